Source: an optimization exercise on an open RTL-to-GDS flow (aim: small area, a short achievable clock period and few clock cycles per item). Production flows keep margins and buffers that such runs may drop. Function was checked by simulation only, so behaviour that the tests miss may differ from the original. Runs are listed by start time; runs that overlapped did not see each other's results, and the first one shown may already differ from the original design. Some runs may be left out. An edit can pass the tests and still lose a function that they never use.

## design/flow/config.mk

```make
export PLATFORM = sky130hd
export DESIGN_NAME = fold_repair
export DESIGN_NICKNAME = fold_repair
export VERILOG_FILES = /design/flow/design.v
export SDC_FILE = /design/flow/constraint.sdc
export NUM_CORES = 4
export LEC_CHECK = 0
export CAP_MARGIN = 20
export CORE_MARGIN = 2
export CORE_UTILIZATION = 40
export SLEW_MARGIN = 20
```

## design/flow/constraint.sdc

```tcl
create_clock -name core_clock -period 24.0 [get_ports {clk}]
set_input_delay 4.8000 -clock core_clock [delete_from_list [all_inputs] [get_ports {clk}]]
set_output_delay 4.8000 -clock core_clock [all_outputs]
set_load 0.01 [all_outputs]
```

## design/flow/design.v

```verilog
module fold_repair (
    input  wire         clk,
    input  wire         rst,
    input  wire         cfg_valid,
    output wire         cfg_ready,
    input  wire [4:0]   cfg_k,        
    input  wire [2:0]   cfg_m,        
    input  wire [27:0]  cfg_dlost,    
    input  wire [3:0]   cfg_plost,    
    input  wire         in_valid,
    output wire         in_ready,
    input  wire [255:0] in_data,
    output reg          out_valid,
    input  wire         out_ready,
    output reg  [255:0] out_data,
    output reg          out_lost
);
    function [7:0] gf_mul;
        input [7:0] a;
        input [7:0] b;
        integer i;
        reg [7:0] p;
        reg [8:0] aa;
        begin
            p  = 8'd0;
            aa = {1'b0, a};
            for (i = 0; i < 8; i = i + 1) begin
                if (b[i])
                    p = p ^ aa[7:0];
                aa = {aa[7:0], 1'b0};
                if (aa[8])
                    aa = aa ^ 9'h11D;
            end
            gf_mul = p;
        end
    endfunction
    function [7:0] gf_inv;
        input [7:0] a;
        begin
            case (a)
            8'h00: gf_inv = 8'h00;
            8'h01: gf_inv = 8'h01;
            8'h02: gf_inv = 8'h8E;
            8'h03: gf_inv = 8'hF4;
            8'h04: gf_inv = 8'h47;
            8'h05: gf_inv = 8'hA7;
            8'h06: gf_inv = 8'h7A;
            8'h07: gf_inv = 8'hBA;
            8'h08: gf_inv = 8'hAD;
            8'h09: gf_inv = 8'h9D;
            8'h0A: gf_inv = 8'hDD;
            8'h0B: gf_inv = 8'h98;
            8'h0C: gf_inv = 8'h3D;
            8'h0D: gf_inv = 8'hAA;
            8'h0E: gf_inv = 8'h5D;
            8'h0F: gf_inv = 8'h96;
            8'h10: gf_inv = 8'hD8;
            8'h11: gf_inv = 8'h72;
            8'h12: gf_inv = 8'hC0;
            8'h13: gf_inv = 8'h58;
            8'h14: gf_inv = 8'hE0;
            8'h15: gf_inv = 8'h3E;
            8'h16: gf_inv = 8'h4C;
            8'h17: gf_inv = 8'h66;
            8'h18: gf_inv = 8'h90;
            8'h19: gf_inv = 8'hDE;
            8'h1A: gf_inv = 8'h55;
            8'h1B: gf_inv = 8'h80;
            8'h1C: gf_inv = 8'hA0;
            8'h1D: gf_inv = 8'h83;
            8'h1E: gf_inv = 8'h4B;
            8'h1F: gf_inv = 8'h2A;
            8'h20: gf_inv = 8'h6C;
            8'h21: gf_inv = 8'hED;
            8'h22: gf_inv = 8'h39;
            8'h23: gf_inv = 8'h51;
            8'h24: gf_inv = 8'h60;
            8'h25: gf_inv = 8'h56;
            8'h26: gf_inv = 8'h2C;
            8'h27: gf_inv = 8'h8A;
            8'h28: gf_inv = 8'h70;
            8'h29: gf_inv = 8'hD0;
            8'h2A: gf_inv = 8'h1F;
            8'h2B: gf_inv = 8'h4A;
            8'h2C: gf_inv = 8'h26;
            8'h2D: gf_inv = 8'h8B;
            8'h2E: gf_inv = 8'h33;
            8'h2F: gf_inv = 8'h6E;
            8'h30: gf_inv = 8'h48;
            8'h31: gf_inv = 8'h89;
            8'h32: gf_inv = 8'h6F;
            8'h33: gf_inv = 8'h2E;
            8'h34: gf_inv = 8'hA4;
            8'h35: gf_inv = 8'hC3;
            8'h36: gf_inv = 8'h40;
            8'h37: gf_inv = 8'h5E;
            8'h38: gf_inv = 8'h50;
            8'h39: gf_inv = 8'h22;
            8'h3A: gf_inv = 8'hCF;
            8'h3B: gf_inv = 8'hA9;
            8'h3C: gf_inv = 8'hAB;
            8'h3D: gf_inv = 8'h0C;
            8'h3E: gf_inv = 8'h15;
            8'h3F: gf_inv = 8'hE1;
            8'h40: gf_inv = 8'h36;
            8'h41: gf_inv = 8'h5F;
            8'h42: gf_inv = 8'hF8;
            8'h43: gf_inv = 8'hD5;
            8'h44: gf_inv = 8'h92;
            8'h45: gf_inv = 8'h4E;
            8'h46: gf_inv = 8'hA6;
            8'h47: gf_inv = 8'h04;
            8'h48: gf_inv = 8'h30;
            8'h49: gf_inv = 8'h88;
            8'h4A: gf_inv = 8'h2B;
            8'h4B: gf_inv = 8'h1E;
            8'h4C: gf_inv = 8'h16;
            8'h4D: gf_inv = 8'h67;
            8'h4E: gf_inv = 8'h45;
            8'h4F: gf_inv = 8'h93;
            8'h50: gf_inv = 8'h38;
            8'h51: gf_inv = 8'h23;
            8'h52: gf_inv = 8'h68;
            8'h53: gf_inv = 8'h8C;
            8'h54: gf_inv = 8'h81;
            8'h55: gf_inv = 8'h1A;
            8'h56: gf_inv = 8'h25;
            8'h57: gf_inv = 8'h61;
            8'h58: gf_inv = 8'h13;
            8'h59: gf_inv = 8'hC1;
            8'h5A: gf_inv = 8'hCB;
            8'h5B: gf_inv = 8'h63;
            8'h5C: gf_inv = 8'h97;
            8'h5D: gf_inv = 8'h0E;
            8'h5E: gf_inv = 8'h37;
            8'h5F: gf_inv = 8'h41;
            8'h60: gf_inv = 8'h24;
            8'h61: gf_inv = 8'h57;
            8'h62: gf_inv = 8'hCA;
            8'h63: gf_inv = 8'h5B;
            8'h64: gf_inv = 8'hB9;
            8'h65: gf_inv = 8'hC4;
            8'h66: gf_inv = 8'h17;
            8'h67: gf_inv = 8'h4D;
            8'h68: gf_inv = 8'h52;
            8'h69: gf_inv = 8'h8D;
            8'h6A: gf_inv = 8'hEF;
            8'h6B: gf_inv = 8'hB3;
            8'h6C: gf_inv = 8'h20;
            8'h6D: gf_inv = 8'hEC;
            8'h6E: gf_inv = 8'h2F;
            8'h6F: gf_inv = 8'h32;
            8'h70: gf_inv = 8'h28;
            8'h71: gf_inv = 8'hD1;
            8'h72: gf_inv = 8'h11;
            8'h73: gf_inv = 8'hD9;
            8'h74: gf_inv = 8'hE9;
            8'h75: gf_inv = 8'hFB;
            8'h76: gf_inv = 8'hDA;
            8'h77: gf_inv = 8'h79;
            8'h78: gf_inv = 8'hDB;
            8'h79: gf_inv = 8'h77;
            8'h7A: gf_inv = 8'h06;
            8'h7B: gf_inv = 8'hBB;
            8'h7C: gf_inv = 8'h84;
            8'h7D: gf_inv = 8'hCD;
            8'h7E: gf_inv = 8'hFE;
            8'h7F: gf_inv = 8'hFC;
            8'h80: gf_inv = 8'h1B;
            8'h81: gf_inv = 8'h54;
            8'h82: gf_inv = 8'hA1;
            8'h83: gf_inv = 8'h1D;
            8'h84: gf_inv = 8'h7C;
            8'h85: gf_inv = 8'hCC;
            8'h86: gf_inv = 8'hE4;
            8'h87: gf_inv = 8'hB0;
            8'h88: gf_inv = 8'h49;
            8'h89: gf_inv = 8'h31;
            8'h8A: gf_inv = 8'h27;
            8'h8B: gf_inv = 8'h2D;
            8'h8C: gf_inv = 8'h53;
            8'h8D: gf_inv = 8'h69;
            8'h8E: gf_inv = 8'h02;
            8'h8F: gf_inv = 8'hF5;
            8'h90: gf_inv = 8'h18;
            8'h91: gf_inv = 8'hDF;
            8'h92: gf_inv = 8'h44;
            8'h93: gf_inv = 8'h4F;
            8'h94: gf_inv = 8'h9B;
            8'h95: gf_inv = 8'hBC;
            8'h96: gf_inv = 8'h0F;
            8'h97: gf_inv = 8'h5C;
            8'h98: gf_inv = 8'h0B;
            8'h99: gf_inv = 8'hDC;
            8'h9A: gf_inv = 8'hBD;
            8'h9B: gf_inv = 8'h94;
            8'h9C: gf_inv = 8'hAC;
            8'h9D: gf_inv = 8'h09;
            8'h9E: gf_inv = 8'hC7;
            8'h9F: gf_inv = 8'hA2;
            8'hA0: gf_inv = 8'h1C;
            8'hA1: gf_inv = 8'h82;
            8'hA2: gf_inv = 8'h9F;
            8'hA3: gf_inv = 8'hC6;
            8'hA4: gf_inv = 8'h34;
            8'hA5: gf_inv = 8'hC2;
            8'hA6: gf_inv = 8'h46;
            8'hA7: gf_inv = 8'h05;
            8'hA8: gf_inv = 8'hCE;
            8'hA9: gf_inv = 8'h3B;
            8'hAA: gf_inv = 8'h0D;
            8'hAB: gf_inv = 8'h3C;
            8'hAC: gf_inv = 8'h9C;
            8'hAD: gf_inv = 8'h08;
            8'hAE: gf_inv = 8'hBE;
            8'hAF: gf_inv = 8'hB7;
            8'hB0: gf_inv = 8'h87;
            8'hB1: gf_inv = 8'hE5;
            8'hB2: gf_inv = 8'hEE;
            8'hB3: gf_inv = 8'h6B;
            8'hB4: gf_inv = 8'hEB;
            8'hB5: gf_inv = 8'hF2;
            8'hB6: gf_inv = 8'hBF;
            8'hB7: gf_inv = 8'hAF;
            8'hB8: gf_inv = 8'hC5;
            8'hB9: gf_inv = 8'h64;
            8'hBA: gf_inv = 8'h07;
            8'hBB: gf_inv = 8'h7B;
            8'hBC: gf_inv = 8'h95;
            8'hBD: gf_inv = 8'h9A;
            8'hBE: gf_inv = 8'hAE;
            8'hBF: gf_inv = 8'hB6;
            8'hC0: gf_inv = 8'h12;
            8'hC1: gf_inv = 8'h59;
            8'hC2: gf_inv = 8'hA5;
            8'hC3: gf_inv = 8'h35;
            8'hC4: gf_inv = 8'h65;
            8'hC5: gf_inv = 8'hB8;
            8'hC6: gf_inv = 8'hA3;
            8'hC7: gf_inv = 8'h9E;
            8'hC8: gf_inv = 8'hD2;
            8'hC9: gf_inv = 8'hF7;
            8'hCA: gf_inv = 8'h62;
            8'hCB: gf_inv = 8'h5A;
            8'hCC: gf_inv = 8'h85;
            8'hCD: gf_inv = 8'h7D;
            8'hCE: gf_inv = 8'hA8;
            8'hCF: gf_inv = 8'h3A;
            8'hD0: gf_inv = 8'h29;
            8'hD1: gf_inv = 8'h71;
            8'hD2: gf_inv = 8'hC8;
            8'hD3: gf_inv = 8'hF6;
            8'hD4: gf_inv = 8'hF9;
            8'hD5: gf_inv = 8'h43;
            8'hD6: gf_inv = 8'hD7;
            8'hD7: gf_inv = 8'hD6;
            8'hD8: gf_inv = 8'h10;
            8'hD9: gf_inv = 8'h73;
            8'hDA: gf_inv = 8'h76;
            8'hDB: gf_inv = 8'h78;
            8'hDC: gf_inv = 8'h99;
            8'hDD: gf_inv = 8'h0A;
            8'hDE: gf_inv = 8'h19;
            8'hDF: gf_inv = 8'h91;
            8'hE0: gf_inv = 8'h14;
            8'hE1: gf_inv = 8'h3F;
            8'hE2: gf_inv = 8'hE6;
            8'hE3: gf_inv = 8'hF0;
            8'hE4: gf_inv = 8'h86;
            8'hE5: gf_inv = 8'hB1;
            8'hE6: gf_inv = 8'hE2;
            8'hE7: gf_inv = 8'hF1;
            8'hE8: gf_inv = 8'hFA;
            8'hE9: gf_inv = 8'h74;
            8'hEA: gf_inv = 8'hF3;
            8'hEB: gf_inv = 8'hB4;
            8'hEC: gf_inv = 8'h6D;
            8'hED: gf_inv = 8'h21;
            8'hEE: gf_inv = 8'hB2;
            8'hEF: gf_inv = 8'h6A;
            8'hF0: gf_inv = 8'hE3;
            8'hF1: gf_inv = 8'hE7;
            8'hF2: gf_inv = 8'hB5;
            8'hF3: gf_inv = 8'hEA;
            8'hF4: gf_inv = 8'h03;
            8'hF5: gf_inv = 8'h8F;
            8'hF6: gf_inv = 8'hD3;
            8'hF7: gf_inv = 8'hC9;
            8'hF8: gf_inv = 8'h42;
            8'hF9: gf_inv = 8'hD4;
            8'hFA: gf_inv = 8'hE8;
            8'hFB: gf_inv = 8'h75;
            8'hFC: gf_inv = 8'h7F;
            8'hFD: gf_inv = 8'hFF;
            8'hFE: gf_inv = 8'h7E;
            8'hFF: gf_inv = 8'hFD;
            endcase
        end
    endfunction
    function [7:0] coef;
        input integer j;
        input integer t;
        reg [7:0] v;
        begin
            v = j ^ (t + 4);
            coef = gf_inv(v);
        end
    endfunction
    localparam [1:0] S_IDLE = 2'd0, S_SETUP = 2'd1, S_RUN = 2'd2;
    reg  [1:0]  state;
    reg  [4:0]  k_r;
    reg  [2:0]  m_r;
    reg  [27:0] dlost_r;      
    reg  [3:0]  plost_r;      
    reg         lost_r;       
    reg  [2:0]  ne_r;         
    reg  [4:0]  epos [0:3];   
    reg  [1:0]  jrow [0:3];   
    reg  [1:0]  tslot [0:27]; 
    reg  [7:0]  mat [0:3][0:7];
    reg  [1:0]  gcol;         
    reg  [1:0]  grow;         
    reg         gnorm;        
    wire [27:0] kmask_in = (cfg_k >= 5'd28) ? 28'hFFFFFFF : ((28'd1 << cfg_k) - 28'd1);
    wire [3:0]  mmask_in = (cfg_m >= 3'd4) ? 4'hF : ((4'd1 << cfg_m) - 4'd1);
    wire [27:0] dl_in    = cfg_dlost & kmask_in;
    wire [3:0]  pl_in    = cfg_plost & mmask_in;
    reg  [5:0]  nd_in;
    reg  [2:0]  np_in;
    reg  [4:0]  ep_in [0:3];
    reg  [1:0]  jr_in [0:3];
    reg  [1:0]  ts_in [0:27];
    reg  [2:0]  cnt;
    integer     t, j;
    always @(*) begin
        nd_in = 6'd0;
        for (t = 0; t < 4; t = t + 1)
            ep_in[t] = 5'd0;
        for (t = 0; t < 28; t = t + 1) begin
            ts_in[t] = nd_in[1:0];
            if (dl_in[t]) begin
                if (nd_in < 6'd4)
                    ep_in[nd_in[1:0]] = t[4:0];
                nd_in = nd_in + 6'd1;
            end
        end
        np_in = 3'd0;
        cnt   = 3'd0;
        for (j = 0; j < 4; j = j + 1)
            jr_in[j] = 2'd0;
        for (j = 0; j < 4; j = j + 1) begin
            if (pl_in[j])
                np_in = np_in + 3'd1;
            else if (mmask_in[j]) begin
                jr_in[cnt[1:0]] = j[1:0];
                cnt = cnt + 3'd1;
            end
        end
    end
    wire lost_in = ({1'b0, nd_in} + {4'd0, np_in}) > {4'd0, cfg_m};
    wire [7:0] piv_inv = gf_inv(mat[gcol][gcol]);
    wire [7:0] gfac    = gnorm ? piv_inv : mat[grow][gcol];
    reg  [7:0] gprod [0:7];
    integer    q;
    always @(*) begin
        for (q = 0; q < 8; q = q + 1)
            gprod[q] = gf_mul(gfac, mat[gcol][q]);
    end
    assign cfg_ready = (state != S_SETUP);
    assign in_ready  = (state == S_RUN) && (!out_valid || out_ready);
    integer r, c;
    always @(posedge clk) begin
        if (rst) begin
            state     <= S_IDLE;
            out_valid <= 1'b0;
        end else begin
            if (out_valid && out_ready)
                out_valid <= 1'b0;
            if (in_valid && in_ready) begin
                out_valid <= 1'b1;
                out_data  <= repaired;
                out_lost  <= lost_r;
            end
            case (state)
                S_SETUP: begin
                    for (q = 0; q < 8; q = q + 1) begin
                        if (gnorm)
                            mat[gcol][q] <= gprod[q];
                        else
                            mat[grow][q] <= mat[grow][q] ^ gprod[q];
                    end
                    if (gnorm) begin
                        gnorm <= 1'b0;
                        grow  <= (gcol == 2'd0) ? 2'd1 : 2'd0;
                    end else if (grow == 2'd3 || (grow == 2'd2 && gcol == 2'd3)) begin
                        if (gcol == 2'd3)
                            state <= S_RUN;
                        else begin
                            gcol  <= gcol + 2'd1;
                            gnorm <= 1'b1;
                        end
                    end else begin
                        grow <= (grow + 2'd1 == gcol) ? grow + 2'd2 : grow + 2'd1;
                    end
                end
                default: ;
            endcase
            if (cfg_valid && cfg_ready) begin
                k_r     <= cfg_k;
                m_r     <= cfg_m;
                dlost_r <= dl_in;
                plost_r <= pl_in;
                lost_r  <= lost_in;
                ne_r    <= lost_in ? 3'd0 : nd_in[2:0];
                for (r = 0; r < 4; r = r + 1) begin
                    epos[r] <= ep_in[r];
                    jrow[r] <= jr_in[r];
                end
                for (t = 0; t < 28; t = t + 1)
                    tslot[t] <= ts_in[t];
                for (r = 0; r < 4; r = r + 1)
                    for (c = 0; c < 4; c = c + 1) begin
                        if (!lost_in && r < nd_in && c < nd_in)
                            mat[r][c] <= gf_inv({6'd0, jr_in[r]} ^ ({3'd0, ep_in[c]} + 8'd4));
                        else
                            mat[r][c] <= (r == c) ? 8'd1 : 8'd0;
                        mat[r][c + 4] <= (r == c) ? 8'd1 : 8'd0;
                    end
                gcol  <= 2'd0;
                grow  <= 2'd0;
                gnorm <= 1'b1;
                state <= S_SETUP;
            end
        end
    end
    wire [27:0] kmask = (k_r >= 5'd28) ? 28'hFFFFFFF : ((28'd1 << k_r) - 28'd1);
    wire [3:0]  mmask = (m_r >= 3'd4) ? 4'hF : ((4'd1 << m_r) - 4'd1);
    reg  [7:0]   din  [0:27];
    reg  [7:0]   pin  [0:3];
    reg  [7:0]   surv [0:27];    
    reg  [7:0]   syn  [0:3];     
    reg  [7:0]   s    [0:3];     
    reg  [7:0]   rebuilt [0:3];
    reg  [7:0]   dfull [0:27];
    reg  [7:0]   pout [0:3];
    reg  [255:0] repaired;
    integer      a, b;
    always @(*) begin
        for (a = 0; a < 28; a = a + 1) begin
            din[a]  = in_data[8*a +: 8];
            surv[a] = (kmask[a] && !dlost_r[a]) ? din[a] : 8'd0;
        end
        for (a = 0; a < 4; a = a + 1)
            pin[a] = in_data[8*(28+a) +: 8];
        for (a = 0; a < 4; a = a + 1) begin
            syn[a] = pin[a];
            for (b = 0; b < 28; b = b + 1)
                syn[a] = syn[a] ^ gf_mul(coef(a, b), surv[b]);
        end
        for (a = 0; a < 4; a = a + 1)
            s[a] = syn[jrow[a]];
        for (a = 0; a < 4; a = a + 1) begin
            rebuilt[a] = 8'd0;
            for (b = 0; b < 4; b = b + 1)
                if (b < ne_r)
                    rebuilt[a] = rebuilt[a] ^ gf_mul(mat[a][b + 4], s[b]);
        end
        for (a = 0; a < 28; a = a + 1) begin
            if (!kmask[a])
                dfull[a] = 8'd0;
            else if (dlost_r[a])
                dfull[a] = rebuilt[tslot[a]];
            else
                dfull[a] = din[a];
        end
        for (a = 0; a < 4; a = a + 1) begin
            if (!mmask[a])
                pout[a] = 8'd0;
            else if (plost_r[a]) begin
                pout[a] = 8'd0;
                for (b = 0; b < 28; b = b + 1)
                    pout[a] = pout[a] ^ gf_mul(coef(a, b), dfull[b]);
            end else
                pout[a] = pin[a];
        end
        for (a = 0; a < 28; a = a + 1)
            repaired[8*a +: 8] = lost_r ? 8'd0 : dfull[a];
        for (a = 0; a < 4; a = a + 1)
            repaired[8*(28+a) +: 8] = lost_r ? 8'd0 : pout[a];
    end
endmodule
```

## design/flow/run.sh

```bash
#!/bin/bash
# synth_recipe.tcl (not shown) runs the flow's synth.tcl, then flattens the netlist and writes it again
# the make line also repeats each setting of config.mk as NAME=value (left out here)
make -C /OpenROAD-flow-scripts/flow DESIGN_CONFIG=/design/flow/config.mk WORK_HOME=/design/flow/orfs CLKGATE_MAP_FILE= SYNTH_SCRIPT=/design/flow/synth_recipe.tcl finish
```

==> results of run 1 <==
==> cell usage in the layout, fill, tap and decap left out, types with 143 or more instances in the layout <==
cell | Yosys | routed
mux4_2 | 243 | 243
nand3_1 | 259 | 255
a211oi_1 | 207 | 199
o22ai_1 | 156 | 155
xnor2_1 | 3125 | 3080
xor2_1 | 1004 | 982
mux2i_1 | 195 | 193
buf_4 | 36 | 997
dfxtp_1 | 143 | 143
clkdlybuf4s50_1 | 0 | 559
edfxtp_1 | 486 | 486
and2_1 | 152 | 151
o21ai_0 | 635 | 627
nand2_1 | 1876 | 1872
xnor3_1 | 644 | 644
nand2b_1 | 153 | 152
a21oi_1 | 609 | 592
inv_1 | 310 | 301
nor2_1 | 1230 | 1217
o211ai_1 | 188 | 188
nor3_1 | 228 | 220
nor2b_1 | 173 | 172
ha_1 | 292 | 288
==> cell usage after synthesis (all sizes together), types with 52 or more instances <==
master / count
and2: 155
nor3: 240
xor3: 54
nand2b: 153
o22ai: 156
nand2: 1880
nand3: 259
mux2: 62
a22oi: 92
ha: 292
xnor3: 647
o311ai: 52
xnor2: 3142
a31oi: 74
a211oi: 236
dfxtp: 143
edfxtp: 486
o211ai: 197
o21ai: 693
a22o: 61
mux2i: 195
o221ai: 93
inv: 319
a21o: 55
o31ai: 54
and3: 61
mux4: 243
a21oi: 621
nor2: 1233
nor2b: 173
o21a: 57
buf: 342
a221oi: 63
xor2: 1011
or2: 55
clkbuf: 943
==> metal layers <==
metal	up-vias	global-route usage [%]	part of all wire [%]
met4	42	36.2	9.3
met1	64700	61.0	37
met2	11200	66.4	38
met3	2659	23.2	15
met5	-	0	0.062
li1	53900	-	-
==> cells by family (layout without fill, tap and decap cells) <==
group,count (synthesis),after routing
other,0,59
muxes,500,500
adders and majority gates,294,294
and+or+nand+nor,4455,4455
xor gates and xnor gates,4854,4854
buffers and inverters,1628,2090
AOI/OAI and AO/OA,2978,2978
DFF,629,629
==> worst max-delay path by stage <==
stage                       to  slack, ns
detailed placement  mat[24][2]       0.24
CTS                 mat[24][2]       1.07
floorplan            mat[2][7]      -0.03
global placement    mat[16][7]       0.22
finish               mat[8][3]       1.07
global route         mat[8][3]      0.005
==> sequential cells by signal (all words and copies together), names as in the netlist, 2 cells and up, named ones only <==
name      cells
mat         256
out_data    256
tslot        52
dlost_r      28
jrow          8
k_r           5
plost_r       4
m_r           3
ne_r          3
gcol          2
grow          2
state         2
==> area by class of cell <==
type,count,area (µm²)
clock buffers,103,2340
multi-input cells,13100,106000
well taps,4305,5390
repair buffers,1593,13700
diodes,59,148
clock inverters,51,566
inverters,343,1300
fillers,31800,174000
flip-flops and latches,629,17500
==> critical path: cells and delay by family <==
kind	cells	cell delay (ns)
AO/OA/AOI/OAI	33	4.63
adder cells (fa/ha/maj)	29	8.58
buffers and inverters	12	1.57
multiplexers	3	0.48
AND/OR/NAND/NOR	26	3.57
==> through the flow <==
stage / instances / setup WS [ns] / area [µm²] / hold slack, ns
after CTS: 20100 / 1.07 / 146000 / 0.502
after detailed placement: 19900 / 0.242 / 143000 / 0.493
final: 20200 / 1.07 / 147000 / 0.503
after global placement: 19900 / 0.224 / 143000 / 0.486
after floorplan: 15300 / -0.0317 / 129000 / 0.458
after global routing: 20100 / 0.00503 / 147000 / 0.539
==> impl_metrics.toml, run 1 <==
[sta]
max_freq_ghz = 0.0436
timing.max_slew.rel_slack_pct = 4.43
tightest_slew_ns = 1.42
finalClockSkew_ns = 0.0720
finalSetupViolCount = 0
rsz0062_at_grt = "false"
layout_min_cycle_time_ns = 22.93
period_share_pct = 95.5
setup_tns_ns = 0
finalHoldViolations = 0
slew_viol_final = 0

[synthesis]
synth_top_area_share_pct = 21.2
yosys.area.top_type = "xnor2_1"
synth_mux_area_share_pct = 6.30
synth_fa_ha_area_share_pct = 2.87
synthArstFlopShare_pct = 0
ys_ff_latch = 629
synth_flop_cell = "edfxtp_1"
synthSimpleGateAreaFrac_pct = 15.5
synthXorXnorAreaFrac_pct = 40.7
synth_cells = 15300
synth_comb_area_leader = "XOR/XNOR gates"
yosysWarnings = 16
ys_seq_area_share_pct = 13.5
synth_fp_nets = 15900
synth_compound_area_share_pct = 16.1
synth_cell_type_count = 140
syn_avg_cell_area_um2 = 8.40
netlist_area_mm2 = 0.129
synth_edf_count = 486
yosys-top-cells-area = "xnor2_1 (21%), edfxtp_1 (11%), xnor3_1 (11%)"

[grt]
overflow = 0
grt_util_all_layers_pct = 49.4
grt_pass1_vias = 118000
grt_max_degree = 164
grt_pass1_wl_um = 1090000
antenna_found_initial = 78

[critical_path]
r2r_start = "k_r[3]"
timing.rr.end = "out_data[227]"
path_max_fanout = 6
arrival_ns = 23.64
worst-r2r-cell-count = 36
cp_slowest_stage_delay_ns = 0.50
reg2reg_setup_slack_ns = 7.02
crit_top_cell = "ha_1"
cp_slowest_cell = "or3_1"
start_kind = "input pin"
crit_type = "in2reg"
cp.required_ns = 24.71
startpoint = "cfg_k[2]"
cp-end-kind = "register"

[die]
chipWidth_um = 572
ioPinCount = 561
fp.dieH_um = 572
rows = 208
core_area_mm2 = 0.321
initial_core_util_pct = 40.2
dieArea_mm2 = 0.327

[final_layout]
synthToLayoutAreaGrowth_pct = 14.1
fin_util_pct = 45.8
drive_gt1_share_pct = 12.4
nNetsFinal = 16300

[clock_network]
cts_tree = "done"
clk_pin_slew_ns = 0.06
cts_buffer_depth = 4
postCtsHoldBufs = 0
cts_resized = 0
clock_sinks = 629
htree_levels = 3
worstSkewPairLatency_ns = 0.87
cts_buffers = 87
clockRootBuffer = "clkbuf_16"
postCtsSetupBuffers = 0

[hold_path]
min_path_cells = 2
hold_path_class = "reg2reg"
min_to = "state[0]"
hold_start = "state[0]"

[drt]
wl_per_cell_um = 41.3
postRouteAntennaNets = 0
vias_per_cell = 6.57
wl_um = 834000
vias = 132000
dr.pass1.iters = 14
drt-initial-drc-count = 24900
drcViolationCount = 0

[placement]
gp_congestion = 1.22
io_buffers = 560
dp_hpwl_um = 656000

[job]
cap_violations = 0

[run_status]
status = "timing/DRC/antenna clean"
Testbench counts, summed over its fixed seeds: cycles 3,244, beats 2,560.
Power of run 1 is not shown: default switching activity piles up to over one toggle a cycle in this logic, so the estimate is an artifact.
==> run 2: changes to the inputs <==
--- a/design/flow/design.v
+++ b/design/flow/design.v
@@ -299,192 +299,952 @@
     endfunction
-    function [7:0] coef;
-        input integer j;
-        input integer t;
-        reg [7:0] v;
+    function [31:0] gen;
+        input [27:0] lb;
         begin
-            v = j ^ (t + 4);
-            coef = gf_inv(v);
+            gen = 32'd0;
+            if (lb[0]) gen[7:0] = gen[7:0] | 8'h47;
+            if (lb[1]) gen[7:0] = gen[7:0] | 8'hA7;
+            if (lb[2]) gen[7:0] = gen[7:0] | 8'h7A;
+            if (lb[3]) gen[7:0] = gen[7:0] | 8'hBA;
+            if (lb[4]) gen[7:0] = gen[7:0] | 8'hAD;
+            if (lb[5]) gen[7:0] = gen[7:0] | 8'h9D;
+            if (lb[6]) gen[7:0] = gen[7:0] | 8'hDD;
+            if (lb[7]) gen[7:0] = gen[7:0] | 8'h98;
+            if (lb[8]) gen[7:0] = gen[7:0] | 8'h3D;
+            if (lb[9]) gen[7:0] = gen[7:0] | 8'hAA;
+            if (lb[10]) gen[7:0] = gen[7:0] | 8'h5D;
+            if (lb[11]) gen[7:0] = gen[7:0] | 8'h96;
+            if (lb[12]) gen[7:0] = gen[7:0] | 8'hD8;
+            if (lb[13]) gen[7:0] = gen[7:0] | 8'h72;
+            if (lb[14]) gen[7:0] = gen[7:0] | 8'hC0;
+            if (lb[15]) gen[7:0] = gen[7:0] | 8'h58;
+            if (lb[16]) gen[7:0] = gen[7:0] | 8'hE0;
+            if (lb[17]) gen[7:0] = gen[7:0] | 8'h3E;
+            if (lb[18]) gen[7:0] = gen[7:0] | 8'h4C;
+            if (lb[19]) gen[7:0] = gen[7:0] | 8'h66;
+            if (lb[20]) gen[7:0] = gen[7:0] | 8'h90;
+            if (lb[21]) gen[7:0] = gen[7:0] | 8'hDE;
+            if (lb[22]) gen[7:0] = gen[7:0] | 8'h55;
+            if (lb[23]) gen[7:0] = gen[7:0] | 8'h80;
+            if (lb[24]) gen[7:0] = gen[7:0] | 8'hA0;
+            if (lb[25]) gen[7:0] = gen[7:0] | 8'h83;
+            if (lb[26]) gen[7:0] = gen[7:0] | 8'h4B;
+            if (lb[27]) gen[7:0] = gen[7:0] | 8'h2A;
+            if (lb[0]) gen[15:8] = gen[15:8] | 8'hA7;
+            if (lb[1]) gen[15:8] = gen[15:8] | 8'h47;
+            if (lb[2]) gen[15:8] = gen[15:8] | 8'hBA;
+            if (lb[3]) gen[15:8] = gen[15:8] | 8'h7A;
+            if (lb[4]) gen[15:8] = gen[15:8] | 8'h9D;
+            if (lb[5]) gen[15:8] = gen[15:8] | 8'hAD;
+            if (lb[6]) gen[15:8] = gen[15:8] | 8'h98;
+            if (lb[7]) gen[15:8] = gen[15:8] | 8'hDD;
+            if (lb[8]) gen[15:8] = gen[15:8] | 8'hAA;
+            if (lb[9]) gen[15:8] = gen[15:8] | 8'h3D;
+            if (lb[10]) gen[15:8] = gen[15:8] | 8'h96;
+            if (lb[11]) gen[15:8] = gen[15:8] | 8'h5D;
+            if (lb[12]) gen[15:8] = gen[15:8] | 8'h72;
+            if (lb[13]) gen[15:8] = gen[15:8] | 8'hD8;
+            if (lb[14]) gen[15:8] = gen[15:8] | 8'h58;
+            if (lb[15]) gen[15:8] = gen[15:8] | 8'hC0;
+            if (lb[16]) gen[15:8] = gen[15:8] | 8'h3E;
+            if (lb[17]) gen[15:8] = gen[15:8] | 8'hE0;
+            if (lb[18]) gen[15:8] = gen[15:8] | 8'h66;
+            if (lb[19]) gen[15:8] = gen[15:8] | 8'h4C;
+            if (lb[20]) gen[15:8] = gen[15:8] | 8'hDE;
+            if (lb[21]) gen[15:8] = gen[15:8] | 8'h90;
+            if (lb[22]) gen[15:8] = gen[15:8] | 8'h80;
+            if (lb[23]) gen[15:8] = gen[15:8] | 8'h55;
+            if (lb[24]) gen[15:8] = gen[15:8] | 8'h83;
+            if (lb[25]) gen[15:8] = gen[15:8] | 8'hA0;
+            if (lb[26]) gen[15:8] = gen[15:8] | 8'h2A;
+            if (lb[27]) gen[15:8] = gen[15:8] | 8'h4B;
+            if (lb[0]) gen[23:16] = gen[23:16] | 8'h7A;
+            if (lb[1]) gen[23:16] = gen[23:16] | 8'hBA;
+            if (lb[2]) gen[23:16] = gen[23:16] | 8'h47;
+            if (lb[3]) gen[23:16] = gen[23:16] | 8'hA7;
+            if (lb[4]) gen[23:16] = gen[23:16] | 8'hDD;
+            if (lb[5]) gen[23:16] = gen[23:16] | 8'h98;
+            if (lb[6]) gen[23:16] = gen[23:16] | 8'hAD;
+            if (lb[7]) gen[23:16] = gen[23:16] | 8'h9D;
+            if (lb[8]) gen[23:16] = gen[23:16] | 8'h5D;
+            if (lb[9]) gen[23:16] = gen[23:16] | 8'h96;
+            if (lb[10]) gen[23:16] = gen[23:16] | 8'h3D;
+            if (lb[11]) gen[23:16] = gen[23:16] | 8'hAA;
+            if (lb[12]) gen[23:16] = gen[23:16] | 8'hC0;
+            if (lb[13]) gen[23:16] = gen[23:16] | 8'h58;
+            if (lb[14]) gen[23:16] = gen[23:16] | 8'hD8;
+            if (lb[15]) gen[23:16] = gen[23:16] | 8'h72;
+            if (lb[16]) gen[23:16] = gen[23:16] | 8'h4C;
+            if (lb[17]) gen[23:16] = gen[23:16] | 8'h66;
+            if (lb[18]) gen[23:16] = gen[23:16] | 8'hE0;
+            if (lb[19]) gen[23:16] = gen[23:16] | 8'h3E;
+            if (lb[20]) gen[23:16] = gen[23:16] | 8'h55;
+            if (lb[21]) gen[23:16] = gen[23:16] | 8'h80;
+            if (lb[22]) gen[23:16] = gen[23:16] | 8'h90;
+            if (lb[23]) gen[23:16] = gen[23:16] | 8'hDE;
+            if (lb[24]) gen[23:16] = gen[23:16] | 8'h4B;
+            if (lb[25]) gen[23:16] = gen[23:16] | 8'h2A;
+            if (lb[26]) gen[23:16] = gen[23:16] | 8'hA0;
+            if (lb[27]) gen[23:16] = gen[23:16] | 8'h83;
+            if (lb[0]) gen[31:24] = gen[31:24] | 8'hBA;
+            if (lb[1]) gen[31:24] = gen[31:24] | 8'h7A;
+            if (lb[2]) gen[31:24] = gen[31:24] | 8'hA7;
+            if (lb[3]) gen[31:24] = gen[31:24] | 8'h47;
+            if (lb[4]) gen[31:24] = gen[31:24] | 8'h98;
+            if (lb[5]) gen[31:24] = gen[31:24] | 8'hDD;
+            if (lb[6]) gen[31:24] = gen[31:24] | 8'h9D;
+            if (lb[7]) gen[31:24] = gen[31:24] | 8'hAD;
+            if (lb[8]) gen[31:24] = gen[31:24] | 8'h96;
+            if (lb[9]) gen[31:24] = gen[31:24] | 8'h5D;
+            if (lb[10]) gen[31:24] = gen[31:24] | 8'hAA;
+            if (lb[11]) gen[31:24] = gen[31:24] | 8'h3D;
+            if (lb[12]) gen[31:24] = gen[31:24] | 8'h58;
+            if (lb[13]) gen[31:24] = gen[31:24] | 8'hC0;
+            if (lb[14]) gen[31:24] = gen[31:24] | 8'h72;
+            if (lb[15]) gen[31:24] = gen[31:24] | 8'hD8;
+            if (lb[16]) gen[31:24] = gen[31:24] | 8'h66;
+            if (lb[17]) gen[31:24] = gen[31:24] | 8'h4C;
+            if (lb[18]) gen[31:24] = gen[31:24] | 8'h3E;
+            if (lb[19]) gen[31:24] = gen[31:24] | 8'hE0;
+            if (lb[20]) gen[31:24] = gen[31:24] | 8'h80;
+            if (lb[21]) gen[31:24] = gen[31:24] | 8'h55;
+            if (lb[22]) gen[31:24] = gen[31:24] | 8'hDE;
+            if (lb[23]) gen[31:24] = gen[31:24] | 8'h90;
+            if (lb[24]) gen[31:24] = gen[31:24] | 8'h2A;
+            if (lb[25]) gen[31:24] = gen[31:24] | 8'h4B;
+            if (lb[26]) gen[31:24] = gen[31:24] | 8'h83;
+            if (lb[27]) gen[31:24] = gen[31:24] | 8'hA0;
         end
     endfunction
-    localparam [1:0] S_IDLE = 2'd0, S_SETUP = 2'd1, S_RUN = 2'd2;
-    reg  [1:0]  state;
-    reg  [4:0]  k_r;
-    reg  [2:0]  m_r;
-    reg  [27:0] dlost_r;      
-    reg  [3:0]  plost_r;      
-    reg         lost_r;       
-    reg  [2:0]  ne_r;         
-    reg  [4:0]  epos [0:3];   
-    reg  [1:0]  jrow [0:3];   
-    reg  [1:0]  tslot [0:27]; 
-    reg  [7:0]  mat [0:3][0:7];
-    reg  [1:0]  gcol;         
-    reg  [1:0]  grow;         
-    reg         gnorm;        
-    wire [27:0] kmask_in = (cfg_k >= 5'd28) ? 28'hFFFFFFF : ((28'd1 << cfg_k) - 28'd1);
-    wire [3:0]  mmask_in = (cfg_m >= 3'd4) ? 4'hF : ((4'd1 << cfg_m) - 4'd1);
-    wire [27:0] dl_in    = cfg_dlost & kmask_in;
-    wire [3:0]  pl_in    = cfg_plost & mmask_in;
-    reg  [5:0]  nd_in;
-    reg  [2:0]  np_in;
-    reg  [4:0]  ep_in [0:3];
-    reg  [1:0]  jr_in [0:3];
-    reg  [1:0]  ts_in [0:27];
+    integer i, t, r, p;
+    reg         pend;
+    reg  [4:0]  ck;
+    reg  [2:0]  cm;
+    reg  [27:0] cdl;
+    reg  [3:0]  cpl;
+    reg  [27:0] keepD;       
+    reg  [3:0]  keepP;       
+    reg  [3:0]  erP;         
+    reg  [3:0]  selD [0:27]; 
+    reg         lost_r;
+    reg  [1:0]  J [0:3];     
+    reg  [3:0]  ev;          
+    reg  [7:0]  X [0:3][0:3];
+    reg  [27:0] rem;         
+    reg  [1:0]  ldi;         
+    reg         busy;
+    reg  [1:0]  ec;          
+    reg  [1:0]  er;          
+    reg         isN;         
+    reg  [255:0] A, S;
+    reg          A_v, S_v;
+    wire o_free  = !out_valid || out_ready;
+    wire a_go    = A_v && !busy && o_free;
+    wire commit  = pend && !A_v && !S_v;
+    wire accept  = in_valid && in_ready;
+    assign cfg_ready = !pend;
+    assign in_ready  = (!pend || commit) && !S_v;
+    wire [27:0] kmask = (ck >= 5'd28) ? 28'hFFFFFFF : ((28'd1 << ck) - 28'd1);
+    wire [3:0]  mmask = (cm >= 3'd4) ? 4'hF : ((4'd1 << cm) - 4'd1);
+    wire [27:0] dl    = cdl & kmask;
+    wire [3:0]  pl    = cpl & mmask;
+    wire [3:0]  surv  = mmask & ~pl;
+    reg  [5:0]  nd;
+    reg  [2:0]  np;
+    reg  [1:0]  jl [0:3];
     reg  [2:0]  cnt;
-    integer     t, j;
     always @(*) begin
-        nd_in = 6'd0;
-        for (t = 0; t < 4; t = t + 1)
-            ep_in[t] = 5'd0;
-        for (t = 0; t < 28; t = t + 1) begin
-            ts_in[t] = nd_in[1:0];
-            if (dl_in[t]) begin
-                if (nd_in < 6'd4)
-                    ep_in[nd_in[1:0]] = t[4:0];
-                nd_in = nd_in + 6'd1;
-            end
-        end
-        np_in = 3'd0;
-        cnt   = 3'd0;
-        for (j = 0; j < 4; j = j + 1)
-            jr_in[j] = 2'd0;
-        for (j = 0; j < 4; j = j + 1) begin
-            if (pl_in[j])
-                np_in = np_in + 3'd1;
-            else if (mmask_in[j]) begin
-                jr_in[cnt[1:0]] = j[1:0];
+        nd = 6'd0;
+        for (t = 0; t < 28; t = t + 1)
+            nd = nd + {5'd0, dl[t]};
+        np = 3'd0;
+        for (i = 0; i < 4; i = i + 1)
+            np = np + {2'd0, pl[i]};
+        for (i = 0; i < 4; i = i + 1)
+            jl[i] = 2'd0;
+        cnt = 3'd0;
+        for (i = 0; i < 4; i = i + 1)
+            if (surv[i]) begin
+                jl[cnt[1:0]] = i[1:0];
                 cnt = cnt + 3'd1;
             end
+    end
+    wire        lost_d = ({1'b0, nd} + {4'd0, np}) > {4'd0, cm};
+    wire [27:0] dle    = lost_d ? 28'd0 : dl;
+    wire [27:0] lb0    = dle & (~dle + 28'd1);
+    wire [31:0] gen0   = gen(lb0);
+    wire [27:0] lbk    = rem & (~rem + 28'd1);
+    wire [31:0] genk   = gen(lbk);
+    wire [223:0] md;
+    wire [7:0]   mp [0:3];
+    genvar gi;
+    generate
+        for (gi = 0; gi < 28; gi = gi + 1) begin : g_md
+            assign md[8*gi +: 8] = A[8*gi +: 8] & {8{keepD[gi]}};
+        end
+        for (gi = 0; gi < 4; gi = gi + 1) begin : g_mp
+            assign mp[gi] = A[8*(28+gi) +: 8] & {8{keepP[gi]}};
+        end
+    endgenerate
+    wire [31:0] q;
+    wire qx224 = md[68] ^ md[86];
+    wire qx225 = md[70] ^ md[84];
+    wire qx226 = md[76] ^ md[94];
+    wire qx227 = md[78] ^ md[92];
+    wire qx228 = md[69] ^ md[87];
+    wire qx229 = md[71] ^ md[85];
+    wire qx230 = md[77] ^ md[95];
+    wire qx231 = md[79] ^ md[93];
+    wire qx232 = md[98] ^ md[191];
+    wire qx233 = md[106] ^ md[183];
+    wire qx234 = md[114] ^ md[175];
+    wire qx235 = md[122] ^ md[167];
+    wire qx236 = md[0] ^ md[99];
+    wire qx237 = md[8] ^ md[107];
+    wire qx238 = md[16] ^ md[115];
+    wire qx239 = md[24] ^ md[123];
+    wire qx240 = md[32] ^ md[137];
+    wire qx241 = md[40] ^ md[129];
+    wire qx242 = md[48] ^ md[153];
+    wire qx243 = md[56] ^ md[145];
+    wire qx244 = md[131] ^ md[206];
+    wire qx245 = md[139] ^ md[198];
+    wire qx246 = md[147] ^ md[222];
+    wire qx247 = md[155] ^ md[214];
+    wire qx248 = md[5] ^ md[7];
+    wire qx249 = md[13] ^ md[15];
+    wire qx250 = md[21] ^ md[23];
+    wire qx251 = md[29] ^ md[31];
+    wire qx252 = md[97] ^ md[190];
+    wire qx253 = md[105] ^ md[182];
+    wire qx254 = md[113] ^ md[174];
+    wire qx255 = md[121] ^ md[166];
+    wire qx256 = md[130] ^ md[205];
+    wire qx257 = md[132] ^ md[207];
+    wire qx258 = md[138] ^ md[197];
+    wire qx259 = md[140] ^ md[199];
+    wire qx260 = md[146] ^ md[221];
+    wire qx261 = md[148] ^ md[223];
+    wire qx262 = md[154] ^ md[213];
+    wire qx263 = md[156] ^ md[215];
+    wire qx264 = md[162] ^ md[186];
+    wire qx265 = md[163] ^ md[187];
+    wire qx266 = md[170] ^ md[178];
+    wire qx267 = md[171] ^ md[179];
+    wire qx268 = md[67] ^ qx227;
+    wire qx269 = md[75] ^ qx225;
+    wire qx270 = md[83] ^ qx226;
+    wire qx271 = md[91] ^ qx224;
+    wire qx272 = md[135] ^ md[189];
+    wire qx273 = md[143] ^ md[181];
+    wire qx274 = md[151] ^ md[173];
+    wire qx275 = md[159] ^ md[165];
+    wire qx276 = md[1] ^ md[3];
+    wire qx277 = md[4] ^ qx230;
+    wire qx278 = md[9] ^ md[11];
+    wire qx279 = md[12] ^ qx228;
+    wire qx280 = md[17] ^ md[19];
+    wire qx281 = md[20] ^ qx231;
+    wire qx282 = md[25] ^ md[27];
+    wire qx283 = md[28] ^ qx229;
+    wire qx284 = md[33] ^ md[41];
+    wire qx285 = md[34] ^ md[42];
+    wire qx286 = md[49] ^ md[57];
+    wire qx287 = md[50] ^ md[58];
+    wire qx288 = md[64] ^ md[80];
+    wire qx289 = md[65] ^ md[88];
+    wire qx290 = md[72] ^ md[81];
+    wire qx291 = md[134] ^ md[150];
+    wire qx292 = md[142] ^ md[158];
+    wire qx293 = md[161] ^ md[185];
+    wire qx294 = md[169] ^ md[177];
+    wire qx295 = md[2] ^ md[82];
+    wire qx296 = md[10] ^ md[90];
+    wire qx297 = md[18] ^ md[66];
+    wire qx298 = md[26] ^ md[74];
+    wire qx299 = md[133] ^ md[193];
+    wire qx300 = md[141] ^ md[201];
+    wire qx301 = md[149] ^ md[209];
+    wire qx302 = md[157] ^ md[217];
+    wire qx303 = md[164] ^ qx233;
+    wire qx304 = md[172] ^ qx232;
+    wire qx305 = md[180] ^ qx235;
+    wire qx306 = md[188] ^ qx234;
+    wire qx307 = md[6] ^ md[202];
+    wire qx308 = md[14] ^ md[194];
+    wire qx309 = md[22] ^ md[218];
+    wire qx310 = md[30] ^ md[210];
+    wire qx311 = md[73] ^ md[89];
+    wire qx312 = md[100] ^ md[219];
+    wire qx313 = md[101] ^ qx257;
+    wire qx314 = md[103] ^ qx240;
+    wire qx315 = md[108] ^ md[211];
+    wire qx316 = md[109] ^ qx259;
+    wire qx317 = md[111] ^ qx241;
+    wire qx318 = md[116] ^ md[203];
+    wire qx319 = md[117] ^ qx261;
+    wire qx320 = md[119] ^ qx242;
+    wire qx321 = md[124] ^ md[195];
+    wire qx322 = md[125] ^ qx263;
+    wire qx323 = md[127] ^ qx243;
+    wire qx324 = md[196] ^ md[212];
+    wire qx325 = md[204] ^ md[220];
+    wire qx326 = qx256 ^ qx262;
+    wire qx327 = qx258 ^ qx260;
+    wire qx328 = md[36] ^ qx244;
+    wire qx329 = md[44] ^ qx245;
+    wire qx330 = md[52] ^ qx246;
+    wire qx331 = md[60] ^ qx247;
+    wire qx332 = md[96] ^ md[144];
+    wire qx333 = md[104] ^ md[152];
+    wire qx334 = md[112] ^ md[128];
+    wire qx335 = md[120] ^ md[136];
+    wire qx336 = md[160] ^ qx267;
+    wire qx337 = md[168] ^ qx265;
+    wire qx338 = md[192] ^ qx236;
+    wire qx339 = md[200] ^ qx237;
+    wire qx340 = md[208] ^ qx238;
+    wire qx341 = md[216] ^ qx239;
+    wire qx342 = qx248 ^ qx264;
+    wire qx343 = qx249 ^ qx266;
+    wire qx344 = md[35] ^ md[47];
+    wire qx345 = md[39] ^ md[43];
+    wire qx346 = md[51] ^ md[63];
+    wire qx347 = md[54] ^ qx251;
+    wire qx348 = md[55] ^ md[59];
+    wire qx349 = md[62] ^ qx250;
+    wire qx350 = md[176] ^ qx253;
+    wire qx351 = md[184] ^ qx252;
+    wire qx352 = qx254 ^ qx255;
+    wire qx353 = qx268 ^ qx280;
+    wire qx354 = qx269 ^ qx282;
+    wire qx355 = qx270 ^ qx276;
+    wire qx356 = qx271 ^ qx278;
+    wire qx357 = qx272 ^ qx283;
+    wire qx358 = qx273 ^ qx281;
+    wire qx359 = qx274 ^ qx279;
+    wire qx360 = qx275 ^ qx277;
+    wire qx361 = qx284 ^ qx286;
+    wire qx362 = qx288 ^ qx292;
+    wire qx363 = qx299 ^ qx300;
+    wire qx364 = qx301 ^ qx302;
+    wire qx365 = md[37] ^ qx319;
+    wire qx366 = md[38] ^ qx323;
+    wire qx367 = md[45] ^ qx322;
+    wire qx368 = md[46] ^ qx320;
+    wire qx369 = md[53] ^ qx313;
+    wire qx370 = md[61] ^ qx316;
+    wire qx371 = qx289 ^ qx291;
+    wire qx372 = qx314 ^ qx327;
+    wire qx373 = qx317 ^ qx326;
+    wire qx374 = md[70] ^ qx287;
+    wire qx375 = md[86] ^ qx285;
+    wire qx376 = md[102] ^ qx338;
+    wire qx377 = md[110] ^ qx339;
+    wire qx378 = md[118] ^ qx340;
+    wire qx379 = md[126] ^ qx341;
+    wire qx380 = qx290 ^ qx296;
+    wire qx381 = qx293 ^ qx304;
+    wire qx382 = qx294 ^ qx303;
+    wire qx383 = qx295 ^ qx305;
+    wire qx384 = qx297 ^ qx308;
+    wire qx385 = qx298 ^ qx307;
+    wire qx386 = qx324 ^ qx350;
+    wire qx387 = qx325 ^ qx351;
+    wire qx388 = md[64] ^ qx306;
+    wire qx389 = md[78] ^ qx312;
+    wire qx390 = md[94] ^ qx318;
+    wire qx391 = qx255 ^ qx321;
+    wire qx392 = qx310 ^ qx371;
+    wire qx393 = qx311 ^ qx342;
+    wire qx394 = qx315 ^ qx356;
+    wire qx395 = qx332 ^ qx357;
+    wire qx396 = qx333 ^ qx358;
+    wire qx397 = qx334 ^ qx359;
+    wire qx398 = qx335 ^ qx360;
+    wire qx399 = qx336 ^ qx352;
+    wire qx400 = md[5] ^ md[73];
+    wire qx401 = md[21] ^ md[89];
+    wire qx402 = md[29] ^ qx290;
+    wire qx403 = md[37] ^ qx355;
+    wire qx404 = md[38] ^ qx306;
+    wire qx405 = md[39] ^ qx330;
+    wire qx406 = md[47] ^ qx331;
+    wire qx407 = md[53] ^ qx353;
+    wire qx408 = md[55] ^ qx328;
+    wire qx409 = md[61] ^ qx354;
+    wire qx410 = md[63] ^ qx329;
+    wire qx411 = md[100] ^ qx345;
+    wire qx412 = md[108] ^ qx344;
+    wire qx413 = md[116] ^ qx348;
+    wire qx414 = md[124] ^ qx346;
+    wire qx415 = md[128] ^ md[136];
+    wire qx416 = md[135] ^ qx366;
+    wire qx417 = md[143] ^ qx368;
+    wire qx418 = md[144] ^ md[152];
+    wire qx419 = md[164] ^ md[195];
+    wire qx420 = md[165] ^ qx370;
+    wire qx421 = md[172] ^ md[203];
+    wire qx422 = md[173] ^ qx369;
+    wire qx423 = md[175] ^ qx362;
+    wire qx424 = md[180] ^ md[211];
+    wire qx425 = md[181] ^ qx367;
+    wire qx426 = md[188] ^ md[219];
+    wire qx427 = md[189] ^ qx309;
+    wire qx428 = md[191] ^ qx362;
+    wire qx429 = md[212] ^ qx365;
+    wire qx430 = md[215] ^ qx343;
+    wire qx431 = qx236 ^ qx346;
+    wire qx432 = qx237 ^ qx348;
+    wire qx433 = qx238 ^ qx344;
+    wire qx434 = qx239 ^ qx345;
+    wire qx435 = qx244 ^ qx245;
+    wire qx436 = qx246 ^ qx247;
+    wire qx437 = qx248 ^ qx337;
+    wire qx438 = qx251 ^ qx285;
+    wire qx439 = qx252 ^ qx254;
+    wire qx440 = qx281 ^ qx311;
+    wire qx441 = qx288 ^ qx361;
+    wire qx442 = qx289 ^ qx347;
+    wire qx443 = qx291 ^ qx402;
+    wire qx444 = qx363 ^ qx364;
+    wire qx445 = md[0] ^ md[125];
+    wire qx446 = md[1] ^ md[43];
+    wire qx447 = md[2] ^ qx229;
+    wire qx448 = md[3] ^ md[6];
+    wire qx449 = md[4] ^ qx233;
+    wire qx450 = md[8] ^ md[117];
+    wire qx451 = md[9] ^ md[35];
+    wire qx452 = md[10] ^ qx231;
+    wire qx453 = md[11] ^ md[14];
+    wire qx454 = md[12] ^ qx232;
+    wire qx455 = md[13] ^ md[72];
+    wire qx456 = md[16] ^ md[46];
+    wire qx457 = md[17] ^ md[41];
+    wire qx458 = md[18] ^ md[54];
+    wire qx459 = md[19] ^ md[22];
+    wire qx460 = md[20] ^ qx235;
+    wire qx461 = md[24] ^ md[101];
+    wire qx462 = md[25] ^ md[33];
+    wire qx463 = md[26] ^ md[62];
+    wire qx464 = md[27] ^ md[30];
+    wire qx465 = md[28] ^ qx234;
+    wire qx466 = md[32] ^ md[126];
+    wire qx467 = md[34] ^ md[158];
+    wire qx468 = md[40] ^ md[118];
+    wire qx469 = md[42] ^ md[150];
+    wire qx470 = md[44] ^ qx391;
+    wire qx471 = md[45] ^ md[80];
+    wire qx472 = md[48] ^ md[110];
+    wire qx473 = md[49] ^ md[167];
+    wire qx474 = md[50] ^ md[142];
+    wire qx475 = md[51] ^ md[88];
+    wire qx476 = md[56] ^ md[102];
+    wire qx477 = md[57] ^ qx242;
+    wire qx478 = md[58] ^ md[134];
+    wire qx479 = md[59] ^ md[115];
+    wire qx480 = md[65] ^ md[67];
+    wire qx481 = md[66] ^ md[81];
+    wire qx482 = md[69] ^ md[196];
+    wire qx483 = md[71] ^ qx381;
+    wire qx484 = md[74] ^ qx272;
+    wire qx485 = md[77] ^ md[204];
+    wire qx486 = md[79] ^ qx382;
+    wire qx487 = md[82] ^ qx275;
+    wire qx488 = md[85] ^ qx225;
+    wire qx489 = md[87] ^ qx294;
+    wire qx490 = md[90] ^ qx274;
+    wire qx491 = md[93] ^ md[220];
+    wire qx492 = md[95] ^ qx293;
+    wire qx493 = md[96] ^ md[99];
+    wire qx494 = md[103] ^ md[194];
+    wire qx495 = md[104] ^ md[107];
+    wire qx496 = md[105] ^ qx388;
+    wire qx497 = md[109] ^ qx305;
+    wire qx498 = md[111] ^ md[202];
+    wire qx499 = md[112] ^ qx387;
+    wire qx500 = md[119] ^ md[210];
+    wire qx501 = md[120] ^ md[123];
+    wire qx502 = md[127] ^ md[218];
+    wire qx503 = md[129] ^ qx349;
+    wire qx504 = md[131] ^ qx401;
+    wire qx505 = md[132] ^ qx309;
+    wire qx506 = md[133] ^ qx273;
+    wire qx507 = md[139] ^ qx443;
+    wire qx508 = md[141] ^ qx312;
+    wire qx509 = md[146] ^ qx429;
+    wire qx510 = md[147] ^ qx400;
+    wire qx511 = md[148] ^ qx385;
+    wire qx512 = md[149] ^ qx373;
+    wire qx513 = md[151] ^ md[197];
+    wire qx514 = md[155] ^ qx392;
+    wire qx515 = md[156] ^ qx384;
+    wire qx516 = md[157] ^ qx318;
+    wire qx517 = md[159] ^ md[205];
+    wire qx518 = md[160] ^ md[185];
+    wire qx519 = md[161] ^ qx376;
+    wire qx520 = md[163] ^ qx407;
+    wire qx521 = md[168] ^ md[177];
+    wire qx522 = md[169] ^ qx377;
+    wire qx523 = md[171] ^ qx409;
+    wire qx524 = md[176] ^ qx278;
+    wire qx525 = md[179] ^ qx296;
+    wire qx526 = md[184] ^ qx276;
+    wire qx527 = md[186] ^ qx380;
+    wire qx528 = md[190] ^ qx250;
+    wire qx529 = md[193] ^ qx375;
+    wire qx530 = md[199] ^ qx335;
+    wire qx531 = md[201] ^ qx365;
+    wire qx532 = md[207] ^ qx334;
+    wire qx533 = md[209] ^ qx374;
+    wire qx534 = md[217] ^ qx389;
+    wire qx535 = md[223] ^ qx332;
+    wire qx536 = qx227 ^ qx267;
+    wire qx537 = qx240 ^ qx421;
+    wire qx538 = qx241 ^ qx372;
+    wire qx539 = qx243 ^ qx424;
+    wire qx540 = qx249 ^ qx287;
+    wire qx541 = qx253 ^ qx279;
+    wire qx542 = qx256 ^ qx414;
+    wire qx543 = qx258 ^ qx413;
+    wire qx544 = qx260 ^ qx295;
+    wire qx545 = qx261 ^ qx383;
+    wire qx546 = qx262 ^ qx411;
+    wire qx547 = qx265 ^ qx432;
+    wire qx548 = qx268 ^ qx320;
+    wire qx549 = qx269 ^ qx323;
+    wire qx550 = qx270 ^ qx337;
+    wire qx551 = qx271 ^ qx360;
+    wire qx552 = qx277 ^ qx439;
+    wire qx553 = qx283 ^ qx315;
+    wire qx554 = qx303 ^ qx445;
+    wire qx555 = qx304 ^ qx450;
+    wire qx556 = qx321 ^ qx343;
+    wire qx557 = qx328 ^ qx336;
+    wire qx558 = qx333 ^ qx430;
+    wire qx559 = qx342 ^ qx442;
+    wire qx560 = qx366 ^ qx423;
+    wire qx561 = qx378 ^ qx395;
+    wire qx562 = qx379 ^ qx396;
+    wire qx563 = qx380 ^ qx553;
+    wire qx564 = qx386 ^ qx412;
+    wire qx565 = qx404 ^ qx476;
+    wire qx566 = qx455 ^ qx514;
+    wire qx567 = md[1] ^ md[57];
+    wire qx568 = md[7] ^ md[15];
+    wire qx569 = md[9] ^ md[220];
+    wire qx570 = md[17] ^ qx463;
+    wire qx571 = md[23] ^ md[31];
+    wire qx572 = md[25] ^ qx263;
+    wire qx573 = md[33] ^ md[172];
+    wire qx574 = md[35] ^ qx313;
+    wire qx575 = md[36] ^ md[91];
+    wire qx576 = md[39] ^ qx419;
+    wire qx577 = md[41] ^ md[51];
+    wire qx578 = md[43] ^ qx316;
+    wire qx579 = md[45] ^ md[187];
+    wire qx580 = md[46] ^ qx437;
+    wire qx581 = md[47] ^ qx537;
+    wire qx582 = md[49] ^ qx397;
+    wire qx583 = md[52] ^ md[75];
+    wire qx584 = md[55] ^ qx539;
+    wire qx585 = md[59] ^ md[222];
+    wire qx586 = md[60] ^ md[149];
+    wire qx587 = md[63] ^ qx426;
+    wire qx588 = md[68] ^ qx226;
+    wire qx589 = md[69] ^ qx490;
+    wire qx590 = md[72] ^ md[106];
+    wire qx591 = md[73] ^ md[137];
+    wire qx592 = md[75] ^ qx296;
+    wire qx593 = md[76] ^ qx224;
+    wire qx594 = md[77] ^ qx487;
+    wire qx595 = md[80] ^ md[121];
+    wire qx596 = md[83] ^ qx324;
+    wire qx597 = md[83] ^ qx434;
+    wire qx598 = md[84] ^ qx329;
+    wire qx599 = md[85] ^ qx452;
+    wire qx600 = md[88] ^ qx257;
+    wire qx601 = md[89] ^ md[145];
+    wire qx602 = md[91] ^ qx385;
+    wire qx603 = md[92] ^ qx355;
+    wire qx604 = md[93] ^ qx398;
+    wire qx605 = md[97] ^ md[99];
+    wire qx606 = md[98] ^ md[122];
+    wire qx607 = md[101] ^ qx448;
+    wire qx608 = md[102] ^ md[170];
+    wire qx609 = md[103] ^ qx233;
+    wire qx610 = md[107] ^ qx496;
+    wire qx611 = md[110] ^ md[162];
+    wire qx612 = md[111] ^ md[182];
+    wire qx613 = md[113] ^ qx339;
+    wire qx614 = md[114] ^ md[154];
+    wire qx615 = md[115] ^ qx535;
+    wire qx616 = md[117] ^ qx228;
+    wire qx617 = md[118] ^ qx454;
+    wire qx618 = md[119] ^ md[174];
+    wire qx619 = md[123] ^ qx416;
+    wire qx620 = md[125] ^ qx230;
+    wire qx621 = md[126] ^ md[178];
+    wire qx622 = md[127] ^ md[166];
+    wire qx623 = md[128] ^ qx250;
+    wire qx624 = md[130] ^ qx298;
+    wire qx625 = md[133] ^ qx386;
+    wire qx626 = md[134] ^ qx307;
+    wire qx627 = md[136] ^ qx431;
+    wire qx628 = md[138] ^ qx297;
+    wire qx629 = md[140] ^ qx310;
+    wire qx630 = md[141] ^ qx373;
+    wire qx631 = md[142] ^ qx308;
+    wire qx632 = md[144] ^ md[176];
+    wire qx633 = md[150] ^ qx390;
+    wire qx634 = md[152] ^ md[184];
+    wire qx635 = md[153] ^ qx375;
+    wire qx636 = md[157] ^ qx492;
+    wire qx637 = md[158] ^ qx529;
+    wire qx638 = md[162] ^ qx266;
+    wire qx639 = md[164] ^ qx396;
+    wire qx640 = md[165] ^ qx399;
+    wire qx641 = md[166] ^ qx435;
+    wire qx642 = md[170] ^ qx264;
+    wire qx643 = md[173] ^ md[183];
+    wire qx644 = md[174] ^ qx435;
+    wire qx645 = md[178] ^ qx285;
+    wire qx646 = md[180] ^ qx259;
+    wire qx647 = md[181] ^ qx310;
+    wire qx648 = md[182] ^ qx436;
+    wire qx649 = md[183] ^ qx398;
+    wire qx650 = md[187] ^ qx331;
+    wire qx651 = md[189] ^ qx353;
+    wire qx652 = md[192] ^ qx327;
+    wire qx653 = md[193] ^ qx237;
+    wire qx654 = md[194] ^ md[201];
+    wire qx655 = md[196] ^ qx301;
+    wire qx656 = md[198] ^ qx284;
+    wire qx657 = md[200] ^ qx326;
+    wire qx658 = md[202] ^ qx390;
+    wire qx659 = md[204] ^ qx302;
+    wire qx660 = md[206] ^ qx284;
+    wire qx661 = md[208] ^ qx381;
+    wire qx662 = md[209] ^ qx239;
+    wire qx663 = md[210] ^ qx394;
+    wire qx664 = md[213] ^ qx246;
+    wire qx665 = md[214] ^ qx286;
+    wire qx666 = md[216] ^ qx330;
+    wire qx667 = md[217] ^ qx238;
+    wire qx668 = md[221] ^ qx247;
+    wire qx669 = qx226 ^ qx356;
+    wire qx670 = qx228 ^ qx374;
+    wire qx671 = qx230 ^ qx242;
+    wire qx672 = qx232 ^ qx612;
+    wire qx673 = qx234 ^ qx459;
+    wire qx674 = qx235 ^ qx464;
+    wire qx675 = qx236 ^ qx259;
+    wire qx676 = qx241 ^ qx461;
+    wire qx677 = qx243 ^ qx420;
+    wire qx678 = qx244 ^ qx349;
+    wire qx679 = qx245 ^ qx372;
+    wire qx680 = qx249 ^ qx478;
+    wire qx681 = qx251 ^ qx456;
+    wire qx682 = qx252 ^ qx297;
+    wire qx683 = qx253 ^ qx298;
+    wire qx684 = qx254 ^ qx325;
+    wire qx685 = qx257 ^ qx307;
+    wire qx686 = qx263 ^ qx523;
+    wire qx687 = qx264 ^ qx292;
+    wire qx688 = qx265 ^ qx433;
+    wire qx689 = qx266 ^ qx292;
+    wire qx690 = qx268 ^ qx275;
+    wire qx691 = qx269 ^ qx274;
+    wire qx692 = qx270 ^ qx359;
+    wire qx693 = qx271 ^ qx467;
+    wire qx694 = qx273 ^ qx299;
+    wire qx695 = qx280 ^ qx388;
+    wire qx696 = qx280 ^ qx469;
+    wire qx697 = qx282 ^ qx494;
+    wire qx698 = qx286 ^ qx340;
+    wire qx699 = qx287 ^ qx405;
+    wire qx700 = qx290 ^ qx521;
+    wire qx701 = qx293 ^ qx322;
+    wire qx702 = qx294 ^ qx319;
+    wire qx703 = qx300 ^ qx367;
+    wire qx704 = qx303 ^ qx337;
+    wire qx705 = qx304 ^ qx354;
+    wire qx706 = qx305 ^ qx317;
+    wire qx707 = qx306 ^ qx382;
+    wire qx708 = qx308 ^ qx544;
+    wire qx709 = qx309 ^ qx440;
+    wire qx710 = qx312 ^ qx629;
+    wire qx711 = qx314 ^ qx324;
+    wire qx712 = qx318 ^ qx515;
+    wire qx713 = qx321 ^ qx460;
+    wire qx714 = qx325 ^ qx495;
+    wire qx715 = qx328 ^ qx657;
+    wire qx716 = qx329 ^ qx509;
+    wire qx717 = qx331 ^ qx357;
+    wire qx718 = qx338 ^ qx403;
+    wire qx719 = qx341 ^ qx556;
+    wire qx720 = qx343 ^ qx508;
+    wire qx721 = qx347 ^ qx451;
+    wire qx722 = qx347 ^ qx561;
+    wire qx723 = qx349 ^ qx446;
+    wire qx724 = qx350 ^ qx438;
+    wire qx725 = qx351 ^ qx491;
+    wire qx726 = qx352 ^ qx525;
+    wire qx727 = qx353 ^ qx358;
+    wire qx728 = qx354 ^ qx522;
+    wire qx729 = qx355 ^ qx422;
+    wire qx730 = qx361 ^ qx363;
+    wire qx731 = qx361 ^ qx364;
+    wire qx732 = qx363 ^ qx410;
+    wire qx733 = qx364 ^ qx406;
+    wire qx734 = qx368 ^ qx393;
+    wire qx735 = qx369 ^ qx393;
+    wire qx736 = qx370 ^ qx462;
+    wire qx737 = qx373 ^ qx606;
+    wire qx738 = qx377 ^ qx493;
+    wire qx739 = qx378 ^ qx528;
+    wire qx740 = qx379 ^ qx472;
+    wire qx741 = qx383 ^ qx466;
+    wire qx742 = qx384 ^ qx543;
+    wire qx743 = qx387 ^ qx397;
+    wire qx744 = qx392 ^ qx502;
+    wire qx745 = qx394 ^ qx471;
+    wire qx746 = qx395 ^ qx545;
+    wire qx747 = qx399 ^ qx433;
+    wire qx748 = qx403 ^ qx499;
+    wire qx749 = qx405 ^ qx731;
+    wire qx750 = qx406 ^ qx428;
+    wire qx751 = qx408 ^ qx468;
+    wire qx752 = qx410 ^ qx547;
+    wire qx753 = qx415 ^ qx568;
+    wire qx754 = qx417 ^ qx479;
+    wire qx755 = qx418 ^ qx571;
+    wire qx756 = qx420 ^ qx438;
+    wire qx757 = qx425 ^ qx453;
+    wire qx758 = qx427 ^ qx531;
+    wire qx759 = qx428 ^ qx579;
+    wire qx760 = qx434 ^ qx632;
+    wire qx761 = qx437 ^ qx485;
+    wire qx762 = qx441 ^ qx732;
+    wire qx763 = qx441 ^ qx733;
+    wire qx764 = qx447 ^ qx692;
+    wire qx765 = qx449 ^ qx621;
+    wire qx766 = qx457 ^ qx559;
+    wire qx767 = qx458 ^ qx512;
+    wire qx768 = qx465 ^ qx608;
+    wire qx769 = qx470 ^ qx481;
+    wire qx770 = qx473 ^ qx520;
+    wire qx771 = qx474 ^ qx524;
+    wire qx772 = qx475 ^ qx538;
+    wire qx773 = qx477 ^ qx560;
+    wire qx774 = qx480 ^ qx501;
+    wire qx775 = qx482 ^ qx540;
+    wire qx776 = qx483 ^ qx550;
+    wire qx777 = qx484 ^ qx575;
+    wire qx778 = qx486 ^ qx558;
+    wire qx779 = qx488 ^ qx527;
+    wire qx780 = qx489 ^ qx532;
+    wire qx781 = qx497 ^ qx541;
+    wire qx782 = qx498 ^ qx563;
+    wire qx783 = qx500 ^ qx750;
+    wire qx784 = qx503 ^ qx591;
+    wire qx785 = qx504 ^ qx714;
+    wire qx786 = qx505 ^ qx546;
+    wire qx787 = qx506 ^ qx681;
+    wire qx788 = qx511 ^ qx597;
+    wire qx789 = qx513 ^ qx678;
+    wire qx790 = qx516 ^ qx555;
+    wire qx791 = qx517 ^ qx679;
+    wire qx792 = qx530 ^ qx706;
+    wire qx793 = qx533 ^ qx534;
+    wire qx794 = qx536 ^ qx645;
+    wire qx795 = qx542 ^ qx602;
+    wire qx796 = qx548 ^ qx565;
+    wire qx797 = qx549 ^ qx570;
+    wire qx798 = qx551 ^ qx603;
+    wire qx799 = qx552 ^ qx709;
+    wire qx800 = qx554 ^ qx661;
+    wire qx801 = qx557 ^ qx614;
+    wire qx802 = qx562 ^ qx624;
+    wire qx803 = qx564 ^ qx566;
+    wire qx804 = qx569 ^ qx703;
+    wire qx805 = qx573 ^ qx746;
+    wire qx806 = qx577 ^ qx639;
+    wire qx807 = qx595 ^ qx619;
+    wire qx808 = qx601 ^ qx635;
+    wire qx809 = qx611 ^ qx713;
+    wire qx810 = qx618 ^ qx674;
+    wire qx811 = qx622 ^ qx673;
+    wire qx812 = qx630 ^ qx743;
+    wire qx813 = qx659 ^ qx736;
+    wire qx814 = qx711 ^ qx780;
+    wire qx815 = qx772 ^ qx807;
+    assign q[0] = (((((qx556 ^ qx690) ^ (qx616 ^ (qx260 ^ ((md[31] ^ md[48]) ^ (md[52] ^ md[68]))))) ^ ((qx710 ^ qx771) ^ qx717)) ^ ((qx741 ^ qx789) ^ (qx811 ^ ((qx412 ^ qx439) ^ qx440)))) ^ ((qx728 ^ qx762) ^ (qx767 ^ qx800)));
+    assign q[1] = ((qx804 ^ ((((qx454 ^ qx631) ^ (qx521 ^ (qx224 ^ qx267))) ^ ((qx642 ^ qx656) ^ qx408)) ^ ((qx533 ^ qx627) ^ qx739))) ^ (qx802 ^ (((qx811 ^ (((qx473 ^ qx482) ^ qx339) ^ (qx371 ^ qx436))) ^ qx729) ^ (qx756 ^ qx782))));
+    assign q[2] = ((qx763 ^ (((qx682 ^ ((qx240 ^ qx418) ^ qx316)) ^ (qx704 ^ qx724)) ^ (qx551 ^ qx651))) ^ (qx716 ^ (((qx768 ^ ((qx446 ^ ((md[113] ^ md[171]) ^ (md[206] ^ md[219]))) ^ (qx600 ^ qx653))) ^ qx754) ^ (qx737 ^ ((qx599 ^ qx627) ^ (qx658 ^ qx701))))));
+    assign q[3] = ((qx791 ^ (((qx633 ^ qx636) ^ qx719) ^ (qx723 ^ (((md[82] ^ (md[151] ^ md[207])) ^ (qx309 ^ qx605)) ^ (qx510 ^ qx587))))) ^ (qx722 ^ ((qx523 ^ qx773) ^ (qx792 ^ (((qx654 ^ ((md[58] ^ md[65]) ^ qx264)) ^ (qx684 ^ qx700)) ^ (qx367 ^ qx529))))));
+    assign q[4] = (((qx788 ^ qx792) ^ qx783) ^ (((((((md[137] ^ md[213]) ^ (md[27] ^ md[81])) ^ (md[96] ^ (md[108] ^ md[135]))) ^ ((qx456 ^ qx472) ^ qx330)) ^ ((qx492 ^ qx524) ^ (qx593 ^ qx642))) ^ ((qx442 ^ qx444) ^ (qx549 ^ qx704))) ^ (((qx775 ^ qx785) ^ qx640) ^ (qx727 ^ qx742))));
+    assign q[5] = ((qx782 ^ (((((qx310 ^ qx401) ^ (qx480 ^ qx586)) ^ (qx329 ^ qx341)) ^ ((qx384 ^ qx391) ^ (qx505 ^ qx588))) ^ (((qx665 ^ qx687) ^ qx547) ^ (qx581 ^ qx594)))) ^ (qx806 ^ ((((qx652 ^ qx702) ^ (qx753 ^ (((md[161] ^ md[16]) ^ (md[53] ^ md[97])) ^ (qx256 ^ qx291)))) ^ (qx695 ^ qx781)) ^ qx686)));
+    assign q[6] = ((qx813 ^ (((qx554 ^ qx589) ^ (qx774 ^ (((md[22] ^ md[26]) ^ (md[78] ^ md[98])) ^ (qx334 ^ qx421)))) ^ (qx558 ^ qx784))) ^ (qx722 ^ (((qx641 ^ (((qx426 ^ qx586) ^ qx330) ^ (qx374 ^ qx487))) ^ qx745) ^ (qx809 ^ (((qx628 ^ qx671) ^ (qx694 ^ qx696)) ^ (qx386 ^ qx550))))));
+    assign q[7] = (((qx742 ^ (((qx414 ^ qx427) ^ (qx466 ^ ((md[10] ^ md[168]) ^ (md[188] ^ md[192])))) ^ ((qx596 ^ qx600) ^ (qx620 ^ qx662)))) ^ qx770) ^ (qx812 ^ ((((qx368 ^ qx399) ^ (qx683 ^ (((md[20] ^ md[71]) ^ qx225) ^ (qx261 ^ qx464)))) ^ ((qx693 ^ qx723) ^ qx486)) ^ ((qx507 ^ qx738) ^ qx677))));
+    assign q[8] = ((((qx563 ^ qx707) ^ (qx727 ^ qx751)) ^ ((qx786 ^ qx790) ^ (qx810 ^ (((qx463 ^ qx478) ^ qx526) ^ qx666)))) ^ (qx791 ^ (((qx620 ^ (((md[23] ^ md[56]) ^ (md[60] ^ md[76])) ^ (qx253 ^ qx255))) ^ (qx691 ^ qx730)) ^ (qx519 ^ qx559))));
+    assign q[9] = (((((qx648 ^ qx810) ^ (qx660 ^ ((qx299 ^ qx485) ^ (qx494 ^ qx518)))) ^ (qx422 ^ qx429)) ^ ((qx669 ^ qx752) ^ qx561)) ^ (qx756 ^ ((((qx338 ^ qx449) ^ (qx567 ^ (qx287 ^ qx295))) ^ ((qx623 ^ qx626) ^ (qx628 ^ qx638))) ^ ((qx379 ^ qx423) ^ (qx440 ^ qx534)))));
+    assign q[10] = (qx815 ^ ((qx809 ^ (((qx623 ^ qx675) ^ qx702) ^ (qx683 ^ ((md[211] ^ (md[163] ^ md[198])) ^ (qx418 ^ qx451))))) ^ (((qx425 ^ qx705) ^ (qx725 ^ (((qx590 ^ qx654) ^ qx313) ^ (qx375 ^ qx432)))) ^ ((qx749 ^ qx801) ^ qx764))));
+    assign q[11] = (((qx566 ^ qx610) ^ (qx814 ^ ((qx584 ^ qx658) ^ qx512))) ^ (qx770 ^ (((qx531 ^ qx637) ^ (qx721 ^ ((((md[159] ^ md[199]) ^ (md[50] ^ md[90])) ^ (qx266 ^ qx518)) ^ (qx340 ^ qx391)))) ^ ((qx734 ^ qx789) ^ qx562))));
+    assign q[12] = ((((qx515 ^ (((qx311 ^ qx493) ^ (qx502 ^ qx643)) ^ (qx526 ^ qx588))) ^ (qx705 ^ qx717)) ^ ((qx747 ^ qx761) ^ (qx795 ^ qx814))) ^ (qx796 ^ (((qx444 ^ qx503) ^ (qx638 ^ (((md[100] ^ md[104]) ^ (md[143] ^ md[19])) ^ ((md[221] ^ md[24]) ^ (md[80] ^ md[88]))))) ^ (qx507 ^ qx699))));
+    assign q[13] = ((((((qx576 ^ qx593) ^ (qx585 ^ ((md[169] ^ md[61]) ^ qx258))) ^ ((qx676 ^ qx689) ^ (qx697 ^ qx753))) ^ ((qx443 ^ qx589) ^ (qx698 ^ qx701))) ^ ((qx496 ^ qx715) ^ (qx710 ^ (((qx267 ^ qx583) ^ qx385) ^ (qx431 ^ qx516))))) ^ ((qx520 ^ qx799) ^ qx805));
+    assign q[14] = (((((((md[30] ^ (md[106] ^ md[18])) ^ (qx272 ^ qx282)) ^ ((qx300 ^ qx335) ^ (qx419 ^ qx583))) ^ ((qx331 ^ qx336) ^ (qx389 ^ qx490))) ^ (((qx539 ^ qx655) ^ qx369) ^ (qx594 ^ qx615))) ^ (((qx644 ^ qx670) ^ (qx693 ^ qx768)) ^ (qx784 ^ qx790))) ^ ((qx748 ^ qx766) ^ qx802));
+    assign q[15] = ((qx776 ^ (((qx372 ^ qx376) ^ (qx682 ^ ((md[79] ^ (md[160] ^ md[200])) ^ (qx459 ^ qx468)))) ^ ((qx721 ^ qx785) ^ qx398))) ^ (qx686 ^ (((qx422 ^ qx625) ^ qx773) ^ (qx795 ^ (((qx352 ^ qx413) ^ (qx469 ^ ((md[28] ^ md[2]) ^ qx227))) ^ ((qx616 ^ qx646) ^ (qx647 ^ qx667)))))));
+    assign q[16] = (((((qx652 ^ qx787) ^ qx394) ^ (qx416 ^ qx707)) ^ ((qx712 ^ qx740) ^ qx763)) ^ (qx764 ^ (((((qx282 ^ qx467) ^ qx607) ^ (qx518 ^ (md[36] ^ (md[15] ^ md[32])))) ^ ((qx664 ^ qx672) ^ qx393)) ^ ((qx497 ^ qx542) ^ (qx552 ^ qx598)))));
+    assign q[17] = ((qx813 ^ (((qx644 ^ qx688) ^ qx425) ^ (qx519 ^ qx637))) ^ ((qx779 ^ ((((qx248 ^ qx298) ^ (qx448 ^ qx634)) ^ (qx279 ^ qx465)) ^ ((qx665 ^ qx672) ^ qx377))) ^ (((qx651 ^ qx699) ^ (qx719 ^ qx744)) ^ (qx509 ^ qx649))));
+    assign q[18] = ((((qx775 ^ (((qx590 ^ qx605) ^ qx322) ^ (qx389 ^ qx662))) ^ qx729) ^ (qx797 ^ (((qx634 ^ ((md[114] ^ md[130]) ^ (md[159] ^ md[186]))) ^ qx358) ^ (qx372 ^ qx578)))) ^ (qx762 ^ (((qx617 ^ qx650) ^ (qx671 ^ (((md[203] ^ md[218]) ^ qx294) ^ (qx415 ^ qx585)))) ^ (qx545 ^ qx747))));
+    assign q[19] = (((qx766 ^ qx778) ^ (qx793 ^ ((qx370 ^ qx581) ^ qx416))) ^ (qx812 ^ (((qx519 ^ qx759) ^ (qx613 ^ ((((md[223] ^ md[42]) ^ qx481) ^ qx504) ^ (qx626 ^ qx668)))) ^ (qx663 ^ qx754))));
+    assign q[20] = ((((qx724 ^ ((qx317 ^ qx510) ^ (qx647 ^ qx697))) ^ (qx741 ^ qx752)) ^ ((qx779 ^ qx786) ^ qx778)) ^ (qx798 ^ (((qx444 ^ qx557) ^ (qx774 ^ (((md[0] ^ md[11]) ^ (md[124] ^ md[153])) ^ ((md[212] ^ md[62]) ^ qx513)))) ^ (qx499 ^ qx560))));
+    assign q[21] = (((((qx541 ^ qx574) ^ (qx613 ^ qx650)) ^ (qx708 ^ (((md[84] ^ (md[177] ^ md[37])) ^ (qx276 ^ qx400)) ^ (qx283 ^ qx326)))) ^ ((qx744 ^ qx769) ^ qx604)) ^ ((qx745 ^ qx800) ^ (qx788 ^ (((qx477 ^ qx506) ^ (qx536 ^ qx587)) ^ ((qx646 ^ qx656) ^ (qx689 ^ qx755))))));
+    assign q[22] = (((((qx599 ^ qx648) ^ (qx680 ^ (((md[64] ^ md[6]) ^ qx301) ^ (md[94] ^ (md[109] ^ md[38]))))) ^ ((qx690 ^ qx765) ^ qx409)) ^ ((qx769 ^ qx801) ^ (qx787 ^ (((qx315 ^ qx332) ^ (qx426 ^ qx495)) ^ (qx342 ^ qx484))))) ^ ((qx582 ^ qx804) ^ (qx808 ^ (((qx526 ^ qx530) ^ (qx537 ^ qx596)) ^ (qx376 ^ qx383)))));
+    assign q[23] = (((qx797 ^ (((((md[4] ^ md[67]) ^ qx224) ^ (md[87] ^ (md[109] ^ md[208]))) ^ ((qx231 ^ qx474) ^ (qx479 ^ qx643))) ^ ((qx653 ^ qx685) ^ qx546))) ^ qx803) ^ (qx805 ^ ((((qx636 ^ qx726) ^ qx538) ^ (qx580 ^ qx740)) ^ (qx748 ^ qx757))));
+    assign q[24] = ((((qx720 ^ (((qx289 ^ qx453) ^ qx452) ^ (qx461 ^ ((md[40] ^ md[7]) ^ qx272)))) ^ (qx739 ^ qx749)) ^ (qx781 ^ (((qx609 ^ qx668) ^ (qx696 ^ qx700)) ^ (qx381 ^ qx470)))) ^ (qx798 ^ (((qx511 ^ qx543) ^ qx417) ^ (qx565 ^ qx715))));
+    assign q[25] = (((((qx376 ^ qx633) ^ (qx641 ^ qx698)) ^ ((qx760 ^ qx794) ^ qx397)) ^ (qx728 ^ qx757)) ^ ((qx735 ^ ((((md[222] ^ (md[154] ^ md[190])) ^ (qx295 ^ qx297)) ^ ((qx457 ^ qx491) ^ qx277)) ^ ((qx460 ^ qx540) ^ (qx609 ^ qx655)))) ^ (qx758 ^ qx783)));
+    assign q[26] = (((((qx548 ^ qx574) ^ (qx670 ^ qx726)) ^ ((qx730 ^ qx760) ^ qx737)) ^ ((qx765 ^ (((md[72] ^ (md[138] ^ md[151])) ^ (qx415 ^ qx458)) ^ (qx319 ^ qx330))) ^ qx610)) ^ ((qx663 ^ qx677) ^ (qx761 ^ (((qx475 ^ ((md[195] ^ md[214]) ^ qx293)) ^ (qx572 ^ qx667)) ^ (qx357 ^ qx408)))));
+    assign q[27] = (qx815 ^ ((((qx483 ^ qx507) ^ (qx522 ^ qx625)) ^ ((qx735 ^ qx793) ^ qx649)) ^ (qx718 ^ (((qx664 ^ (((md[179] ^ md[218]) ^ (md[34] ^ md[74])) ^ (qx315 ^ qx462))) ^ qx417) ^ (qx430 ^ ((qx349 ^ qx535) ^ (qx576 ^ qx631)))))));
+    assign q[28] = (((((qx359 ^ qx444) ^ (qx592 ^ (((md[120] ^ md[140]) ^ (md[145] ^ md[167])) ^ ((md[3] ^ md[54]) ^ qx250)))) ^ ((qx598 ^ qx615) ^ (qx725 ^ qx794))) ^ ((qx695 ^ qx734) ^ qx776)) ^ ((qx751 ^ ((((md[8] ^ (md[112] ^ md[116])) ^ (qx498 ^ qx517)) ^ (qx314 ^ qx427)) ^ ((qx431 ^ qx544) ^ qx356))) ^ qx803));
+    assign q[29] = (((((qx584 ^ qx666) ^ (qx688 ^ qx777)) ^ ((qx755 ^ ((md[92] ^ (md[121] ^ md[13])) ^ (qx278 ^ qx471))) ^ qx712)) ^ (qx582 ^ qx718)) ^ (qx799 ^ ((((qx327 ^ qx371) ^ (qx488 ^ qx508)) ^ ((qx500 ^ ((md[185] ^ md[188]) ^ qx262)) ^ (qx525 ^ qx660))) ^ (((qx685 ^ qx687) ^ qx382) ^ (qx555 ^ qx578)))));
+    assign q[30] = ((qx604 ^ (((qx404 ^ qx527) ^ (qx617 ^ qx691)) ^ ((qx720 ^ qx771) ^ qx407))) ^ (qx716 ^ (((qx580 ^ qx738) ^ (qx777 ^ (((qx302 ^ qx333) ^ (qx419 ^ qx424)) ^ (qx390 ^ qx436)))) ^ (qx808 ^ (((qx447 ^ qx528) ^ (qx532 ^ qx676)) ^ ((qx567 ^ (md[66] ^ (md[122] ^ md[14]))) ^ (qx684 ^ qx694)))))));
+    assign q[31] = (((qx759 ^ (((qx572 ^ qx592) ^ (qx607 ^ qx675)) ^ (qx378 ^ qx387))) ^ (qx767 ^ qx796)) ^ (qx806 ^ ((((qx680 ^ ((qx229 ^ qx240) ^ qx411)) ^ qx564) ^ (qx640 ^ qx669)) ^ ((qx708 ^ ((qx489 ^ qx510) ^ (qx501 ^ (md[95] ^ (md[12] ^ md[216]))))) ^ qx758))));
+    reg  [7:0] syn  [0:3];
+    reg  [7:0] s    [0:3];
+    reg  [7:0] prod [0:3];
+    reg  [7:0] slot [0:3];
+    reg  [1:0] pT;
+    reg  [7:0] pc, ip, scal;
+    always @(*) begin
+        for (i = 0; i < 4; i = i + 1)
+            syn[i] = q[8*i +: 8] ^ mp[i];
+        pT   = isN ? ec : er;
+        pc   = X[pT][J[ec]];
+        ip   = gf_inv(pc);
+        scal = isN ? ip : pc;
+        for (i = 0; i < 4; i = i + 1) begin
+            if (busy) begin
+                if (i == ec)
+                    s[i] = scal;
+                else if (!isN && i == er)
+                    s[i] = 8'd1;
+                else
+                    s[i] = 8'd0;
+            end else
+                s[i] = ev[i] ? syn[J[i]] : 8'd0;
+        end
+        for (p = 0; p < 4; p = p + 1) begin
+            prod[p] = 8'd0;
+            for (r = 0; r < 4; r = r + 1)
+                prod[p] = prod[p] ^ gf_mul(X[r][p], s[r]);
+            slot[p] = prod[p] ^ syn[p];
         end
     end
-    wire lost_in = ({1'b0, nd_in} + {4'd0, np_in}) > {4'd0, cfg_m};
-    wire [7:0] piv_inv = gf_inv(mat[gcol][gcol]);
-    wire [7:0] gfac    = gnorm ? piv_inv : mat[grow][gcol];
-    reg  [7:0] gprod [0:7];
-    integer    q;
+    reg [255:0] merged;
     always @(*) begin
-        for (q = 0; q < 8; q = q + 1)
-            gprod[q] = gf_mul(gfac, mat[gcol][q]);
+        for (t = 0; t < 28; t = t + 1) begin
+            merged[8*t +: 8] = md[8*t +: 8];
+            for (p = 0; p < 4; p = p + 1)
+                if (selD[t][p])
+                    merged[8*t +: 8] = merged[8*t +: 8] | slot[p];
+        end
+        for (p = 0; p < 4; p = p + 1)
+            merged[8*(28+p) +: 8] = mp[p] | (slot[p] & {8{erP[p]}});
     end
-    assign cfg_ready = (state != S_SETUP);
-    assign in_ready  = (state == S_RUN) && (!out_valid || out_ready);
-    integer r, c;
     always @(posedge clk) begin
         if (rst) begin
-            state     <= S_IDLE;
+            pend      <= 1'b0;
+            busy      <= 1'b0;
+            A_v       <= 1'b0;
+            S_v       <= 1'b0;
             out_valid <= 1'b0;
         end else begin
-            if (out_valid && out_ready)
-                out_valid <= 1'b0;
-            if (in_valid && in_ready) begin
-                out_valid <= 1'b1;
-                out_data  <= repaired;
-                out_lost  <= lost_r;
-            end
-            case (state)
-                S_SETUP: begin
-                    for (q = 0; q < 8; q = q + 1) begin
-                        if (gnorm)
-                            mat[gcol][q] <= gprod[q];
-                        else
-                            mat[grow][q] <= mat[grow][q] ^ gprod[q];
+            if (cfg_valid && !pend) begin
+                pend <= 1'b1;
+                ck   <= cfg_k;
+                cm   <= cfg_m;
+                cdl  <= cfg_dlost;
+                cpl  <= cfg_plost;
+            end
+            if (commit)
+                pend <= 1'b0;
+            if (!A_v || a_go) begin
+                A_v <= S_v || accept;
+            end
+            if (S_v) begin
+                if (a_go)
+                    S_v <= 1'b0;
+            end else if (accept && A_v && !a_go)
+                S_v <= 1'b1;
+            out_valid <= a_go || (out_valid && !out_ready);
+            if (commit) begin
+                busy <= (lost_d || nd == 6'd0) ? 1'b0 : 1'b1;
+                ec   <= 2'd0;
+                er   <= 2'd0;
+                isN  <= 1'b1;
+            end else if (busy) begin
+                if (isN) begin
+                    if (ec == 2'd0) begin
+                        if (ev[1]) begin
+                            isN <= 1'b0;
+                            er  <= 2'd1;
+                        end else
+                            busy <= 1'b0;
+                    end else begin
+                        isN <= 1'b0;
+                        er  <= 2'd0;
                     end
-                    if (gnorm) begin
-                        gnorm <= 1'b0;
-                        grow  <= (gcol == 2'd0) ? 2'd1 : 2'd0;
-                    end else if (grow == 2'd3 || (grow == 2'd2 && gcol == 2'd3)) begin
-                        if (gcol == 2'd3)
-                            state <= S_RUN;
+                end else begin
+                    if (er + 2'd1 != ec && er != 2'd3 && ev[er + 2'd1]) begin
+                        er <= er + 2'd1;
+                    end else if (er + 2'd1 == ec && er < 2'd2 && ev[er + 2'd2]) begin
+                        er <= er + 2'd2;
+                    end else begin
+                        if (ec == 2'd3 || !ev[ec + 2'd1])
+                            busy <= 1'b0;
                         else begin
-                            gcol  <= gcol + 2'd1;
-                            gnorm <= 1'b1;
+                            ec  <= ec + 2'd1;
+                            isN <= 1'b1;
                         end
-                    end else begin
-                        grow <= (grow + 2'd1 == gcol) ? grow + 2'd2 : grow + 2'd1;
                     end
                 end
-                default: ;
-            endcase
-            if (cfg_valid && cfg_ready) begin
-                k_r     <= cfg_k;
-                m_r     <= cfg_m;
-                dlost_r <= dl_in;
-                plost_r <= pl_in;
-                lost_r  <= lost_in;
-                ne_r    <= lost_in ? 3'd0 : nd_in[2:0];
-                for (r = 0; r < 4; r = r + 1) begin
-                    epos[r] <= ep_in[r];
-                    jrow[r] <= jr_in[r];
-                end
-                for (t = 0; t < 28; t = t + 1)
-                    tslot[t] <= ts_in[t];
-                for (r = 0; r < 4; r = r + 1)
-                    for (c = 0; c < 4; c = c + 1) begin
-                        if (!lost_in && r < nd_in && c < nd_in)
-                            mat[r][c] <= gf_inv({6'd0, jr_in[r]} ^ ({3'd0, ep_in[c]} + 8'd4));
-                        else
-                            mat[r][c] <= (r == c) ? 8'd1 : 8'd0;
-                        mat[r][c + 4] <= (r == c) ? 8'd1 : 8'd0;
-                    end
-                gcol  <= 2'd0;
-                grow  <= 2'd0;
-                gnorm <= 1'b1;
-                state <= S_SETUP;
             end
         end
-    end
-    wire [27:0] kmask = (k_r >= 5'd28) ? 28'hFFFFFFF : ((28'd1 << k_r) - 28'd1);
-    wire [3:0]  mmask = (m_r >= 3'd4) ? 4'hF : ((4'd1 << m_r) - 4'd1);
-    reg  [7:0]   din  [0:27];
-    reg  [7:0]   pin  [0:3];
-    reg  [7:0]   surv [0:27];    
-    reg  [7:0]   syn  [0:3];     
-    reg  [7:0]   s    [0:3];     
-    reg  [7:0]   rebuilt [0:3];
-    reg  [7:0]   dfull [0:27];
-    reg  [7:0]   pout [0:3];
-    reg  [255:0] repaired;
-    integer      a, b;
-    always @(*) begin
-        for (a = 0; a < 28; a = a + 1) begin
-            din[a]  = in_data[8*a +: 8];
-            surv[a] = (kmask[a] && !dlost_r[a]) ? din[a] : 8'd0;
-        end
-        for (a = 0; a < 4; a = a + 1)
-            pin[a] = in_data[8*(28+a) +: 8];
-        for (a = 0; a < 4; a = a + 1) begin
-            syn[a] = pin[a];
-            for (b = 0; b < 28; b = b + 1)
-                syn[a] = syn[a] ^ gf_mul(coef(a, b), surv[b]);
-        end
-        for (a = 0; a < 4; a = a + 1)
-            s[a] = syn[jrow[a]];
-        for (a = 0; a < 4; a = a + 1) begin
-            rebuilt[a] = 8'd0;
-            for (b = 0; b < 4; b = b + 1)
-                if (b < ne_r)
-                    rebuilt[a] = rebuilt[a] ^ gf_mul(mat[a][b + 4], s[b]);
-        end
-        for (a = 0; a < 28; a = a + 1) begin
-            if (!kmask[a])
-                dfull[a] = 8'd0;
-            else if (dlost_r[a])
-                dfull[a] = rebuilt[tslot[a]];
-            else
-                dfull[a] = din[a];
-        end
-        for (a = 0; a < 4; a = a + 1) begin
-            if (!mmask[a])
-                pout[a] = 8'd0;
-            else if (plost_r[a]) begin
-                pout[a] = 8'd0;
-                for (b = 0; b < 28; b = b + 1)
-                    pout[a] = pout[a] ^ gf_mul(coef(a, b), dfull[b]);
-            end else
-                pout[a] = pin[a];
+        if (!A_v || a_go)
+            A <= S_v ? S : in_data;
+        if (!S_v)
+            S <= in_data;
+        if (a_go) begin
+            out_data <= merged;
+            out_lost <= lost_r;
+        end
+        if (commit) begin
+            keepD  <= kmask & ~dl & {28{!lost_d}};
+            keepP  <= surv & {4{!lost_d}};
+            erP    <= pl & {4{!lost_d}};
+            lost_r <= lost_d;
+            for (i = 0; i < 4; i = i + 1) begin
+                J[i]  <= jl[i];
+                ev[i] <= !lost_d && (nd > i);
+            end
+            for (t = 0; t < 28; t = t + 1)
+                selD[t] <= lb0[t] ? (4'd1 << jl[0]) : 4'd0;
+            for (p = 0; p < 4; p = p + 1)
+                X[0][p] <= gen0[8*p +: 8];
+            rem <= dle ^ lb0;
+            ldi <= 2'd1;
+        end else if (busy) begin
+            if (rem != 28'd0) begin
+                for (p = 0; p < 4; p = p + 1)
+                    X[ldi][p] <= genk[8*p +: 8];
+                for (t = 0; t < 28; t = t + 1)
+                    if (lbk[t])
+                        selD[t] <= 4'd1 << J[ldi];
+                rem <= rem ^ lbk;
+                ldi <= ldi + 2'd1;
+            end
+            for (p = 0; p < 4; p = p + 1)
+                X[pT][p] <= prod[p] ^ ((isN && J[ec] == p) ? ip : 8'd0);
         end
-        for (a = 0; a < 28; a = a + 1)
-            repaired[8*a +: 8] = lost_r ? 8'd0 : dfull[a];
-        for (a = 0; a < 4; a = a + 1)
-            repaired[8*(28+a) +: 8] = lost_r ? 8'd0 : pout[a];
     end
==> run 2 against run 1 <==
Still clean. Clock skew rose by 0.089 ns. Non-clock buffer count shrank 712. Sequential cell count grew 508. Maximum frequency up 83%. Highest routed layer unchanged.
==> impl_metrics.toml, run 2 <==
[run_status]
status = "timing/DRC/antenna clean"

[critical_path]
worst_setup_path_endpoint = "out_data[63]"
cp_slowest_cell = "a31oi_1"
path_max_fanout = 49
start_kind = "register"
reg2reg_setup_slack_ns = 11.50
r2r_start = "ec[0]"
cp-end-kind = "register"
worst-r2r-cell-count = 32
timing.rr.end = "out_data[63]"
cp.required_ns = 24.42
startpoint = "ec[0]"
cpLargestDelayFamily = "compound AO/OA/AOI/OAI gates"
crit_type = "reg2reg"
arrival_ns = 12.92
cp_slowest_stage_delay_ns = 1.26
cp_num_cells = 32
crit_top_cell = "buf_4"
cp.buffers_inverters = 9

[synthesis]
syn_avg_cell_area_um2 = 9.67
synth_fp_nets = 9894
yosys-top-cells-count = "xnor2_1 (1654), nand2_1 (1564), edfxtp_1 (874), xor2_1 (558), nor2_1 (449)"
yosys-top-cells-area = "edfxtp_1 (29%), xnor2_1 (16%), xnor3_1 (6.8%)"
ys_ff_latch = 1137
yosys.area.top_type = "edfxtp_1"
synth_cell_type_count = 115
synth_top_area_share_pct = 28.5
yosysMostFrequentCell = "xnor2_1"
yosysWarnings = 8
synth_edf_count = 874
synthArstFlopShare_pct = 0
synth_flop_cell = "edfxtp_1"
ys_seq_area_share_pct = 34.3
netlist_area_mm2 = 0.0920
synth_cells = 9516

[final_layout]
stdcell_count = 12900
final_common_cell = "xnor2_1"
reg.largest.list = "A x256, S x256, out_data x256"
synthToLayoutAreaGrowth_pct = 14.5
nNetsFinal = 10100
drive_gt1_share_pct = 10.3
final_cell_mix = "xnor2_1 (1629), nand2_1 (1559), edfxtp_1 (874)"

[die]
core_area_mm2 = 0.229
initial_core_util_pct = 40.1
dieArea_mm2 = 0.234
fp.dieH_um = 484
rows = 176
chipWidth_um = 484
ioPinCount = 561

[grt]
grt_pass1_wl_um = 765000
grt_max_degree = 87
antenna_found_initial = 64
grt_pass1_vias = 80100
overflow = 0
grt_util_all_layers_pct = 48.7

[clock_network]
cts_buffer_depth = 3
htree_levels = 3
postCtsHoldBufs = 0
clk_pin_slew_ns = 0.06
cts_resized = 0
cts_buffers = 118
clockRootBuffer = "clkbuf_16"
cts_tree = "done"
clock_sinks = 1137
postCtsSetupBuffers = 0
worstSkewPairLatency_ns = 0.91

[drt]
dr.pass1.iters = 14
vias_per_cell = 6.77
postRouteAntennaNets = 0
drt-initial-drc-count = 18600
vias = 87300
wl_per_cell_um = 45.9
drcViolationCount = 0
wl_um = 592000

[sta]
period_share_pct = 52.1
finalClockSkew_ns = 0.161
setup_tns_ns = 0
finalHoldViolations = 0
slew_viol_final = 0
timing.max_slew.rel_slack_pct = 10.8
tightest_slew_ns = 1.33
layout_min_cycle_time_ns = 12.50
finalSetupViolCount = 0
rsz0062_at_grt = "false"
max_freq_ghz = 0.0800
holdWs_ns = 0.424

[placement]
dp_hpwl_um = 456000
dp.cells = 12700
io_buffers = 560
gp_congestion = 1.15

[job]
cap_violations = 0

[hold_path]
hold_path_class = "reg2reg"
-- run 2: worst min-delay path by stage --
stage | startpoint | endpoint | cells past startpoint
3_3_place_gp | lost_r | out_lost | 0
3_5_place_dp | lost_r | out_lost | 0
5_1_grt | lost_r | out_lost | 0
4_1_cts | lost_r | out_lost | 0
6_report | lost_r | out_lost | 0
2_1_floorplan | lost_r | out_lost | 0
-- run 2: through the flow --
stage / setup WS, ns / instance area, µm² / util, %
floorplan: 1.16 / 92000 / -
global placement: 12.29 / 101000 / 44.0
detailed placement: 12.33 / 101000 / 44.0
CTS: 12.28 / 105000 / 45.9
global route: 11.71 / 105000 / 45.9
finish: 11.50 / 105000 / 45.9
-- run 2: final cells by class --
| type | instances | area (µm²) |
|---|---|---|
| repair buffers | 881 | 8020 |
| flip-flops and latches | 1137 | 31500 |
| inverters | 160 | 601 |
| multi-input cells | 7449 | 57100 |
| diodes | 19 | 47.5 |
| clock buffers | 144 | 3190 |
| clock inverters | 81 | 1050 |
| fillers | 21600 | 124000 |
| well taps | 3026 | 3790 |
-- run 2: kinds of logic (layout without fill, tap and decap cells) --
kind of cell	count (synthesis)	count (layout)	share of synthesized area, %
buffers and inverters	930	1266	4.48
AND/OR/NAND/NOR	2834	2834	13.6
XOR/XNOR	2535	2535	28.9
adder cells (fa/ha/maj)	77	77	1.24
AO/OA/AOI/OAI	1619	1619	12.8
other	0	19	0
flip-flops	1137	1137	34.3
multiplexers	384	384	4.77
-- run 2: metal layers --
layer	share of wire, %	global-route usage (%)
met1	37	61.7
met2	39	66.7
met3	16	24.4
met4	7.2	26.7
met5	0.084	0.429
Testbench counts for the RTL of run 2, summed over its fixed seeds: cycles 2,687, beats 2,560.
Power of run 2 is left out for the same reason.
==> run 3: changes to the inputs <==
--- a/design/flow/design.v
+++ b/design/flow/design.v
@@ -17,21 +17,2 @@
 );
-    function [7:0] gf_mul;
-        input [7:0] a;
-        input [7:0] b;
-        integer i;
-        reg [7:0] p;
-        reg [8:0] aa;
-        begin
-            p  = 8'd0;
-            aa = {1'b0, a};
-            for (i = 0; i < 8; i = i + 1) begin
-                if (b[i])
-                    p = p ^ aa[7:0];
-                aa = {aa[7:0], 1'b0};
-                if (aa[8])
-                    aa = aa ^ 9'h11D;
-            end
-            gf_mul = p;
-        end
-    endfunction
     function [7:0] gf_inv;
@@ -417,2 +398,57 @@
     endfunction
+    function [6:0] optab;
+        input [2:0] e;
+        input [4:0] k;
+        begin
+            case ({e, k})
+                {3'd1, 5'd0}: optab = 7'b1010000;
+                {3'd2, 5'd0}: optab = 7'b0010000;
+                {3'd2, 5'd1}: optab = 7'b0000001;
+                {3'd2, 5'd2}: optab = 7'b0100000;
+                {3'd2, 5'd3}: optab = 7'b0010101;
+                {3'd2, 5'd4}: optab = 7'b1000100;
+                {3'd3, 5'd0}: optab = 7'b0010000;
+                {3'd3, 5'd1}: optab = 7'b0000001;
+                {3'd3, 5'd2}: optab = 7'b0000010;
+                {3'd3, 5'd3}: optab = 7'b0010101;
+                {3'd3, 5'd4}: optab = 7'b0000110;
+                {3'd3, 5'd5}: optab = 7'b0000100;
+                {3'd3, 5'd6}: optab = 7'b0011010;
+                {3'd3, 5'd7}: optab = 7'b0001000;
+                {3'd3, 5'd8}: optab = 7'b1001001;
+                {3'd4, 5'd0}: optab = 7'b0010000;
+                {3'd4, 5'd1}: optab = 7'b0000001;
+                {3'd4, 5'd2}: optab = 7'b0000010;
+                {3'd4, 5'd3}: optab = 7'b0000011;
+                {3'd4, 5'd4}: optab = 7'b0010101;
+                {3'd4, 5'd5}: optab = 7'b0000110;
+                {3'd4, 5'd6}: optab = 7'b0000111;
+                {3'd4, 5'd7}: optab = 7'b0000100;
+                {3'd4, 5'd8}: optab = 7'b0011010;
+                {3'd4, 5'd9}: optab = 7'b0001011;
+                {3'd4, 5'd10}: optab = 7'b0001000;
+                {3'd4, 5'd11}: optab = 7'b0001001;
+                {3'd4, 5'd12}: optab = 7'b0011111;
+                {3'd4, 5'd13}: optab = 7'b0001100;
+                {3'd4, 5'd14}: optab = 7'b0001101;
+                {3'd4, 5'd15}: optab = 7'b1001110;
+                default: optab = 7'b1100000;
+            endcase
+        end
+    endfunction
+    function [4:0] th_add;
+        input [4:0] a;
+        input [4:0] b;
+        integer x, y;
+        reg [5:0] aa, bb;
+        begin
+            aa = {a, 1'b1};
+            bb = {b, 1'b1};
+            th_add = 5'd0;
+            for (x = 0; x < 6; x = x + 1)
+                for (y = 0; y < 6; y = y + 1)
+                    if (x + y >= 1 && x + y <= 5)
+                        th_add[x + y - 1] = th_add[x + y - 1] | (aa[x] & bb[y]);
+        end
+    endfunction
     integer i, t, r, p;
@@ -423,4 +459,3 @@
     reg  [3:0]  cpl;
-    reg  [27:0] keepD;       
-    reg  [3:0]  keepP;       
+    reg  [31:0] keep;        
     reg  [3:0]  erP;         
@@ -430,2 +465,3 @@
     reg  [3:0]  ev;          
+    reg  [2:0]  ne;          
     reg  [7:0]  X [0:3][0:3];
@@ -434,13 +470,23 @@
     reg         busy;
-    reg  [1:0]  ec;          
-    reg  [1:0]  er;          
-    reg         isN;         
-    reg  [255:0] A, S;
-    reg          A_v, S_v;
+    reg  [4:0]  k;
+    reg         onop, oisN;
+    reg  [1:0]  oc, orow;
+    reg  [3:0]  selc, selr;  
+    reg  [3:0]  bg;          
+    reg  [7:0]  scal;
+    reg  [255:0] A, S, B;
+    reg          A_v, S_v, B_v, anew;
+    reg  [31:0]  Bsyn;       
+    reg  [31:0]  Bs;         
+    reg          inr_r, cfgr_r;
     wire o_free  = !out_valid || out_ready;
-    wire a_go    = A_v && !busy && o_free;
-    wire commit  = pend && !A_v && !S_v;
-    wire accept  = in_valid && in_ready;
-    assign cfg_ready = !pend;
-    assign in_ready  = (!pend || commit) && !S_v;
+    wire b_go    = B_v && !busy && o_free;
+    wire b_ld    = !B_v || b_go;
+    wire a_go    = A_v && b_ld;
+    wire a_ld    = !A_v || a_go;
+    wire commit  = pend && !S_v && (!A_v || anew) && b_ld;
+    wire accept  = in_valid && inr_r;
+    wire cfg_acc = cfg_valid && cfgr_r;
+    assign cfg_ready = cfgr_r;
+    assign in_ready  = inr_r;
     wire [27:0] kmask = (ck >= 5'd28) ? 28'hFFFFFFF : ((28'd1 << ck) - 28'd1);
@@ -450,13 +496,31 @@
     wire [3:0]  surv  = mmask & ~pl;
-    reg  [5:0]  nd;
-    reg  [2:0]  np;
+    wire [31:0] keep_d = {surv, kmask & ~dl};
+    reg  [4:0]  h1 [0:13];
+    reg  [4:0]  h2 [0:6];
+    reg  [4:0]  h3 [0:3];
+    reg  [4:0]  ndt;         
+    reg  [4:0]  tot;         
+    reg         lost_d;
     reg  [1:0]  jl [0:3];
     reg  [2:0]  cnt;
+    reg  [2:0]  ne_d;
     always @(*) begin
-        nd = 6'd0;
-        for (t = 0; t < 28; t = t + 1)
-            nd = nd + {5'd0, dl[t]};
-        np = 3'd0;
-        for (i = 0; i < 4; i = i + 1)
-            np = np + {2'd0, pl[i]};
+        for (i = 0; i < 14; i = i + 1)
+            h1[i] = th_add({4'd0, dl[2*i]}, {4'd0, dl[2*i+1]});
+        for (i = 0; i < 7; i = i + 1)
+            h2[i] = th_add(h1[2*i], h1[2*i+1]);
+        for (i = 0; i < 3; i = i + 1)
+            h3[i] = th_add(h2[2*i], h2[2*i+1]);
+        h3[3] = h2[6];
+        ndt = th_add(th_add(h3[0], h3[1]), th_add(h3[2], h3[3]));
+        tot = th_add(ndt, th_add(th_add({4'd0, pl[0]}, {4'd0, pl[1]}),
+                                 th_add({4'd0, pl[2]}, {4'd0, pl[3]})));
+        case (cm)
+            3'd0:    lost_d = tot[0];
+            3'd1:    lost_d = tot[1];
+            3'd2:    lost_d = tot[2];
+            3'd3:    lost_d = tot[3];
+            default: lost_d = tot[4];
+        endcase
+        ne_d = lost_d ? 3'd0 : ({2'd0, ndt[0]} + {2'd0, ndt[1]}) + ({2'd0, ndt[2]} + {2'd0, ndt[3]});
         for (i = 0; i < 4; i = i + 1)
@@ -470,20 +534,30 @@
     end
-    wire        lost_d = ({1'b0, nd} + {4'd0, np}) > {4'd0, cm};
-    wire [27:0] dle    = lost_d ? 28'd0 : dl;
-    wire [27:0] lb0    = dle & (~dle + 28'd1);
-    wire [31:0] gen0   = gen(lb0);
-    wire [27:0] lbk    = rem & (~rem + 28'd1);
-    wire [31:0] genk   = gen(lbk);
-    wire [223:0] md;
-    wire [7:0]   mp [0:3];
-    genvar gi;
-    generate
-        for (gi = 0; gi < 28; gi = gi + 1) begin : g_md
-            assign md[8*gi +: 8] = A[8*gi +: 8] & {8{keepD[gi]}};
-        end
-        for (gi = 0; gi < 4; gi = gi + 1) begin : g_mp
-            assign mp[gi] = A[8*(28+gi) +: 8] & {8{keepP[gi]}};
+    reg  [27:0] lb0;
+    reg  [4:0]  e0;
+    always @(*) begin
+        e0 = 5'd0;
+        for (t = 0; t < 28; t = t + 1) begin
+            lb0[t] = dl[t] && ((dl & ((28'd1 << t) - 28'd1)) == 28'd0);
+            if (lb0[t])
+                e0 = e0 | t[4:0];
         end
-    endgenerate
-    wire [31:0] q;
+    end
+    wire [31:0] gen0 = gen(lb0);
+    wire [4:0]  y0   = e0 + 5'd4;
+    wire [7:0]  ip0  = {3'd0, y0[4:2], y0[1:0] ^ jl[0]};
+    reg  [27:0] lbk;
+    always @(*) begin
+        for (t = 0; t < 28; t = t + 1)
+            lbk[t] = rem[t] && ((rem & ((28'd1 << t) - 28'd1)) == 28'd0);
+    end
+    wire [31:0] genk = gen(lbk);
+    wire        ld   = busy && (rem != 28'd0);
+    wire [31:0]  keep_in = pend ? keep_d : keep;
+    reg  [255:0] a_in;
+    always @(*) begin
+        for (t = 0; t < 32; t = t + 1)
+            a_in[8*t +: 8] = in_data[8*t +: 8] & {8{keep_in[t]}};
+    end
+    wire [223:0] md = A[223:0];
+    wire [31:0]  q;
     wire qx224 = md[68] ^ md[86];
@@ -1112,31 +1186,623 @@
     assign q[31] = (((qx759 ^ (((qx572 ^ qx592) ^ (qx607 ^ qx675)) ^ (qx378 ^ qx387))) ^ (qx767 ^ qx796)) ^ (qx806 ^ ((((qx680 ^ ((qx229 ^ qx240) ^ qx411)) ^ qx564) ^ (qx640 ^ qx669)) ^ ((qx708 ^ ((qx489 ^ qx510) ^ (qx501 ^ (md[95] ^ (md[12] ^ md[216]))))) ^ qx758))));
-    reg  [7:0] syn  [0:3];
-    reg  [7:0] s    [0:3];
-    reg  [7:0] prod [0:3];
-    reg  [7:0] slot [0:3];
-    reg  [1:0] pT;
-    reg  [7:0] pc, ip, scal;
+    reg  [7:0] syn [0:3];
+    reg  [1:0] js  [0:3];
     always @(*) begin
-        for (i = 0; i < 4; i = i + 1)
-            syn[i] = q[8*i +: 8] ^ mp[i];
-        pT   = isN ? ec : er;
-        pc   = X[pT][J[ec]];
-        ip   = gf_inv(pc);
-        scal = isN ? ip : pc;
         for (i = 0; i < 4; i = i + 1) begin
-            if (busy) begin
-                if (i == ec)
-                    s[i] = scal;
-                else if (!isN && i == er)
-                    s[i] = 8'd1;
-                else
-                    s[i] = 8'd0;
-            end else
-                s[i] = ev[i] ? syn[J[i]] : 8'd0;
+            syn[i] = q[8*i +: 8] ^ A[8*(28+i) +: 8];
+            js[i]  = anew ? jl[i] : J[i];
         end
+    end
+    reg  [7:0] s [0:3];
+    always @(*) begin
+        for (i = 0; i < 4; i = i + 1)
+            s[i] = (Bs[8*i +: 8] & {8{bg[i]}}) | (scal & {8{selc[i]}}) | {7'd0, selr[i]};
+    end
+    wire [7:0] prodw [0:3];
+    wire kb0_1 = s[0][0];
+    wire kb0_2 = s[0][1];
+    wire kb0_4 = s[0][2];
+    wire kb0_5 = s[0][0] ^ s[0][2];
+    wire kb0_8 = s[0][3];
+    wire kb0_10 = s[0][1] ^ s[0][3];
+    wire kb0_16 = s[0][4];
+    wire kb0_17 = s[0][0] ^ s[0][4];
+    wire kb0_32 = s[0][5];
+    wire kb0_34 = s[0][1] ^ s[0][5];
+    wire kb0_64 = s[0][6];
+    wire kb0_68 = s[0][2] ^ s[0][6];
+    wire kb0_80 = s[0][4] ^ s[0][6];
+    wire kb0_85 = s[0][0] ^ s[0][2] ^ s[0][4] ^ s[0][6];
+    wire kb0_128 = s[0][7];
+    wire kb0_136 = s[0][3] ^ s[0][7];
+    wire kb0_160 = s[0][5] ^ s[0][7];
+    wire kb0_170 = s[0][1] ^ s[0][3] ^ s[0][5] ^ s[0][7];
+    wire kb1_1 = s[1][0];
+    wire kb1_2 = s[1][1];
+    wire kb1_4 = s[1][2];
+    wire kb1_5 = s[1][0] ^ s[1][2];
+    wire kb1_8 = s[1][3];
+    wire kb1_10 = s[1][1] ^ s[1][3];
+    wire kb1_16 = s[1][4];
+    wire kb1_17 = s[1][0] ^ s[1][4];
+    wire kb1_32 = s[1][5];
+    wire kb1_34 = s[1][1] ^ s[1][5];
+    wire kb1_64 = s[1][6];
+    wire kb1_68 = s[1][2] ^ s[1][6];
+    wire kb1_80 = s[1][4] ^ s[1][6];
+    wire kb1_85 = s[1][0] ^ s[1][2] ^ s[1][4] ^ s[1][6];
+    wire kb1_128 = s[1][7];
+    wire kb1_136 = s[1][3] ^ s[1][7];
+    wire kb1_160 = s[1][5] ^ s[1][7];
+    wire kb1_170 = s[1][1] ^ s[1][3] ^ s[1][5] ^ s[1][7];
+    wire kb2_1 = s[2][0];
+    wire kb2_2 = s[2][1];
+    wire kb2_4 = s[2][2];
+    wire kb2_5 = s[2][0] ^ s[2][2];
+    wire kb2_8 = s[2][3];
+    wire kb2_10 = s[2][1] ^ s[2][3];
+    wire kb2_16 = s[2][4];
+    wire kb2_17 = s[2][0] ^ s[2][4];
+    wire kb2_32 = s[2][5];
+    wire kb2_34 = s[2][1] ^ s[2][5];
+    wire kb2_64 = s[2][6];
+    wire kb2_68 = s[2][2] ^ s[2][6];
+    wire kb2_80 = s[2][4] ^ s[2][6];
+    wire kb2_85 = s[2][0] ^ s[2][2] ^ s[2][4] ^ s[2][6];
+    wire kb2_128 = s[2][7];
+    wire kb2_136 = s[2][3] ^ s[2][7];
+    wire kb2_160 = s[2][5] ^ s[2][7];
+    wire kb2_170 = s[2][1] ^ s[2][3] ^ s[2][5] ^ s[2][7];
+    wire kb3_1 = s[3][0];
+    wire kb3_2 = s[3][1];
+    wire kb3_4 = s[3][2];
+    wire kb3_5 = s[3][0] ^ s[3][2];
+    wire kb3_8 = s[3][3];
+    wire kb3_10 = s[3][1] ^ s[3][3];
+    wire kb3_16 = s[3][4];
+    wire kb3_17 = s[3][0] ^ s[3][4];
+    wire kb3_32 = s[3][5];
+    wire kb3_34 = s[3][1] ^ s[3][5];
+    wire kb3_64 = s[3][6];
+    wire kb3_68 = s[3][2] ^ s[3][6];
+    wire kb3_80 = s[3][4] ^ s[3][6];
+    wire kb3_85 = s[3][0] ^ s[3][2] ^ s[3][4] ^ s[3][6];
+    wire kb3_128 = s[3][7];
+    wire kb3_136 = s[3][3] ^ s[3][7];
+    wire kb3_160 = s[3][5] ^ s[3][7];
+    wire kb3_170 = s[3][1] ^ s[3][3] ^ s[3][5] ^ s[3][7];
+    wire ka00_1 = X[0][0][0];
+    wire ka00_2 = X[0][0][1];
+    wire ka00_4 = X[0][0][2];
+    wire ka00_5 = X[0][0][0] ^ X[0][0][2];
+    wire ka00_8 = X[0][0][3];
+    wire ka00_10 = X[0][0][1] ^ X[0][0][3];
+    wire ka00_16 = X[0][0][4];
+    wire ka00_17 = X[0][0][0] ^ X[0][0][4];
+    wire ka00_32 = X[0][0][5];
+    wire ka00_34 = X[0][0][1] ^ X[0][0][5];
+    wire ka00_64 = X[0][0][6];
+    wire ka00_68 = X[0][0][2] ^ X[0][0][6];
+    wire ka00_80 = X[0][0][4] ^ X[0][0][6];
+    wire ka00_85 = X[0][0][0] ^ X[0][0][2] ^ X[0][0][4] ^ X[0][0][6];
+    wire ka00_128 = X[0][0][7];
+    wire ka00_136 = X[0][0][3] ^ X[0][0][7];
+    wire ka00_160 = X[0][0][5] ^ X[0][0][7];
+    wire ka00_170 = X[0][0][1] ^ X[0][0][3] ^ X[0][0][5] ^ X[0][0][7];
+    wire ka01_1 = X[0][1][0];
+    wire ka01_2 = X[0][1][1];
+    wire ka01_4 = X[0][1][2];
+    wire ka01_5 = X[0][1][0] ^ X[0][1][2];
+    wire ka01_8 = X[0][1][3];
+    wire ka01_10 = X[0][1][1] ^ X[0][1][3];
+    wire ka01_16 = X[0][1][4];
+    wire ka01_17 = X[0][1][0] ^ X[0][1][4];
+    wire ka01_32 = X[0][1][5];
+    wire ka01_34 = X[0][1][1] ^ X[0][1][5];
+    wire ka01_64 = X[0][1][6];
+    wire ka01_68 = X[0][1][2] ^ X[0][1][6];
+    wire ka01_80 = X[0][1][4] ^ X[0][1][6];
+    wire ka01_85 = X[0][1][0] ^ X[0][1][2] ^ X[0][1][4] ^ X[0][1][6];
+    wire ka01_128 = X[0][1][7];
+    wire ka01_136 = X[0][1][3] ^ X[0][1][7];
+    wire ka01_160 = X[0][1][5] ^ X[0][1][7];
+    wire ka01_170 = X[0][1][1] ^ X[0][1][3] ^ X[0][1][5] ^ X[0][1][7];
+    wire ka02_1 = X[0][2][0];
+    wire ka02_2 = X[0][2][1];
+    wire ka02_4 = X[0][2][2];
+    wire ka02_5 = X[0][2][0] ^ X[0][2][2];
+    wire ka02_8 = X[0][2][3];
+    wire ka02_10 = X[0][2][1] ^ X[0][2][3];
+    wire ka02_16 = X[0][2][4];
+    wire ka02_17 = X[0][2][0] ^ X[0][2][4];
+    wire ka02_32 = X[0][2][5];
+    wire ka02_34 = X[0][2][1] ^ X[0][2][5];
+    wire ka02_64 = X[0][2][6];
+    wire ka02_68 = X[0][2][2] ^ X[0][2][6];
+    wire ka02_80 = X[0][2][4] ^ X[0][2][6];
+    wire ka02_85 = X[0][2][0] ^ X[0][2][2] ^ X[0][2][4] ^ X[0][2][6];
+    wire ka02_128 = X[0][2][7];
+    wire ka02_136 = X[0][2][3] ^ X[0][2][7];
+    wire ka02_160 = X[0][2][5] ^ X[0][2][7];
+    wire ka02_170 = X[0][2][1] ^ X[0][2][3] ^ X[0][2][5] ^ X[0][2][7];
+    wire ka03_1 = X[0][3][0];
+    wire ka03_2 = X[0][3][1];
+    wire ka03_4 = X[0][3][2];
+    wire ka03_5 = X[0][3][0] ^ X[0][3][2];
+    wire ka03_8 = X[0][3][3];
+    wire ka03_10 = X[0][3][1] ^ X[0][3][3];
+    wire ka03_16 = X[0][3][4];
+    wire ka03_17 = X[0][3][0] ^ X[0][3][4];
+    wire ka03_32 = X[0][3][5];
+    wire ka03_34 = X[0][3][1] ^ X[0][3][5];
+    wire ka03_64 = X[0][3][6];
+    wire ka03_68 = X[0][3][2] ^ X[0][3][6];
+    wire ka03_80 = X[0][3][4] ^ X[0][3][6];
+    wire ka03_85 = X[0][3][0] ^ X[0][3][2] ^ X[0][3][4] ^ X[0][3][6];
+    wire ka03_128 = X[0][3][7];
+    wire ka03_136 = X[0][3][3] ^ X[0][3][7];
+    wire ka03_160 = X[0][3][5] ^ X[0][3][7];
+    wire ka03_170 = X[0][3][1] ^ X[0][3][3] ^ X[0][3][5] ^ X[0][3][7];
+    wire ka10_1 = X[1][0][0];
+    wire ka10_2 = X[1][0][1];
+    wire ka10_4 = X[1][0][2];
+    wire ka10_5 = X[1][0][0] ^ X[1][0][2];
+    wire ka10_8 = X[1][0][3];
+    wire ka10_10 = X[1][0][1] ^ X[1][0][3];
+    wire ka10_16 = X[1][0][4];
+    wire ka10_17 = X[1][0][0] ^ X[1][0][4];
+    wire ka10_32 = X[1][0][5];
+    wire ka10_34 = X[1][0][1] ^ X[1][0][5];
+    wire ka10_64 = X[1][0][6];
+    wire ka10_68 = X[1][0][2] ^ X[1][0][6];
+    wire ka10_80 = X[1][0][4] ^ X[1][0][6];
+    wire ka10_85 = X[1][0][0] ^ X[1][0][2] ^ X[1][0][4] ^ X[1][0][6];
+    wire ka10_128 = X[1][0][7];
+    wire ka10_136 = X[1][0][3] ^ X[1][0][7];
+    wire ka10_160 = X[1][0][5] ^ X[1][0][7];
+    wire ka10_170 = X[1][0][1] ^ X[1][0][3] ^ X[1][0][5] ^ X[1][0][7];
+    wire ka11_1 = X[1][1][0];
+    wire ka11_2 = X[1][1][1];
+    wire ka11_4 = X[1][1][2];
+    wire ka11_5 = X[1][1][0] ^ X[1][1][2];
+    wire ka11_8 = X[1][1][3];
+    wire ka11_10 = X[1][1][1] ^ X[1][1][3];
+    wire ka11_16 = X[1][1][4];
+    wire ka11_17 = X[1][1][0] ^ X[1][1][4];
+    wire ka11_32 = X[1][1][5];
+    wire ka11_34 = X[1][1][1] ^ X[1][1][5];
+    wire ka11_64 = X[1][1][6];
+    wire ka11_68 = X[1][1][2] ^ X[1][1][6];
+    wire ka11_80 = X[1][1][4] ^ X[1][1][6];
+    wire ka11_85 = X[1][1][0] ^ X[1][1][2] ^ X[1][1][4] ^ X[1][1][6];
+    wire ka11_128 = X[1][1][7];
+    wire ka11_136 = X[1][1][3] ^ X[1][1][7];
+    wire ka11_160 = X[1][1][5] ^ X[1][1][7];
+    wire ka11_170 = X[1][1][1] ^ X[1][1][3] ^ X[1][1][5] ^ X[1][1][7];
+    wire ka12_1 = X[1][2][0];
+    wire ka12_2 = X[1][2][1];
+    wire ka12_4 = X[1][2][2];
+    wire ka12_5 = X[1][2][0] ^ X[1][2][2];
+    wire ka12_8 = X[1][2][3];
+    wire ka12_10 = X[1][2][1] ^ X[1][2][3];
+    wire ka12_16 = X[1][2][4];
+    wire ka12_17 = X[1][2][0] ^ X[1][2][4];
+    wire ka12_32 = X[1][2][5];
+    wire ka12_34 = X[1][2][1] ^ X[1][2][5];
+    wire ka12_64 = X[1][2][6];
+    wire ka12_68 = X[1][2][2] ^ X[1][2][6];
+    wire ka12_80 = X[1][2][4] ^ X[1][2][6];
+    wire ka12_85 = X[1][2][0] ^ X[1][2][2] ^ X[1][2][4] ^ X[1][2][6];
+    wire ka12_128 = X[1][2][7];
+    wire ka12_136 = X[1][2][3] ^ X[1][2][7];
+    wire ka12_160 = X[1][2][5] ^ X[1][2][7];
+    wire ka12_170 = X[1][2][1] ^ X[1][2][3] ^ X[1][2][5] ^ X[1][2][7];
+    wire ka13_1 = X[1][3][0];
+    wire ka13_2 = X[1][3][1];
+    wire ka13_4 = X[1][3][2];
+    wire ka13_5 = X[1][3][0] ^ X[1][3][2];
+    wire ka13_8 = X[1][3][3];
+    wire ka13_10 = X[1][3][1] ^ X[1][3][3];
+    wire ka13_16 = X[1][3][4];
+    wire ka13_17 = X[1][3][0] ^ X[1][3][4];
+    wire ka13_32 = X[1][3][5];
+    wire ka13_34 = X[1][3][1] ^ X[1][3][5];
+    wire ka13_64 = X[1][3][6];
+    wire ka13_68 = X[1][3][2] ^ X[1][3][6];
+    wire ka13_80 = X[1][3][4] ^ X[1][3][6];
+    wire ka13_85 = X[1][3][0] ^ X[1][3][2] ^ X[1][3][4] ^ X[1][3][6];
+    wire ka13_128 = X[1][3][7];
+    wire ka13_136 = X[1][3][3] ^ X[1][3][7];
+    wire ka13_160 = X[1][3][5] ^ X[1][3][7];
+    wire ka13_170 = X[1][3][1] ^ X[1][3][3] ^ X[1][3][5] ^ X[1][3][7];
+    wire ka20_1 = X[2][0][0];
+    wire ka20_2 = X[2][0][1];
+    wire ka20_4 = X[2][0][2];
+    wire ka20_5 = X[2][0][0] ^ X[2][0][2];
+    wire ka20_8 = X[2][0][3];
+    wire ka20_10 = X[2][0][1] ^ X[2][0][3];
+    wire ka20_16 = X[2][0][4];
+    wire ka20_17 = X[2][0][0] ^ X[2][0][4];
+    wire ka20_32 = X[2][0][5];
+    wire ka20_34 = X[2][0][1] ^ X[2][0][5];
+    wire ka20_64 = X[2][0][6];
+    wire ka20_68 = X[2][0][2] ^ X[2][0][6];
+    wire ka20_80 = X[2][0][4] ^ X[2][0][6];
+    wire ka20_85 = X[2][0][0] ^ X[2][0][2] ^ X[2][0][4] ^ X[2][0][6];
+    wire ka20_128 = X[2][0][7];
+    wire ka20_136 = X[2][0][3] ^ X[2][0][7];
+    wire ka20_160 = X[2][0][5] ^ X[2][0][7];
+    wire ka20_170 = X[2][0][1] ^ X[2][0][3] ^ X[2][0][5] ^ X[2][0][7];
+    wire ka21_1 = X[2][1][0];
+    wire ka21_2 = X[2][1][1];
+    wire ka21_4 = X[2][1][2];
+    wire ka21_5 = X[2][1][0] ^ X[2][1][2];
+    wire ka21_8 = X[2][1][3];
+    wire ka21_10 = X[2][1][1] ^ X[2][1][3];
+    wire ka21_16 = X[2][1][4];
+    wire ka21_17 = X[2][1][0] ^ X[2][1][4];
+    wire ka21_32 = X[2][1][5];
+    wire ka21_34 = X[2][1][1] ^ X[2][1][5];
+    wire ka21_64 = X[2][1][6];
+    wire ka21_68 = X[2][1][2] ^ X[2][1][6];
+    wire ka21_80 = X[2][1][4] ^ X[2][1][6];
+    wire ka21_85 = X[2][1][0] ^ X[2][1][2] ^ X[2][1][4] ^ X[2][1][6];
+    wire ka21_128 = X[2][1][7];
+    wire ka21_136 = X[2][1][3] ^ X[2][1][7];
+    wire ka21_160 = X[2][1][5] ^ X[2][1][7];
+    wire ka21_170 = X[2][1][1] ^ X[2][1][3] ^ X[2][1][5] ^ X[2][1][7];
+    wire ka22_1 = X[2][2][0];
+    wire ka22_2 = X[2][2][1];
+    wire ka22_4 = X[2][2][2];
+    wire ka22_5 = X[2][2][0] ^ X[2][2][2];
+    wire ka22_8 = X[2][2][3];
+    wire ka22_10 = X[2][2][1] ^ X[2][2][3];
+    wire ka22_16 = X[2][2][4];
+    wire ka22_17 = X[2][2][0] ^ X[2][2][4];
+    wire ka22_32 = X[2][2][5];
+    wire ka22_34 = X[2][2][1] ^ X[2][2][5];
+    wire ka22_64 = X[2][2][6];
+    wire ka22_68 = X[2][2][2] ^ X[2][2][6];
+    wire ka22_80 = X[2][2][4] ^ X[2][2][6];
+    wire ka22_85 = X[2][2][0] ^ X[2][2][2] ^ X[2][2][4] ^ X[2][2][6];
+    wire ka22_128 = X[2][2][7];
+    wire ka22_136 = X[2][2][3] ^ X[2][2][7];
+    wire ka22_160 = X[2][2][5] ^ X[2][2][7];
+    wire ka22_170 = X[2][2][1] ^ X[2][2][3] ^ X[2][2][5] ^ X[2][2][7];
+    wire ka23_1 = X[2][3][0];
+    wire ka23_2 = X[2][3][1];
+    wire ka23_4 = X[2][3][2];
+    wire ka23_5 = X[2][3][0] ^ X[2][3][2];
+    wire ka23_8 = X[2][3][3];
+    wire ka23_10 = X[2][3][1] ^ X[2][3][3];
+    wire ka23_16 = X[2][3][4];
+    wire ka23_17 = X[2][3][0] ^ X[2][3][4];
+    wire ka23_32 = X[2][3][5];
+    wire ka23_34 = X[2][3][1] ^ X[2][3][5];
+    wire ka23_64 = X[2][3][6];
+    wire ka23_68 = X[2][3][2] ^ X[2][3][6];
+    wire ka23_80 = X[2][3][4] ^ X[2][3][6];
+    wire ka23_85 = X[2][3][0] ^ X[2][3][2] ^ X[2][3][4] ^ X[2][3][6];
+    wire ka23_128 = X[2][3][7];
+    wire ka23_136 = X[2][3][3] ^ X[2][3][7];
+    wire ka23_160 = X[2][3][5] ^ X[2][3][7];
+    wire ka23_170 = X[2][3][1] ^ X[2][3][3] ^ X[2][3][5] ^ X[2][3][7];
+    wire ka30_1 = X[3][0][0];
+    wire ka30_2 = X[3][0][1];
+    wire ka30_4 = X[3][0][2];
+    wire ka30_5 = X[3][0][0] ^ X[3][0][2];
+    wire ka30_8 = X[3][0][3];
+    wire ka30_10 = X[3][0][1] ^ X[3][0][3];
+    wire ka30_16 = X[3][0][4];
+    wire ka30_17 = X[3][0][0] ^ X[3][0][4];
+    wire ka30_32 = X[3][0][5];
+    wire ka30_34 = X[3][0][1] ^ X[3][0][5];
+    wire ka30_64 = X[3][0][6];
+    wire ka30_68 = X[3][0][2] ^ X[3][0][6];
+    wire ka30_80 = X[3][0][4] ^ X[3][0][6];
+    wire ka30_85 = X[3][0][0] ^ X[3][0][2] ^ X[3][0][4] ^ X[3][0][6];
+    wire ka30_128 = X[3][0][7];
+    wire ka30_136 = X[3][0][3] ^ X[3][0][7];
+    wire ka30_160 = X[3][0][5] ^ X[3][0][7];
+    wire ka30_170 = X[3][0][1] ^ X[3][0][3] ^ X[3][0][5] ^ X[3][0][7];
+    wire ka31_1 = X[3][1][0];
+    wire ka31_2 = X[3][1][1];
+    wire ka31_4 = X[3][1][2];
+    wire ka31_5 = X[3][1][0] ^ X[3][1][2];
+    wire ka31_8 = X[3][1][3];
+    wire ka31_10 = X[3][1][1] ^ X[3][1][3];
+    wire ka31_16 = X[3][1][4];
+    wire ka31_17 = X[3][1][0] ^ X[3][1][4];
+    wire ka31_32 = X[3][1][5];
+    wire ka31_34 = X[3][1][1] ^ X[3][1][5];
+    wire ka31_64 = X[3][1][6];
+    wire ka31_68 = X[3][1][2] ^ X[3][1][6];
+    wire ka31_80 = X[3][1][4] ^ X[3][1][6];
+    wire ka31_85 = X[3][1][0] ^ X[3][1][2] ^ X[3][1][4] ^ X[3][1][6];
+    wire ka31_128 = X[3][1][7];
+    wire ka31_136 = X[3][1][3] ^ X[3][1][7];
+    wire ka31_160 = X[3][1][5] ^ X[3][1][7];
+    wire ka31_170 = X[3][1][1] ^ X[3][1][3] ^ X[3][1][5] ^ X[3][1][7];
+    wire ka32_1 = X[3][2][0];
+    wire ka32_2 = X[3][2][1];
+    wire ka32_4 = X[3][2][2];
+    wire ka32_5 = X[3][2][0] ^ X[3][2][2];
+    wire ka32_8 = X[3][2][3];
+    wire ka32_10 = X[3][2][1] ^ X[3][2][3];
+    wire ka32_16 = X[3][2][4];
+    wire ka32_17 = X[3][2][0] ^ X[3][2][4];
+    wire ka32_32 = X[3][2][5];
+    wire ka32_34 = X[3][2][1] ^ X[3][2][5];
+    wire ka32_64 = X[3][2][6];
+    wire ka32_68 = X[3][2][2] ^ X[3][2][6];
+    wire ka32_80 = X[3][2][4] ^ X[3][2][6];
+    wire ka32_85 = X[3][2][0] ^ X[3][2][2] ^ X[3][2][4] ^ X[3][2][6];
+    wire ka32_128 = X[3][2][7];
+    wire ka32_136 = X[3][2][3] ^ X[3][2][7];
+    wire ka32_160 = X[3][2][5] ^ X[3][2][7];
+    wire ka32_170 = X[3][2][1] ^ X[3][2][3] ^ X[3][2][5] ^ X[3][2][7];
+    wire ka33_1 = X[3][3][0];
+    wire ka33_2 = X[3][3][1];
+    wire ka33_4 = X[3][3][2];
+    wire ka33_5 = X[3][3][0] ^ X[3][3][2];
+    wire ka33_8 = X[3][3][3];
+    wire ka33_10 = X[3][3][1] ^ X[3][3][3];
+    wire ka33_16 = X[3][3][4];
+    wire ka33_17 = X[3][3][0] ^ X[3][3][4];
+    wire ka33_32 = X[3][3][5];
+    wire ka33_34 = X[3][3][1] ^ X[3][3][5];
+    wire ka33_64 = X[3][3][6];
+    wire ka33_68 = X[3][3][2] ^ X[3][3][6];
+    wire ka33_80 = X[3][3][4] ^ X[3][3][6];
+    wire ka33_85 = X[3][3][0] ^ X[3][3][2] ^ X[3][3][4] ^ X[3][3][6];
+    wire ka33_128 = X[3][3][7];
+    wire ka33_136 = X[3][3][3] ^ X[3][3][7];
+    wire ka33_160 = X[3][3][5] ^ X[3][3][7];
+    wire ka33_170 = X[3][3][1] ^ X[3][3][3] ^ X[3][3][5] ^ X[3][3][7];
+    wire kt0_0 = (ka00_1 & kb0_1) ^ (ka10_1 & kb1_1) ^ (ka20_1 & kb2_1) ^ (ka30_1 & kb3_1);
+    wire kt0_1 = (ka00_1 & kb0_2) ^ (ka10_1 & kb1_2) ^ (ka20_1 & kb2_2) ^ (ka30_1 & kb3_2);
+    wire kt0_2 = (ka00_2 & kb0_1) ^ (ka10_2 & kb1_1) ^ (ka20_2 & kb2_1) ^ (ka30_2 & kb3_1);
+    wire kt0_3 = (ka00_2 & kb0_2) ^ (ka10_2 & kb1_2) ^ (ka20_2 & kb2_2) ^ (ka30_2 & kb3_2);
+    wire kt0_4 = (ka00_4 & kb0_4) ^ (ka10_4 & kb1_4) ^ (ka20_4 & kb2_4) ^ (ka30_4 & kb3_4);
+    wire kt0_5 = (ka00_4 & kb0_8) ^ (ka10_4 & kb1_8) ^ (ka20_4 & kb2_8) ^ (ka30_4 & kb3_8);
+    wire kt0_6 = (ka00_8 & kb0_4) ^ (ka10_8 & kb1_4) ^ (ka20_8 & kb2_4) ^ (ka30_8 & kb3_4);
+    wire kt0_7 = (ka00_8 & kb0_8) ^ (ka10_8 & kb1_8) ^ (ka20_8 & kb2_8) ^ (ka30_8 & kb3_8);
+    wire kt0_8 = (ka00_5 & kb0_5) ^ (ka10_5 & kb1_5) ^ (ka20_5 & kb2_5) ^ (ka30_5 & kb3_5);
+    wire kt0_9 = (ka00_5 & kb0_10) ^ (ka10_5 & kb1_10) ^ (ka20_5 & kb2_10) ^ (ka30_5 & kb3_10);
+    wire kt0_10 = (ka00_10 & kb0_5) ^ (ka10_10 & kb1_5) ^ (ka20_10 & kb2_5) ^ (ka30_10 & kb3_5);
+    wire kt0_11 = (ka00_10 & kb0_10) ^ (ka10_10 & kb1_10) ^ (ka20_10 & kb2_10) ^ (ka30_10 & kb3_10);
+    wire kt0_12 = (ka00_16 & kb0_16) ^ (ka10_16 & kb1_16) ^ (ka20_16 & kb2_16) ^ (ka30_16 & kb3_16);
+    wire kt0_13 = (ka00_16 & kb0_32) ^ (ka10_16 & kb1_32) ^ (ka20_16 & kb2_32) ^ (ka30_16 & kb3_32);
+    wire kt0_14 = (ka00_32 & kb0_16) ^ (ka10_32 & kb1_16) ^ (ka20_32 & kb2_16) ^ (ka30_32 & kb3_16);
+    wire kt0_15 = (ka00_32 & kb0_32) ^ (ka10_32 & kb1_32) ^ (ka20_32 & kb2_32) ^ (ka30_32 & kb3_32);
+    wire kt0_16 = (ka00_64 & kb0_64) ^ (ka10_64 & kb1_64) ^ (ka20_64 & kb2_64) ^ (ka30_64 & kb3_64);
+    wire kt0_17 = (ka00_64 & kb0_128) ^ (ka10_64 & kb1_128) ^ (ka20_64 & kb2_128) ^ (ka30_64 & kb3_128);
+    wire kt0_18 = (ka00_128 & kb0_64) ^ (ka10_128 & kb1_64) ^ (ka20_128 & kb2_64) ^ (ka30_128 & kb3_64);
+    wire kt0_19 = (ka00_128 & kb0_128) ^ (ka10_128 & kb1_128) ^ (ka20_128 & kb2_128) ^ (ka30_128 & kb3_128);
+    wire kt0_20 = (ka00_80 & kb0_80) ^ (ka10_80 & kb1_80) ^ (ka20_80 & kb2_80) ^ (ka30_80 & kb3_80);
+    wire kt0_21 = (ka00_80 & kb0_160) ^ (ka10_80 & kb1_160) ^ (ka20_80 & kb2_160) ^ (ka30_80 & kb3_160);
+    wire kt0_22 = (ka00_160 & kb0_80) ^ (ka10_160 & kb1_80) ^ (ka20_160 & kb2_80) ^ (ka30_160 & kb3_80);
+    wire kt0_23 = (ka00_160 & kb0_160) ^ (ka10_160 & kb1_160) ^ (ka20_160 & kb2_160) ^ (ka30_160 & kb3_160);
+    wire kt0_24 = (ka00_17 & kb0_17) ^ (ka10_17 & kb1_17) ^ (ka20_17 & kb2_17) ^ (ka30_17 & kb3_17);
+    wire kt0_25 = (ka00_17 & kb0_34) ^ (ka10_17 & kb1_34) ^ (ka20_17 & kb2_34) ^ (ka30_17 & kb3_34);
+    wire kt0_26 = (ka00_34 & kb0_17) ^ (ka10_34 & kb1_17) ^ (ka20_34 & kb2_17) ^ (ka30_34 & kb3_17);
+    wire kt0_27 = (ka00_34 & kb0_34) ^ (ka10_34 & kb1_34) ^ (ka20_34 & kb2_34) ^ (ka30_34 & kb3_34);
+    wire kt0_28 = (ka00_68 & kb0_68) ^ (ka10_68 & kb1_68) ^ (ka20_68 & kb2_68) ^ (ka30_68 & kb3_68);
+    wire kt0_29 = (ka00_68 & kb0_136) ^ (ka10_68 & kb1_136) ^ (ka20_68 & kb2_136) ^ (ka30_68 & kb3_136);
+    wire kt0_30 = (ka00_136 & kb0_68) ^ (ka10_136 & kb1_68) ^ (ka20_136 & kb2_68) ^ (ka30_136 & kb3_68);
+    wire kt0_31 = (ka00_136 & kb0_136) ^ (ka10_136 & kb1_136) ^ (ka20_136 & kb2_136) ^ (ka30_136 & kb3_136);
+    wire kt0_32 = (ka00_85 & kb0_85) ^ (ka10_85 & kb1_85) ^ (ka20_85 & kb2_85) ^ (ka30_85 & kb3_85);
+    wire kt0_33 = (ka00_85 & kb0_170) ^ (ka10_85 & kb1_170) ^ (ka20_85 & kb2_170) ^ (ka30_85 & kb3_170);
+    wire kt0_34 = (ka00_170 & kb0_85) ^ (ka10_170 & kb1_85) ^ (ka20_170 & kb2_85) ^ (ka30_170 & kb3_85);
+    wire kt0_35 = (ka00_170 & kb0_170) ^ (ka10_170 & kb1_170) ^ (ka20_170 & kb2_170) ^ (ka30_170 & kb3_170);
+    wire [14:0] ku0;
+    assign ku0[0] = kt0_0;
+    assign ku0[1] = kt0_1 ^ kt0_2;
+    assign ku0[2] = kt0_0 ^ kt0_3 ^ kt0_4 ^ kt0_8;
+    assign ku0[3] = kt0_1 ^ kt0_2 ^ kt0_5 ^ kt0_6 ^ kt0_9 ^ kt0_10;
+    assign ku0[4] = kt0_0 ^ kt0_3 ^ kt0_4 ^ kt0_7 ^ kt0_11 ^ kt0_12 ^ kt0_24;
+    assign ku0[5] = kt0_1 ^ kt0_2 ^ kt0_5 ^ kt0_6 ^ kt0_13 ^ kt0_14 ^ kt0_25 ^ kt0_26;
+    assign ku0[6] = kt0_0 ^ kt0_3 ^ kt0_4 ^ kt0_7 ^ kt0_8 ^ kt0_12 ^ kt0_15 ^ kt0_16 ^ kt0_20 ^ kt0_24 ^ kt0_27 ^ kt0_28 ^ kt0_32;
+    assign ku0[7] = kt0_1 ^ kt0_2 ^ kt0_5 ^ kt0_6 ^ kt0_9 ^ kt0_10 ^ kt0_13 ^ kt0_14 ^ kt0_17 ^ kt0_18 ^ kt0_21 ^ kt0_22 ^ kt0_25 ^ kt0_26 ^ kt0_29 ^ kt0_30 ^ kt0_33 ^ kt0_34;
+    assign ku0[8] = kt0_3 ^ kt0_4 ^ kt0_7 ^ kt0_11 ^ kt0_12 ^ kt0_15 ^ kt0_16 ^ kt0_19 ^ kt0_23 ^ kt0_27 ^ kt0_28 ^ kt0_31 ^ kt0_35;
+    assign ku0[9] = kt0_5 ^ kt0_6 ^ kt0_13 ^ kt0_14 ^ kt0_17 ^ kt0_18 ^ kt0_29 ^ kt0_30;
+    assign ku0[10] = kt0_7 ^ kt0_12 ^ kt0_15 ^ kt0_16 ^ kt0_19 ^ kt0_20 ^ kt0_31;
+    assign ku0[11] = kt0_13 ^ kt0_14 ^ kt0_17 ^ kt0_18 ^ kt0_21 ^ kt0_22;
+    assign ku0[12] = kt0_15 ^ kt0_16 ^ kt0_19 ^ kt0_23;
+    assign ku0[13] = kt0_17 ^ kt0_18;
+    assign ku0[14] = kt0_19;
+    assign prodw[0][0] = ku0[0] ^ ku0[8] ^ ku0[12] ^ ku0[13] ^ ku0[14];
+    assign prodw[0][1] = ku0[1] ^ ku0[9] ^ ku0[13] ^ ku0[14];
+    assign prodw[0][2] = ku0[2] ^ ku0[8] ^ ku0[10] ^ ku0[12] ^ ku0[13];
+    assign prodw[0][3] = ku0[3] ^ ku0[8] ^ ku0[9] ^ ku0[11] ^ ku0[12];
+    assign prodw[0][4] = ku0[4] ^ ku0[8] ^ ku0[9] ^ ku0[10] ^ ku0[14];
+    assign prodw[0][5] = ku0[5] ^ ku0[9] ^ ku0[10] ^ ku0[11];
+    assign prodw[0][6] = ku0[6] ^ ku0[10] ^ ku0[11] ^ ku0[12];
+    assign prodw[0][7] = ku0[7] ^ ku0[11] ^ ku0[12] ^ ku0[13];
+    wire kt1_0 = (ka01_1 & kb0_1) ^ (ka11_1 & kb1_1) ^ (ka21_1 & kb2_1) ^ (ka31_1 & kb3_1);
+    wire kt1_1 = (ka01_1 & kb0_2) ^ (ka11_1 & kb1_2) ^ (ka21_1 & kb2_2) ^ (ka31_1 & kb3_2);
+    wire kt1_2 = (ka01_2 & kb0_1) ^ (ka11_2 & kb1_1) ^ (ka21_2 & kb2_1) ^ (ka31_2 & kb3_1);
+    wire kt1_3 = (ka01_2 & kb0_2) ^ (ka11_2 & kb1_2) ^ (ka21_2 & kb2_2) ^ (ka31_2 & kb3_2);
+    wire kt1_4 = (ka01_4 & kb0_4) ^ (ka11_4 & kb1_4) ^ (ka21_4 & kb2_4) ^ (ka31_4 & kb3_4);
+    wire kt1_5 = (ka01_4 & kb0_8) ^ (ka11_4 & kb1_8) ^ (ka21_4 & kb2_8) ^ (ka31_4 & kb3_8);
+    wire kt1_6 = (ka01_8 & kb0_4) ^ (ka11_8 & kb1_4) ^ (ka21_8 & kb2_4) ^ (ka31_8 & kb3_4);
+    wire kt1_7 = (ka01_8 & kb0_8) ^ (ka11_8 & kb1_8) ^ (ka21_8 & kb2_8) ^ (ka31_8 & kb3_8);
+    wire kt1_8 = (ka01_5 & kb0_5) ^ (ka11_5 & kb1_5) ^ (ka21_5 & kb2_5) ^ (ka31_5 & kb3_5);
+    wire kt1_9 = (ka01_5 & kb0_10) ^ (ka11_5 & kb1_10) ^ (ka21_5 & kb2_10) ^ (ka31_5 & kb3_10);
+    wire kt1_10 = (ka01_10 & kb0_5) ^ (ka11_10 & kb1_5) ^ (ka21_10 & kb2_5) ^ (ka31_10 & kb3_5);
+    wire kt1_11 = (ka01_10 & kb0_10) ^ (ka11_10 & kb1_10) ^ (ka21_10 & kb2_10) ^ (ka31_10 & kb3_10);
+    wire kt1_12 = (ka01_16 & kb0_16) ^ (ka11_16 & kb1_16) ^ (ka21_16 & kb2_16) ^ (ka31_16 & kb3_16);
+    wire kt1_13 = (ka01_16 & kb0_32) ^ (ka11_16 & kb1_32) ^ (ka21_16 & kb2_32) ^ (ka31_16 & kb3_32);
+    wire kt1_14 = (ka01_32 & kb0_16) ^ (ka11_32 & kb1_16) ^ (ka21_32 & kb2_16) ^ (ka31_32 & kb3_16);
+    wire kt1_15 = (ka01_32 & kb0_32) ^ (ka11_32 & kb1_32) ^ (ka21_32 & kb2_32) ^ (ka31_32 & kb3_32);
+    wire kt1_16 = (ka01_64 & kb0_64) ^ (ka11_64 & kb1_64) ^ (ka21_64 & kb2_64) ^ (ka31_64 & kb3_64);
+    wire kt1_17 = (ka01_64 & kb0_128) ^ (ka11_64 & kb1_128) ^ (ka21_64 & kb2_128) ^ (ka31_64 & kb3_128);
+    wire kt1_18 = (ka01_128 & kb0_64) ^ (ka11_128 & kb1_64) ^ (ka21_128 & kb2_64) ^ (ka31_128 & kb3_64);
+    wire kt1_19 = (ka01_128 & kb0_128) ^ (ka11_128 & kb1_128) ^ (ka21_128 & kb2_128) ^ (ka31_128 & kb3_128);
+    wire kt1_20 = (ka01_80 & kb0_80) ^ (ka11_80 & kb1_80) ^ (ka21_80 & kb2_80) ^ (ka31_80 & kb3_80);
+    wire kt1_21 = (ka01_80 & kb0_160) ^ (ka11_80 & kb1_160) ^ (ka21_80 & kb2_160) ^ (ka31_80 & kb3_160);
+    wire kt1_22 = (ka01_160 & kb0_80) ^ (ka11_160 & kb1_80) ^ (ka21_160 & kb2_80) ^ (ka31_160 & kb3_80);
+    wire kt1_23 = (ka01_160 & kb0_160) ^ (ka11_160 & kb1_160) ^ (ka21_160 & kb2_160) ^ (ka31_160 & kb3_160);
+    wire kt1_24 = (ka01_17 & kb0_17) ^ (ka11_17 & kb1_17) ^ (ka21_17 & kb2_17) ^ (ka31_17 & kb3_17);
+    wire kt1_25 = (ka01_17 & kb0_34) ^ (ka11_17 & kb1_34) ^ (ka21_17 & kb2_34) ^ (ka31_17 & kb3_34);
+    wire kt1_26 = (ka01_34 & kb0_17) ^ (ka11_34 & kb1_17) ^ (ka21_34 & kb2_17) ^ (ka31_34 & kb3_17);
+    wire kt1_27 = (ka01_34 & kb0_34) ^ (ka11_34 & kb1_34) ^ (ka21_34 & kb2_34) ^ (ka31_34 & kb3_34);
+    wire kt1_28 = (ka01_68 & kb0_68) ^ (ka11_68 & kb1_68) ^ (ka21_68 & kb2_68) ^ (ka31_68 & kb3_68);
+    wire kt1_29 = (ka01_68 & kb0_136) ^ (ka11_68 & kb1_136) ^ (ka21_68 & kb2_136) ^ (ka31_68 & kb3_136);
+    wire kt1_30 = (ka01_136 & kb0_68) ^ (ka11_136 & kb1_68) ^ (ka21_136 & kb2_68) ^ (ka31_136 & kb3_68);
+    wire kt1_31 = (ka01_136 & kb0_136) ^ (ka11_136 & kb1_136) ^ (ka21_136 & kb2_136) ^ (ka31_136 & kb3_136);
+    wire kt1_32 = (ka01_85 & kb0_85) ^ (ka11_85 & kb1_85) ^ (ka21_85 & kb2_85) ^ (ka31_85 & kb3_85);
+    wire kt1_33 = (ka01_85 & kb0_170) ^ (ka11_85 & kb1_170) ^ (ka21_85 & kb2_170) ^ (ka31_85 & kb3_170);
+    wire kt1_34 = (ka01_170 & kb0_85) ^ (ka11_170 & kb1_85) ^ (ka21_170 & kb2_85) ^ (ka31_170 & kb3_85);
+    wire kt1_35 = (ka01_170 & kb0_170) ^ (ka11_170 & kb1_170) ^ (ka21_170 & kb2_170) ^ (ka31_170 & kb3_170);
+    wire [14:0] ku1;
+    assign ku1[0] = kt1_0;
+    assign ku1[1] = kt1_1 ^ kt1_2;
+    assign ku1[2] = kt1_0 ^ kt1_3 ^ kt1_4 ^ kt1_8;
+    assign ku1[3] = kt1_1 ^ kt1_2 ^ kt1_5 ^ kt1_6 ^ kt1_9 ^ kt1_10;
+    assign ku1[4] = kt1_0 ^ kt1_3 ^ kt1_4 ^ kt1_7 ^ kt1_11 ^ kt1_12 ^ kt1_24;
+    assign ku1[5] = kt1_1 ^ kt1_2 ^ kt1_5 ^ kt1_6 ^ kt1_13 ^ kt1_14 ^ kt1_25 ^ kt1_26;
+    assign ku1[6] = kt1_0 ^ kt1_3 ^ kt1_4 ^ kt1_7 ^ kt1_8 ^ kt1_12 ^ kt1_15 ^ kt1_16 ^ kt1_20 ^ kt1_24 ^ kt1_27 ^ kt1_28 ^ kt1_32;
+    assign ku1[7] = kt1_1 ^ kt1_2 ^ kt1_5 ^ kt1_6 ^ kt1_9 ^ kt1_10 ^ kt1_13 ^ kt1_14 ^ kt1_17 ^ kt1_18 ^ kt1_21 ^ kt1_22 ^ kt1_25 ^ kt1_26 ^ kt1_29 ^ kt1_30 ^ kt1_33 ^ kt1_34;
+    assign ku1[8] = kt1_3 ^ kt1_4 ^ kt1_7 ^ kt1_11 ^ kt1_12 ^ kt1_15 ^ kt1_16 ^ kt1_19 ^ kt1_23 ^ kt1_27 ^ kt1_28 ^ kt1_31 ^ kt1_35;
+    assign ku1[9] = kt1_5 ^ kt1_6 ^ kt1_13 ^ kt1_14 ^ kt1_17 ^ kt1_18 ^ kt1_29 ^ kt1_30;
+    assign ku1[10] = kt1_7 ^ kt1_12 ^ kt1_15 ^ kt1_16 ^ kt1_19 ^ kt1_20 ^ kt1_31;
+    assign ku1[11] = kt1_13 ^ kt1_14 ^ kt1_17 ^ kt1_18 ^ kt1_21 ^ kt1_22;
+    assign ku1[12] = kt1_15 ^ kt1_16 ^ kt1_19 ^ kt1_23;
+    assign ku1[13] = kt1_17 ^ kt1_18;
+    assign ku1[14] = kt1_19;
+    assign prodw[1][0] = ku1[0] ^ ku1[8] ^ ku1[12] ^ ku1[13] ^ ku1[14];
+    assign prodw[1][1] = ku1[1] ^ ku1[9] ^ ku1[13] ^ ku1[14];
+    assign prodw[1][2] = ku1[2] ^ ku1[8] ^ ku1[10] ^ ku1[12] ^ ku1[13];
+    assign prodw[1][3] = ku1[3] ^ ku1[8] ^ ku1[9] ^ ku1[11] ^ ku1[12];
+    assign prodw[1][4] = ku1[4] ^ ku1[8] ^ ku1[9] ^ ku1[10] ^ ku1[14];
+    assign prodw[1][5] = ku1[5] ^ ku1[9] ^ ku1[10] ^ ku1[11];
+    assign prodw[1][6] = ku1[6] ^ ku1[10] ^ ku1[11] ^ ku1[12];
+    assign prodw[1][7] = ku1[7] ^ ku1[11] ^ ku1[12] ^ ku1[13];
+    wire kt2_0 = (ka02_1 & kb0_1) ^ (ka12_1 & kb1_1) ^ (ka22_1 & kb2_1) ^ (ka32_1 & kb3_1);
+    wire kt2_1 = (ka02_1 & kb0_2) ^ (ka12_1 & kb1_2) ^ (ka22_1 & kb2_2) ^ (ka32_1 & kb3_2);
+    wire kt2_2 = (ka02_2 & kb0_1) ^ (ka12_2 & kb1_1) ^ (ka22_2 & kb2_1) ^ (ka32_2 & kb3_1);
+    wire kt2_3 = (ka02_2 & kb0_2) ^ (ka12_2 & kb1_2) ^ (ka22_2 & kb2_2) ^ (ka32_2 & kb3_2);
+    wire kt2_4 = (ka02_4 & kb0_4) ^ (ka12_4 & kb1_4) ^ (ka22_4 & kb2_4) ^ (ka32_4 & kb3_4);
+    wire kt2_5 = (ka02_4 & kb0_8) ^ (ka12_4 & kb1_8) ^ (ka22_4 & kb2_8) ^ (ka32_4 & kb3_8);
+    wire kt2_6 = (ka02_8 & kb0_4) ^ (ka12_8 & kb1_4) ^ (ka22_8 & kb2_4) ^ (ka32_8 & kb3_4);
+    wire kt2_7 = (ka02_8 & kb0_8) ^ (ka12_8 & kb1_8) ^ (ka22_8 & kb2_8) ^ (ka32_8 & kb3_8);
+    wire kt2_8 = (ka02_5 & kb0_5) ^ (ka12_5 & kb1_5) ^ (ka22_5 & kb2_5) ^ (ka32_5 & kb3_5);
+    wire kt2_9 = (ka02_5 & kb0_10) ^ (ka12_5 & kb1_10) ^ (ka22_5 & kb2_10) ^ (ka32_5 & kb3_10);
+    wire kt2_10 = (ka02_10 & kb0_5) ^ (ka12_10 & kb1_5) ^ (ka22_10 & kb2_5) ^ (ka32_10 & kb3_5);
+    wire kt2_11 = (ka02_10 & kb0_10) ^ (ka12_10 & kb1_10) ^ (ka22_10 & kb2_10) ^ (ka32_10 & kb3_10);
+    wire kt2_12 = (ka02_16 & kb0_16) ^ (ka12_16 & kb1_16) ^ (ka22_16 & kb2_16) ^ (ka32_16 & kb3_16);
+    wire kt2_13 = (ka02_16 & kb0_32) ^ (ka12_16 & kb1_32) ^ (ka22_16 & kb2_32) ^ (ka32_16 & kb3_32);
+    wire kt2_14 = (ka02_32 & kb0_16) ^ (ka12_32 & kb1_16) ^ (ka22_32 & kb2_16) ^ (ka32_32 & kb3_16);
+    wire kt2_15 = (ka02_32 & kb0_32) ^ (ka12_32 & kb1_32) ^ (ka22_32 & kb2_32) ^ (ka32_32 & kb3_32);
+    wire kt2_16 = (ka02_64 & kb0_64) ^ (ka12_64 & kb1_64) ^ (ka22_64 & kb2_64) ^ (ka32_64 & kb3_64);
+    wire kt2_17 = (ka02_64 & kb0_128) ^ (ka12_64 & kb1_128) ^ (ka22_64 & kb2_128) ^ (ka32_64 & kb3_128);
+    wire kt2_18 = (ka02_128 & kb0_64) ^ (ka12_128 & kb1_64) ^ (ka22_128 & kb2_64) ^ (ka32_128 & kb3_64);
+    wire kt2_19 = (ka02_128 & kb0_128) ^ (ka12_128 & kb1_128) ^ (ka22_128 & kb2_128) ^ (ka32_128 & kb3_128);
+    wire kt2_20 = (ka02_80 & kb0_80) ^ (ka12_80 & kb1_80) ^ (ka22_80 & kb2_80) ^ (ka32_80 & kb3_80);
+    wire kt2_21 = (ka02_80 & kb0_160) ^ (ka12_80 & kb1_160) ^ (ka22_80 & kb2_160) ^ (ka32_80 & kb3_160);
+    wire kt2_22 = (ka02_160 & kb0_80) ^ (ka12_160 & kb1_80) ^ (ka22_160 & kb2_80) ^ (ka32_160 & kb3_80);
+    wire kt2_23 = (ka02_160 & kb0_160) ^ (ka12_160 & kb1_160) ^ (ka22_160 & kb2_160) ^ (ka32_160 & kb3_160);
+    wire kt2_24 = (ka02_17 & kb0_17) ^ (ka12_17 & kb1_17) ^ (ka22_17 & kb2_17) ^ (ka32_17 & kb3_17);
+    wire kt2_25 = (ka02_17 & kb0_34) ^ (ka12_17 & kb1_34) ^ (ka22_17 & kb2_34) ^ (ka32_17 & kb3_34);
+    wire kt2_26 = (ka02_34 & kb0_17) ^ (ka12_34 & kb1_17) ^ (ka22_34 & kb2_17) ^ (ka32_34 & kb3_17);
+    wire kt2_27 = (ka02_34 & kb0_34) ^ (ka12_34 & kb1_34) ^ (ka22_34 & kb2_34) ^ (ka32_34 & kb3_34);
+    wire kt2_28 = (ka02_68 & kb0_68) ^ (ka12_68 & kb1_68) ^ (ka22_68 & kb2_68) ^ (ka32_68 & kb3_68);
+    wire kt2_29 = (ka02_68 & kb0_136) ^ (ka12_68 & kb1_136) ^ (ka22_68 & kb2_136) ^ (ka32_68 & kb3_136);
+    wire kt2_30 = (ka02_136 & kb0_68) ^ (ka12_136 & kb1_68) ^ (ka22_136 & kb2_68) ^ (ka32_136 & kb3_68);
+    wire kt2_31 = (ka02_136 & kb0_136) ^ (ka12_136 & kb1_136) ^ (ka22_136 & kb2_136) ^ (ka32_136 & kb3_136);
+    wire kt2_32 = (ka02_85 & kb0_85) ^ (ka12_85 & kb1_85) ^ (ka22_85 & kb2_85) ^ (ka32_85 & kb3_85);
+    wire kt2_33 = (ka02_85 & kb0_170) ^ (ka12_85 & kb1_170) ^ (ka22_85 & kb2_170) ^ (ka32_85 & kb3_170);
+    wire kt2_34 = (ka02_170 & kb0_85) ^ (ka12_170 & kb1_85) ^ (ka22_170 & kb2_85) ^ (ka32_170 & kb3_85);
+    wire kt2_35 = (ka02_170 & kb0_170) ^ (ka12_170 & kb1_170) ^ (ka22_170 & kb2_170) ^ (ka32_170 & kb3_170);
+    wire [14:0] ku2;
+    assign ku2[0] = kt2_0;
+    assign ku2[1] = kt2_1 ^ kt2_2;
+    assign ku2[2] = kt2_0 ^ kt2_3 ^ kt2_4 ^ kt2_8;
+    assign ku2[3] = kt2_1 ^ kt2_2 ^ kt2_5 ^ kt2_6 ^ kt2_9 ^ kt2_10;
+    assign ku2[4] = kt2_0 ^ kt2_3 ^ kt2_4 ^ kt2_7 ^ kt2_11 ^ kt2_12 ^ kt2_24;
+    assign ku2[5] = kt2_1 ^ kt2_2 ^ kt2_5 ^ kt2_6 ^ kt2_13 ^ kt2_14 ^ kt2_25 ^ kt2_26;
+    assign ku2[6] = kt2_0 ^ kt2_3 ^ kt2_4 ^ kt2_7 ^ kt2_8 ^ kt2_12 ^ kt2_15 ^ kt2_16 ^ kt2_20 ^ kt2_24 ^ kt2_27 ^ kt2_28 ^ kt2_32;
+    assign ku2[7] = kt2_1 ^ kt2_2 ^ kt2_5 ^ kt2_6 ^ kt2_9 ^ kt2_10 ^ kt2_13 ^ kt2_14 ^ kt2_17 ^ kt2_18 ^ kt2_21 ^ kt2_22 ^ kt2_25 ^ kt2_26 ^ kt2_29 ^ kt2_30 ^ kt2_33 ^ kt2_34;
+    assign ku2[8] = kt2_3 ^ kt2_4 ^ kt2_7 ^ kt2_11 ^ kt2_12 ^ kt2_15 ^ kt2_16 ^ kt2_19 ^ kt2_23 ^ kt2_27 ^ kt2_28 ^ kt2_31 ^ kt2_35;
+    assign ku2[9] = kt2_5 ^ kt2_6 ^ kt2_13 ^ kt2_14 ^ kt2_17 ^ kt2_18 ^ kt2_29 ^ kt2_30;
+    assign ku2[10] = kt2_7 ^ kt2_12 ^ kt2_15 ^ kt2_16 ^ kt2_19 ^ kt2_20 ^ kt2_31;
+    assign ku2[11] = kt2_13 ^ kt2_14 ^ kt2_17 ^ kt2_18 ^ kt2_21 ^ kt2_22;
+    assign ku2[12] = kt2_15 ^ kt2_16 ^ kt2_19 ^ kt2_23;
+    assign ku2[13] = kt2_17 ^ kt2_18;
+    assign ku2[14] = kt2_19;
+    assign prodw[2][0] = ku2[0] ^ ku2[8] ^ ku2[12] ^ ku2[13] ^ ku2[14];
+    assign prodw[2][1] = ku2[1] ^ ku2[9] ^ ku2[13] ^ ku2[14];
+    assign prodw[2][2] = ku2[2] ^ ku2[8] ^ ku2[10] ^ ku2[12] ^ ku2[13];
+    assign prodw[2][3] = ku2[3] ^ ku2[8] ^ ku2[9] ^ ku2[11] ^ ku2[12];
+    assign prodw[2][4] = ku2[4] ^ ku2[8] ^ ku2[9] ^ ku2[10] ^ ku2[14];
+    assign prodw[2][5] = ku2[5] ^ ku2[9] ^ ku2[10] ^ ku2[11];
+    assign prodw[2][6] = ku2[6] ^ ku2[10] ^ ku2[11] ^ ku2[12];
+    assign prodw[2][7] = ku2[7] ^ ku2[11] ^ ku2[12] ^ ku2[13];
+    wire kt3_0 = (ka03_1 & kb0_1) ^ (ka13_1 & kb1_1) ^ (ka23_1 & kb2_1) ^ (ka33_1 & kb3_1);
+    wire kt3_1 = (ka03_1 & kb0_2) ^ (ka13_1 & kb1_2) ^ (ka23_1 & kb2_2) ^ (ka33_1 & kb3_2);
+    wire kt3_2 = (ka03_2 & kb0_1) ^ (ka13_2 & kb1_1) ^ (ka23_2 & kb2_1) ^ (ka33_2 & kb3_1);
+    wire kt3_3 = (ka03_2 & kb0_2) ^ (ka13_2 & kb1_2) ^ (ka23_2 & kb2_2) ^ (ka33_2 & kb3_2);
+    wire kt3_4 = (ka03_4 & kb0_4) ^ (ka13_4 & kb1_4) ^ (ka23_4 & kb2_4) ^ (ka33_4 & kb3_4);
+    wire kt3_5 = (ka03_4 & kb0_8) ^ (ka13_4 & kb1_8) ^ (ka23_4 & kb2_8) ^ (ka33_4 & kb3_8);
+    wire kt3_6 = (ka03_8 & kb0_4) ^ (ka13_8 & kb1_4) ^ (ka23_8 & kb2_4) ^ (ka33_8 & kb3_4);
+    wire kt3_7 = (ka03_8 & kb0_8) ^ (ka13_8 & kb1_8) ^ (ka23_8 & kb2_8) ^ (ka33_8 & kb3_8);
+    wire kt3_8 = (ka03_5 & kb0_5) ^ (ka13_5 & kb1_5) ^ (ka23_5 & kb2_5) ^ (ka33_5 & kb3_5);
+    wire kt3_9 = (ka03_5 & kb0_10) ^ (ka13_5 & kb1_10) ^ (ka23_5 & kb2_10) ^ (ka33_5 & kb3_10);
+    wire kt3_10 = (ka03_10 & kb0_5) ^ (ka13_10 & kb1_5) ^ (ka23_10 & kb2_5) ^ (ka33_10 & kb3_5);
+    wire kt3_11 = (ka03_10 & kb0_10) ^ (ka13_10 & kb1_10) ^ (ka23_10 & kb2_10) ^ (ka33_10 & kb3_10);
+    wire kt3_12 = (ka03_16 & kb0_16) ^ (ka13_16 & kb1_16) ^ (ka23_16 & kb2_16) ^ (ka33_16 & kb3_16);
+    wire kt3_13 = (ka03_16 & kb0_32) ^ (ka13_16 & kb1_32) ^ (ka23_16 & kb2_32) ^ (ka33_16 & kb3_32);
+    wire kt3_14 = (ka03_32 & kb0_16) ^ (ka13_32 & kb1_16) ^ (ka23_32 & kb2_16) ^ (ka33_32 & kb3_16);
+    wire kt3_15 = (ka03_32 & kb0_32) ^ (ka13_32 & kb1_32) ^ (ka23_32 & kb2_32) ^ (ka33_32 & kb3_32);
+    wire kt3_16 = (ka03_64 & kb0_64) ^ (ka13_64 & kb1_64) ^ (ka23_64 & kb2_64) ^ (ka33_64 & kb3_64);
+    wire kt3_17 = (ka03_64 & kb0_128) ^ (ka13_64 & kb1_128) ^ (ka23_64 & kb2_128) ^ (ka33_64 & kb3_128);
+    wire kt3_18 = (ka03_128 & kb0_64) ^ (ka13_128 & kb1_64) ^ (ka23_128 & kb2_64) ^ (ka33_128 & kb3_64);
+    wire kt3_19 = (ka03_128 & kb0_128) ^ (ka13_128 & kb1_128) ^ (ka23_128 & kb2_128) ^ (ka33_128 & kb3_128);
+    wire kt3_20 = (ka03_80 & kb0_80) ^ (ka13_80 & kb1_80) ^ (ka23_80 & kb2_80) ^ (ka33_80 & kb3_80);
+    wire kt3_21 = (ka03_80 & kb0_160) ^ (ka13_80 & kb1_160) ^ (ka23_80 & kb2_160) ^ (ka33_80 & kb3_160);
+    wire kt3_22 = (ka03_160 & kb0_80) ^ (ka13_160 & kb1_80) ^ (ka23_160 & kb2_80) ^ (ka33_160 & kb3_80);
+    wire kt3_23 = (ka03_160 & kb0_160) ^ (ka13_160 & kb1_160) ^ (ka23_160 & kb2_160) ^ (ka33_160 & kb3_160);
+    wire kt3_24 = (ka03_17 & kb0_17) ^ (ka13_17 & kb1_17) ^ (ka23_17 & kb2_17) ^ (ka33_17 & kb3_17);
+    wire kt3_25 = (ka03_17 & kb0_34) ^ (ka13_17 & kb1_34) ^ (ka23_17 & kb2_34) ^ (ka33_17 & kb3_34);
+    wire kt3_26 = (ka03_34 & kb0_17) ^ (ka13_34 & kb1_17) ^ (ka23_34 & kb2_17) ^ (ka33_34 & kb3_17);
+    wire kt3_27 = (ka03_34 & kb0_34) ^ (ka13_34 & kb1_34) ^ (ka23_34 & kb2_34) ^ (ka33_34 & kb3_34);
+    wire kt3_28 = (ka03_68 & kb0_68) ^ (ka13_68 & kb1_68) ^ (ka23_68 & kb2_68) ^ (ka33_68 & kb3_68);
+    wire kt3_29 = (ka03_68 & kb0_136) ^ (ka13_68 & kb1_136) ^ (ka23_68 & kb2_136) ^ (ka33_68 & kb3_136);
+    wire kt3_30 = (ka03_136 & kb0_68) ^ (ka13_136 & kb1_68) ^ (ka23_136 & kb2_68) ^ (ka33_136 & kb3_68);
+    wire kt3_31 = (ka03_136 & kb0_136) ^ (ka13_136 & kb1_136) ^ (ka23_136 & kb2_136) ^ (ka33_136 & kb3_136);
+    wire kt3_32 = (ka03_85 & kb0_85) ^ (ka13_85 & kb1_85) ^ (ka23_85 & kb2_85) ^ (ka33_85 & kb3_85);
+    wire kt3_33 = (ka03_85 & kb0_170) ^ (ka13_85 & kb1_170) ^ (ka23_85 & kb2_170) ^ (ka33_85 & kb3_170);
+    wire kt3_34 = (ka03_170 & kb0_85) ^ (ka13_170 & kb1_85) ^ (ka23_170 & kb2_85) ^ (ka33_170 & kb3_85);
+    wire kt3_35 = (ka03_170 & kb0_170) ^ (ka13_170 & kb1_170) ^ (ka23_170 & kb2_170) ^ (ka33_170 & kb3_170);
+    wire [14:0] ku3;
+    assign ku3[0] = kt3_0;
+    assign ku3[1] = kt3_1 ^ kt3_2;
+    assign ku3[2] = kt3_0 ^ kt3_3 ^ kt3_4 ^ kt3_8;
+    assign ku3[3] = kt3_1 ^ kt3_2 ^ kt3_5 ^ kt3_6 ^ kt3_9 ^ kt3_10;
+    assign ku3[4] = kt3_0 ^ kt3_3 ^ kt3_4 ^ kt3_7 ^ kt3_11 ^ kt3_12 ^ kt3_24;
+    assign ku3[5] = kt3_1 ^ kt3_2 ^ kt3_5 ^ kt3_6 ^ kt3_13 ^ kt3_14 ^ kt3_25 ^ kt3_26;
+    assign ku3[6] = kt3_0 ^ kt3_3 ^ kt3_4 ^ kt3_7 ^ kt3_8 ^ kt3_12 ^ kt3_15 ^ kt3_16 ^ kt3_20 ^ kt3_24 ^ kt3_27 ^ kt3_28 ^ kt3_32;
+    assign ku3[7] = kt3_1 ^ kt3_2 ^ kt3_5 ^ kt3_6 ^ kt3_9 ^ kt3_10 ^ kt3_13 ^ kt3_14 ^ kt3_17 ^ kt3_18 ^ kt3_21 ^ kt3_22 ^ kt3_25 ^ kt3_26 ^ kt3_29 ^ kt3_30 ^ kt3_33 ^ kt3_34;
+    assign ku3[8] = kt3_3 ^ kt3_4 ^ kt3_7 ^ kt3_11 ^ kt3_12 ^ kt3_15 ^ kt3_16 ^ kt3_19 ^ kt3_23 ^ kt3_27 ^ kt3_28 ^ kt3_31 ^ kt3_35;
+    assign ku3[9] = kt3_5 ^ kt3_6 ^ kt3_13 ^ kt3_14 ^ kt3_17 ^ kt3_18 ^ kt3_29 ^ kt3_30;
+    assign ku3[10] = kt3_7 ^ kt3_12 ^ kt3_15 ^ kt3_16 ^ kt3_19 ^ kt3_20 ^ kt3_31;
+    assign ku3[11] = kt3_13 ^ kt3_14 ^ kt3_17 ^ kt3_18 ^ kt3_21 ^ kt3_22;
+    assign ku3[12] = kt3_15 ^ kt3_16 ^ kt3_19 ^ kt3_23;
+    assign ku3[13] = kt3_17 ^ kt3_18;
+    assign ku3[14] = kt3_19;
+    assign prodw[3][0] = ku3[0] ^ ku3[8] ^ ku3[12] ^ ku3[13] ^ ku3[14];
+    assign prodw[3][1] = ku3[1] ^ ku3[9] ^ ku3[13] ^ ku3[14];
+    assign prodw[3][2] = ku3[2] ^ ku3[8] ^ ku3[10] ^ ku3[12] ^ ku3[13];
+    assign prodw[3][3] = ku3[3] ^ ku3[8] ^ ku3[9] ^ ku3[11] ^ ku3[12];
+    assign prodw[3][4] = ku3[4] ^ ku3[8] ^ ku3[9] ^ ku3[10] ^ ku3[14];
+    assign prodw[3][5] = ku3[5] ^ ku3[9] ^ ku3[10] ^ ku3[11];
+    assign prodw[3][6] = ku3[6] ^ ku3[10] ^ ku3[11] ^ ku3[12];
+    assign prodw[3][7] = ku3[7] ^ ku3[11] ^ ku3[12] ^ ku3[13];
+    reg  [7:0] slot [0:3];
+    reg  [7:0] wd   [0:3];   
+    wire [1:0] pT = oisN ? oc : orow;
+    always @(*) begin
         for (p = 0; p < 4; p = p + 1) begin
-            prod[p] = 8'd0;
-            for (r = 0; r < 4; r = r + 1)
-                prod[p] = prod[p] ^ gf_mul(X[r][p], s[r]);
-            slot[p] = prod[p] ^ syn[p];
+            slot[p] = prodw[p] ^ Bsyn[8*p +: 8];
+            wd[p]   = prodw[p] ^ ((oisN && J[oc] == p) ? scal : 8'd0);
         end
@@ -1146,9 +1812,38 @@
         for (t = 0; t < 28; t = t + 1) begin
-            merged[8*t +: 8] = md[8*t +: 8];
+            merged[8*t +: 8] = B[8*t +: 8] & {8{!lost_r}};
             for (p = 0; p < 4; p = p + 1)
-                if (selD[t][p])
-                    merged[8*t +: 8] = merged[8*t +: 8] | slot[p];
+                merged[8*t +: 8] = merged[8*t +: 8] | (slot[p] & {8{selD[t][p]}});
         end
         for (p = 0; p < 4; p = p + 1)
-            merged[8*(28+p) +: 8] = mp[p] | (slot[p] & {8{erP[p]}});
+            merged[8*(28+p) +: 8] = (B[8*(28+p) +: 8] & {8{!lost_r}}) |
+                                    (slot[p] & {8{erP[p]}});
+    end
+    reg  [6:0] nxt;
+    wire [6:0] nop_t = nxt;
+    wire [6:0] nn_t  = optab(ne, k + 5'd2);
+    wire [6:0] op0_t = optab(ne_d, 5'd0);
+    wire [6:0] op1_t = optab(ne_d, 5'd1);
+    reg        last;
+    reg  [1:0] nJ, nT;
+    reg  [7:0] ent, nscal;
+    always @(*) begin
+        nJ = J[nop_t[3:2]];
+        nT = nop_t[4] ? nop_t[3:2] : nop_t[1:0];
+        if (ld && ldi == nT)
+            ent = genk[8*nJ +: 8];
+        else
+            ent = X[nT][nJ];
+        nscal = nop_t[4] ? gf_inv(ent) : ent;
+    end
+    reg S_vn, A_vn, pend_n;
+    always @(*) begin
+        pend_n = (pend && !commit) || cfg_acc;
+        if (a_ld)
+            A_vn = S_v || accept;
+        else
+            A_vn = A_v;
+        if (S_v)
+            S_vn = !a_ld;
+        else
+            S_vn = accept && !a_ld;
     end
@@ -1158,62 +1853,47 @@
             busy      <= 1'b0;
+            bg        <= 4'd0;
             A_v       <= 1'b0;
             S_v       <= 1'b0;
+            B_v       <= 1'b0;
+            anew      <= 1'b0;
             out_valid <= 1'b0;
+            inr_r     <= 1'b0;
+            cfgr_r    <= 1'b1;
         end else begin
-            if (cfg_valid && !pend) begin
-                pend <= 1'b1;
-                ck   <= cfg_k;
-                cm   <= cfg_m;
-                cdl  <= cfg_dlost;
-                cpl  <= cfg_plost;
-            end
-            if (commit)
-                pend <= 1'b0;
-            if (!A_v || a_go) begin
-                A_v <= S_v || accept;
-            end
-            if (S_v) begin
-                if (a_go)
-                    S_v <= 1'b0;
-            end else if (accept && A_v && !a_go)
-                S_v <= 1'b1;
-            out_valid <= a_go || (out_valid && !out_ready);
+            pend      <= pend_n;
+            A_v       <= A_vn;
+            S_v       <= S_vn;
+            if (b_ld)
+                B_v   <= A_v;
+            anew      <= pend_n && ((anew && !a_go) || (accept && pend));
+            out_valid <= b_go || (out_valid && !out_ready);
+            inr_r     <= !S_vn && !(pend_n && A_vn);
+            cfgr_r    <= !pend_n;
             if (commit) begin
-                busy <= (lost_d || nd == 6'd0) ? 1'b0 : 1'b1;
-                ec   <= 2'd0;
-                er   <= 2'd0;
-                isN  <= 1'b1;
-            end else if (busy) begin
-                if (isN) begin
-                    if (ec == 2'd0) begin
-                        if (ev[1]) begin
-                            isN <= 1'b0;
-                            er  <= 2'd1;
-                        end else
-                            busy <= 1'b0;
-                    end else begin
-                        isN <= 1'b0;
-                        er  <= 2'd0;
-                    end
-                end else begin
-                    if (er + 2'd1 != ec && er != 2'd3 && ev[er + 2'd1]) begin
-                        er <= er + 2'd1;
-                    end else if (er + 2'd1 == ec && er < 2'd2 && ev[er + 2'd2]) begin
-                        er <= er + 2'd2;
-                    end else begin
-                        if (ec == 2'd3 || !ev[ec + 2'd1])
-                            busy <= 1'b0;
-                        else begin
-                            ec  <= ec + 2'd1;
-                            isN <= 1'b1;
-                        end
-                    end
-                end
+                busy  <= ne_d != 3'd0;
+                for (i = 0; i < 4; i = i + 1)
+                    bg[i] <= (ne_d == 3'd0) && (ne_d > i);
+            end else if (busy && last) begin
+                busy  <= 1'b0;
+                for (i = 0; i < 4; i = i + 1)
+                    bg[i] <= ev[i];
             end
         end
-        if (!A_v || a_go)
-            A <= S_v ? S : in_data;
+        if (cfg_acc) begin
+            ck  <= cfg_k;
+            cm  <= cfg_m;
+            cdl <= cfg_dlost;
+            cpl <= cfg_plost;
+        end
+        if (a_ld)
+            A <= S_v ? S : a_in;
         if (!S_v)
-            S <= in_data;
-        if (a_go) begin
+            S <= a_in;
+        if (b_ld) begin
+            B    <= A;
+            Bsyn <= {syn[3], syn[2], syn[1], syn[0]};
+            for (i = 0; i < 4; i = i + 1)
+                Bs[8*i +: 8] <= syn[js[i]];
+        end
+        if (b_go) begin
             out_data <= merged;
@@ -1222,28 +1902,56 @@
         if (commit) begin
-            keepD  <= kmask & ~dl & {28{!lost_d}};
-            keepP  <= surv & {4{!lost_d}};
-            erP    <= pl & {4{!lost_d}};
-            lost_r <= lost_d;
+            k    <= 5'd0;
+            nxt  <= op1_t;
+            last <= op0_t[6];
+            onop <= op0_t[5];
+            oisN <= op0_t[4];
+            oc   <= op0_t[3:2];
+            orow <= op0_t[1:0];
+            selc <= {3'd0, ne_d != 3'd0};
+            selr <= 4'd0;
+            scal <= ip0;
+        end else if (busy) begin
+            k    <= k + 5'd1;
+            nxt  <= nn_t;
+            last <= nop_t[6];
+            onop <= nop_t[5];
+            oisN <= nop_t[4];
+            oc   <= nop_t[3:2];
+            orow <= nop_t[1:0];
             for (i = 0; i < 4; i = i + 1) begin
-                J[i]  <= jl[i];
-                ev[i] <= !lost_d && (nd > i);
+                selc[i] <= !nop_t[5] && nop_t[3:2] == i;
+                selr[i] <= !nop_t[5] && !nop_t[4] && nop_t[1:0] == i;
             end
-            for (t = 0; t < 28; t = t + 1)
-                selD[t] <= lb0[t] ? (4'd1 << jl[0]) : 4'd0;
+            scal <= nscal;
+        end
+        if (commit)
             for (p = 0; p < 4; p = p + 1)
                 X[0][p] <= gen0[8*p +: 8];
-            rem <= dle ^ lb0;
-            ldi <= 2'd1;
-        end else if (busy) begin
-            if (rem != 28'd0) begin
+        else if (busy) begin
+            if (ld)
                 for (p = 0; p < 4; p = p + 1)
                     X[ldi][p] <= genk[8*p +: 8];
-                for (t = 0; t < 28; t = t + 1)
-                    if (lbk[t])
-                        selD[t] <= 4'd1 << J[ldi];
-                rem <= rem ^ lbk;
-                ldi <= ldi + 2'd1;
+            if (!onop)
+                for (p = 0; p < 4; p = p + 1)
+                    X[pT][p] <= wd[p];
+        end
+        if (commit) begin
+            keep   <= keep_d;
+            erP    <= pl & {4{!lost_d}};
+            lost_r <= lost_d;
+            ne     <= ne_d;
+            for (i = 0; i < 4; i = i + 1) begin
+                J[i]  <= jl[i];
+                ev[i] <= ne_d > i;
             end
-            for (p = 0; p < 4; p = p + 1)
-                X[pT][p] <= prod[p] ^ ((isN && J[ec] == p) ? ip : 8'd0);
+            for (t = 0; t < 28; t = t + 1)
+                selD[t] <= (lb0[t] && !lost_d) ? (4'd1 << jl[0]) : 4'd0;
+            rem <= dl ^ lb0;
+            ldi <= 2'd1;
+        end else if (ld) begin
+            for (t = 0; t < 28; t = t + 1)
+                if (lbk[t])
+                    selD[t] <= 4'd1 << J[ldi];
+            rem <= rem ^ lbk;
+            ldi <= ldi + 2'd1;
         end
==> design/flow/flow/run.sh (new file) <==
#!/bin/bash
set -euo pipefail
MARGIN=$(cat flow/margin.txt)
# 1. the standard synthesis, unchanged
bash standard.sh synth > synth.log 2>&1
# 2. the rest of the standard flow, with the repair margin and port buffer
sed "s/CLKGATE_MAP_FILE= /CLKGATE_MAP_FILE= SETUP_SLACK_MARGIN=${MARGIN} 'BUFFER_PORTS_ARGS=-buffer_cell sky130_fd_sc_hd__buf_4' /" standard.sh > standard_margin.sh
grep -q "SETUP_SLACK_MARGIN=${MARGIN}" standard_margin.sh
bash standard_margin.sh finish > layout.log 2>&1
test -s out/final.def
==> design/flow/flow/margin.txt (new file) <==
18
==> design/flow/standard.sh (new file) <==
#!/bin/bash
# synth_recipe.tcl (not shown) runs the flow's synth.tcl, then flattens the netlist and writes it again
# the make line also repeats each setting of config.mk as NAME=value (left out here)
make -C /OpenROAD-flow-scripts/flow DESIGN_CONFIG=/design/flow/config.mk WORK_HOME=/design/flow/orfs CLKGATE_MAP_FILE= SYNTH_SCRIPT=/design/flow/synth_recipe.tcl "${@:-finish}"
--- a/design/flow/config.mk
+++ b/design/flow/config.mk
@@ -9,3 +9,3 @@
 export CORE_MARGIN = 2
-export CORE_UTILIZATION = 40
+export CORE_UTILIZATION = 30
 export SLEW_MARGIN = 20
removed: design/flow/run.sh
==> run 3 against run 2 <==
Via count down 4.5%. Sequential cell count up 361. Register-to-register slack better by 6.2 ns. Non-clock buffer count up 319. Clock skew down 0.065 ns. Die area up 33%. Worst setup slack better by 6.1 ns. Wire length down 0.15%. Critical endpoint is now X[1][3]. First-iteration DRC count down 16%. Clock-buffer cell count up 64. Final area up 12%. Utilization down 7.5 points.
==> impl_metrics.toml, run 3 <==
[sta]
finalClockSkew_ns = 0.0957
finalHoldViolations = 0
finalSetupViolCount = 0
slew_viol_final = 0
layout_min_cycle_time_ns = 6.44
setup_tns_ns = 0
timing.max_slew.rel_slack_pct = 6.98
period_share_pct = 26.8
max_freq_ghz = 0.155
tightest_slew_ns = 1.40
rsz0062_at_grt = "true"

[synthesis]
yosysWarnings = 12
synth_flop_cell = "edfxtp_1"
ys_ff_latch = 1498
synth_fp_nets = 9020
synth_cell_type_count = 111
yosysMostFrequentCell = "xnor2_1"
synth_cells = 8679
ys_seq_area_share_pct = 45.7
yosys.area.top_type = "edfxtp_1"
yosys-top-cells-area = "edfxtp_1 (39%), xnor2_1 (17%), dfxtp_1 (6.2%)"
syn_avg_cell_area_um2 = 10.6
yosys-top-cells-count = "xnor2_1 (1749), edfxtp_1 (1212), nand2_1 (884), nor2_1 (590), xor2_1 (466)"
synthArstFlopShare_pct = 0
netlist_area_mm2 = 0.0922
synth_top_area_share_pct = 39.5
synth_edf_count = 1212

[critical_path]
r2r_start = "ck[4]"
start_kind = "input pin"
startpoint = "out_ready"
crit_type = "in2reg"
worst-r2r-cell-count = 18
path_max_fanout = 5
cp-end-kind = "register"
cp.required_ns = 24.62
arrival_ns = 7.06

[clock_network]
htree_levels = 4
cts_buffer_depth = 4
clk_pin_slew_ns = 0.06
cts_tree = "done"
clock_sinks = 1498
worstSkewPairLatency_ns = 0.93
cts_buffers = 165
postCtsHoldBufs = 0
clockRootBuffer = "clkbuf_16"

[final_layout]
nNetsFinal = 9810
final_common_cell = "xnor2_1"
final_cell_mix = "xnor2_1 (1696), edfxtp_1 (1212), nand2_1 (830)"
synthToLayoutAreaGrowth_pct = 27.5
drive_gt1_share_pct = 23.2
stdcell_count = 13700

[die]
core_area_mm2 = 0.306
initial_core_util_pct = 30.2
ioPinCount = 561
chipWidth_um = 558
dieArea_mm2 = 0.312
rows = 203
fp.dieH_um = 558

[placement]
io_buffers = 560
gp_congestion = 1.05
dp.cells = 13100
dp_hpwl_um = 440000

[grt]
overflow = 0
grt_max_degree = 90
grt_pass1_vias = 77300
grt_pass1_wl_um = 755000
grt_util_all_layers_pct = 36.4
antenna_found_initial = 45

[hold_path]
min_path_cells = 1
hold_start = "S[208]"
hold_path_class = "reg2reg"

[drt]
routed-wl-met2_um = 254000
postRouteAntennaNets = 0
vias = 83400
top_layer = "met5"
drcViolationCount = 0
wl_per_cell_um = 43.0
dr.pass1.iters = 17
wl_um = 591000
met1_length_um = 220000
drt-initial-drc-count = 15600
wl_met3_um = 63900
vias_per_cell = 6.07

[job]
cap_violations = 0

[run_status]
status = "timing/DRC/antenna clean"
## run 3: critical path: stages
cell      delay (ns)
buf_6           0.07
nor2b_4         0.04
o21ai_4         0.20
nand4b_1        0.16
buf_4           0.16
buf_6           0.10
buf_6           0.10
buf_6           0.10
buf_6           0.10
buf_6           0.12
and3_4          0.18
buf_12          0.15
a21oi_4         0.18
nand3_4         0.11
nor4_4          0.23
a211oi_2        0.07
a21o_1          0.16
## run 3: worst paths after layout
path                  end  slack [ns]
hold / removal     S[208]        0.48
setup / recovery  X[1][3]       17.56
hold reg to reg    S[208]        0.48
setup reg to reg  X[3][3]       17.67
## run 3: per-layer routing
| layer | vias to the layer above | GRT usage [%] |
|---|---|---|
| met4 | 12 | 25.3 |
| li1 | 33400 | - |
| met2 | 6669 | 55.1 |
| met1 | 41700 | 45.4 |
| met3 | 1614 | 8.91 |
| met5 | - | 0.494 |
## run 3: per-stage QoR
step	util, %	hold WS (ns)	area (µm²)	setup slack (ns)
after global routing	38.4	0.494	118000	17.54
final	38.5	0.481	118000	17.56
after CTS	37.3	0.478	114000	17.56
after global placement	33.5	0.461	103000	14.84
after detailed placement	33.6	0.465	103000	14.68
after floorplan	-	0.424	92700	11.58
## run 3: timing repair
item,4_1_cts,5_1_grt
pin swaps,78,95
gates cloned,70,26
endpoints found under the setup margin,1584,1137
resized for setup,747,485
setup buffers,148,68
## run 3: cell type report
| type | instances | area [µm²] |
|---|---|---|
| tap | 4100 | 5130 |
| sequential | 1498 | 42100 |
| timing repair buffer | 1200 | 12300 |
| multi-input combinational | 6536 | 52000 |
| clock inverter | 93 | 1060 |
| inverter | 65 | 288 |
| antenna | 28 | 70.1 |
| clock buffer | 208 | 4620 |
| fill | 29600 | 188000 |
| timing repair inverter | 3 | 32.5 |
## run 3: cell families after synthesis
kind of cell	Yosys count	share of synthesized area [%]
mux	163	2.26
simple gates	2109	10.1
buf+inv	675	3.11
compound gates	1905	15.6
flops	1498	45.7
xor+xnor	2283	22.6
fa+ha+maj	46	0.624
Testbench counts for the RTL of run 3, summed over its fixed seeds: cycles 2,663, beats 2,560.
Power of run 3 is not shown: the default activity estimate is doubtful for this run.
==> run 4: changes to the inputs <==
==> design/flow/flow/margin.txt (replaced) <==
17.5
==> run 4 against run 3 <==
Still clean on timing, DRC and antenna. Highest routed layer unchanged. Hold slack got worse by 0.0029 ns. Die area stayed put. Utilization is 2.5 points lower. Area after synthesis unchanged.
==> impl_metrics.toml, run 4 <==
[critical_path]
r2r_start = "rem[11]"
path_max_fanout = 37
worst-r2r-cell-count = 18
timing.rr.end = "scal[7]"
worst_setup_path_endpoint = "X[1][3]"
start_kind = "input pin"
cp.required_ns = 24.60
arrival_ns = 7.07
crit_type = "in2reg"
startpoint = "out_ready"
cp_slowest_cell = "nor4_2"
cp_slowest_stage_delay_ns = 0.38
crit_chain = "buf_4, nor2b_4, o21ai_4, nand4b_1, buf_4, and3_1, buf_4, a21oi_2, nand3_1, nor4_2, a211oi_1, a21o_1"
reg2reg_setup_slack_ns = 17.56
cp-end-kind = "register"
crit_top_cell = "buf_4"

[final_layout]
multiInputGateArea_mm2 = 0.0489
final_cell_mix = "xnor2_1 (1710), edfxtp_1 (1212), buf_4 (936)"
regArea_mm2 = 0.0421
fill_cells = 30300
nNetsFinal = 9560
synthToLayoutAreaGrowth_pct = 19.1
drive_gt1_share_pct = 17.2
final_common_cell = "xnor2_1"

[drt]
postRouteAntennaNets = 0
vias = 80600
wl_um = 570000
vias_per_cell = 5.99
drt-initial-drc-count = 15600
dr.pass1.iters = 17
drcViolationCount = 0
wl_per_cell_um = 42.4

[clock_network]
clk_pin_slew_ns = 0.06
cts_tree = "done"
cts_buffer_depth = 4
clockRootBuffer = "clkbuf_16"
htree_levels = 4
worstSkewPairLatency_ns = 0.92
cts_buffers = 165
clock_sinks = 1498

[grt]
grt_util_all_layers_pct = 35.4
grt_pass1_wl_um = 736000
grt_max_degree = 90
overflow = 0
antenna_found_initial = 38
grt_pass1_vias = 75500

[hold_path]
hold_path_class = "reg2reg"
hold_start = "A[245]"

[sta]
layout_min_cycle_time_ns = 6.47
finalClockSkew_ns = 0.0967
finalHoldViolations = 0
max_freq_ghz = 0.154
setup_tns_ns = 0
period_share_pct = 27.0
slew_viol_final = 0
rsz0062_at_grt = "true"
tightest_slew_ns = 1.37
timing.max_slew.rel_slack_pct = 8.95
finalSetupViolCount = 0

[synthesis]
synth_flop_cell = "edfxtp_1"
yosysWarnings = 12
synth_cell_type_count = 111
ys_seq_area_share_pct = 45.7
syn_avg_cell_area_um2 = 10.6
synthArstFlopShare_pct = 0
yosys.area.top_type = "edfxtp_1"
ys_ff_latch = 1498
synth_top_area_share_pct = 39.5
netlist_area_mm2 = 0.0922
synth_edf_count = 1212
synth_cells = 8679
synth_fp_nets = 9020
yosys-top-cells-area = "edfxtp_1 (39%), xnor2_1 (17%), dfxtp_1 (6.2%)"
yosys-top-cells-count = "xnor2_1 (1749), edfxtp_1 (1212), nand2_1 (884), nor2_1 (590), xor2_1 (466)"
yosysMostFrequentCell = "xnor2_1"

[die]
rows = 203
initial_core_util_pct = 30.2
ioPinCount = 561
core_area_mm2 = 0.306
dieArea_mm2 = 0.312
chipWidth_um = 558
fp.dieH_um = 558

[placement]
io_buffers = 560
dp_hpwl_um = 440000
gp_congestion = 1.05

[run_status]
status = "timing/DRC/antenna clean"

[job]
cap_violations = 0
==> run 4: critical path, delay by kind of cell <==
family	cells	cell delay [ns]
buffers and inverters	3	0.56
AOI/OAI and AO/OA	4	0.71
and+or+nand+nor	5	0.98
==> run 4: final cells by class <==
class | instances | share of cell area, %
flip-flops and latches | 1498 | 38.4
clock buffers | 208 | 4.21
repair buffers | 969 | 6.99
diodes | 11 | 0.0251
clock inverters | 93 | 0.963
inverters | 65 | 0.268
repair inverters | 1 | 0.00798
well taps | 4100 | 4.67
multi-input cells | 6519 | 44.5
==> run 4: cell families (layout without fill, tap and decap cells) <==
family          Yosys count  in the layout  synth area share, %
compound gates         1905           1905                 15.6
xor+xnor               2283           2283                 22.6
fa+ha+maj                46             46                0.624
buf+inv                 675           1336                 3.11
flops                  1498           1498                 45.7
mux                     163            164                 2.26
other cells               0             11                    0
simple gates           2109           2121                 10.1
==> run 4: routing by layer <==
layer / vias up / global-route usage, % / wire [µm]
li1: 32700 / - / -
met1: 40400 / 44.8 / 219000
met2: 6081 / 53.9 / 246000
met3: 1356 / 8.17 / 56800
met4: 18 / 23.4 / 48000
met5: - / 0.278 / 239
==> run 4: worst min path at each step <==
stage / end / slack (ns) / depth (start not counted)
final: B[245] / 0.48 / 0
after global routing: B[244] / 0.49 / 0
after CTS: B[245] / 0.48 / 0
after detailed placement: B[245] / 0.46 / 0
after global placement: S[4] / 0.46 / 1
after floorplan: B[101] / 0.42 / 0
==> run 4: stage by stage <==
stage | std cells | utilization (%) | hold WS, ns | worst slack [ns] | area (µm²)
final | 13500 | 35.9 | 0.478 | 17.53 | 110000
after global routing | 13500 | 35.9 | 0.494 | 17.48 | 110000
after CTS | 13400 | 35.7 | 0.478 | 17.48 | 109000
after detailed placement | 13100 | 33.6 | 0.465 | 14.68 | 103000
after global placement | 13100 | 33.5 | 0.461 | 14.84 | 103000
after floorplan | 8679 | - | 0.424 | 11.58 | 92700
==> run 4: repair_timing <==
action                                  CTS  global route
cloned                                   18             2
resized for setup                        89            69
setup buffers                            29            18
hold buffers                              0             0
endpoints found under the setup margin  879           494
pin swaps                                11             9
Power of run 4 is not shown: the default activity estimate is doubtful for this run.

afterwards: timing with drivers on the ports:
The results above use ideal ports. As a check the final layouts listed here were re-extracted and re-timed, cells and wires unchanged.
Step 1 assumes that a clkbuf_16 drives the clock port and a buf_2 every other input.
Step 2 also shifts input and output timing later by t, the mid clock arrival at the registers, as if the neighbouring blocks saw the same clock.
Slacks: ideal / step 1 / step 2; pairs: ideal / step 1.
| run | t, ns | setup WS [ns] | worst slew at a driven data input, ns |
|---|---|---|---|
| run 1 | 0.953 | 1.071 / 1.158 / 0.205 | 0.28 |
| run 2 | 0.903 | 11.500 / 11.500 / 11.500 | 0.14 |
| run 3 | 1.000 | 17.557 / 17.464 / 16.624 | 0.12 |
| run 4 | 0.991 | 17.526 / 17.468 / 16.617 | 0.12 |
After both steps setup and hold are still met in every run listed. The setup slack of run 3, which loses most, moves by -0.093 ns with the drivers and by -0.933 ns with both steps.
